What follows belongs to an exercise in optimizing a design on an open flow for small area, a short achievable clock period and few clock cycles; a production flow would make more cautious choices.
Where RTL was checked, it was by simulation tests only, not by an equivalence proof against the original.
The runs stand in the order in which they began. Some may have run side by side, so a run need not build on the results above it, and the first need not be the original design.
Some runs may be left out. An edit can pass the tests and still lose a function that they never use.
Function not checked in runs 3 to 7, 10 to 12, 18 and 19: the RTL went through the layout flow alone.
Power is estimated from default activity; no workload was simulated.

## design/flow/config.mk

```make
export PLATFORM = sky130hd
export DESIGN_NAME = ce_errx
export DESIGN_NICKNAME = ce_errx
export VERILOG_FILES = /design/flow/design.v
export SDC_FILE = /design/flow/constraint.sdc
export NUM_CORES = 4
export LEC_CHECK = 0
export CAP_MARGIN = 20
export CORE_MARGIN = 2
export CORE_UTILIZATION = 40
export PLACE_DENSITY = 0.6
export SLEW_MARGIN = 20
```

## design/flow/constraint.sdc

```tcl
create_clock -name core_clock -period 17.0 [get_ports {clk}]
set_input_delay 3.4000 -clock core_clock [delete_from_list [all_inputs] [get_ports {clk}]]
set_output_delay 3.4000 -clock core_clock [all_outputs]
set_load 0.01 [all_outputs]
```

## design/flow/design.v

```verilog
module ce_errx (
    input  wire         clk,
    input  wire         rst,
    input  wire         start,
    output reg          done,
    input  wire         voa,       
    input  wire [31:0]  y,         
    input  wire [2:0]   seq,       
    input  wire [7:0]   dseq,      
    input  wire [2:0]   dlag,      
    input  wire [2:0]   dsh,       
    input  wire         ext,       
    input  wire [31:0]  yavg_in,   
    input  wire [31:0]  m_in,      
    input  wire [31:0]  refv,      
    input  wire         ref_ok,    
    input  wire [15:0]  kref,      
    input  wire [31:0]  yfloor,    
    input  wire [31:0]  target,    
    output reg  [15:0]  e,         
    output reg  [31:0]  yavg_out,
    output reg  [31:0]  m_out,
    output reg          wd         
);
    localparam NQ = 47;            
    localparam [1:0] S_IDLE = 2'd0,
                     S_PREP = 2'd1,
                     S_DIV  = 2'd2,
                     S_FIN  = 2'd3;
    reg  [1:0]  state;
    reg  [5:0]  cnt;
    reg  [46:0] num;       
    reg  [39:0] den;       
    reg  [40:0] rem;       
    reg         neg;       
    wire [2:0]  lag_idx = seq - dlag;
    wire        wl = dseq[lag_idx];
    wire signed [33:0] dy      = $signed({2'b00, y}) - $signed({2'b00, yavg_in});
    wire signed [33:0] dy_sh   = dy >>> 6;
    wire signed [33:0] yavg_nx = $signed({2'b00, yavg_in}) + dy_sh;
    wire signed [33:0] dq      = $signed({2'b00, y}) - yavg_nx;
    wire signed [34:0] q       = wl ? dq : -dq;
    wire signed [35:0] qm      = q - $signed(m_in);
    wire signed [35:0] qm_sh   = qm >>> dsh;
    wire signed [35:0] m_sum   = $signed(m_in) + qm_sh;
    wire signed [31:0] m_nx    = (m_sum > 36'sd2147483647)  ? 32'sh7fffffff :
                                 (m_sum < -36'sd2147483648) ? 32'sh80000000 : m_sum[31:0];
    wire [47:0] refk   = refv * kref;
    wire [39:0] refs   = refk[47:8];
    wire [39:0] r_el   = (ref_ok && refs > {8'd0, yfloor}) ? refs : {8'd0, yfloor};
    wire [39:0] r_voa  = (target > yfloor) ? {8'd0, target} : {8'd0, yfloor};
    wire [39:0] r_sel  = voa ? r_voa : r_el;
    wire [39:0] r_div  = (r_sel == 40'd0) ? 40'd1 : r_sel;
    wire signed [32:0] n_voa = $signed({1'b0, target}) - $signed({1'b0, y});
    wire signed [32:0] n_sel = voa ? n_voa : {m_nx[31], m_nx};
    wire [31:0]        n_mag = n_sel[32] ? -n_sel[31:0] : n_sel[31:0];
    wire [40:0] rem_sh = {rem[39:0], num[46]};
    wire [41:0] trial  = {1'b0, rem_sh} - {2'b00, den};
    wire        qbit   = ~trial[41];
    wire [46:0] quo   = num;             
    wire signed [16:0] g = neg ? ((quo > 47'd32768) ? -17'sd32768 : -$signed({1'b0, quo[15:0]}))
                               : ((quo > 47'd32767) ?  17'sd32767 :  $signed({1'b0, quo[15:0]}));
    wire signed [17:0] gt = g - $signed(target[15:0]);
    wire signed [17:0] es = ext ? gt : -gt;
    wire signed [15:0] e_el = (es > 18'sd32767) ? 16'sh7fff : (es < -18'sd32768) ? 16'sh8000 : es[15:0];
    always @(posedge clk) begin
        if (rst) begin
            state <= S_IDLE;
            done  <= 1'b0;
        end else begin
            done <= 1'b0;
            case (state)
                S_IDLE: if (start) state <= S_PREP;
                S_PREP: begin
                    if (voa) begin
                        yavg_out <= yavg_in;
                        m_out    <= m_in;
                        wd       <= 1'b0;
                    end else begin
                        yavg_out <= yavg_nx[31:0];
                        m_out    <= m_nx;
                        wd       <= dseq[seq];
                    end
                    num   <= {n_mag, 15'd0};
                    den   <= r_div;
                    rem   <= 41'd0;
                    neg   <= n_sel[32];
                    cnt   <= 6'd0;
                    state <= S_DIV;
                end
                S_DIV: begin
                    rem   <= qbit ? trial[40:0] : rem_sh;
                    num   <= {num[45:0], qbit};
                    cnt   <= cnt + 6'd1;
                    if (cnt == NQ - 1)
                        state <= S_FIN;
                end
                S_FIN: begin
                    e     <= voa ? g[15:0] : e_el;
                    done  <= 1'b1;
                    state <= S_IDLE;
                end
            endcase
        end
    end
endmodule
```

## design/flow/run.sh

```bash
#!/bin/bash
# synth_recipe.tcl (not shown) runs the flow's synth.tcl, then flattens the netlist and writes it again
# the make line also repeats each setting of config.mk as NAME=value (left out here)
make -C /OpenROAD-flow-scripts/flow DESIGN_CONFIG=/design/flow/config.mk WORK_HOME=/design/flow/orfs CLKGATE_MAP_FILE= SYNTH_SCRIPT=/design/flow/synth_recipe.tcl finish
```

==> reports/results.txt, run 1 <==
Nets@finish: 7100
Synth Register Bits: 218
Sequential cell area fraction in the yosys report: 0.1489
Syn Nets: 6374
Post-route insts no fill: 7437
Yosys cell types: 96
Routed via count: 40440
Worst-path clk slew: 0.06 ns
Hold WS: 0.5188 ns
CP dominant cell by count: a21o_1
Fin Clk Skew: 0.02028 ns
# clock sinks: 218
CP required: 17.45 ns
Cells after synthesis: 5269
Drt via density: 5.438
Num CTS Buffers: 28
GPL Wtd Cong: 1.015
Critical Path AT: 16.85 ns
Synth async-reset ratio: 0
Row count: 121
Post-Syn Area: 0.04376 mm²
Relative slew slack: 0.2833
Pin count of the biggest net entering global routing: 90
Fin crit share: 0.9648
Initial antenna violation count: 20
Vias in the first global route: 39550
Filler cells: 10620
GR Overflow Total: 0
Hold depth: 2
Hold Path Class: flop to flop
EDFF count, synth: 215
Slew @ Worst Pin: 1.075 ns
Footprint of the multi-input gates: 0.03450 mm²
DRT Wirelength: 155100 µm
Die width: 334.8 µm
Crit Path Class: primary input to flop
GRT Max-Usage Layer: met2
Die Y: 334.8 µm
Register area: 0.006516 mm²
Met2 global-route usage: 0.4340
Post-route ant nets: 0
Crit. End Element: flop
Hpwl dp: 126700 µm
Gr usage total: 0.2719
Max incr delay on CP: 0.54 ns
Starting DRC count in detailed routing: 3170
Max-cap violations: 0
M1 GR Usage: 0.3770
Max frequency: 60.97 MHz
Status: finished clean
Core Area: 0.1087 mm²
PortBufs: 312
Worst path slowest cell: or4b_4
Final-report hold violation count: 0
GRT met3 Usage: 0.05170
H-tree depth: 1
Syn Area/Cell: 8.305 µm²
Number of primary I/O pins: 313
Share of layout cells above drive strength 1: 0.1363
Final Max Slew Viols: 0
Hold path start: state[0]
DRC viols: 0
1st-pass router iterations: 5
Area grow syn2layout: 22.85%
Starting Density: 0.4026
CTS tree: built
FF-to-FF path depth: 29
CP Launch Type: primary input
Endpoints failing setup: 0
Register-to-register setup slack: 8.23 ns
Root Driver: clkbuf_16
Post-route minimum period: 16.40 ns
Crit Reg-Reg Startpoint: num[0]
YS warnings: 1
Avg WL per Cell: 20.85 µm
Top_reg_cell synth: edfxtp_1
Critical-path maximum fanout: 6
Die area: 0.1121 mm²
First-pass GRT wire length: 235500 µm
Hold Path End: state[0]
Worst R2R End: e[0]
Clock latency on the worst-skew pair: 0.63 ns
Placed insts: 7365
Longest Clk Path Bufs: 3
==> area by class of cell <==
type / instances / share of cell area
multi-input cells: 4157 / 0.6417
repair buffers: 887 / 0.1377
flip-flops and latches: 218 / 0.1212
inverters: 703 / 0.04909
well taps: 1414 / 0.03291
clock buffers: 33 / 0.01338
clock inverters: 17 / 0.003654
diodes: 8 / 0.0003724
==> timing repair <==
action | in CTS | in global routing
setup endpoints to repair | 16 | 43
hold buffers | 0 | 0
endpoints found under the hold margin | 0 | 0
pin swaps | 0 | 47
resized for setup | 7 | 120
setup buffers | 0 | 14
==> synthesized netlist by cell type, drive strengths merged, types with 45 or more instances <==
library cell,n,area share
edfxtp,215,0.15
nand4,45,0.0064
nand2,720,0.062
clkbuf,180,0.015
nand3,72,0.0082
a21o,135,0.023
nor2,250,0.022
xor2,126,0.025
and2,211,0.030
nor3,63,0.0073
inv,702,0.060
a21oi,312,0.036
or3,47,0.0067
ha,449,0.13
fa,425,0.19
xnor2,197,0.040
a211oi,50,0.0086
nand2b,46,0.0066
o21ai,305,0.035
mux2i,108,0.025
nor2b,56,0.0080
==> placed cells by master (no fill, tap or decap), types with 54 or more instances in the layout <==
cell,count
xnor2_1,188
o21ai_0,266
edfxtp_1,215
mux2i_1,108
nor2b_1,54
ha_1,444
nor3_1,62
and2_1,209
nor2_1,246
nand3_1,70
fa_1,425
clkdlybuf4s50_1,294
xor2_1,124
buf_4,571
nand2_1,718
a21oi_1,291
inv_1,700
a21o_1,135
==> per-stage QoR <==
stage          setup slack, ns  setup TNS (ns)  instance area [µm²]    util
2_1_floorplan           0.9335               0                43760       -
3_3_place_gp           -0.7650          -12.04                52140  0.4796
3_5_place_dp           -0.8919          -15.73                52140  0.4796
4_1_cts                0.01858               0                53080  0.4883
5_1_grt               -0.06964         -0.3816                53750  0.4945
6_report                0.5983               0                53760  0.4946
==> registers in the layout, indices dropped and copies added (netlist names) <==
| register | flops |
|---|---|
| done | 1 |
| m_out | 32 |
| cnt | 6 |
| state | 2 |
| rem | 40 |
| num | 47 |
| wd | 1 |
| den | 40 |
| neg | 1 |
| e | 16 |
| yavg_out | 32 |
==> per-layer routing <==
metal / part of all wire / vias to the layer above
met5: 0.00062 / -
met4: 0.027 / 16
met3: 0.077 / 183
met2: 0.45 / 1239
met1: 0.45 / 19610
li1: - / 19390
==> cell families (layout without fill, tap and decap cells) <==
kind of cell               Yosys count  after routing  share of synthesized area
buffers and inverters              894           1640                    0.07717
and+or+nand+nor                   1632           1632                     0.1764
other                                0              8                          0
xor gates and xnor gates           323            323                    0.06482
DFF                                218            218                     0.1489
adders and majority gates          874            874                     0.3228
AOI/OAI and AO/OA                 1180           1180                     0.1739
muxes                              148            148                    0.03603
==> worst max-delay path: cells and delay by family <==
kind | cells | cell delay (ns)
simple gates | 21 | 4.27
xor+xnor | 5 | 0.61
compound gates | 30 | 5.26
mux | 1 | 0.30
fa+ha+maj | 5 | 1.41
buf+inv | 8 | 1.55
==> how the worst max path moves through the flow <==
stage / startpoint / end / slack, ns / cells after the start
floorplan: yavg_in[6] / num[46] / 0.93 / 62
global placement: y[2] / num[40] / -0.77 / 67
detailed placement: y[2] / num[40] / -0.89 / 65
CTS: y[2] / num[46] / 0.02 / 67
global route: yavg_in[6] / num[39] / -0.07 / 74
finish: y[2] / num[46] / 0.60 / 70
Testbench counts, summed over its fixed seeds: cycles 80,000.
Power of run 1 is not shown: default switching activity piles up to over one toggle a cycle in this logic, so the estimate is an artifact.
==> run 2: changes to the inputs <==
==> design/flow/design.v (replaced) <==
module ce_errx (
    input  wire         clk,
    input  wire         rst,
    input  wire         start,
    output reg          done,
    input  wire         voa,
    input  wire [31:0]  y,
    input  wire [2:0]   seq,
    input  wire [7:0]   dseq,
    input  wire [2:0]   dlag,
    input  wire [2:0]   dsh,
    input  wire         ext,
    input  wire [31:0]  yavg_in,
    input  wire [31:0]  m_in,
    input  wire [31:0]  refv,
    input  wire         ref_ok,
    input  wire [15:0]  kref,
    input  wire [31:0]  yfloor,
    input  wire [31:0]  target,
    output reg  [15:0]  e,
    output reg  [31:0]  yavg_out,
    output reg  [31:0]  m_out,
    output reg          wd
);
    localparam [1:0] S_IDLE = 2'd0,
                     S_MUL  = 2'd1,
                     S_DIV  = 2'd2,
                     S_FIN  = 2'd3;
    reg  [1:0]  state;
    reg         load;      
    reg  [3:0]  cnt;
    reg  [47:0] acc;       
    reg  [39:0] den;       
    reg         lsb;       
    reg         neg;       
    reg         sat;       
    wire [2:0]  lag_idx = seq - dlag;
    wire        wl = dseq[lag_idx];
    wire signed [33:0] dy      = $signed({2'b00, y}) - $signed({2'b00, yavg_in});
    wire signed [33:0] dy_sh   = dy >>> 6;
    wire signed [33:0] yavg_nx = $signed({2'b00, yavg_in}) + dy_sh;
    wire signed [33:0] dq      = dy - dy_sh;
    wire signed [35:0] qm      = wl ? (dq - $signed(m_in)) : (-dq - $signed(m_in));
    wire signed [35:0] qm_sh   = qm >>> dsh;
    wire signed [35:0] m_sum   = $signed(m_in) + qm_sh;
    wire signed [31:0] m_nx    = (m_sum > 36'sd2147483647)  ? 32'sh7fffffff :
                                 (m_sum < -36'sd2147483648) ? 32'sh80000000 : m_sum[31:0];
    always @(posedge clk) begin
        yavg_out <= voa ? yavg_in : yavg_nx[31:0];
        m_out    <= voa ? m_in    : m_nx;
        wd       <= ~voa & dseq[seq];
    end
    reg [3:0] kmsb;
    integer k;
    always @* begin
        kmsb = 4'd0;
        for (k = 1; k < 16; k = k + 1)
            if (kref[k]) kmsb = k[3:0];
    end
    wire mul_go = ~voa & ref_ok & (kref != 16'd0);
    wire [47:0] acc_mul = {acc[46:0], 1'b0} + (kref[cnt] ? {16'd0, refv} : 48'd0);
    wire [39:0] r_a   = voa ? {8'd0, target} : acc[47:8];
    wire [39:0] r_max = (r_a > {8'd0, yfloor}) ? r_a : {8'd0, yfloor};
    wire [39:0] r_div = {r_max[39:1], r_max[0] | (r_max == 40'd0)};
    wire signed [32:0] n_voa = $signed({1'b0, target}) - $signed({1'b0, y});
    wire signed [32:0] n_sel = voa ? n_voa : {m_out[31], m_out};
    wire [31:0]        n_mag = n_sel[32] ? -n_sel[31:0] : n_sel[31:0];
    wire        first = (cnt == 4'd0);
    wire [41:0] t1    = {1'b0, acc[39:0], first & lsb} - {2'b00, den};
    wire        q1    = ~t1[41];
    wire [40:0] a1    = q1 ? t1[40:0] : {acc[39:0], first & lsb};
    wire [41:0] t2    = {a1, 1'b0} - {2'b00, den};
    wire        q2    = ~t2[41];
    wire [40:0] a2    = q2 ? t2[40:0] : {a1[39:0], 1'b0};
    wire [14:0] quo = e[14:0];
    wire signed [16:0] g = sat ? (neg ? -17'sd32768 : 17'sd32767)
                               : (neg ? -$signed({2'b00, quo}) : $signed({2'b00, quo}));
    wire signed [17:0] gt = g - $signed(target[15:0]);
    wire signed [17:0] es = ext ? gt : -gt;
    wire signed [15:0] e_el = (es > 18'sd32767) ? 16'sh7fff : (es < -18'sd32768) ? 16'sh8000 : es[15:0];
    always @(posedge clk) begin
        if (rst) begin
            state <= S_IDLE;
            done  <= 1'b0;
        end else begin
            done <= 1'b0;
            case (state)
                S_IDLE: if (start) begin
                    acc  <= mul_go ? {16'd0, refv} : 48'd0;
                    cnt  <= kmsb - 4'd1;
                    load <= 1'b1;
                    state <= (mul_go && kmsb != 4'd0) ? S_MUL : S_DIV;
                end
                S_MUL: begin
                    acc <= acc_mul;
                    cnt <= cnt - 4'd1;
                    if (cnt == 4'd0) state <= S_DIV;
                end
                S_DIV: begin
                    if (load) begin
                        load <= 1'b0;
                        den  <= r_div;
                        acc  <= {17'd0, n_mag[31:1]};
                        lsb  <= n_mag[0];
                        neg  <= n_sel[32];
                        cnt  <= 4'd0;
                        sat  <= 1'b0;
                    end else begin
                        acc  <= {8'd0, a2[39:0]};
                        e    <= {e[13:0], q1, q2};
                        cnt  <= cnt + 4'd1;
                        if (first && q1) begin
                            sat   <= 1'b1;
                            state <= S_FIN;
                        end
                        if (cnt == 4'd7) state <= S_FIN;
                    end
                end
                S_FIN: begin
                    e     <= voa ? g[15:0] : e_el;
                    done  <= 1'b1;
                    state <= S_IDLE;
                end
            endcase
        end
    end
endmodule
==> run 2 against run 1 <==
Still clean. Critical path depth down 16. Sequential cell count down 38. Worst hold slack better by 0.016 ns.
==> reports/results.txt, run 2 <==
Post-Syn Area: 0.03269 mm²
Final-report hold violation count: 0
Status: finished clean
Drt via density: 5.819
Cell Pwr Density: 184.9 mW/mm²
Die width: 289.9 µm
TNS Setup: 0 ns
Fin Clk Skew: 0.02171 ns
Most common cell after layout, fill and taps aside: a21oi_1
Max VDD drop: 309.4 µV
Longest Clk Path Bufs: 2
DP Area: 0.03679 mm²
Syn Area/Cell: 7.486 µm²
Relative slew slack: 0.2642
Area leader, netlist: ha_1
GPL Wtd Cong: 0.9589
Cells after synthesis: 4367
Num CTS Buffers: 17
Die Y: 289.9 µm
Largest registers: acc: 48 flops, den: 40 flops
Final Max Slew Viols: 0
Count leader, synth: a21oi_1
Synth async-reset ratio: 0
Starting Density: 0.4052
Initial antenna violation count: 5
Routed via count: 32890
Area grow syn2layout: 14.29%
Die area: 0.08403 mm²
Max reg flops: 48
Biggest register: acc
Crit. End Element: flop
YS warnings: 1
Area contributors post-synth: ha_1 (16%), edfxtp_1 (10%), a21oi_1 (6.9%)
Synth top area share: 0.1650
Yosys cell types: 110
DRT Wirelength: 117900 µm
Slew @ Worst Pin: 1.101 ns
Critical-path maximum fanout: 22
Most frequent cells in the layout: a21oi_1 (450), ha_1 (431), inv_1 (394), nor2_1 (352), nand2_1 (331)
Vias in the first global route: 31390
1st-pass router iterations: 9
Gr usage total: 0.2728
Post-route insts no fill: 5653
Clock latency on the worst-skew pair: 0.53 ns
Pre-CTS WS: 1.343 ns
Synth Register Bits: 180
CP Launch Type: primary input
Final instance area: 0.03736 mm²
Max incr delay on CP: 0.60 ns
Hpwl dp: 97560 µm
Syn Nets: 5041
RSZ-0062 raised after global routing: false
Avg WL per Cell: 20.86 µm
Root Driver: clkbuf_16
Endpoints failing setup: 0
Starting DRC count in detailed routing: 2595
Post-route setup slack: 1.778 ns
Post-route ant nets: 0
Post-synth top cells: a21oi_1 (453), ha_1 (431), inv_1 (395), nor2_1 (352), nand2_1 (331)
Share of layout cells above drive strength 1: 0.04161
Placed insts: 5618
Critical Path AT: 15.59 ns
Post-CTS setup buffers: 0
Core Area: 0.08068 mm²
Top_reg_cell synth: edfxtp_1
H-tree depth: 4
EDFF count, synth: 112
Worst path slowest cell: clkdlybuf4s50_1
First-pass GRT wire length: 180600 µm
Max-cap violations: 0
CTS tree: built
Resized cells post-CTS: 0
Pin count of the biggest net entering global routing: 72
Lkg Pwr: 16.51 nW
Row count: 104
Sequential cell area fraction in the yosys report: 0.1445
Post-CTS Hold Fix Bufs: 0
PortBufs: 312
# clock sinks: 180
Post-route minimum period: 15.22 ns
Fin crit share: 0.8954
DRC viols: 0
Worst-path clk slew: 0.08 ns
Max frequency: 65.69 MHz
CP required: 17.37 ns
Crit Path Class: primary input to flop
Nets@finish: 5251
Hold Path Class: flop to flop
Number of primary I/O pins: 313
GR Overflow Total: 0
[run 2: path summary, 6_finish.rpt]
kind | cells past startpoint | start | slack (ns) | to
worst max-delay path | 54 | yavg_in[1] | 1.78 | m_out[10]
worst min-delay path | 2 | state[1] | 0.53 | state[1]
worst max register to register | 31 | cnt[0] | 8.55 | acc[9]
worst min register to register | 2 | state[1] | 0.53 | state[1]
[run 2: cell families after synthesis]
kind of cell | after synthesis | share of synthesized area
simple gates | 1241 | 0.1835
flops | 180 | 0.1445
compound gates | 1446 | 0.2861
mux | 134 | 0.04673
xor+xnor | 375 | 0.1016
buf+inv | 544 | 0.06403
fa+ha+maj | 447 | 0.1736
[run 2: metal layers]
| metal | share of wire | vias to the layer above | routed length [µm] | global-route usage |
|---|---|---|---|---|
| met5 | 0 | - | 0 | 0 |
| met4 | 0.030 | 0 | 3501 | 0.08867 |
| met3 | 0.058 | 151 | 6788 | 0.02581 |
| met2 | 0.46 | 1033 | 54550 | 0.4608 |
| met1 | 0.45 | 15430 | 53110 | 0.3648 |
| li1 | - | 16280 | - | - |
[run 2: critical path, delay by kind of cell]
kind | cells | cell delay, ns
xor+xnor | 3 | 0.87
compound gates | 26 | 6.02
fa+ha+maj | 6 | 1.96
buf+inv | 5 | 1.31
simple gates | 12 | 1.61
mux | 2 | 0.38
[run 2: final cells by class]
class,count,area [µm²]
fill,8284,43320
multi-input combinational,3643,25930
sequential,180,4725
timing repair buffer,338,3314
inverter,397,1490
tap,1060,1326
clock buffer,18,429.2
clock inverter,14,137.6
antenna,3,7.507
[run 2: report_power, final]
group | switching, mW | internal, mW | leakage [nW] | total, mW
Combinational | 3.36 | 2.38 | 14.6 | 5.74
Sequential | 0.154 | 0.592 | 1.61 | 0.746
Clock | 0.232 | 0.195 | 0.278 | 0.427
[run 2: metrics by stage]
step	total power, mW	hold slack (ns)	utilization
floorplan	5.000	0.4793	-
finish	6.910	0.5347	0.4631
detailed placement	6.377	0.5208	0.4560
global placement	6.375	0.5023	0.4560
global route	7.569	0.5588	0.4631
CTS	6.843	0.5373	0.4630
Testbench counts for the RTL of run 2, summed over its fixed seeds: cycles 22,483.
==> run 3: changes to the inputs <==
==> design/flow/design.v (replaced) <==
module ce_errx (
    input  wire         clk,
    input  wire         rst,
    input  wire         start,
    output reg          done,
    input  wire         voa,
    input  wire [31:0]  y,
    input  wire [2:0]   seq,
    input  wire [7:0]   dseq,
    input  wire [2:0]   dlag,
    input  wire [2:0]   dsh,
    input  wire         ext,
    input  wire [31:0]  yavg_in,
    input  wire [31:0]  m_in,
    input  wire [31:0]  refv,
    input  wire         ref_ok,
    input  wire [15:0]  kref,
    input  wire [31:0]  yfloor,
    input  wire [31:0]  target,
    output reg  [15:0]  e,
    output reg  [31:0]  yavg_out,
    output reg  [31:0]  m_out,
    output reg          wd
);
    localparam [1:0] S_IDLE = 2'd0,
                     S_MUL  = 2'd1,
                     S_LOAD = 2'd2,
                     S_DIV  = 2'd3;
    reg  [1:0]  state;
    reg  [2:0]  cnt;
    reg  [47:0] acc;       
    reg  [39:0] den;       
    reg         lsb;       
    reg         neg;       
    reg         sdo;       
    reg         mdone;     
    wire        smode = (state == S_IDLE) | sdo;
    function [79:0] csa(input [39:0] a, input [39:0] b, input [39:0] c);
        csa = {(a & b) | (a & c) | (b & c), a ^ b ^ c};
    endfunction
    wire        bw   = y[5:0] < yavg_in[5:0];
    wire [31:0] ya0  = yavg_in;
    wire [31:0] ya1  = {6'd0, y[31:6]};
    wire [31:0] ya2  = ~{6'd0, yavg_in[31:6]};
    wire [31:0] yas  = ya0 ^ ya1 ^ ya2;
    wire [31:0] yac  = (ya0 & ya1) | (ya0 & ya2) | (ya1 & ya2);
    wire [31:0] yavg_nx = yas + {yac[30:0], 1'b0} + {31'd0, ~bw};
    always @(posedge clk) begin
        yavg_out <= voa ? yavg_in : yavg_nx;
        wd       <= ~voa & dseq[seq];
    end
    wire [2:0]  lag_idx = seq - dlag;
    wire        wl = dseq[lag_idx];
    wire [39:0] y40  = {8'd0, y};
    wire [39:0] Y40  = {8'd0, yavg_out};
    wire [39:0] m40  = {{8{m_in[31]}}, m_in};
    wire [39:0] mm40 = m40 << dsh;
    wire [39:0] o1 = (wl & ~voa) ? y40 : ~y40;
    wire [39:0] o2 = voa ? {8'd0, target} : (wl ? ~Y40 : Y40);
    wire [39:0] o3 = voa ? 40'd0 : ~m40;
    wire [39:0] o4 = voa ? 40'd0 : mm40;
    wire [79:0] c1 = csa(o1, o2, o3);
    wire [79:0] c2 = csa(c1[39:0], {c1[78:40], ~voa}, o4);
    wire [39:0] s_x = c2[39:0];
    wire [39:0] s_y = {c2[78:40], 1'b0};
    wire [2:0] kd [0:5];
    assign kd[0] = kref[2:0];
    assign kd[1] = kref[5:3];
    assign kd[2] = kref[8:6];
    assign kd[3] = kref[11:9];
    assign kd[4] = kref[14:12];
    assign kd[5] = {2'b00, kref[15]};
    reg [2:0] klead;
    integer k;
    always @* begin
        klead = 3'd0;
        for (k = 1; k < 6; k = k + 1)
            if (kd[k] != 3'd0) klead = k[2:0];
    end
    wire        mfirst = (state == S_IDLE);
    wire [2:0]  dig    = (mfirst ? (ref_ok ? kd[klead] : 3'd0) : kd[cnt]);
    wire [47:0] pp0    = dig[0] ? {16'd0, refv} : 48'd0;
    wire [47:0] pp1    = dig[1] ? {15'd0, refv, 1'b0} : 48'd0;
    wire [47:0] pp2    = dig[2] ? {14'd0, refv, 2'b0} : 48'd0;
    wire [47:0] pa     = mfirst ? 48'd0 : {acc[44:0], 3'b0};
    wire [47:0] ms1    = pp0 ^ pp1 ^ pp2;
    wire [47:0] mc1    = ((pp0 & pp1) | (pp0 & pp2) | (pp1 & pp2)) << 1;
    wire [47:0] ms2    = ms1 ^ mc1 ^ pa;
    wire [47:0] mc2    = ((ms1 & mc1) | (ms1 & pa) | (mc1 & pa)) << 1;
    wire [47:0] mul_nx = ms2 + mc2;
    wire [39:0] r_max = (acc[47:8] > {8'd0, yfloor}) ? acc[47:8] : {8'd0, yfloor};
    wire [39:0] r_div = {r_max[39:1], r_max[0] | (r_max == 40'd0)};
    wire signed [39:0] m_sh  = $signed(den) >>> dsh;
    wire        m_hi  = ~m_sh[39] & (m_sh[38:31] != 8'h00);
    wire        m_lo  =  m_sh[39] & (m_sh[38:31] != 8'hff);
    wire [31:0] m_val = m_hi ? 32'h7fffffff : m_lo ? 32'h80000000 : m_sh[31:0];
    wire [32:0] n_sel = voa ? den[32:0] : {m_val[31], m_val};
    wire [31:0] n_mag = n_sel[32] ? -n_sel[31:0] : n_sel[31:0];
    wire        first = (cnt == 3'd0);
    wire [40:0] i1 = {acc[39:0], first & lsb};
    wire [41:0] t1 = {1'b0, i1} + ~{2'b00, den} + 42'd1;
    wire        q1 = ~t1[41];
    wire [39:0] a1 = q1 ? t1[39:0] : i1[39:0];
    wire [40:0] i2 = {a1, 1'b0};
    wire [41:0] t2 = {1'b0, i2} - {2'b00, den};
    wire        q2 = ~t2[41];
    wire [39:0] a2 = q2 ? t2[39:0] : i2[39:0];
    wire [40:0] i3 = {a2, 1'b0};
    wire [41:0] x3 = smode ? {2'b00, s_x} : {1'b0, i3};
    wire [41:0] y3 = smode ? {2'b00, s_y} : ~{2'b00, den};
    wire [41:0] t3 = x3 + y3 + 42'd1;
    wire        q3 = ~t3[41];
    wire [39:0] a3 = q3 ? t3[39:0] : i3[39:0];
    wire        last = (cnt == 3'd5);
    wire [15:0] qv   = first ? (neg ? 16'h8000 : 16'h7fff) : {1'b0, e[13:0], q1};
    wire        posq = voa ? ~neg : (ext ^ neg);
    wire signed [17:0] tg  = voa ? 18'sd0 : (ext ? -$signed(target[15:0]) : $signed(target[15:0]));
    wire signed [17:0] qs  = posq ? $signed({2'b00, qv}) : -$signed({2'b00, qv});
    wire signed [17:0] es  = qs + tg;
    wire [15:0] e_fin = (es > 18'sd32767) ? 16'h7fff : (es < -18'sd32768) ? 16'h8000 : es[15:0];
    wire        fin   = (first & q1) | last;
    always @(posedge clk) begin
        if (rst) begin
            state <= S_IDLE;
            done  <= 1'b0;
        end else begin
            done <= 1'b0;
            case (state)
                S_IDLE: if (start) begin
                    den   <= t3[39:0];
                    acc   <= voa ? {8'd0, target, 8'd0} : mul_nx;
                    cnt   <= klead - 3'd1;
                    sdo   <= ~voa;
                    mdone <= ~(ref_ok && klead != 3'd0);
                    state <= voa ? S_LOAD : S_MUL;
                end
                S_MUL: begin
                    sdo <= 1'b0;
                    if (sdo) den <= t3[39:0];
                    if (!mdone) begin
                        acc <= mul_nx;
                        cnt <= cnt - 3'd1;
                        if (cnt == 3'd0) mdone <= 1'b1;
                    end
                    if (mdone || cnt == 3'd0) state <= S_LOAD;
                end
                S_LOAD: begin
                    m_out <= voa ? m_in : m_val;
                    den   <= r_div;
                    acc   <= {17'd0, n_mag[31:1]};
                    lsb   <= n_mag[0];
                    neg   <= n_sel[32];
                    cnt   <= 3'd0;
                    state <= S_DIV;
                end
                S_DIV: begin
                    acc <= {8'd0, a3};
                    cnt <= cnt + 3'd1;
                    if (fin) begin
                        e     <= e_fin;
                        done  <= 1'b1;
                        state <= S_IDLE;
                    end else begin
                        e     <= {e[12:0], q1, q2, q3};
                    end
                end
            endcase
        end
    end
endmodule
==> run 3 against run 2 <==
Worst hold slack better by 0.021 ns. Sequential share of layout area is 0.46 points higher. Design area is 2.4% higher. Register-to-register slack worse by 3.4 ns. First-iteration DRC count is 61% higher. Routed wire length is 23% higher. Worst setup slack better by 3.4 ns. Maximum frequency is 28% higher. Utilization is 0.36 points lower. Final cell count is 1.6% lower. Global-route usage is 5.7 points higher.
==> reports/results.txt, run 3 <==
Die width: 293.2 µm
Worst path slowest cell: o211a_1
Number of primary I/O pins: 313
Clock latency on the worst-skew pair: 0.48 ns
Die area: 0.08596 mm²
Synth top area share: 0.1284
1st-pass router iterations: 7
Crit path to: acc[1]
Endpoints failing setup: 0
GR Overflow Total: 0
RSZ-0062 raised after global routing: false
Worst R2R End: acc[1]
Gr usage total: 0.3298
Final Max Slew Viols: 0
Top_reg_cell synth: edfxtp_1
Count leader, synth: nand2_1
Post-CTS Hold Fix Bufs: 0
Post-route ant nets: 0
Core Area: 0.08329 mm²
Biggest register: acc
Status: finished clean
Critical-path maximum fanout: 45
Synth async-reset ratio: 0
CP Launch Type: flop
Syn Area/Cell: 7.807 µm²
Slew @ Worst Pin: 1.069 ns
Hold Path Class: flop to flop
YS warnings: 1
First-pass GRT wire length: 210700 µm
Max frequency: 84.41 MHz
Starting DRC count in detailed routing: 4185
Most frequent cells in the layout: nand2_1 (452), inv_1 (446), a21oi_1 (332), clkdlybuf4s50_1 (308)
Share of layout cells above drive strength 1: 0.05366
TNS Setup: 0 ns
Final-report hold violation count: 0
H-tree depth: 4
Sequential cell area fraction in the yosys report: 0.1499
PortBufs: 312
Resized cells post-CTS: 0
# clock sinks: 179
Register area: 0.005015 mm²
Longest Clk Path Bufs: 2
Crit path from: cnt[0]
Yosys cell types: 88
Footprint of the multi-input gates: 0.02608 mm²
Worst-path clk slew: 0.08 ns
Filler cells: 8465
Crit Reg-Reg Startpoint: cnt[0]
CP required: 17.23 ns
Vias in the first global route: 31600
Crit Path Class: flop to flop
Num CTS Buffers: 17
GPL Wtd Cong: 1.026
Crit. End Element: flop
Routed via count: 33920
CTS tree: built
Max reg flops: 48
Area contributors post-synth: edfxtp_1 (13%), fa_1 (9.8%), ha_1 (9.6%)
Row count: 106
Die Y: 293.2 µm
Max incr delay on CP: 0.77 ns
Drt via density: 6.100
Critical Path AT: 12.08 ns
EDFF count, synth: 143
Post-CTS setup buffers: 0
CP dominant cell by count: buf_4
Register-to-register setup slack: 5.15 ns
Area leader, netlist: edfxtp_1
Synth Register Bits: 179
Avg WL per Cell: 26.11 µm
Fin crit share: 0.6969
Hpwl dp: 119200 µm
DRC viols: 0
Pin count of the biggest net entering global routing: 114
Relative slew slack: 0.2686
Post-synth top cells: nand2_1 (452), inv_1 (446), a21oi_1 (332), nor2_1 (310), o21ai_0 (308)
Starting Density: 0.4016
Area grow syn2layout: 14.40%
Post-route minimum period: 11.85 ns
Syn Nets: 4937
Largest registers: acc: 48 flops, den: 40 flops
Cells after synthesis: 4285
Fin Clk Skew: 0.02344 ns
Post-Syn Area: 0.03345 mm²
Max-cap violations: 0
FF-to-FF path depth: 43
DRT Wirelength: 145200 µm
Nets@finish: 5112
Root Driver: clkbuf_16
Initial antenna violation count: 7
Most common cell after layout, fill and taps aside: nand2_1
run 3: how the worst min path moves through the flow:
stage                   from  depth (start not counted)       end  slack (ns)
floorplan           state[1]                          2  state[1]        0.51
global placement    state[1]                          2  state[1]        0.54
detailed placement  state[1]                          2  state[1]        0.54
CTS                 state[1]                          2  state[1]        0.55
global route        state[1]                          2  state[1]        0.57
finish              state[0]                          2  state[0]        0.56
run 3: per-stage QoR:
step,util,std cells,cell area (µm²),worst slack (ns),hold WS [ns]
5_1_grt,0.4593,5553,38250,4.446,0.5692
2_1_floorplan,-,4285,33450,6.554,0.5096
3_5_place_dp,0.4519,5521,37640,5.238,0.5415
6_report,0.4595,5561,38270,5.153,0.5557
3_3_place_gp,0.4517,5520,37620,4.864,0.5359
4_1_cts,0.4593,5553,38250,5.366,0.5527
run 3: critical path, delay by kind of cell, from the launching register on:
kind | cells | cell delay (ns)
AOI/OAI and AO/OA | 14 | 3.85
xor gates and xnor gates | 1 | 0.09
adders and majority gates | 5 | 1.69
buffers and inverters | 6 | 1.74
DFF | 1 | 0.44
muxes | 4 | 1.20
and+or+nand+nor | 13 | 2.54
run 3: cells by family (layout without fill, tap and decap cells):
| family | count (synthesis) | after routing | share of synthesized area |
|---|---|---|---|
| fa+ha+maj | 421 | 421 | 0.1940 |
| mux | 260 | 260 | 0.09837 |
| flops | 179 | 179 | 0.1499 |
| buf+inv | 657 | 845 | 0.07462 |
| simple gates | 1262 | 1262 | 0.1757 |
| compound gates | 1225 | 1225 | 0.2338 |
| xor+xnor | 281 | 281 | 0.07357 |
| other cells | 0 | 8 | 0 |
run 3: cell type report:
type                            instances  area share
Clock buffer                           17     0.01112
Timing Repair Buffer                  362     0.09160
Multi-Input combinational cell       3449      0.6813
Inverter                              451     0.04423
Sequential cell                       179      0.1310
Antenna cell                            8   0.0005231
Tap cell                             1080     0.03531
Clock inverter                         15    0.004871
run 3: layer usage:
layer  up-vias  GRT usage  routed length, µm
met4         4     0.1241               6081
li1      15540          -                  -
met5         -          0                 23
met3       241    0.06899              16050
met2      1894     0.5122              63150
met1     16250     0.4500              59910
Power of run 3 is not shown: default switching activity piles up to over one toggle a cycle in this logic, so the estimate is an artifact.
==> run 4: changes to the inputs <==
--- a/design/flow/design.v
+++ b/design/flow/design.v
@@ -34,20 +34,16 @@
     reg         neg;       
     reg         sdo;       
     reg         mdone;     
-    wire        smode = (state == S_IDLE) | sdo;
+    wire        sc    = (state == S_MUL) & sdo;    
+    wire        smode = (state == S_IDLE) | sc;
     function [79:0] csa(input [39:0] a, input [39:0] b, input [39:0] c);
         csa = {(a & b) | (a & c) | (b & c), a ^ b ^ c};
     endfunction
     wire        bw   = y[5:0] < yavg_in[5:0];
-    wire [31:0] ya0  = yavg_in;
-    wire [31:0] ya1  = {6'd0, y[31:6]};
-    wire [31:0] ya2  = ~{6'd0, yavg_in[31:6]};
-    wire [31:0] yas  = ya0 ^ ya1 ^ ya2;
-    wire [31:0] yac  = (ya0 & ya1) | (ya0 & ya2) | (ya1 & ya2);
-    wire [31:0] yavg_nx = yas + {yac[30:0], 1'b0} + {31'd0, ~bw};
     always @(posedge clk) begin
-        yavg_out <= voa ? yavg_in : yavg_nx;
-        wd       <= ~voa & dseq[seq];
+        if (state == S_IDLE)
+            yavg_out <= voa ? yavg_in : t3[31:0];
+        wd <= ~voa & dseq[seq];
     end
     wire [2:0]  lag_idx = seq - dlag;
     wire        wl = dseq[lag_idx];
@@ -55,12 +51,15 @@
     wire [39:0] Y40  = {8'd0, yavg_out};
     wire [39:0] m40  = {{8{m_in[31]}}, m_in};
     wire [39:0] mm40 = m40 << dsh;
-    wire [39:0] o1 = (wl & ~voa) ? y40 : ~y40;
-    wire [39:0] o2 = voa ? {8'd0, target} : (wl ? ~Y40 : Y40);
-    wire [39:0] o3 = voa ? 40'd0 : ~m40;
-    wire [39:0] o4 = voa ? 40'd0 : mm40;
+    wire        yc = (state == S_IDLE) & ~voa;
+    wire [39:0] yh40 = {14'd0, y[31:6]};
+    wire [39:0] ah40 = {14'd0, yavg_in[31:6]};
+    wire [39:0] o1 = yc ? {8'd0, yavg_in} : (wl & sc) ? y40 : ~y40;
+    wire [39:0] o2 = voa ? {8'd0, target} : yc ? yh40 : (wl ? ~Y40 : Y40);
+    wire [39:0] o3 = voa ? 40'd0 : yc ? ~ah40 : ~m40;
+    wire [39:0] o4 = voa ? 40'd0 : yc ? {40{bw}} : mm40;
     wire [79:0] c1 = csa(o1, o2, o3);
-    wire [79:0] c2 = csa(c1[39:0], {c1[78:40], ~voa}, o4);
+    wire [79:0] c2 = csa(c1[39:0], {c1[78:40], sc}, o4);
     wire [39:0] s_x = c2[39:0];
     wire [39:0] s_y = {c2[78:40], 1'b0};
     wire [2:0] kd [0:5];
@@ -111,6 +110,15 @@
     wire [41:0] t3 = x3 + y3 + 42'd1;
     wire        q3 = ~t3[41];
     wire [39:0] a3 = q3 ? t3[39:0] : i3[39:0];
+    reg  [39:0] hmask;     
+    integer h;
+    always @* begin
+        hmask[39] = 1'b1;
+        for (h = 38; h >= 0; h = h - 1)
+            hmask[h] = hmask[h + 1] & ~den[h + 1];
+    end
+    wire [45:0] i1s  = {i1, 5'd0};
+    wire        skip = (cnt <= 3'd3) && (i1s[45:40] == 6'd0) && ((i1s[39:0] & hmask) == 40'd0);
     wire        last = (cnt == 3'd5);
     wire [15:0] qv   = first ? (neg ? 16'h8000 : 16'h7fff) : {1'b0, e[13:0], q1};
     wire        posq = voa ? ~neg : (ext ^ neg);
@@ -136,7 +144,7 @@
                 end
                 S_MUL: begin
                     sdo <= 1'b0;
-                    if (sdo) den <= t3[39:0];
+                    if (sc) den <= t3[39:0];
                     if (!mdone) begin
                         acc <= mul_nx;
                         cnt <= cnt - 3'd1;
@@ -154,9 +162,11 @@
                     state <= S_DIV;
                 end
                 S_DIV: begin
-                    acc <= {8'd0, a3};
-                    cnt <= cnt + 3'd1;
-                    if (fin) begin
+                    acc <= {8'd0, skip ? i1s[39:0] : a3};
+                    cnt <= cnt + (skip ? 3'd2 : 3'd1);
+                    if (skip) begin
+                        e <= {e[9:0], 6'd0};
+                    end else if (fin) begin
                         e     <= e_fin;
                         done  <= 1'b1;
                         state <= S_IDLE;
==> run 4 against run 3 <==
Still clean on timing, DRC and antenna. Clock skew shrank 0.0058 ns. Routed wire length grew 14%. Sequential cell count is the same. Register-to-register slack lost 0.78 ns. Final cell count grew 0.36%. Via count grew 6.6%. Design area is essentially flat. Critical path type unchanged.
==> reports/results.txt, run 4 <==
Status: finished clean
Initial antenna violation count: 15
Adder-cell share of the synthesized area: 0.1695
Endpoints failing setup: 0
RSZ-0062 raised after global routing: false
CTS tree: built
EDFF count, synth: 175
Slew @ Worst Pin: 1.292 ns
Largest family of logic cells by synthesized area: compound AO/OA/AOI/OAI gates
Max incr delay on CP: 0.84 ns
Hold depth: 2
Pin count of the biggest net entering global routing: 91
Hold path start: state[0]
Longest Clk Path Bufs: 2
Most frequent cells in the layout: nand2_1 (488), o21ai_0 (388), a21oi_1 (377), nor2_1 (318), clkdlybuf4s50_1 (308)
CP Launch Type: flop
Synth async-reset ratio: 0
FF-to-FF path depth: 39
Clock latency on the worst-skew pair: 0.53 ns
Yosys cell types: 96
First-pass GRT wire length: 234000 µm
Syn Nets: 4913
Most common cell after layout, fill and taps aside: nand2_1
Num CTS Buffers: 17
Fin Clk Skew: 0.01763 ns
Simple-gate share of the synthesized area: 0.1834
Fin crit share: 0.7430
Final-report hold violation count: 0
GR Overflow Total: 0
Worst path depth: 39
Worst R2R End: acc[6]
Core Area: 0.08237 mm²
Synth Register Bits: 179
Post-CTS Hold Fix Bufs: 0
Count leader, synth: nand2_1
Avg WL per Cell: 29.54 µm
Vias in the first global route: 33250
# clock sinks: 179
Area leader, netlist: edfxtp_1
CP required: 17.29 ns
Sequential cell area fraction in the yosys report: 0.1599
DRT Wirelength: 164900 µm
Delay-heaviest family, CP: compound AO/OA/AOI/OAI gates
Critical Path AT: 12.92 ns
Crit Reg-Reg Startpoint: den[32]
Die width: 292.8 µm
YS warnings: 1
Post-Syn Area: 0.03336 mm²
Hold Path Class: flop to flop
Mux contribution to synthesized area: 0.09271
Hpwl dp: 133100 µm
Starting Density: 0.4050
Post-route ant nets: 0
Worst path slowest cell: inv_2
Relative slew slack: 0.1327
Post-CTS setup buffers: 0
CP bufs+invs: 5
Top_reg_cell synth: edfxtp_1
Die Y: 292.8 µm
Cells after synthesis: 4314
Crit. End Element: flop
Final Max Slew Viols: 0
Row count: 105
Gr usage total: 0.3759
TNS Setup: 0 ns
Xor and xnor area share after synthesis: 0.06721
Routed via count: 36140
Die area: 0.08573 mm²
PortBufs: 312
Register-to-register setup slack: 4.37 ns
Syn Area/Cell: 7.733 µm²
Drt via density: 6.476
Starting DRC count in detailed routing: 5035
Max-cap violations: 0
Post-synthesis compound-gate area fraction: 0.2624
Worst-path clk slew: 0.09 ns
Resized cells post-CTS: 0
Hold Path End: state[0]
Biggest register: acc
Post-route minimum period: 12.63 ns
Max reg flops: 48
Largest registers: acc: 48 flops, den: 40 flops
Critical-path maximum fanout: 31
DRC viols: 0
H-tree depth: 4
GPL Wtd Cong: 1.038
Hold WS: 0.5724 ns
CP dominant cell by count: a21oi_1
Number of primary I/O pins: 313
Root Driver: clkbuf_16
Crit Path Class: flop to flop
Synth top area share: 0.1575
1st-pass router iterations: 7
Share of layout cells above drive strength 1: 0.06584
Nets@finish: 5082
Max frequency: 79.18 MHz
Post-synth top cells: nand2_1 (489), o21ai_0 (388), a21oi_1 (379), nor2_1 (322), inv_1 (296)
Area grow syn2layout: 14.74%
Area contributors post-synth: edfxtp_1 (16%), ha_1 (8.6%), fa_1 (8.4%)
## run 4: cell count changes in the layout (fill, tap and decap cells not counted), moves of 32 or more
cell / change
xnor2_1: -37
dfxtp_1: -32
edfxtp_1: +32
nand2_1: +36
buf_4: +42
inv_1: -152
a21oi_1: +45
o21ai_0: +81
and2_1: -37
## run 4: worst max path at each step
| stage | from | to | slack [ns] |
|---|---|---|---|
| 3_5_place_dp | seq[0] | acc[11] | 4.13 |
| 3_3_place_gp | seq[0] | acc[6] | 4.23 |
| 2_1_floorplan | start | acc[0] | 4.81 |
| 4_1_cts | seq[0] | acc[6] | 4.66 |
| 5_1_grt | cnt[0] | acc[6] | 3.68 |
| 6_report | den[32] | acc[6] | 4.37 |
## run 4: logic make-up after synthesis
family | count (synthesis)
AO/OA/AOI/OAI | 1384
XOR/XNOR | 256
adder cells (fa/ha/maj) | 368
buffers and inverters | 552
flip-flops | 179
multiplexers | 262
AND/OR/NAND/NOR | 1313
## run 4: worst register-to-register path, delay by kind of cell, from the launching register on
kind | cells | cell delay (ns)
flops | 1 | 0.75
mux | 2 | 0.97
compound gates | 20 | 5.41
simple gates | 9 | 2.12
fa+ha+maj | 3 | 1.13
buf+inv | 5 | 2.03
## run 4: cell type report
cell class / instances / area [µm²]
diodes: 15 / 37.54
clock buffers: 17 / 425.4
clock inverters: 15 / 201.4
fillers: 8251 / 44090
inverters: 298 / 1121
multi-input cells: 3583 / 25990
flip-flops and latches: 179 / 5335
well taps: 1070 / 1339
repair buffers: 404 / 3825
## run 4: layer usage
| layer | vias up | wire (µm) | track usage |
|---|---|---|---|
| li1 | 15930 | - | - |
| met1 | 17300 | 63370 | 0.4824 |
| met2 | 2393 | 69560 | 0.5595 |
| met3 | 514 | 18540 | 0.08438 |
| met4 | 8 | 13360 | 0.2620 |
| met5 | - | 52 | 0 |
## run 4: metrics by stage
stage	instance area, µm²	util	setup slack [ns]	std cells
floorplan	33360	-	4.806	4314
global placement	37580	0.4562	4.230	5533
detailed placement	37580	0.4562	4.132	5533
CTS	38210	0.4638	4.655	5565
global route	38250	0.4643	3.679	5569
finish	38280	0.4647	4.370	5581
Power of run 4 is left out for the same reason.
==> run 5: changes to the inputs <==
==> design/flow/design.v (replaced) <==
module ce_errx (
    input  wire         clk,
    input  wire         rst,
    input  wire         start,
    output reg          done,
    input  wire         voa,
    input  wire [31:0]  y,
    input  wire [2:0]   seq,
    input  wire [7:0]   dseq,
    input  wire [2:0]   dlag,
    input  wire [2:0]   dsh,
    input  wire         ext,
    input  wire [31:0]  yavg_in,
    input  wire [31:0]  m_in,
    input  wire [31:0]  refv,
    input  wire         ref_ok,
    input  wire [15:0]  kref,
    input  wire [31:0]  yfloor,
    input  wire [31:0]  target,
    output reg  [15:0]  e,
    output reg  [31:0]  yavg_out,
    output reg  [31:0]  m_out,
    output reg          wd
);
    localparam [1:0] S_IDLE = 2'd0,
                     S_MUL  = 2'd1,
                     S_DIV  = 2'd2;
    reg  [1:0]  state;
    reg  [2:0]  cnt;
    reg  [47:0] acc;       
    reg  [39:0] den;       
    reg         lsb;       
    reg         neg;       
    reg         sdo;       
    wire        idle  = (state == S_IDLE);
    wire        sc    = (state == S_MUL) & sdo;    
    wire        smode = idle | sc;
    function [79:0] csa(input [39:0] a, input [39:0] b, input [39:0] c);
        csa = {(a & b) | (a & c) | (b & c), a ^ b ^ c};
    endfunction
    wire        bw      = y[5:0] < yavg_in[5:0];
    wire [2:0]  lag_idx = seq - dlag;
    wire        wl      = dseq[lag_idx];
    wire [39:0] y40  = {8'd0, y};
    wire [39:0] Y40  = {8'd0, yavg_out};
    wire [39:0] m40  = {{8{m_in[31]}}, m_in};
    wire [39:0] mm40 = m40 << dsh;
    wire [39:0] yh40 = {14'd0, y[31:6]};
    wire [39:0] ah40 = {14'd0, yavg_in[31:6]};
    wire [39:0] o1 = sc ? (wl ? y40 : ~y40) : {8'd0, yavg_in};
    wire [39:0] o2 = sc ? (wl ? ~Y40 : Y40) : yh40;
    wire [39:0] o3 = sc ? ~m40 : ~ah40;
    wire [39:0] o4 = sc ? mm40 : {40{bw}};
    wire [79:0] c1 = csa(o1, o2, o3);
    wire [79:0] c2 = csa(c1[39:0], {c1[78:40], sc}, o4);
    wire [39:0] s_x = c2[39:0];
    wire [39:0] s_y = {c2[78:40], 1'b0};
    always @(posedge clk) begin
        if (idle)
            yavg_out <= voa ? yavg_in : t3[31:0];
        wd <= ~voa & dseq[seq];
    end
    wire [2:0] kd [0:5];
    assign kd[0] = kref[2:0];
    assign kd[1] = kref[5:3];
    assign kd[2] = kref[8:6];
    assign kd[3] = kref[11:9];
    assign kd[4] = kref[14:12];
    assign kd[5] = {2'b00, kref[15]};
    reg [2:0] klead;
    integer k;
    always @* begin
        klead = 3'd2;
        for (k = 3; k < 6; k = k + 1)
            if (kd[k] != 3'd0) klead = k[2:0];
    end
    wire [2:0]  dig = (ref_ok & ~voa) ? (idle ? kd[klead] : kd[cnt]) : 3'd0;
    wire [47:0] pp0 = voa ? {16'd0, target} : dig[0] ? {16'd0, refv} : 48'd0;
    wire [47:0] pp1 = voa ? ~{16'd0, y}     : dig[1] ? {15'd0, refv, 1'b0} : 48'd0;
    wire [47:0] pp2 = dig[2] ? {14'd0, refv, 2'b0} : 48'd0;
    wire [47:0] pa  = idle ? 48'd0 : {acc[44:0], 3'b0};
    wire [47:0] ms1 = pp0 ^ pp1 ^ pp2;
    wire [47:0] mc1 = {((pp0[46:0] & pp1[46:0]) | (pp0[46:0] & pp2[46:0]) | (pp1[46:0] & pp2[46:0])), voa};
    wire [47:0] ms2 = ms1 ^ mc1 ^ pa;
    wire [47:0] mc2 = {((ms1[46:0] & mc1[46:0]) | (ms1[46:0] & pa[46:0]) | (mc1[46:0] & pa[46:0])), 1'b0};
    wire [47:0] mul_nx = ms2 + mc2;
    wire [31:0] yf_nz = {yfloor[31:1], yfloor[0] | (yfloor == 32'd0)};
    wire [48:0] zf  = {~{9'd0, yfloor}, 8'd0};
    wire [48:0] cs1 = {1'b0, ms2} ^ {1'b0, mc2} ^ zf;
    wire [48:0] cc1 = {(({1'b0, ms2[46:0]} & {1'b0, mc2[46:0]}) | ({1'b0, ms2[46:0]} & zf[47:0]) | ({1'b0, mc2[46:0]} & zf[47:0])), 1'b0};
    wire [48:0] dgt = cs1 + cc1;
    wire        p_gt = ~dgt[48];
    wire [39:0] r_el  = p_gt ? mul_nx[47:8] : {8'd0, yf_nz};
    wire [39:0] r_voa = (target > yfloor) ? {8'd0, target} : {8'd0, yf_nz};
    wire [39:0] r_div = idle ? r_voa : r_el;
    wire signed [39:0] m_sh  = $signed(den) >>> dsh;
    wire        m_hi  = ~m_sh[39] & (m_sh[38:31] != 8'h00);
    wire        m_lo  =  m_sh[39] & (m_sh[38:31] != 8'hff);
    wire [31:0] m_val = m_hi ? 32'h7fffffff : m_lo ? 32'h80000000 : m_sh[31:0];
    wire [32:0] n_sel = idle ? mul_nx[32:0] : {m_val[31], m_val};
    wire [31:0] n_mag = n_sel[32] ? -n_sel[31:0] : n_sel[31:0];
    wire        first = (cnt == 3'd0);
    wire [40:0] i1 = {acc[39:0], first & lsb};
    wire [41:0] t1 = {1'b0, i1} + ~{2'b00, den} + 42'd1;
    wire        q1 = ~t1[41];
    wire [39:0] a1 = q1 ? t1[39:0] : i1[39:0];
    wire [40:0] i2 = {a1, 1'b0};
    wire [41:0] t2 = {1'b0, i2} + ~{2'b00, den} + 42'd1;
    wire        q2 = ~t2[41];
    wire [39:0] a2 = q2 ? t2[39:0] : i2[39:0];
    wire [40:0] i3 = {a2, 1'b0};
    wire [41:0] x3 = smode ? {2'b00, s_x} : {1'b0, i3};
    wire [41:0] y3 = smode ? {2'b00, s_y} : ~{2'b00, den};
    wire [41:0] t3 = x3 + y3 + 42'd1;
    wire        q3 = ~t3[41];
    wire [39:0] a3 = q3 ? t3[39:0] : i3[39:0];
    reg  [39:0] hmask;     
    integer h;
    always @* begin
        hmask[39] = 1'b1;
        for (h = 38; h >= 0; h = h - 1)
            hmask[h] = hmask[h + 1] & ~den[h + 1];
    end
    wire [45:0] i1s  = {i1, 5'd0};
    wire        skip = (cnt <= 3'd3) && (i1s[45:40] == 6'd0) && ((i1s[39:0] & hmask) == 40'd0);
    wire        last = (cnt == 3'd5);
    wire [15:0] qv   = first ? (neg ? 16'h8000 : 16'h7fff) : {1'b0, e[13:0], q1};
    wire        posq = voa ? ~neg : (ext ^ neg);
    wire signed [17:0] tg  = voa ? 18'sd0 : (ext ? -$signed(target[15:0]) : $signed(target[15:0]));
    wire signed [17:0] qs  = posq ? $signed({2'b00, qv}) : -$signed({2'b00, qv});
    wire signed [17:0] es  = qs + tg;
    wire [15:0] e_fin = (es > 18'sd32767) ? 16'h7fff : (es < -18'sd32768) ? 16'h8000 : es[15:0];
    wire        fin   = (first & q1) | last;
    task load;
        begin
            den   <= r_div;
            acc   <= {17'd0, n_mag[31:1]};
            lsb   <= n_mag[0];
            neg   <= n_sel[32];
            cnt   <= 3'd0;
            state <= S_DIV;
        end
    endtask
    always @(posedge clk) begin
        if (rst) begin
            state <= S_IDLE;
            done  <= 1'b0;
        end else begin
            done <= 1'b0;
            case (state)
                S_IDLE: if (start) begin
                    if (voa) begin
                        m_out <= m_in;
                        load;
                    end else begin
                        acc   <= mul_nx;
                        cnt   <= klead - 3'd1;
                        sdo   <= 1'b1;
                        state <= S_MUL;
                    end
                end
                S_MUL: begin
                    sdo <= 1'b0;
                    if (sc) begin
                        den <= t3[39:0];
                        acc <= mul_nx;
                        cnt <= cnt - 3'd1;
                    end else if (cnt == 3'd0) begin
                        m_out <= m_val;
                        load;
                    end else begin
                        acc <= mul_nx;
                        cnt <= cnt - 3'd1;
                    end
                end
                default: begin
                    acc <= {8'd0, skip ? i1s[39:0] : a3};
                    cnt <= cnt + (skip ? 3'd2 : 3'd1);
                    if (skip) begin
                        e <= {e[9:0], 6'd0};
                    end else if (fin) begin
                        e     <= e_fin;
                        done  <= 1'b1;
                        state <= S_IDLE;
                    end else begin
                        e     <= {e[12:0], q1, q2, q3};
                    end
                end
            endcase
        end
    end
endmodule
==> run 5 against run 4 <==
Largest cell class unchanged. Via count grew 6.3%. Synthesized area grew 6.0%. Final cell count grew 7.6%. Worst hold slack gained 0.21 ns. Worst setup slack lost 0.073 ns. Clock skew grew 0.0075 ns. Still clean on timing, DRC and antenna.
==> reports/results.txt, run 5 <==
PortBufs: 312
Resized cells post-CTS: 0
Area leader, netlist: edfxtp_1
Post-route setup slack: 4.297 ns
Crit. End Element: flop
GPL Wtd Cong: 1.092
GR Overflow Total: 0
Gr usage total: 0.4048
Critical-path maximum fanout: 42
M1 GR Usage: 0.5129
Met2 global-route usage: 0.6098
Post-CTS Hold Fix Bufs: 0
Worst-path clk slew: 0.09 ns
Clock latency on the worst-skew pair: 0.55 ns
Max incr delay on CP: 0.70 ns
Final core utilization: 0.4587
Final-report hold violation count: 0
Critical Path AT: 13.08 ns
TNS Setup: 0 ns
Post-CTS setup buffers: 0
Pin count of the biggest net entering global routing: 75
Status: finished clean
# clock sinks: 175
Largest registers: acc: 45 flops, den: 40 flops
Synth async-reset ratio: 0
Num CTS Buffers: 17
First-pass GRT wire length: 262100 µm
Starting Density: 0.4018
Relative slew slack: 0.1038
Routed via count: 38400
1st-pass router iterations: 8
GRT Max-Usage Layer: met2
Drt via density: 6.394
Post-Syn Area: 0.03535 mm²
Nets@finish: 5529
Max reg flops: 45
Post-route minimum period: 12.70 ns
GRT met3 Usage: 0.1261
Count leader, synth: nand2_1
Endpoints failing setup: 0
Post-synth top cells: nand2_1 (591), a21oi_1 (430), nor2_1 (413), inv_1 (401), o21ai_0 (326)
Synth Register Bits: 175
CTS tree: built
Initial antenna violation count: 25
Hpwl dp: 155700 µm
Synth top area share: 0.1453
Max frequency: 78.72 MHz
YS warnings: 1
Core Area: 0.08797 mm²
Fin Clk Skew: 0.02516 ns
Starting DRC count in detailed routing: 5215
Most frequent cells in the layout: nand2_1 (590), a21oi_1 (429), nor2_1 (410), inv_1 (399), o21ai_0 (323)
Longest Clk Path Bufs: 2
Max-cap violations: 0
CP required: 17.38 ns
H-tree depth: 4
Die width: 301.3 µm
RSZ-0062 raised after global routing: false
CP bufs+invs: 5
EDFF count, synth: 171
Top_reg_cell synth: edfxtp_1
Cells after synthesis: 4648
Root Driver: clkbuf_16
Die Y: 301.3 µm
Slew @ Worst Pin: 1.330 ns
Biggest register: acc
Final Max Slew Viols: 0
Number of primary I/O pins: 313
Area contributors post-synth: edfxtp_1 (15%), ha_1 (11%), fa_1 (10%)
Syn Nets: 5359
Vias in the first global route: 36150
Syn Area/Cell: 7.605 µm²
DRT Wirelength: 187900 µm
Yosys cell types: 103
Worst path slowest cell: a21oi_1
Share of layout cells above drive strength 1: 0.05299
DRC viols: 0
Pre-CTS WS: 4.334 ns
Sequential cell area fraction in the yosys report: 0.1475
CP Launch Type: flop
Delay-heaviest family, CP: compound AO/OA/AOI/OAI gates
Row count: 109
Avg WL per Cell: 31.28 µm
Area grow syn2layout: 14.16%
Die area: 0.09076 mm²
Crit Path Class: flop to flop
Fin crit share: 0.7472
Most common cell after layout, fill and taps aside: nand2_1
Post-route ant nets: 0
Hold Path Class: flop to flop
Filler cells: 9085
-- run 5: cell count changes after synthesis, moves of 30 or more --
cell	before	now
nand2_1	489	591
fa_1	140	176
a21oi_1	379	430
ha_1	228	304
a21o_1	138	94
mux2i_1	165	100
o211ai_1	56	24
nor2_1	322	413
a211oi_1	29	64
inv_1	296	401
o21ai_0	388	326
a22oi_1	23	53
-- run 5: worst min-delay path: cells and delay by family (launching register included) --
family / cells / cell delay [ns]
compound gates: 1 / 0.14
flops: 1 / 0.32
buf+inv: 1 / 0.21
-- run 5: through the flow --
stage                     hold slack [ns]  std cells  instance area [µm²]
final                              0.7818       6006                40350
after CTS                          0.7612       5996                40320
after global routing               0.7953       5997                40330
after global placement             0.7292       5964                39720
after detailed placement           0.7417       5964                39730
after floorplan                    0.5821       4648                35350
-- run 5: final timing paths --
check,slack [ns],to,startpoint,depth (start not counted)
setup / recovery,4.30,acc[28],cnt[0],43
hold reg to reg,0.78,cnt[1],state[1],2
setup reg to reg,4.30,acc[28],cnt[0],43
hold / removal,0.78,cnt[1],state[1],2
-- run 5: cells by family after synthesis --
logic type	Yosys count	synth area share
AOI/OAI and AO/OA	1469	0.2649
and+or+nand+nor	1439	0.1823
buffers and inverters	653	0.07083
adders and majority gates	480	0.2073
xor gates and xnor gates	256	0.06343
muxes	176	0.06368
DFF	175	0.1475
-- run 5: per-layer routing --
metal	share of wire	wire length, µm	vias up
met5	0.00078	146	-
li1	-	-	16980
met2	0.43	80400	2383
met4	0.065	12140	22
met1	0.39	73220	18520
met3	0.12	21970	503
-- run 5: layout make-up --
type / instances / area (µm²) / share of cell area
multi-input cells: 3820 / 27770 / 0.6882
clock buffers: 17 / 425.4 / 0.01054
repair buffers: 398 / 3756 / 0.09309
flip-flops and latches: 175 / 5215 / 0.1292
inverters: 406 / 1526 / 0.03783
well taps: 1165 / 1458 / 0.03613
clock inverters: 15 / 173.9 / 0.004310
diodes: 10 / 25.02 / 0.0006202
Power of run 5 is left out for the same reason.
==> run 6: changes to the inputs <==
--- a/design/flow/design.v
+++ b/design/flow/design.v
@@ -40,7 +40,7 @@
     endfunction
     wire        bw      = y[5:0] < yavg_in[5:0];
     wire [2:0]  lag_idx = seq - dlag;
-    wire        wl      = dseq[lag_idx];
+    reg         wl;        
     wire [39:0] y40  = {8'd0, y};
     wire [39:0] Y40  = {8'd0, yavg_out};
     wire [39:0] m40  = {{8{m_in[31]}}, m_in};
@@ -74,7 +74,8 @@
         for (k = 3; k < 6; k = k + 1)
             if (kd[k] != 3'd0) klead = k[2:0];
     end
-    wire [2:0]  dig = (ref_ok & ~voa) ? (idle ? kd[klead] : kd[cnt]) : 3'd0;
+    reg  [2:0]  dnext;     
+    wire [2:0]  dig = idle ? ((ref_ok & ~voa) ? kd[klead] : 3'd0) : dnext;
     wire [47:0] pp0 = voa ? {16'd0, target} : dig[0] ? {16'd0, refv} : 48'd0;
     wire [47:0] pp1 = voa ? ~{16'd0, y}     : dig[1] ? {15'd0, refv, 1'b0} : 48'd0;
     wire [47:0] pp2 = dig[2] ? {14'd0, refv, 2'b0} : 48'd0;
@@ -100,7 +101,7 @@
     wire [32:0] n_sel = idle ? mul_nx[32:0] : {m_val[31], m_val};
     wire [31:0] n_mag = n_sel[32] ? -n_sel[31:0] : n_sel[31:0];
     wire        first = (cnt == 3'd0);
-    wire [40:0] i1 = {acc[39:0], first & lsb};
+    wire [40:0] i1 = {acc[39:0], lsb};
     wire [41:0] t1 = {1'b0, i1} + ~{2'b00, den} + 42'd1;
     wire        q1 = ~t1[41];
     wire [39:0] a1 = q1 ? t1[39:0] : i1[39:0];
@@ -155,12 +156,15 @@
                     end else begin
                         acc   <= mul_nx;
                         cnt   <= klead - 3'd1;
+                        wl    <= dseq[lag_idx];
+                        dnext <= ref_ok ? kd[klead - 3'd1] : 3'd0;
                         sdo   <= 1'b1;
                         state <= S_MUL;
                     end
                 end
                 S_MUL: begin
                     sdo <= 1'b0;
+                    dnext <= ref_ok ? kd[cnt - 3'd1] : 3'd0;
                     if (sc) begin
                         den <= t3[39:0];
                         acc <= mul_nx;
@@ -174,6 +178,7 @@
                     end
                 end
                 default: begin
+                    lsb <= 1'b0;
                     acc <= {8'd0, skip ? i1s[39:0] : a3};
                     cnt <= cnt + (skip ? 3'd2 : 3'd1);
                     if (skip) begin
--- a/design/flow/config.mk
+++ b/design/flow/config.mk
@@ -5,6 +5,7 @@
 export SDC_FILE = /design/flow/constraint.sdc
 export NUM_CORES = 4
 export LEC_CHECK = 0
+export ABC_AREA = 1
 export CAP_MARGIN = 20
 export CORE_MARGIN = 2
 export CORE_UTILIZATION = 40
==> run 6 against run 5 <==
Register-to-register slack improved by 0.53 ns. Critical path type unchanged. Design area grew 1.0%. Clock-buffer cell count unchanged.
==> reports/results.txt, run 6 <==
Max reg flops: 45
GPL Wtd Cong: 1.034
Critical Path AT: 12.46 ns
# clock sinks: 179
Register-to-register setup slack: 4.83 ns
Slew @ Worst Pin: 1.288 ns
Synth async-reset ratio: 0
1st-pass router iterations: 7
GR Overflow Total: 0
M1 GR Usage: 0.5424
Worst path slowest cell: edfxtp_1
Crit. End Element: flop
Post-CTS Hold Fix Bufs: 0
Final core utilization: 0.4597
Post-route setup slack: 4.827 ns
First-pass GRT wire length: 275000 µm
Post-route minimum period: 12.17 ns
PortBufs: 312
Worst-path clk slew: 0.10 ns
Hold Path End: state[0]
Synth Register Bits: 179
Post-route ant nets: 0
Met2 global-route usage: 0.6219
GRT met3 Usage: 0.1288
Starting DRC count in detailed routing: 5567
Hold path start: state[0]
Final instance area: 0.04075 mm²
Pin count of the biggest net entering global routing: 90
Final-report hold violation count: 0
Critical-path maximum fanout: 45
Fin crit share: 0.7161
Root Driver: clkbuf_16
Vias in the first global route: 39220
Number of primary I/O pins: 313
Post-Syn Area: 0.03588 mm²
Final Max Slew Viols: 0
CP required: 17.29 ns
Share of layout cells above drive strength 1: 0.03572
Post-CTS setup buffers: 0
Synth top area share: 0.1465
Gr usage total: 0.4201
Pre-CTS WS: 4.691 ns
Nets@finish: 6386
YS warnings: 1
CTS tree: built
Status: finished clean
Row count: 109
Max frequency: 82.15 MHz
Count leader, synth: nand2_1
Core Area: 0.08865 mm²
Area grow syn2layout: 13.59%
Syn Nets: 6209
Die Y: 303.5 µm
Largest registers: acc: 45 flops, den: 40 flops
Cells after synthesis: 5493
EDFF count, synth: 175
Area contributors post-synth: edfxtp_1 (15%), nand2_1 (13%), ha_1 (11%)
RSZ-0062 raised after global routing: false
Relative slew slack: 0.1379
Top_reg_cell synth: edfxtp_1
DRC viols: 0
DRT Wirelength: 196900 µm
Post-synth top cells: nand2_1 (1217), inv_1 (791), o21ai_0 (661), nor2_1 (470), a21oi_1 (407)
Area leader, netlist: edfxtp_1
Filler cells: 9583
Most common cell after layout, fill and taps aside: nand2_1
Starting Density: 0.4047
Longest Clk Path Bufs: 2
Footprint of the multi-input gates: 0.02665 mm²
FF-to-FF path depth: 55
Syn Area/Cell: 6.531 µm²
Hold Path Class: flop to flop
Num CTS Buffers: 17
Worst R2R End: acc[23]
Drt via density: 6.042
Max incr delay on CP: 0.84 ns
Max-cap violations: 0
TNS Setup: 0 ns
Die area: 0.09210 mm²
Resized cells post-CTS: 0
Fin Clk Skew: 0.03467 ns
Hold depth: 4
Crit Reg-Reg Startpoint: den[0]
Endpoints failing setup: 0
H-tree depth: 4
Routed via count: 41420
GRT Max-Usage Layer: met2
Initial antenna violation count: 18
Yosys cell types: 66
Biggest register: acc
Die width: 303.5 µm
Most frequent cells in the layout: nand2_1 (1215), inv_1 (789), o21ai_0 (658), nor2_1 (468), a21oi_1 (407)
Crit Path Class: flop to flop
CP Launch Type: flop
Register area: 0.005335 mm²
DP Area: 0.04010 mm²
Avg WL per Cell: 28.72 µm
Clock latency on the worst-skew pair: 0.56 ns
Hpwl dp: 162300 µm
Sequential cell area fraction in the yosys report: 0.1487
-- run 6: cell types whose count changed after synthesis, sizes merged, moves of 50 or more --
cell	previous run	this run
xnor2	138	84
mux2i	100	45
a21o	94	25
nor2	415	480
nand2	591	1222
o221ai	26	76
o22ai	22	75
nand3	53	133
inv	402	809
o21ai	359	738
-- run 6: critical path: cells and delay by family (launching register included) --
family                     cells  cell delay [ns]
DFF                            1             0.84
and+or+nand+nor               24             3.60
AOI/OAI and AO/OA             18             4.50
xor gates and xnor gates       1             0.26
buffers and inverters          8             1.35
adders and majority gates      3             1.12
muxes                          1             0.17
-- run 6: logic make-up after synthesis --
family	Yosys count	synth area share
adder cells (fa/ha/maj)	485	0.2062
AO/OA/AOI/OAI	1563	0.2498
buffers and inverters	1033	0.1103
multiplexers	45	0.01255
XOR/XNOR	188	0.04590
flip-flops	179	0.1487
AND/OR/NAND/NOR	2000	0.2265
-- run 6: worst max-delay path by stage --
| stage | from | end | slack (ns) | depth (start not counted) |
|---|---|---|---|---|
| 2_1_floorplan | kref[12] | den[39] | 7.75 | 33 |
| 3_3_place_gp | kref[13] | acc[30] | 4.30 | 34 |
| 3_5_place_dp | kref[13] | acc[30] | 4.69 | 36 |
| 4_1_cts | kref[13] | acc[30] | 5.25 | 36 |
| 5_1_grt | den[0] | acc[23] | 4.59 | 55 |
| 6_report | den[0] | acc[23] | 4.83 | 55 |
-- run 6: routing by layer --
metal | wire [µm] | vias to the layer above | part of all wire
li1 | - | 18840 | -
met1 | 78060 | 19590 | 0.40
met2 | 82410 | 2539 | 0.42
met3 | 23690 | 437 | 0.12
met4 | 12610 | 16 | 0.064
met5 | 106 | - | 0.00054
-- run 6: final cells by class --
type | count | share of cell area
multi-input cells | 4281 | 0.6540
flip-flops and latches | 179 | 0.1309
repair buffers | 378 | 0.08855
inverters | 813 | 0.07504
well taps | 1165 | 0.03577
clock buffers | 17 | 0.01044
clock inverters | 15 | 0.004882
diodes | 7 | 0.0004298
-- run 6: stage by stage --
| stage | hold slack (ns) | instances |
|---|---|---|
| 2_1_floorplan | 0.5451 | 5493 |
| 5_1_grt | 0.6987 | 6848 |
| 4_1_cts | 0.6255 | 6848 |
| 6_report | 0.6274 | 6855 |
| 3_3_place_gp | 0.5840 | 6815 |
| 3_5_place_dp | 0.6110 | 6816 |
Power of run 6 is left out for the same reason.
==> run 7: changes to the inputs <==
--- a/design/flow/config.mk
+++ b/design/flow/config.mk
@@ -5,7 +5,6 @@
 export SDC_FILE = /design/flow/constraint.sdc
 export NUM_CORES = 4
 export LEC_CHECK = 0
-export ABC_AREA = 1
 export CAP_MARGIN = 20
 export CORE_MARGIN = 2
 export CORE_UTILIZATION = 40
==> run 7 against run 6 <==
Non-clock buffer count grew 16. Worst setup slack worse by 0.45 ns. Sequential cell count stayed put. Clock-buffer cell count is the same. Worst hold slack better by 0.11 ns. Utilization down 0.27 points. Sequential share of layout area fell by 0.083 points. Final cell count shrank 12%. Synthesized cell count decreased by 14%. Maximum frequency fell by 3.6%. Clock skew is 0.017 ns lower. Critical path depth fell by 17. Critical endpoint is now acc[20].
==> reports/results.txt, run 7 <==
Status: finished clean
RSZ-0062 raised after global routing: false
Pin count of the biggest net entering global routing: 110
Most frequent cells in the layout: nand2_1 (516), a21oi_1 (398), inv_1 (392), nor2_1 (390), o21ai_0 (336)
Syn Nets: 5414
EDFF count, synth: 175
Placed insts: 6018
GR Overflow Total: 0
Slew @ Worst Pin: 1.199 ns
Biggest register: acc
Max-cap violations: 0
Final-report hold violation count: 0
Top_reg_cell synth: edfxtp_1
H-tree depth: 4
DRT Wirelength: 174900 µm
Crit. End Element: flop
Fin Clk Skew: 0.01755 ns
Num CTS Buffers: 17
Die area: 0.09273 mm²
Synth async-reset ratio: 0
Count leader, synth: nand2_1
CP dominant cell by count: buf_4
CP bufs+invs: 7
Post-synth top cells: nand2_1 (518), a21oi_1 (399), inv_1 (395), nor2_1 (391), o21ai_0 (338)
Post-route ant nets: 0
Die Y: 304.5 µm
Number of primary I/O pins: 313
CP required: 17.28 ns
DRC viols: 0
# clock sinks: 179
Post-CTS setup buffers: 0
Relative slew slack: 0.1925
Fin crit share: 0.7428
Post-Syn Area: 0.03612 mm²
Clock latency on the worst-skew pair: 0.53 ns
Crit Reg-Reg Startpoint: den[1]
Hpwl dp: 143000 µm
Delay-heaviest family, CP: compound AO/OA/AOI/OAI gates
Drt via density: 6.416
Gr usage total: 0.3655
Area leader, netlist: edfxtp_1
PortBufs: 312
TNS Setup: 0 ns
Critical-path maximum fanout: 33
Most common cell after layout, fill and taps aside: nand2_1
Final core utilization: 0.4570
Final Max Slew Viols: 0
Max incr delay on CP: 0.97 ns
Sequential cell area fraction in the yosys report: 0.1477
Cells after synthesis: 4698
Endpoints failing setup: 0
CP Launch Type: flop
Starting DRC count in detailed routing: 5541
Worst-path clk slew: 0.09 ns
Max reg flops: 45
Die width: 304.5 µm
Initial antenna violation count: 9
Critical Path AT: 12.91 ns
First-pass GRT wire length: 250300 µm
YS warnings: 1
Worst path slowest cell: o21ai_0
Hold Path Class: flop to flop
Final instance area: 0.04101 mm²
CTS tree: built
Avg WL per Cell: 28.87 µm
Root Driver: clkbuf_16
Post-CTS Hold Fix Bufs: 0
Resized cells post-CTS: 0
Post-route insts no fill: 6057
Nets@finish: 5577
Share of layout cells above drive strength 1: 0.05294
Longest Clk Path Bufs: 2
Worst R2R End: acc[20]
FF-to-FF path depth: 38
DP Area: 0.04041 mm²
Area contributors post-synth: edfxtp_1 (15%), ha_1 (11%), fa_1 (9.8%)
1st-pass router iterations: 11
Area grow syn2layout: 13.53%
Post-route minimum period: 12.63 ns
Largest registers: acc: 45 flops, den: 40 flops
Synth Register Bits: 179
Starting Density: 0.4026
Syn Area/Cell: 7.689 µm²
Worst path depth: 38
Routed via count: 38860
Crit Path Class: flop to flop
Vias in the first global route: 36470
Crit path from: den[1]
Yosys cell types: 88
Max frequency: 79.19 MHz
Register-to-register setup slack: 4.37 ns
Crit path to: acc[20]
Core Area: 0.08974 mm²
Synth top area share: 0.1455
GPL Wtd Cong: 1.049
Row count: 110
==> run 7: changes by cell type in the layout (fill, tap and decap cells not counted), moves of 82 or more <==
cell     previous run  this run
a21o_1             25       117
xnor2_1            83       165
o21ai_0           658       336
inv_1             789       392
mux2i_1            45       153
nand2_1          1215       516
==> run 7: metrics by stage <==
step                setup WS [ns]  hold WS (ns)
finish                      4.372        0.7354
global route                3.875        0.7653
CTS                         4.649        0.7370
detailed placement          4.558        0.7056
global placement            4.444        0.7050
floorplan                   6.927        0.5647
==> run 7: worst min-delay path by stage <==
| stage | from | end | cells after the start |
|---|---|---|---|
| 5_1_grt | e[0] | e[6] | 1 |
| 6_report | e[0] | e[6] | 1 |
| 4_1_cts | state[0] | state[0] | 3 |
| 3_5_place_dp | e[0] | e[6] | 1 |
| 3_3_place_gp | state[0] | state[0] | 3 |
| 2_1_floorplan | state[1] | done | 2 |
==> run 7: cells by family (layout without fill, tap and decap cells) <==
logic type	Yosys count	after routing	synth area share
AOI/OAI and AO/OA	1461	1461	0.2597
adders and majority gates	485	485	0.2048
xor gates and xnor gates	263	263	0.06376
buffers and inverters	650	825	0.06854
other	0	8	0
DFF	179	179	0.1477
muxes	251	251	0.07824
and+or+nand+nor	1409	1409	0.1773
==> run 7: cell type report <==
type | instances | area (µm²)
diodes | 8 | 20.02
clock buffers | 17 | 425.4
clock inverters | 14 | 156.4
fillers | 9154 | 48720
inverters | 400 | 1503
multi-input cells | 3869 | 28370
flip-flops and latches | 179 | 5335
well taps | 1176 | 1471
repair buffers | 394 | 3731
==> run 7: layer usage <==
| layer | GRT usage | up-vias | wire length, µm |
|---|---|---|---|
| met3 | 0.1217 | 422 | 22850 |
| met5 | 0.01034 | - | 199 |
| met4 | 0.1561 | 12 | 8601 |
| li1 | - | 17230 | - |
| met2 | 0.5463 | 2458 | 73880 |
| met1 | 0.4793 | 18740 | 69340 |
Power of run 7 is not shown: the default activity estimate is doubtful for this run.
==> run 8: changes to the inputs <==
--- a/design/flow/design.v
+++ b/design/flow/design.v
@@ -17,7 +17,7 @@
     input  wire [15:0]  kref,
     input  wire [31:0]  yfloor,
     input  wire [31:0]  target,
-    output reg  [15:0]  e,
+    output wire [15:0]  e,
     output reg  [31:0]  yavg_out,
     output reg  [31:0]  m_out,
     output reg          wd
@@ -27,9 +27,13 @@
                      S_DIV  = 2'd2;
     reg  [1:0]  state;
     reg  [2:0]  cnt;
+    reg  [4:0]  rem;       
+    reg  [14:0] quo;       
+    reg         satr;      
+    reg         posq;      
+    reg  [17:0] tx;        
     reg  [47:0] acc;       
     reg  [39:0] den;       
-    reg         lsb;       
     reg         neg;       
     reg         sdo;       
     wire        idle  = (state == S_IDLE);
@@ -88,7 +92,7 @@
     wire [31:0] yf_nz = {yfloor[31:1], yfloor[0] | (yfloor == 32'd0)};
     wire [48:0] zf  = {~{9'd0, yfloor}, 8'd0};
     wire [48:0] cs1 = {1'b0, ms2} ^ {1'b0, mc2} ^ zf;
-    wire [48:0] cc1 = {(({1'b0, ms2[46:0]} & {1'b0, mc2[46:0]}) | ({1'b0, ms2[46:0]} & zf[47:0]) | ({1'b0, mc2[46:0]} & zf[47:0])), 1'b0};
+    wire [48:0] cc1 = {((ms2 & mc2) | (ms2 & zf[47:0]) | (mc2 & zf[47:0])), 1'b0};
     wire [48:0] dgt = cs1 + cc1;
     wire        p_gt = ~dgt[48];
     wire [39:0] r_el  = p_gt ? mul_nx[47:8] : {8'd0, yf_nz};
@@ -100,8 +104,7 @@
     wire [31:0] m_val = m_hi ? 32'h7fffffff : m_lo ? 32'h80000000 : m_sh[31:0];
     wire [32:0] n_sel = idle ? mul_nx[32:0] : {m_val[31], m_val};
     wire [31:0] n_mag = n_sel[32] ? -n_sel[31:0] : n_sel[31:0];
-    wire        first = (cnt == 3'd0);
-    wire [40:0] i1 = {acc[39:0], lsb};
+    wire [40:0] i1 = {acc[39:0], 1'b0};
     wire [41:0] t1 = {1'b0, i1} + ~{2'b00, den} + 42'd1;
     wire        q1 = ~t1[41];
     wire [39:0] a1 = q1 ? t1[39:0] : i1[39:0];
@@ -123,23 +126,26 @@
             hmask[h] = hmask[h + 1] & ~den[h + 1];
     end
     wire [45:0] i1s  = {i1, 5'd0};
-    wire        skip = (cnt <= 3'd3) && (i1s[45:40] == 6'd0) && ((i1s[39:0] & hmask) == 40'd0);
-    wire        last = (cnt == 3'd5);
-    wire [15:0] qv   = first ? (neg ? 16'h8000 : 16'h7fff) : {1'b0, e[13:0], q1};
-    wire        posq = voa ? ~neg : (ext ^ neg);
-    wire signed [17:0] tg  = voa ? 18'sd0 : (ext ? -$signed(target[15:0]) : $signed(target[15:0]));
-    wire signed [17:0] qs  = posq ? $signed({2'b00, qv}) : -$signed({2'b00, qv});
-    wire signed [17:0] es  = qs + tg;
-    wire [15:0] e_fin = (es > 18'sd32767) ? 16'h7fff : (es < -18'sd32768) ? 16'h8000 : es[15:0];
-    wire        fin   = (first & q1) | last;
-    task load;
+    wire        skip = (rem >= 5'd6) && (i1s[45:40] == 6'd0) && ((i1s[39:0] & hmask) == 40'd0);
+    wire [15:0] qv  = satr ? (neg ? 16'h8000 : 16'h7fff) : {1'b0, quo};
+    wire [17:0] qx  = posq ? {2'b00, qv} : {2'b11, ~qv};
+    wire [17:0] es  = qx + tx + {17'd0, ~posq};
+    assign e = (es[17:15] == 3'b000 || es[17:15] == 3'b111) ? es[15:0]
+             : (es[17] ? 16'h8000 : 16'h7fff);
+    wire        sat = (rem == 5'd15) && (acc[39:0] >= den);
+    wire        n_neg  = n_sel[32];
+    wire        tneg   = ~voa & ext;
+    wire [17:0] tx_nx  = voa ? 18'd0 : (({{2{target[15]}}, target[15:0]} ^ {18{tneg}}) + {17'd0, tneg});
+    task load_common;
         begin
             den   <= r_div;
-            acc   <= {17'd0, n_mag[31:1]};
-            lsb   <= n_mag[0];
-            neg   <= n_sel[32];
-            cnt   <= 3'd0;
-            state <= S_DIV;
+            neg   <= n_neg;
+            posq  <= voa ? ~n_neg : (ext ^ n_neg);
+            tx    <= tx_nx;
+            quo   <= 15'd0;
+            acc   <= {16'd0, n_mag};
+            rem   <= 5'd15;
+            satr  <= 1'b0;
         end
     endtask
     always @(posedge clk) begin
@@ -152,7 +158,8 @@
                 S_IDLE: if (start) begin
                     if (voa) begin
                         m_out <= m_in;
-                        load;
+                        load_common;
+                        state <= S_DIV;
                     end else begin
                         acc   <= mul_nx;
                         cnt   <= klead - 3'd1;
@@ -171,24 +178,34 @@
                         cnt <= cnt - 3'd1;
                     end else if (cnt == 3'd0) begin
                         m_out <= m_val;
-                        load;
+                        load_common;
+                        state <= S_DIV;
                     end else begin
                         acc <= mul_nx;
                         cnt <= cnt - 3'd1;
                     end
                 end
                 default: begin
-                    lsb <= 1'b0;
-                    acc <= {8'd0, skip ? i1s[39:0] : a3};
-                    cnt <= cnt + (skip ? 3'd2 : 3'd1);
-                    if (skip) begin
-                        e <= {e[9:0], 6'd0};
-                    end else if (fin) begin
-                        e     <= e_fin;
+                    if (sat) begin
+                        satr  <= 1'b1;
                         done  <= 1'b1;
                         state <= S_IDLE;
+                    end else if (skip) begin
+                        acc <= {8'd0, i1s[39:0]};
+                        quo <= {quo[8:0], 6'd0};
+                        rem <= rem - 5'd6;
+                        if (rem == 5'd6) begin
+                            done  <= 1'b1;
+                            state <= S_IDLE;
+                        end
                     end else begin
-                        e     <= {e[12:0], q1, q2, q3};
+                        acc <= {8'd0, a3};
+                        quo <= {quo[11:0], q1, q2, q3};
+                        rem <= rem - 5'd3;
+                        if (rem == 5'd3) begin
+                            done  <= 1'b1;
+                            state <= S_IDLE;
+                        end
                     end
                 end
             endcase
--- a/design/flow/config.mk
+++ b/design/flow/config.mk
@@ -5,6 +5,7 @@
 export SDC_FILE = /design/flow/constraint.sdc
 export NUM_CORES = 4
 export LEC_CHECK = 0
+export ABC_AREA = 1
 export CAP_MARGIN = 20
 export CORE_MARGIN = 2
 export CORE_UTILIZATION = 40
==> run 8 against run 7 <==
Worst setup slack improved by 0.98 ns. Non-clock buffer count fell by 12. Via count rose by 9.2%. Routed wire length rose by 15%. First-iteration DRC count rose by 11%. Synthesized area rose by 3.1%. Clock skew rose by 0.060 ns. Critical path depth fell by 3. Global-route usage rose by 4.6 points. Still clean.
==> reports/results.txt, run 8 <==
Yosys cell types: 71
Post-CTS setup buffers: 0
DRT Wirelength: 201800 µm
Max frequency: 85.84 MHz
PortBufs: 312
Largest registers: acc: 45 flops, den: 40 flops
Post-synth top cells: nand2_1 (1349), inv_1 (777), o21ai_0 (610), nor2_1 (433), a21oi_1 (387)
Root Driver: clkbuf_16
Num CTS Buffers: 29
Max incr delay on CP: 0.59 ns
CTS tree: built
Final-report hold violation count: 0
Resized cells post-CTS: 0
Synth top area share: 0.1596
Top_reg_cell synth: edfxtp_1
Post-CTS Hold Fix Bufs: 0
Longest Clk Path Bufs: 3
Footprint of the multi-input gates: 0.02735 mm²
Cells after synthesis: 5596
# clock sinks: 202
Relative slew slack: 0.2584
Row count: 111
Hold Path Class: flop to flop
Crit. End Element: flop
YS warnings: 1
Most common cell after layout, fill and taps aside: nand2_1
Most frequent cells in the layout: nand2_1 (1347), inv_1 (772), o21ai_0 (610), nor2_1 (428), a21oi_1 (387)
Number of primary I/O pins: 313
Die area: 0.09559 mm²
Pin count of the biggest net entering global routing: 78
Fin Clk Skew: 0.07767 ns
Slew @ Worst Pin: 1.111 ns
Count leader, synth: nand2_1
Drt via density: 6.013
Vias in the first global route: 39260
Max-cap violations: 0
Critical-path maximum fanout: 55
DRC viols: 0
1st-pass router iterations: 7
GR Overflow Total: 0
Max reg flops: 45
Avg WL per Cell: 28.61 µm
Nets@finish: 6539
Biggest register: acc
H-tree depth: 1
TNS Setup: 0 ns
Post-Syn Area: 0.03725 mm²
Worst-path clk slew: 0.06 ns
Synth async-reset ratio: 0
Syn Nets: 6352
Starting DRC count in detailed routing: 6156
GPL Wtd Cong: 1.100
Die width: 309.2 µm
Clock latency on the worst-skew pair: 0.66 ns
Synth Register Bits: 202
CP dominant cell by count: inv_1
Gr usage total: 0.4116
Die Y: 309.2 µm
Area leader, netlist: edfxtp_1
Share of layout cells above drive strength 1: 0.03997
Fin crit share: 0.6853
Status: finished clean
Post-route minimum period: 11.65 ns
Area grow syn2layout: 14.31%
Final Max Slew Viols: 0
Routed via count: 42420
RSZ-0062 raised after global routing: false
Post-route ant nets: 0
Endpoints failing setup: 0
EDFF count, synth: 198
Worst path slowest cell: o221ai_1
Crit Path Class: primary input to flop
First-pass GRT wire length: 281900 µm
CP required: 17.46 ns
Register area: 0.006026 mm²
Syn Area/Cell: 6.657 µm²
Filler cells: 9765
Hpwl dp: 168400 µm
Final core utilization: 0.4632
Critical Path AT: 12.11 ns
Core Area: 0.09194 mm²
Area contributors post-synth: edfxtp_1 (16%), nand2_1 (14%), ha_1 (12%)
Starting Density: 0.4052
CP Launch Type: primary input
Sequential cell area fraction in the yosys report: 0.1617
Initial antenna violation count: 16
run 8: cell count changes in the layout (fill, tap and decap cells not counted), sizes merged, moves of 91 or more:
cell | before | now
nand2 | 518 | 1369
inv | 399 | 791
mux2i | 153 | 38
xnor2 | 165 | 74
o21ai | 341 | 664
a21o | 117 | 12
run 8: cell families after synthesis:
logic type	Yosys count	synth area share
compound gates	1458	0.2262
xor+xnor	208	0.04890
flops	202	0.1617
fa+ha+maj	525	0.2116
simple gates	2145	0.2359
buf+inv	1020	0.1054
mux	38	0.01021
run 8: area by class of cell:
class	instances	share of cell area
antenna	6	0.0003526
clock buffer	34	0.01748
clock inverter	19	0.005612
inverter	794	0.07004
multi-input combinational	4374	0.6423
sequential	202	0.1415
tap	1243	0.03652
timing repair buffer	382	0.08620
run 8: through the flow:
step | cells | area, µm² | worst slack, ns | hold slack (ns)
detailed placement | 6994 | 41570 | 4.779 | 0.5357
floorplan | 5596 | 37250 | 7.502 | 0.4741
global route | 7048 | 42570 | 4.704 | 0.5934
global placement | 6994 | 41570 | 4.829 | 0.5128
finish | 7054 | 42590 | 5.350 | 0.5510
CTS | 7047 | 42560 | 5.362 | 0.5502
run 8: metal layers:
layer,track usage,vias to the layer above,wire [µm],part of all wire
met1,0.5926,20130,86280,0.43
met5,0,-,87,0.00043
met3,0.1165,399,27050,0.13
met4,0.1505,14,8887,0.044
met2,0.5785,2673,79550,0.39
li1,-,19200,-,-
run 8: worst max-delay path: cells and delay by family:
| kind | cells | cell delay [ns] |
|---|---|---|
| AO/OA/AOI/OAI | 10 | 2.70 |
| adder cells (fa/ha/maj) | 5 | 2.01 |
| buffers and inverters | 10 | 2.66 |
| AND/OR/NAND/NOR | 10 | 1.23 |
run 8: path summary, 6_finish.rpt:
check	endpoint	from	slack, ns	cells after the start
worst max-delay path	den[39]	kref[9]	5.35	35
worst min-delay path	state[0]	state[0]	0.55	2
worst max register to register	acc[30]	acc[6]	5.55	46
worst min register to register	state[0]	state[0]	0.55	2
Testbench counts for the RTL of run 8, summed over its fixed seeds: cycles 10,589.
Power of run 8 is not shown: default switching activity piles up to over one toggle a cycle in this logic, so the estimate is an artifact.
==> run 9: changes to the inputs <==
==> design/flow/flow/run.sh (new file) <==
#!/bin/bash
# The standard layout (standard.sh, unchanged), with the input and
# output ports buffered by sky130_fd_sc_hd__buf_1 cells instead of the
# default delay-buffer cells. All make/OpenROAD/Yosys output goes to
# standard.log in this folder.
set -euo pipefail
export BUFFER_PORTS_ARGS="-buffer_cell sky130_fd_sc_hd__buf_1"
bash standard.sh > standard.log 2>&1
==> design/flow/standard.sh (new file) <==
#!/bin/bash
# synth_recipe.tcl (not shown) runs the flow's synth.tcl, then flattens the netlist and writes it again
# the make line also repeats each setting of config.mk as NAME=value (left out here)
make -C /OpenROAD-flow-scripts/flow DESIGN_CONFIG=/design/flow/config.mk WORK_HOME=/design/flow/orfs CLKGATE_MAP_FILE= SYNTH_SCRIPT=/design/flow/synth_recipe.tcl "${@:-finish}"
removed: design/flow/run.sh
==> run 9 against run 8 <==
Utilization down 2.3 points. Non-clock buffer count fell by 5. First-iteration DRC count fell by 1.1%. Worst setup slack better by 0.59 ns. Global-route usage fell by 3.2 points. Register-to-register slack improved by 0.39 ns. Routed wire length is 7.8% lower.
==> reports/results.txt, run 9 <==
Starting Density: 0.4052
Post-CTS setup buffers: 0
Fin Clk Skew: 0.03458 ns
Post-synth top cells: nand2_1 (1349), inv_1 (777), o21ai_0 (610), nor2_1 (433), a21oi_1 (387)
Starting DRC count in detailed routing: 6086
Initial antenna violation count: 12
Yosys cell types: 71
Met2 global-route usage: 0.5509
H-tree depth: 1
Pin count of the biggest net entering global routing: 87
Resized cells post-CTS: 0
Fin crit share: 0.6506
Num CTS Buffers: 27
Max reg flops: 45
YS warnings: 1
Number of primary I/O pins: 313
Most common cell after layout, fill and taps aside: nand2_1
Adder-cell share of the synthesized area: 0.2116
Crit Path Class: flop to flop
Endpoints failing setup: 0
GR Overflow Total: 0
First-pass GRT wire length: 264500 µm
Row count: 111
Post-CTS Hold Fix Bufs: 0
TNS Setup: 0 ns
Max frequency: 90.41 MHz
Worst-path clk slew: 0.06 ns
Die Y: 309.2 µm
DRC viols: 0
GRT met3 Usage: 0.1109
Biggest register: acc
CP required: 17.46 ns
Final core utilization: 0.4406
Most frequent cells in the layout: nand2_1 (1347), inv_1 (772), o21ai_0 (609), nor2_1 (428), a21oi_1 (387)
PortBufs: 312
Synth top area share: 0.1596
CTS tree: built
Top_reg_cell synth: edfxtp_1
CP Launch Type: flop
Post-Syn Area: 0.03725 mm²
Largest family of logic cells by synthesized area: simple AND/OR/NAND/NOR gates
# clock sinks: 202
Crit path from: den[34]
DP Area: 0.03959 mm²
Simple-gate share of the synthesized area: 0.2359
Synth async-reset ratio: 0
CP bufs+invs: 12
Drt via density: 5.973
Synth Register Bits: 202
Count leader, synth: nand2_1
Die width: 309.2 µm
Share of layout cells above drive strength 1: 0.03881
Critical-path maximum fanout: 55
Crit. End Element: flop
Xor and xnor area share after synthesis: 0.04890
Crit Reg-Reg Startpoint: den[34]
CP dominant cell by count: nand2_1
Final-report hold violation count: 0
Gr usage total: 0.3799
Longest Clk Path Bufs: 3
Syn Nets: 6352
Sequential cell area fraction in the yosys report: 0.1617
Die area: 0.09559 mm²
Worst path slowest cell: nor2_2
Slew @ Worst Pin: 1.100 ns
Hpwl dp: 155000 µm
Area leader, netlist: edfxtp_1
Core Area: 0.09194 mm²
Mux contribution to synthesized area: 0.01021
Relative slew slack: 0.2587
Status: finished clean
Area grow syn2layout: 8.732%
Final instance area: 0.04051 mm²
Avg WL per Cell: 26.40 µm
Nets@finish: 6532
GRT Max-Usage Layer: met2
1st-pass router iterations: 9
DRT Wirelength: 186000 µm
Hold path start: state[0]
Post-synthesis compound-gate area fraction: 0.2262
Root Driver: clkbuf_16
Routed via count: 42090
RSZ-0062 raised after global routing: false
Filler cells: 9990
Hold Path Class: flop to flop
M1 GR Usage: 0.5334
EDFF count, synth: 198
Max incr delay on CP: 0.77 ns
Post-route ant nets: 0
Area contributors post-synth: edfxtp_1 (16%), nand2_1 (14%), ha_1 (12%)
Delay-heaviest family, CP: simple AND/OR/NAND/NOR gates
Post-route minimum period: 11.06 ns
Cells after synthesis: 5596
Final Max Slew Viols: 0
Critical Path AT: 11.52 ns
Largest registers: acc: 45 flops, den: 40 flops
GPL Wtd Cong: 1.117
Vias in the first global route: 39030
Max-cap violations: 0
Clock latency on the worst-skew pair: 0.63 ns
Syn Area/Cell: 6.657 µm²
==> run 9: path summary, 6_finish.rpt <==
| path | depth (start not counted) | slack (ns) | end |
|---|---|---|---|
| min reg2reg | 2 | 0.52 | state[0] |
| max | 46 | 5.94 | acc[36] |
| max reg2reg | 46 | 5.94 | acc[36] |
| min | 2 | 0.52 | state[0] |
==> run 9: tightest hold or removal path, stage by stage (launching register included) <==
cell and delay (ns):
dfxtp_1 0.36, a21oi_1 0.05, nor2_1 0.08
==> run 9: kinds of logic after synthesis <==
logic type      count (synthesis)
compound gates               1458
xor+xnor                      208
fa+ha+maj                     525
buf+inv                      1020
flops                         202
mux                            38
simple gates                 2145
==> run 9: metrics by stage <==
stage	instances	hold slack (ns)	setup slack, ns
floorplan	5596	0.4741	7.502
global placement	6990	0.5034	5.730
detailed placement	6990	0.5144	5.948
CTS	7040	0.5288	6.431
global route	7043	0.5509	5.388
finish	7047	0.5234	5.940
==> run 9: routing by layer <==
| layer | part of all wire | vias up |
|---|---|---|
| met5 | 0.00024 | - |
| met4 | 0.042 | 2 |
| met3 | 0.14 | 349 |
| met2 | 0.41 | 2750 |
| met1 | 0.41 | 19780 |
| li1 | - | 19210 |
==> run 9: layout make-up <==
type | instances | area [µm²] | area share
antenna | 7 | 17.52 | 0.0004324
clock buffer | 31 | 690.7 | 0.01705
clock inverter | 19 | 211.5 | 0.005220
inverter | 794 | 2985 | 0.07370
multi-input combinational | 4374 | 27350 | 0.6752
sequential | 202 | 6026 | 0.1488
tap | 1243 | 1555 | 0.03839
timing repair buffer | 377 | 1669 | 0.04120
Power of run 9 is left out for the same reason.
==> run 10: changes to the inputs <==
--- a/design/flow/design.v
+++ b/design/flow/design.v
@@ -140,14 +140,16 @@
         begin
             den   <= r_div;
             neg   <= n_neg;
-            posq  <= voa ? ~n_neg : (ext ^ n_neg);
-            tx    <= tx_nx;
             quo   <= 15'd0;
             acc   <= {16'd0, n_mag};
             rem   <= 5'd15;
             satr  <= 1'b0;
         end
     endtask
+    always @(posedge clk) begin
+        posq <= voa ? ~neg : (ext ^ neg);
+        tx   <= tx_nx;
+    end
     always @(posedge clk) begin
         if (rst) begin
             state <= S_IDLE;
--- a/design/flow/flow/run.sh
+++ b/design/flow/flow/run.sh
@@ -5,4 +5,6 @@
 # standard.log in this folder.
 set -euo pipefail
 export BUFFER_PORTS_ARGS="-buffer_cell sky130_fd_sc_hd__buf_1"
+# repair_timing aims at 7 ns of setup slack (a 10 ns period)
+export SETUP_SLACK_MARGIN=7
 bash standard.sh > standard.log 2>&1
==> run 10 against run 9 <==
Routed wire length is 3.6% lower. Worst setup slack better by 1.2 ns. Worst hold slack worse by 0.021 ns. Maximum frequency is 12% higher. Die area hardly changed. Largest cell class unchanged.
==> reports/results.txt, run 10 <==
Status: finished clean
Endpoints failing setup: 0
Max frequency: 101.2 MHz
Hold path start: state[0]
H-tree depth: 1
Critical Path AT: 10.23 ns
Biggest register: acc
Top_reg_cell synth: edfxtp_1
Share of layout cells above drive strength 1: 0.05926
Worst R2R End: acc[38]
Cells after synthesis: 5658
Worst path slowest cell: nand2_1
GPL Wtd Cong: 1.057
Number of primary I/O pins: 313
Vias in the first global route: 38120
Final-report hold violation count: 0
CP dominant cell by count: nand2_1
Most frequent cells in the layout: nand2_1 (1312), inv_1 (790), o21ai_0 (605), nor2_1 (473), a21oi_1 (366)
Critical-path maximum fanout: 22
PortBufs: 312
FF-to-FF path depth: 49
YS warnings: 1
DRT Wirelength: 179300 µm
Pin count of the biggest net entering global routing: 80
Hold Path Class: flop to flop
Post-CTS Hold Fix Bufs: 0
Crit. End Element: flop
Area contributors post-synth: edfxtp_1 (14%), nand2_1 (13%), ha_1 (12%)
Worst-path clk slew: 0.07 ns
Area grow syn2layout: 11.58%
Crit Path Class: primary input to flop
Clock latency on the worst-skew pair: 0.62 ns
Post-synth top cells: nand2_1 (1318), inv_1 (802), o21ai_0 (630), nor2_1 (479), a21oi_1 (377)
Relative slew slack: 0.2209
Max-cap violations: 0
1st-pass router iterations: 7
Avg WL per Cell: 25.08 µm
Root Driver: clkbuf_16
Register-to-register setup slack: 7.19 ns
DRC viols: 0
CP Launch Type: primary input
Area leader, netlist: edfxtp_1
Post-route minimum period: 9.885 ns
Yosys cell types: 63
Most common cell after layout, fill and taps aside: nand2_1
Starting Density: 0.4054
Count leader, synth: nand2_1
Synth async-reset ratio: 0
Crit Reg-Reg Startpoint: den[2]
Gr usage total: 0.3601
Row count: 111
Core Area: 0.09194 mm²
CP required: 17.35 ns
Drt via density: 5.866
GR Overflow Total: 0
Crit path from: y[5]
Synth top area share: 0.1442
Delay-heaviest family, CP: simple AND/OR/NAND/NOR gates
Starting DRC count in detailed routing: 5484
Die Y: 309.3 µm
Post-route setup slack: 7.115 ns
Final Max Slew Viols: 0
Hpwl dp: 145600 µm
First-pass GRT wire length: 254700 µm
Die width: 309.3 µm
Syn Nets: 6414
RSZ-0062 raised after global routing: true
Post-Syn Area: 0.03727 mm²
Sequential cell area fraction in the yosys report: 0.1566
Num CTS Buffers: 27
# clock sinks: 202
TNS Setup: 0 ns
Fin crit share: 0.5815
Largest registers: acc: 45 flops, den: 40 flops
Synth Register Bits: 202
EDFF count, synth: 179
Post-route ant nets: 0
Max incr delay on CP: 0.70 ns
Worst path depth: 32
Longest Clk Path Bufs: 3
Slew @ Worst Pin: 1.156 ns
Syn Area/Cell: 6.587 µm²
Fin Clk Skew: 0.01836 ns
Hold Path End: state[0]
CP bufs+invs: 6
Die area: 0.09564 mm²
Routed via count: 41940
CTS tree: built
Nets@finish: 6641
Max reg flops: 45
Pre-CTS WS: 4.127 ns
Initial antenna violation count: 6
Hold depth: 2
==> run 10: kinds of logic (layout without fill, tap and decap cells) <==
family,count (synthesis),in the layout,synth area share
other cells,0,1,0
fa+ha+maj,525,525,0.2115
mux,47,47,0.01262
buf+inv,1052,1299,0.1092
simple gates,2139,2140,0.2332
compound gates,1477,1477,0.2262
flops,202,202,0.1566
xor+xnor,216,216,0.05076
==> run 10: what timing repair did <==
item                       in CTS  in global routing
gates cloned                    2                  5
hold endpoints to repair        0                  0
pin swaps                       5                 16
resized for setup              59                100
setup endpoints to repair      97                 89
setup buffers                  16                 36
==> run 10: worst max-delay path by stage <==
stage / to / slack [ns]
global route: acc[38] / 6.93
detailed placement: acc[7] / 4.13
finish: acc[38] / 7.11
floorplan: acc[31] / 7.73
CTS: den[31] / 7.01
global placement: acc[7] / 4.34
==> run 10: tightest hold or removal path: stages (launching register included) <==
cell and delay [ns]:
dfxtp_1 0.33, a21oi_1 0.04, nor2_1 0.09
==> run 10: stage by stage <==
stage	hold WS, ns	util	cells	instance area, µm²
floorplan	0.4516	-	5658	37270
global placement	0.4707	0.4295	7038	39490
detailed placement	0.4823	0.4297	7039	39510
CTS	0.4962	0.4433	7107	40760
global route	0.5477	0.4523	7149	41580
finish	0.5024	0.4523	7150	41590
==> run 10: cell type report <==
type / count / area (µm²)
fillers: 9880 / 50350
multi-input cells: 4405 / 27890
flip-flops and latches: 202 / 5837
inverters: 820 / 3136
repair buffers: 427 / 2227
well taps: 1243 / 1555
clock buffers: 35 / 790.8
clock inverters: 15 / 137.6
repair inverters: 2 / 12.51
diodes: 1 / 2.502
==> run 10: layer usage <==
metal	vias up	part of all wire	routed length, µm	GRT usage
met1	19660	0.40	72070	0.4791
li1	19360	-	-	-
met3	432	0.092	16550	0.04058
met4	8	0.073	13110	0.2125
met2	2485	0.43	77520	0.5642
met5	-	0.00035	62	0
Power of run 10 is left out for the same reason.
==> run 11: changes to the inputs <==
--- a/design/flow/flow/run.sh
+++ b/design/flow/flow/run.sh
@@ -5,6 +5,4 @@
 # standard.log in this folder.
 set -euo pipefail
 export BUFFER_PORTS_ARGS="-buffer_cell sky130_fd_sc_hd__buf_1"
-# repair_timing aims at 7 ns of setup slack (a 10 ns period)
-export SETUP_SLACK_MARGIN=7
 bash standard.sh > standard.log 2>&1
--- a/design/flow/config.mk
+++ b/design/flow/config.mk
@@ -9,5 +9,6 @@
 export CAP_MARGIN = 20
 export CORE_MARGIN = 2
 export CORE_UTILIZATION = 40
+export CTS_BUF_LIST = sky130_fd_sc_hd__clkbuf_4 sky130_fd_sc_hd__clkbuf_8
 export PLACE_DENSITY = 0.6
 export SLEW_MARGIN = 20
==> run 11 against run 10 <==
Design area decreased by 2.4%. Non-clock buffer count decreased by 56. Clock skew increased by 0.029 ns. Worst setup slack got worse by 2.4 ns. Synthesized cell count unchanged. Final cell count decreased by 0.38%. Sequential share of layout area increased by 0.35 points. Register-to-register slack got worse by 2.5 ns. Routed wire length decreased by 1.8%. Die area unchanged. Synthesized area unchanged. Via count decreased by 1.2%. Critical path type is now flop to flop. Critical endpoint is now acc[39]. Highest routed layer unchanged.
==> reports/results.txt, run 11 <==
Die Y: 309.3 µm
GPL Wtd Cong: 1.057
Post-Syn Area: 0.03727 mm²
Post-synth top cells: nand2_1 (1318), inv_1 (802), o21ai_0 (630), nor2_1 (479), a21oi_1 (377)
Post-synthesis compound-gate area fraction: 0.2262
Max-cap violations: 0
Sequential cell area fraction in the yosys report: 0.1566
Most common cell after layout, fill and taps aside: nand2_1
YS warnings: 1
Die width: 309.3 µm
H-tree depth: 2
Pin count of the biggest net entering global routing: 80
Relative slew slack: 0.1913
Starting Density: 0.4054
Hold Path End: state[0]
Max frequency: 81.31 MHz
Yosys cell types: 63
Status: finished clean
Count leader, synth: nand2_1
Worst R2R End: acc[39]
Share of layout cells above drive strength 1: 0.04152
Endpoints failing setup: 0
Post-CTS Hold Fix Bufs: 0
Fin crit share: 0.7234
Mux contribution to synthesized area: 0.01262
Initial antenna violation count: 6
Drt via density: 5.815
Synth Register Bits: 202
Max reg flops: 45
Post-route ant nets: 0
Crit. End Element: flop
Hold path start: state[0]
RSZ-0062 raised after global routing: false
PortBufs: 312
Slew @ Worst Pin: 1.200 ns
Crit Reg-Reg Startpoint: den[39]
Area leader, netlist: edfxtp_1
Post-route minimum period: 12.30 ns
Crit Path Class: flop to flop
CP bufs+invs: 14
Die area: 0.09564 mm²
DRC viols: 0
Resized cells post-CTS: 0
FF-to-FF path depth: 48
Hold WS: 0.5014 ns
Row count: 111
Synth top area share: 0.1442
Clock latency on the worst-skew pair: 0.69 ns
Register-to-register setup slack: 4.70 ns
Post-CTS setup buffers: 0
Longest Clk Path Bufs: 3
GR Overflow Total: 0
First-pass GRT wire length: 253900 µm
Worst-path clk slew: 0.06 ns
CP Launch Type: flop
Max incr delay on CP: 0.81 ns
Vias in the first global route: 38080
Fin Clk Skew: 0.04693 ns
Biggest register: acc
Final Max Slew Viols: 0
Num CTS Buffers: 44
Syn Area/Cell: 6.587 µm²
Top_reg_cell synth: edfxtp_1
Largest registers: acc: 45 flops, den: 40 flops
DRT Wirelength: 176100 µm
CP dominant cell by count: nand2_1
1st-pass router iterations: 7
Routed via count: 41420
# clock sinks: 202
Critical-path maximum fanout: 65
Final-report hold violation count: 0
EDFF count, synth: 179
Xor and xnor area share after synthesis: 0.05076
Worst path slowest cell: edfxtp_1
Hpwl dp: 145600 µm
Adder-cell share of the synthesized area: 0.2115
Gr usage total: 0.3598
Hold Path Class: flop to flop
Hold depth: 2
Root Driver: clkbuf_8
Critical Path AT: 12.77 ns
Area grow syn2layout: 8.859%
Nets@finish: 6599
Simple-gate share of the synthesized area: 0.2332
Filler cells: 9937
TNS Setup: 0 ns
Largest family of logic cells by synthesized area: simple AND/OR/NAND/NOR gates
Core Area: 0.09194 mm²
Synth async-reset ratio: 0
Most frequent cells in the layout: nand2_1 (1317), inv_1 (800), o21ai_0 (630), nor2_1 (477), a21oi_1 (377)
Cells after synthesis: 5658
Avg WL per Cell: 24.72 µm
CP required: 17.48 ns
Starting DRC count in detailed routing: 5325
Delay-heaviest family, CP: simple AND/OR/NAND/NOR gates
Syn Nets: 6414
Area contributors post-synth: edfxtp_1 (14%), nand2_1 (13%), ha_1 (12%)
Number of primary I/O pins: 313
CTS tree: built
==> run 11: area by class of cell <==
cell class	instances	area [µm²]	area share
antenna	4	10.01	0.0002467
clock buffer	56	714.4	0.01761
clock inverter	23	319.1	0.007864
inverter	820	3083	0.07598
multi-input combinational	4404	27410	0.6756
sequential	202	5837	0.1439
tap	1243	1555	0.03833
timing repair buffer	371	1644	0.04052
==> run 11: worst max-delay path by stage <==
| stage | from | end | slack, ns | cells after the start |
|---|---|---|---|---|
| global route | kref[13] | acc[13] | 4.30 | 37 |
| global placement | kref[13] | acc[7] | 4.34 | 38 |
| finish | den[39] | acc[39] | 4.70 | 48 |
| floorplan | kref[13] | acc[31] | 7.73 | 37 |
| CTS | kref[13] | acc[7] | 4.79 | 38 |
| detailed placement | kref[13] | acc[7] | 4.13 | 38 |
==> run 11: stage by stage <==
step | utilization | instances | instance area (µm²) | setup WS, ns
2_1_floorplan | - | 5658 | 37270 | 7.732
6_report | 0.4413 | 7123 | 40570 | 4.701
5_1_grt | 0.4412 | 7120 | 40570 | 4.302
3_5_place_dp | 0.4297 | 7039 | 39510 | 4.127
3_3_place_gp | 0.4295 | 7038 | 39490 | 4.338
4_1_cts | 0.4409 | 7118 | 40540 | 4.791
==> run 11: logic make-up (layout without fill, tap and decap cells) <==
logic type	Yosys count	count (layout)
AO/OA/AOI/OAI	1477	1477
XOR/XNOR	216	216
adder cells (fa/ha/maj)	525	525
buffers and inverters	1052	1270
flip-flops	202	202
multiplexers	47	47
other	0	4
AND/OR/NAND/NOR	2139	2139
==> run 11: worst reg2reg max path: cells and delay by family, from the launching register on <==
kind	cells	cell delay, ns
fa+ha+maj	3	1.06
compound gates	5	1.50
simple gates	26	5.05
flops	1	0.81
buf+inv	14	3.69
==> run 11: per-layer routing <==
metal / wire length [µm] / global-route usage / vias up
li1: - / - / 19290
met3: 15400 / 0.04795 / 456
met5: 67 / 0 / -
met4: 12990 / 0.2201 / 10
met2: 76390 / 0.5606 / 2337
met1: 71210 / 0.4736 / 19330
Power of run 11 is left out for the same reason.
==> run 12: changes to the inputs <==
--- a/design/flow/flow/run.sh
+++ b/design/flow/flow/run.sh
@@ -5,4 +5,6 @@
 # standard.log in this folder.
 set -euo pipefail
 export BUFFER_PORTS_ARGS="-buffer_cell sky130_fd_sc_hd__buf_1"
+# repair_timing aims at 9 ns of setup slack
+export SETUP_SLACK_MARGIN=9
 bash standard.sh > standard.log 2>&1
--- a/design/flow/config.mk
+++ b/design/flow/config.mk
@@ -9,6 +9,5 @@
 export CAP_MARGIN = 20
 export CORE_MARGIN = 2
 export CORE_UTILIZATION = 40
-export CTS_BUF_LIST = sky130_fd_sc_hd__clkbuf_4 sky130_fd_sc_hd__clkbuf_8
 export PLACE_DENSITY = 0.6
 export SLEW_MARGIN = 20
==> run 12 against run 11 <==
Utilization increased by 8.9 points. Sequential cell count unchanged. Clock-buffer cell count decreased by 19. Routed wire length rose by 18%. Via count rose by 9.2%. Clock skew up 0.022 ns. First-iteration DRC count grew 21%. Global-route usage grew 5.9 points. Register-to-register slack improved by 3.8 ns. Critical endpoint is now den[25]. Largest cell class unchanged. Highest routed layer unchanged.
==> reports/results.txt, run 12 <==
PortBufs: 312
Final instance area: 0.04879 mm²
Fin Clk Skew: 0.06848 ns
Final-report hold violation count: 0
Gr usage total: 0.4192
Most common cell after layout, fill and taps aside: nand2_1
Biggest register: acc
Relative slew slack: 0.2665
Avg WL per Cell: 27.62 µm
Row count: 111
Worst path slowest cell: fa_1
Max-cap violations: 0
EDFF count, synth: 179
Area grow syn2layout: 30.89%
YS warnings: 1
Synth async-reset ratio: 0
Die Y: 309.3 µm
Root Driver: clkbuf_16
Synth Register Bits: 202
CTS tree: built
DP Area: 0.03970 mm²
Critical-path maximum fanout: 8
Sequential cell area fraction in the yosys report: 0.1566
GPL Wtd Cong: 1.070
# clock sinks: 202
1st-pass router iterations: 8
RSZ-0062 raised after global routing: true
Filler cells: 9296
Routed via count: 45230
Starting Density: 0.4054
Delay-heaviest family, CP: adder cells
Die area: 0.09564 mm²
H-tree depth: 1
Hpwl dp: 156300 µm
First-pass GRT wire length: 291700 µm
Most frequent cells in the layout: nand2_1 (1216), inv_1 (716), o21ai_0 (475), nor2_1 (427), buf_4 (392)
Crit Path Class: primary input to flop
Max incr delay on CP: 0.53 ns
Post-route ant nets: 0
Core Area: 0.09194 mm²
Syn Area/Cell: 6.587 µm²
Synth top area share: 0.1442
TNS Setup: 0 ns
Clock latency on the worst-skew pair: 0.65 ns
Top_reg_cell synth: edfxtp_1
Post-Syn Area: 0.03727 mm²
Critical Path AT: 9.54 ns
Area leader, netlist: edfxtp_1
CP Launch Type: primary input
DRC viols: 0
Post-route minimum period: 9.225 ns
Max reg flops: 45
Pin count of the biggest net entering global routing: 88
Hold WS: 0.5034 ns
Initial antenna violation count: 9
Max frequency: 108.4 MHz
GR Overflow Total: 0
Largest registers: acc: 45 flops, den: 40 flops
Crit. End Element: flop
Post-synth top cells: nand2_1 (1318), inv_1 (802), o21ai_0 (630), nor2_1 (479), a21oi_1 (377)
DRT Wirelength: 208600 µm
Drt via density: 5.989
Share of layout cells above drive strength 1: 0.2130
CP bufs+invs: 13
Starting DRC count in detailed routing: 6420
CP required: 17.31 ns
Num CTS Buffers: 28
Fin crit share: 0.5427
Longest Clk Path Bufs: 3
Area contributors post-synth: edfxtp_1 (14%), nand2_1 (13%), ha_1 (12%)
Die width: 309.3 µm
Vias in the first global route: 41640
Number of primary I/O pins: 313
Syn Nets: 6414
Final Max Slew Viols: 0
Slew @ Worst Pin: 1.100 ns
Endpoints failing setup: 0
Worst-path clk slew: 0.07 ns
Status: finished clean
Nets@finish: 7042
Final core utilization: 0.5306
Hold Path Class: flop to flop
Count leader, synth: nand2_1
Cells after synthesis: 5658
Yosys cell types: 63
CP dominant cell by count: buf_6
==> run 12: final timing paths <==
path | cells after the start | to | startpoint | slack [ns]
worst max-delay path | 38 | den[25] | kref[13] | 7.77
worst min register to register | 2 | state[0] | state[0] | 0.50
worst min-delay path | 2 | state[0] | state[0] | 0.50
worst max register to register | 43 | acc[38] | den[11] | 8.55
==> run 12: worst register-to-register path, delay by kind of cell (launching register included) <==
| family | cells | cell delay [ns] |
|---|---|---|
| AOI/OAI and AO/OA | 10 | 2.06 |
| xor gates and xnor gates | 1 | 0.60 |
| adders and majority gates | 3 | 1.18 |
| buffers and inverters | 9 | 1.17 |
| DFF | 1 | 0.48 |
| and+or+nand+nor | 20 | 2.71 |
==> run 12: cells by family after synthesis <==
| family | count (synthesis) | share of synthesized area |
|---|---|---|
| AND/OR/NAND/NOR | 2139 | 0.2332 |
| flip-flops | 202 | 0.1566 |
| buffers and inverters | 1052 | 0.1092 |
| adder cells (fa/ha/maj) | 525 | 0.2115 |
| AO/OA/AOI/OAI | 1477 | 0.2262 |
| XOR/XNOR | 216 | 0.05076 |
| multiplexers | 47 | 0.01262 |
==> run 12: repair_timing <==
action | CTS | global route
gates resized for setup | 744 | 354
setup buffers | 305 | 129
gates cloned | 18 | 4
endpoints found under the hold margin | 0 | 0
pin swaps | 215 | 192
hold buffers | 0 | 0
setup endpoints to repair | 129 | 124
==> run 12: final cells by class <==
cell class | count | area (µm²) | area share
multi-input cells | 4409 | 31190 | 0.6394
repair buffers | 820 | 5912 | 0.1212
flip-flops and latches | 202 | 5837 | 0.1196
inverters | 820 | 3273 | 0.06709
well taps | 1243 | 1555 | 0.03188
clock buffers | 37 | 808.3 | 0.01657
clock inverters | 13 | 132.6 | 0.002719
repair inverters | 5 | 68.82 | 0.001411
diodes | 3 | 7.507 | 0.0001539
==> run 12: metal layers <==
layer / up-vias / GRT usage / part of all wire
met3: 720 / 0.08430 / 0.11
met5: - / 0 / 0.00019
met1: 21220 / 0.5522 / 0.39
li1: 20200 / - / -
met4: 4 / 0.3007 / 0.091
met2: 3089 / 0.6109 / 0.41
==> run 12: through the flow <==
step	worst slack (ns)	instances
after floorplan	8.170	5658
after global placement	5.651	7043
after detailed placement	5.508	7043
after CTS	8.013	7416
after global routing	7.566	7549
final	7.775	7552
Power of run 12 is left out for the same reason.
==> run 13: changes to the inputs <==
--- a/design/flow/design.v
+++ b/design/flow/design.v
@@ -64,28 +64,23 @@
             yavg_out <= voa ? yavg_in : t3[31:0];
         wd <= ~voa & dseq[seq];
     end
-    wire [2:0] kd [0:5];
-    assign kd[0] = kref[2:0];
-    assign kd[1] = kref[5:3];
-    assign kd[2] = kref[8:6];
-    assign kd[3] = kref[11:9];
-    assign kd[4] = kref[14:12];
-    assign kd[5] = {2'b00, kref[15]};
-    reg [2:0] klead;
-    integer k;
-    always @* begin
-        klead = 3'd2;
-        for (k = 3; k < 6; k = k + 1)
-            if (kd[k] != 3'd0) klead = k[2:0];
-    end
-    reg  [2:0]  dnext;     
-    wire [2:0]  dig = idle ? ((ref_ok & ~voa) ? kd[klead] : 3'd0) : dnext;
+    wire [3:0] kd [0:3];
+    assign kd[0] = kref[3:0];
+    assign kd[1] = kref[7:4];
+    assign kd[2] = kref[11:8];
+    assign kd[3] = kref[15:12];
+    wire [2:0]  klead = (kd[3] != 4'd0) ? 3'd3 : 3'd2;
+    reg  [3:0]  dnext;     
+    wire [3:0]  dig = idle ? ((ref_ok & ~voa) ? kd[klead[1:0]] : 4'd0) : dnext;
     wire [47:0] pp0 = voa ? {16'd0, target} : dig[0] ? {16'd0, refv} : 48'd0;
     wire [47:0] pp1 = voa ? ~{16'd0, y}     : dig[1] ? {15'd0, refv, 1'b0} : 48'd0;
     wire [47:0] pp2 = dig[2] ? {14'd0, refv, 2'b0} : 48'd0;
-    wire [47:0] pa  = idle ? 48'd0 : {acc[44:0], 3'b0};
-    wire [47:0] ms1 = pp0 ^ pp1 ^ pp2;
-    wire [47:0] mc1 = {((pp0[46:0] & pp1[46:0]) | (pp0[46:0] & pp2[46:0]) | (pp1[46:0] & pp2[46:0])), voa};
+    wire [47:0] pp3 = dig[3] ? {13'd0, refv, 3'b0} : 48'd0;
+    wire [47:0] pa  = idle ? 48'd0 : {acc[43:0], 4'b0};
+    wire [47:0] ms0 = pp0 ^ pp1 ^ pp2;
+    wire [47:0] mc0 = {((pp0[46:0] & pp1[46:0]) | (pp0[46:0] & pp2[46:0]) | (pp1[46:0] & pp2[46:0])), voa};
+    wire [47:0] ms1 = ms0 ^ mc0 ^ pp3;
+    wire [47:0] mc1 = {((ms0[46:0] & mc0[46:0]) | (ms0[46:0] & pp3[46:0]) | (mc0[46:0] & pp3[46:0])), 1'b0};
     wire [47:0] ms2 = ms1 ^ mc1 ^ pa;
     wire [47:0] mc2 = {((ms1[46:0] & mc1[46:0]) | (ms1[46:0] & pa[46:0]) | (mc1[46:0] & pa[46:0])), 1'b0};
     wire [47:0] mul_nx = ms2 + mc2;
@@ -166,14 +161,14 @@
                         acc   <= mul_nx;
                         cnt   <= klead - 3'd1;
                         wl    <= dseq[lag_idx];
-                        dnext <= ref_ok ? kd[klead - 3'd1] : 3'd0;
+                        dnext <= ref_ok ? kd[klead[1:0] - 2'd1] : 4'd0;
                         sdo   <= 1'b1;
                         state <= S_MUL;
                     end
                 end
                 S_MUL: begin
                     sdo <= 1'b0;
-                    dnext <= ref_ok ? kd[cnt - 3'd1] : 3'd0;
+                    dnext <= ref_ok ? kd[cnt[1:0] - 2'd1] : 4'd0;
                     if (sc) begin
                         den <= t3[39:0];
                         acc <= mul_nx;
--- a/design/flow/flow/run.sh
+++ b/design/flow/flow/run.sh
@@ -5,6 +5,6 @@
 # standard.log in this folder.
 set -euo pipefail
 export BUFFER_PORTS_ARGS="-buffer_cell sky130_fd_sc_hd__buf_1"
-# repair_timing aims at 9 ns of setup slack
-export SETUP_SLACK_MARGIN=9
+# repair_timing aims at 6 ns of setup slack
+export SETUP_SLACK_MARGIN=6
 bash standard.sh > standard.log 2>&1
==> run 13 against run 12 <==
Routed wire length is 7.4% lower. Sequential share of layout area rose by 2.2 points. Register-to-register slack got worse by 2.3 ns. Global-route usage fell by 3.4 points. First-iteration DRC count shrank 15%. Worst hold slack got worse by 0.0050 ns. Maximum frequency decreased by 14%. Synthesized cell count rose by 0.16%. Largest cell class unchanged. Highest routed layer unchanged.
==> reports/results.txt, run 13 <==
Status: finished clean
Worst path slowest cell: o21ai_0
Largest registers: acc: 44 flops, den: 40 flops
DRC viols: 0
CP Launch Type: flop
DRT Wirelength: 193200 µm
Endpoints failing setup: 0
Core Area: 0.09333 mm²
Vias in the first global route: 39580
Starting Density: 0.4035
Yosys cell types: 67
GPL Wtd Cong: 1.052
Post-synth top cells: nand2_1 (1433), inv_1 (789), o21ai_0 (625), nor2_1 (404), a21oi_1 (379)
Final Max Slew Viols: 0
Area contributors post-synth: nand2_1 (14%), edfxtp_1 (14%), ha_1 (11%)
Number of primary I/O pins: 313
Synth top area share: 0.1428
Crit path from: den[4]
Max reg flops: 44
TNS Setup: 0 ns
Filler cells: 10190
CTS tree: built
Top_reg_cell synth: edfxtp_1
Biggest register: acc
RSZ-0062 raised after global routing: false
Syn Nets: 6448
Max-cap violations: 0
Critical Path AT: 11.04 ns
Slew @ Worst Pin: 1.143 ns
Register area: 0.005836 mm²
Worst-path clk slew: 0.07 ns
Synth Register Bits: 202
EDFF count, synth: 179
Post-CTS Hold Fix Bufs: 0
Root Driver: clkbuf_16
Routed via count: 42120
Footprint of the multi-input gates: 0.02795 mm²
GR Overflow Total: 0
Nets@finish: 6640
Crit Reg-Reg Startpoint: den[4]
Count leader, synth: nand2_1
PortBufs: 312
Post-Syn Area: 0.03766 mm²
Die width: 310.8 µm
Hpwl dp: 161500 µm
Die area: 0.09662 mm²
Die Y: 310.8 µm
Relative slew slack: 0.2300
Sequential cell area fraction in the yosys report: 0.1550
Fin crit share: 0.6298
Post-route minimum period: 10.71 ns
Fin Clk Skew: 0.02017 ns
Max incr delay on CP: 0.76 ns
Drt via density: 5.901
Synth async-reset ratio: 0
Share of layout cells above drive strength 1: 0.04695
Area leader, netlist: nand2_1
Post-route ant nets: 0
Clock latency on the worst-skew pair: 0.59 ns
CP dominant cell by count: nand2_1
H-tree depth: 1
Area grow syn2layout: 9.415%
Most frequent cells in the layout: nand2_1 (1429), inv_1 (783), o21ai_0 (615), nor2_1 (399), a21oi_1 (375)
Critical-path maximum fanout: 60
Gr usage total: 0.3853
Hold Path Class: flop to flop
Pin count of the biggest net entering global routing: 72
Final-report hold violation count: 0
Max frequency: 93.41 MHz
# clock sinks: 202
First-pass GRT wire length: 273400 µm
Crit Path Class: flop to flop
Hold path start: state[0]
CP required: 17.34 ns
YS warnings: 1
Syn Area/Cell: 6.646 µm²
Initial antenna violation count: 13
1st-pass router iterations: 6
Row count: 112
Num CTS Buffers: 27
Cells after synthesis: 5667
Most common cell after layout, fill and taps aside: nand2_1
Longest Clk Path Bufs: 3
Starting DRC count in detailed routing: 5425
Avg WL per Cell: 27.06 µm
Crit. End Element: flop
==> run 13: changes by cell type in the layout (fill, tap and decap cells not counted), sizes merged, moves of 20 or more <==
cell / delta
nand2: +108
o221ai: -20
buf: -413
o211ai: +58
o21ai: -37
nor2: -73
fa: +31
or2: +21
==> run 13: cells by family after synthesis <==
kind of cell | count (synthesis) | share of synthesized area
and+or+nand+nor | 2198 | 0.2381
AOI/OAI and AO/OA | 1433 | 0.2185
buffers and inverters | 1039 | 0.1064
adders and majority gates | 550 | 0.2238
xor gates and xnor gates | 207 | 0.04814
DFF | 202 | 0.1550
muxes | 38 | 0.01010
==> run 13: critical path, delay by kind of cell, from the launching register on <==
family          cells  cell delay (ns)
compound gates     14             3.91
simple gates       21             2.23
buf+inv             9             1.86
fa+ha+maj           3             1.20
flops               1             0.58
xor+xnor            1             0.42
mux                 1             0.16
==> run 13: through the flow <==
| stage | utilization | instance area, µm² | worst slack (ns) | cells | hold WS, ns |
|---|---|---|---|---|---|
| after floorplan | - | 37660 | 7.396 | 5667 | 0.4516 |
| after global placement | 0.4288 | 40020 | 4.478 | 7071 | 0.4828 |
| after detailed placement | 0.4288 | 40020 | 4.274 | 7071 | 0.4833 |
| after CTS | 0.4402 | 41090 | 6.018 | 7128 | 0.4990 |
| after global routing | 0.4414 | 41200 | 5.998 | 7135 | 0.5258 |
| final | 0.4415 | 41210 | 6.294 | 7138 | 0.4984 |
==> run 13: cell type report <==
cell class | count | share of cell area
inverters | 810 | 0.07433
flip-flops and latches | 202 | 0.1416
repair inverters | 3 | 0.0004858
multi-input cells | 4426 | 0.6782
diodes | 5 | 0.0003036
well taps | 1254 | 0.03808
repair buffers | 389 | 0.04378
clock inverters | 14 | 0.004919
clock buffers | 35 | 0.01828
==> run 13: routing by layer <==
| layer | track usage | part of all wire | vias to the layer above |
|---|---|---|---|
| met1 | 0.5293 | 0.41 | 20150 |
| li1 | - | - | 19260 |
| met2 | 0.5811 | 0.42 | 2365 |
| met5 | 0 | 0.00026 | - |
| met4 | 0.1650 | 0.051 | 8 |
| met3 | 0.08378 | 0.12 | 340 |
==> run 13: repair_timing <==
action,4_1_cts,5_1_grt
resized for setup,14,25
gates cloned,2,1
pin swaps,0,0
setup endpoints to repair,85,78
setup buffers,6,4
==> run 13: path summary, 6_finish.rpt <==
path         endpoint  slack, ns  cells after the start
min          state[0]       0.50                      2
max           acc[27]       6.29                     49
min reg2reg  state[0]       0.50                      2
max reg2reg   acc[27]       6.29                     49
Testbench counts for the RTL of run 13, summed over its fixed seeds: cycles 10,260.
Power of run 13 is left out for the same reason.
==> run 14: changes to the inputs <==
--- a/design/flow/flow/run.sh
+++ b/design/flow/flow/run.sh
@@ -5,6 +5,6 @@
 # standard.log in this folder.
 set -euo pipefail
 export BUFFER_PORTS_ARGS="-buffer_cell sky130_fd_sc_hd__buf_1"
-# repair_timing aims at 6 ns of setup slack
-export SETUP_SLACK_MARGIN=6
+# repair_timing aims at 8 ns of setup slack
+export SETUP_SLACK_MARGIN=8
 bash standard.sh > standard.log 2>&1
==> run 14 against run 13 <==
Worst setup slack improved by 1.4 ns. Register-to-register slack gained 1.9 ns. Utilization rose by 4.8 points. Critical path depth is 18 lower. Synthesized area unchanged. Via count grew 4.2%. Synthesized cell count stayed put. Clock skew grew 0.0067 ns. First-iteration DRC count decreased by 0.70%. Routed wire length is 4.0% higher. Non-clock buffer count up 172. Clock-buffer cell count is 3 lower.
==> reports/results.txt, run 14 <==
YS warnings: 1
Area leader, netlist: nand2_1
Max frequency: 106.9 MHz
Syn Area/Cell: 6.646 µm²
Post-Syn Area: 0.03766 mm²
Yosys cell types: 67
Fin crit share: 0.5502
Top layer in use: met5
Core Area: 0.09333 mm²
Syn Nets: 6448
Footprint of the multi-input gates: 0.03026 mm²
Post-route ant nets: 0
Filler cells: 9751
CP Launch Type: primary input
Post-route minimum period: 9.354 ns
Synth Register Bits: 202
Most frequent cells in the layout: nand2_1 (1336), inv_1 (742), o21ai_0 (521), a21oi_1 (343), nor2_1 (342)
Drt via density: 5.995
Hpwl dp: 159900 µm
Starting Density: 0.4035
CP dominant cell by count: fa_2
GPL Wtd Cong: 1.085
Fin Clk Skew: 0.02686 ns
Register-to-register setup slack: 8.16 ns
Final-report hold violation count: 0
Max-cap violations: 0
Num CTS Buffers: 28
Routed via count: 43880
Die Y: 310.8 µm
PortBufs: 312
Vias in the first global route: 40830
Root Driver: clkbuf_16
Metal2 WL: 84610 µm
Largest registers: acc: 44 flops, den: 40 flops
Max reg flops: 44
Cells after synthesis: 5667
Clock latency on the worst-skew pair: 0.62 ns
Initial antenna violation count: 11
WL met1: 78870 µm
CTS tree: built
Final instance area: 0.04565 mm²
Share of layout cells above drive strength 1: 0.1460
Crit Path Class: primary input to flop
EDFF count, synth: 179
CP required: 17.30 ns
Relative slew slack: 0.2587
Worst-path clk slew: 0.07 ns
Most common cell after layout, fill and taps aside: nand2_1
Worst path slowest cell: fa_1
Met3 wire length: 24660 µm
Gr usage total: 0.3944
# clock sinks: 202
Synth top area share: 0.1428
Slew @ Worst Pin: 1.100 ns
Die width: 310.8 µm
Crit. End Element: flop
Avg WL per Cell: 27.44 µm
Nets@finish: 6819
Sequential cell area fraction in the yosys report: 0.1550
DRC viols: 0
DRT Wirelength: 200900 µm
Die area: 0.09662 mm²
Hold Path Class: flop to flop
Pin count of the biggest net entering global routing: 85
Biggest register: acc
Register area: 0.005836 mm²
Longest Clk Path Bufs: 3
Starting DRC count in detailed routing: 5387
Post-synth top cells: nand2_1 (1433), inv_1 (789), o21ai_0 (625), nor2_1 (404), a21oi_1 (379)
Critical Path AT: 9.66 ns
Count leader, synth: nand2_1
Number of primary I/O pins: 313
TNS Setup: 0 ns
RSZ-0062 raised after global routing: true
Critical-path maximum fanout: 5
Endpoints failing setup: 0
Row count: 112
DP Area: 0.04006 mm²
Top_reg_cell synth: edfxtp_1
Status: finished clean
GR Overflow Total: 0
H-tree depth: 1
Area contributors post-synth: nand2_1 (14%), edfxtp_1 (14%), ha_1 (11%)
First-pass GRT wire length: 280200 µm
Area grow syn2layout: 21.21%
Synth async-reset ratio: 0
Final Max Slew Viols: 0
Max incr delay on CP: 0.55 ns
1st-pass router iterations: 8
[run 14: cell counts after synthesis]
Identical to the previous run, type by type.
[run 14: worst max-delay path, delay by kind of cell]
| family | cells | cell delay (ns) |
|---|---|---|
| and+or+nand+nor | 5 | 0.95 |
| adders and majority gates | 5 | 1.96 |
| xor gates and xnor gates | 1 | 0.11 |
| buffers and inverters | 13 | 1.58 |
| AOI/OAI and AO/OA | 7 | 1.60 |
[run 14: cell families (layout without fill, tap and decap cells)]
family                     Yosys count  after routing  synth area share
AOI/OAI and AO/OA                 1433           1433            0.2185
other                                0              5                 0
muxes                               38             38           0.01010
and+or+nand+nor                   2198           2198            0.2381
buffers and inverters             1039           1432            0.1064
xor gates and xnor gates           207            207           0.04814
DFF                                202            202            0.1550
adders and majority gates          550            550            0.2238
[run 14: per-stage QoR]
stage | setup WS [ns] | hold WS [ns] | cells | util
finish | 7.646 | 0.5038 | 7319 | 0.4891
detailed placement | 5.034 | 0.4914 | 7068 | 0.4293
global placement | 5.013 | 0.4861 | 7066 | 0.4289
CTS | 7.815 | 0.5055 | 7212 | 0.4637
global route | 7.542 | 0.5489 | 7314 | 0.4890
floorplan | 7.998 | 0.4516 | 5667 | -
[run 14: repair_timing]
item | in CTS | in global routing
hold buffers | 0 | 0
setup endpoints to repair | 102 | 116
gates resized for setup | 348 | 426
cloned | 17 | 3
setup buffers | 75 | 99
pin swaps | 88 | 175
[run 14: layout make-up]
type                            count  area share
Antenna cell                        5   0.0002741
Timing Repair Buffer              561     0.08162
Clock inverter                     20    0.005674
Timing Repair inverter              9    0.002412
Sequential cell                   202      0.1278
Inverter                          810     0.06863
Tap cell                         1254     0.03437
Clock buffer                       32     0.01636
Multi-Input combinational cell   4426      0.6628
[run 14: worst paths after layout]
| kind | start | endpoint | depth (start not counted) |
|---|---|---|---|
| setup / recovery | voa | den[12] | 31 |
| hold / removal | state[0] | state[0] | 2 |
| setup reg to reg | acc[1] | acc[27] | 45 |
| hold reg to reg | state[0] | state[0] | 2 |
[run 14: layer usage]
metal	vias up	GRT usage
met2	2768	0.5978
li1	19610	-
met4	8	0.1924
met3	534	0.08638
met5	-	0
met1	20960	0.5303
Power of run 14 is left out for the same reason.
==> run 15: changes to the inputs <==
--- a/design/flow/design.v
+++ b/design/flow/design.v
@@ -35,33 +35,43 @@
     reg  [47:0] acc;       
     reg  [39:0] den;       
     reg         neg;       
-    reg         sdo;       
+    reg         ydo;       
     wire        idle  = (state == S_IDLE);
-    wire        sc    = (state == S_MUL) & sdo;    
-    wire        smode = idle | sc;
+    wire        yc    = (state == S_MUL) & ydo;    
+    wire        smode = idle | yc;
     function [79:0] csa(input [39:0] a, input [39:0] b, input [39:0] c);
         csa = {(a & b) | (a & c) | (b & c), a ^ b ^ c};
     endfunction
     wire        bw      = y[5:0] < yavg_in[5:0];
     wire [2:0]  lag_idx = seq - dlag;
-    reg         wl;        
+    wire        wl      = dseq[lag_idx];
     wire [39:0] y40  = {8'd0, y};
-    wire [39:0] Y40  = {8'd0, yavg_out};
+    wire [39:0] a40  = {8'd0, yavg_in};
     wire [39:0] m40  = {{8{m_in[31]}}, m_in};
     wire [39:0] mm40 = m40 << dsh;
     wire [39:0] yh40 = {14'd0, y[31:6]};
     wire [39:0] ah40 = {14'd0, yavg_in[31:6]};
-    wire [39:0] o1 = sc ? (wl ? y40 : ~y40) : {8'd0, yavg_in};
-    wire [39:0] o2 = sc ? (wl ? ~Y40 : Y40) : yh40;
-    wire [39:0] o3 = sc ? ~m40 : ~ah40;
-    wire [39:0] o4 = sc ? mm40 : {40{bw}};
+    wire        sw = wl & ~yc;
+    wire [39:0] o1 = yc ? a40  : sw ? y40   : ~y40;
+    wire [39:0] o2 = yc ? yh40 : sw ? ~a40  : a40;
+    wire [39:0] o3 = yc ? ~ah40 : sw ? ~yh40 : yh40;
+    wire [39:0] o4 = yc ? {40{bw}} : sw ? ah40 : ~ah40;
+    wire [39:0] o5 = yc ? 40'd0 : ~m40;
+    wire [39:0] o6 = yc ? 40'd0 : mm40;
+    wire        k1 = ~yc;
+    wire        k2 = ~yc & (wl | ~bw);
+    wire        k3 = ~yc & wl & bw;
     wire [79:0] c1 = csa(o1, o2, o3);
-    wire [79:0] c2 = csa(c1[39:0], {c1[78:40], sc}, o4);
-    wire [39:0] s_x = c2[39:0];
-    wire [39:0] s_y = {c2[78:40], 1'b0};
+    wire [79:0] c2 = csa(o4, o5, o6);
+    wire [79:0] c3 = csa(c1[39:0], {c1[78:40], k1}, c2[39:0]);
+    wire [79:0] c4 = csa(c3[39:0], {c3[78:40], k2}, {c2[78:40], k3});
+    wire [39:0] s_x = c4[39:0];
+    wire [39:0] s_y = {c4[78:40], 1'b0};
     always @(posedge clk) begin
-        if (idle)
-            yavg_out <= voa ? yavg_in : t3[31:0];
+        if (idle & voa)
+            yavg_out <= yavg_in;
+        else if (yc)
+            yavg_out <= t3[31:0];
         wd <= ~voa & dseq[seq];
     end
     wire [3:0] kd [0:3];
@@ -69,7 +79,7 @@
     assign kd[1] = kref[7:4];
     assign kd[2] = kref[11:8];
     assign kd[3] = kref[15:12];
-    wire [2:0]  klead = (kd[3] != 4'd0) ? 3'd3 : 3'd2;
+    wire [2:0]  klead = (kd[3] != 4'd0) ? 3'd3 : (kd[2] != 4'd0) ? 3'd2 : 3'd1;
     reg  [3:0]  dnext;     
     wire [3:0]  dig = idle ? ((ref_ok & ~voa) ? kd[klead[1:0]] : 4'd0) : dnext;
     wire [47:0] pp0 = voa ? {16'd0, target} : dig[0] ? {16'd0, refv} : 48'd0;
@@ -158,22 +168,18 @@
                         load_common;
                         state <= S_DIV;
                     end else begin
+                        den   <= t3[39:0];
                         acc   <= mul_nx;
                         cnt   <= klead - 3'd1;
-                        wl    <= dseq[lag_idx];
                         dnext <= ref_ok ? kd[klead[1:0] - 2'd1] : 4'd0;
-                        sdo   <= 1'b1;
+                        ydo   <= 1'b1;
                         state <= S_MUL;
                     end
                 end
                 S_MUL: begin
-                    sdo <= 1'b0;
+                    ydo <= 1'b0;
                     dnext <= ref_ok ? kd[cnt[1:0] - 2'd1] : 4'd0;
-                    if (sc) begin
-                        den <= t3[39:0];
-                        acc <= mul_nx;
-                        cnt <= cnt - 3'd1;
-                    end else if (cnt == 3'd0) begin
+                    if (cnt == 3'd0) begin
                         m_out <= m_val;
                         load_common;
                         state <= S_DIV;
--- a/design/flow/flow/run.sh
+++ b/design/flow/flow/run.sh
@@ -5,6 +5,6 @@
 # standard.log in this folder.
 set -euo pipefail
 export BUFFER_PORTS_ARGS="-buffer_cell sky130_fd_sc_hd__buf_1"
-# repair_timing aims at 8 ns of setup slack
-export SETUP_SLACK_MARGIN=8
+# repair_timing aims at 7 ns of setup slack (a 10 ns period)
+export SETUP_SLACK_MARGIN=7
 bash standard.sh > standard.log 2>&1
==> run 15 against run 14 <==
Still clean on timing, DRC and antenna. Design area is 2.9% lower. Synthesized area is 4.1% higher. Final cell count is 0.16% lower. Worst hold slack better by 0.0097 ns. Sequential share of layout area is 0.32 points higher. Die area is 4.0% higher. Clock skew is 0.0062 ns lower. Utilization is 3.2 points lower. Global-route usage is 3.4 points lower. Critical path type unchanged. Largest cell class unchanged.
==> reports/results.txt, run 15 <==
Area leader, netlist: fa_1
Area contributors post-synth: fa_1 (14%), edfxtp_1 (14%), nand2_1 (12%)
CTS tree: built
DRC viols: 0
Longest Clk Path Bufs: 3
Critical Path AT: 10.46 ns
Filler cells: 10230
Status: finished clean
CP dominant cell by count: buf_12
Max reg flops: 44
GR Overflow Total: 0
Max incr delay on CP: 0.57 ns
Final Max Slew Viols: 0
Drt via density: 5.785
Starting Density: 0.4048
Post-route ant nets: 0
Vias in the first global route: 39430
Die width: 317.1 µm
Synth top area share: 0.1445
Die Y: 317.1 µm
TNS Setup: 0 ns
Yosys cell types: 76
CP Launch Type: primary input
Hold Path Class: flop to flop
Relative slew slack: 0.1648
H-tree depth: 1
PortBufs: 312
Pin count of the biggest net entering global routing: 97
Avg WL per Cell: 25.72 µm
Initial antenna violation count: 14
Row count: 114
Num CTS Buffers: 27
Slew @ Worst Pin: 1.253 ns
RSZ-0062 raised after global routing: true
Gr usage total: 0.3604
CP required: 17.44 ns
Endpoints failing setup: 0
YS warnings: 1
Routed via count: 42270
Cells after synthesis: 5733
Count leader, synth: nand2_1
Share of layout cells above drive strength 1: 0.07783
Max-cap violations: 0
GPL Wtd Cong: 1.034
Final-report hold violation count: 0
Post-Syn Area: 0.03920 mm²
Clock latency on the worst-skew pair: 0.63 ns
Starting DRC count in detailed routing: 4990
Syn Area/Cell: 6.838 µm²
Footprint of the multi-input gates: 0.02971 mm²
Worst path slowest cell: fa_1
Hpwl dp: 153300 µm
Post-route minimum period: 10.02 ns
Crit Path Class: primary input to flop
Register area: 0.005806 mm²
Sequential cell area fraction in the yosys report: 0.1481
Synth async-reset ratio: 0
DRT Wirelength: 187900 µm
Critical-path maximum fanout: 7
Max frequency: 99.80 MHz
Crit. End Element: flop
1st-pass router iterations: 8
Synth Register Bits: 201
Biggest register: acc
Worst-path clk slew: 0.06 ns
Fin crit share: 0.5894
Root Driver: clkbuf_16
Area grow syn2layout: 13.05%
EDFF count, synth: 178
Largest registers: acc: 44 flops, den: 40 flops
Nets@finish: 6859
Top_reg_cell synth: edfxtp_1
Syn Nets: 6586
Die area: 0.1005 mm²
Post-CTS Hold Fix Bufs: 0
First-pass GRT wire length: 263000 µm
Fin Clk Skew: 0.02070 ns
# clock sinks: 201
Most common cell after layout, fill and taps aside: nand2_1
Core Area: 0.09685 mm²
Number of primary I/O pins: 313
Post-synth top cells: nand2_1 (1290), inv_1 (934), o21ai_0 (545), nor2_1 (425), a21oi_1 (375)
Most frequent cells in the layout: nand2_1 (1253), inv_1 (920), o21ai_0 (506), nor2_1 (406), a21oi_1 (356)
[run 15: changes by cell type after synthesis, sizes merged, moves of 37 or more]
cell / change
o21ai: -72
inv: +145
o22ai: +37
o21a: +39
o221ai: -50
fa: +77
nand2: -134
[run 15: worst paths after layout]
path         slack [ns]  cells after the start     start        to
min reg2reg        0.51                      2  state[0]  state[0]
max reg2reg        7.29                     47    den[1]   acc[39]
min                0.51                      2  state[0]  state[0]
max                6.98                     41    seq[0]   acc[39]
[run 15: critical path, delay by kind of cell]
family / cells / cell delay, ns
adders and majority gates: 6 / 2.47
and+or+nand+nor: 13 / 1.51
buffers and inverters: 11 / 1.28
AOI/OAI and AO/OA: 8 / 0.94
muxes: 1 / 0.40
xor gates and xnor gates: 2 / 0.39
[run 15: per-stage QoR]
step                cells  hold WS (ns)  worst slack (ns)  instance area, µm²    util
global placement     7147        0.4945             4.592               41380  0.4273
finish               7307        0.5135             6.980               44320  0.4576
CTS                  7231        0.5148             6.971               42920  0.4432
floorplan            5733        0.4722             7.115               39200       -
detailed placement   7147        0.5001             4.523               41380  0.4273
global route         7302        0.5551             6.849               44310  0.4575
[run 15: what timing repair did]
| item | in CTS | in global routing |
|---|---|---|
| gates cloned | 8 | 11 |
| setup buffers | 27 | 60 |
| resized for setup | 65 | 211 |
| endpoints found under the setup margin | 104 | 92 |
| pin swaps | 11 | 82 |
[run 15: logic make-up (layout without fill, tap and decap cells)]
kind of cell             Yosys count  in the layout  share of synthesized area
AO/OA/AOI/OAI                   1408           1408                     0.2064
XOR/XNOR                         207            207                    0.04625
adder cells (fa/ha/maj)          622            622                     0.2527
buffers and inverters           1171           1459                     0.1167
flip-flops                       201            201                     0.1481
multiplexers                      44             44                    0.01159
other                              0              5                          0
AND/OR/NAND/NOR                 2080           2085                     0.2183
[run 15: layer usage]
metal  vias up  global-route usage  routed length, µm
met5         -                   0                 58
met4         8              0.1572              10820
met3       457             0.08191              20180
met2      2252              0.5557              80550
met1     20060              0.4827              76340
li1      19490                   -                  -
[run 15: layout make-up]
cell class              instances  share of cell area
flip-flops and latches        201              0.1310
repair buffers                451             0.05887
inverters                     955             0.08258
clock buffers                  37             0.01779
clock inverters                12            0.002259
well taps                    1276             0.03602
multi-input cells            4366              0.6703
diodes                          5           0.0002823
repair inverters                4           0.0008752
Testbench counts for the RTL of run 15, summed over its fixed seeds: cycles 9,585.
Power of run 15 is left out for the same reason.
==> run 16: changes to the inputs <==
==> design/flow/design.v: back to that of run 13 <==
==> run 16 against run 15 <==
Synthesized area decreased by 3.9%. Register-to-register slack got worse by 0.05 ns. Sequential share of layout area increased by 0.76 points. Highest routed layer unchanged. Design area decreased by 5.0%. Sequential cell count increased by 1. Still clean. Worst hold slack got worse by 0.016 ns.
==> reports/results.txt, run 16 <==
Status: finished clean
Row count: 112
CP Launch Type: primary input
Yosys cell types: 67
GPL Wtd Cong: 1.052
Count leader, synth: nand2_1
Delay-heaviest family, CP: adder cells
Root Driver: clkbuf_16
Largest registers: acc: 44 flops, den: 40 flops
Starting DRC count in detailed routing: 5665
Hold Path Class: flop to flop
Max-cap violations: 0
Area contributors post-synth: nand2_1 (14%), edfxtp_1 (14%), ha_1 (11%)
CTS tree: built
Post-route ant nets: 0
Post-route minimum period: 9.826 ns
TNS Setup: 0 ns
Worst path slowest cell: fa_1
Max reg flops: 44
Slew @ Worst Pin: 1.177 ns
Core Area: 0.09333 mm²
Area grow syn2layout: 11.76%
YS warnings: 1
Synth Register Bits: 202
Longest Clk Path Bufs: 3
Share of layout cells above drive strength 1: 0.06416
DRC viols: 0
Most common cell after layout, fill and taps aside: nand2_1
Die area: 0.09662 mm²
Critical Path AT: 10.09 ns
Synth top area share: 0.1428
Crit Path Class: primary input to flop
Avg WL per Cell: 27.33 µm
Initial antenna violation count: 13
Area leader, netlist: nand2_1
Post-CTS Hold Fix Bufs: 0
Clock latency on the worst-skew pair: 0.59 ns
Syn Area/Cell: 6.646 µm²
Gr usage total: 0.3863
Starting Density: 0.4035
Number of primary I/O pins: 313
Most frequent cells in the layout: nand2_1 (1423), inv_1 (780), o21ai_0 (592), nor2_1 (383), a21oi_1 (365)
Pin count of the biggest net entering global routing: 72
Drt via density: 5.941
Relative slew slack: 0.2152
Post-synth top cells: nand2_1 (1433), inv_1 (789), o21ai_0 (625), nor2_1 (404), a21oi_1 (379)
Cells after synthesis: 5667
Crit. End Element: flop
Critical-path maximum fanout: 31
Vias in the first global route: 39630
Worst-path clk slew: 0.07 ns
H-tree depth: 1
GR Overflow Total: 0
Nets@finish: 6684
Endpoints failing setup: 0
Die Y: 310.8 µm
Top_reg_cell synth: edfxtp_1
Hpwl dp: 161500 µm
# clock sinks: 202
Fin Clk Skew: 0.01604 ns
RSZ-0062 raised after global routing: true
Max frequency: 101.8 MHz
Final Max Slew Viols: 0
Hold WS: 0.4971 ns
CP bufs+invs: 10
First-pass GRT wire length: 274100 µm
Die width: 310.8 µm
Syn Nets: 6448
Routed via count: 42670
Fin crit share: 0.5780
Final-report hold violation count: 0
Num CTS Buffers: 27
EDFF count, synth: 179
Biggest register: acc
Post-Syn Area: 0.03766 mm²
Synth async-reset ratio: 0
CP required: 17.26 ns
1st-pass router iterations: 6
PortBufs: 312
Max incr delay on CP: 0.57 ns
DRT Wirelength: 196300 µm
Sequential cell area fraction in the yosys report: 0.1550
==> run 16: path summary, 6_finish.rpt <==
path,startpoint,endpoint,slack [ns],depth (start not counted)
max,voa,den[13],7.17,33
min,state[0],state[0],0.50,2
max reg2reg,den[15],acc[22],7.24,56
min reg2reg,state[0],state[0],0.50,2
==> run 16: kinds of logic after synthesis <==
group	after synthesis	synth area share
simple gates	2198	0.2381
mux	38	0.01010
compound gates	1433	0.2185
flops	202	0.1550
fa+ha+maj	550	0.2238
buf+inv	1039	0.1064
xor+xnor	207	0.04814
==> run 16: per-layer routing <==
metal / GRT usage / share of wire
met1: 0.5303 / 0.41
met2: 0.5841 / 0.42
met3: 0.08324 / 0.12
met4: 0.1647 / 0.057
met5: 0 / 0.00018
==> run 16: final cells by class <==
class | instances | area, µm²
inverter | 810 | 3080
clock inverter | 14 | 202.7
fill | 10120 | 51240
antenna | 6 | 15.01
timing repair buffer | 433 | 2409
clock buffer | 35 | 753.2
sequential | 202 | 5836
tap | 1254 | 1569
multi-input combinational | 4426 | 28210
timing repair inverter | 3 | 20.02
==> run 16: what timing repair did <==
action	CTS	global route
endpoints found under the setup margin	100	93
resized for setup	56	104
pin swaps	2	24
gates cloned	3	8
setup buffers	14	32
==> run 16: worst reg2reg max path, delay by kind of cell (launching register included) <==
kind / cells / cell delay (ns)
AOI/OAI and AO/OA: 9 / 1.58
xor gates and xnor gates: 1 / 0.57
adders and majority gates: 3 / 1.13
buffers and inverters: 8 / 1.32
DFF: 1 / 0.55
muxes: 1 / 0.16
and+or+nand+nor: 34 / 4.21
==> run 16: through the flow <==
| stage | area, µm² | std cells | utilization | worst slack, ns |
|---|---|---|---|---|
| 6_report | 42090 | 7183 | 0.4510 | 7.174 |
| 5_1_grt | 42080 | 7180 | 0.4509 | 6.939 |
| 4_1_cts | 41310 | 7137 | 0.4426 | 6.985 |
| 3_5_place_dp | 40020 | 7071 | 0.4288 | 4.274 |
| 3_3_place_gp | 40020 | 7071 | 0.4288 | 4.478 |
| 2_1_floorplan | 37660 | 5667 | - | 7.396 |
Testbench counts for the RTL of run 16, summed over its fixed seeds: cycles 10,260.
Power of run 16 is left out for the same reason.
==> run 17: changes to the inputs <==
==> design/flow/design.v: back to that of run 15 <==
--- a/design/flow/config.mk
+++ b/design/flow/config.mk
@@ -8,6 +8,6 @@
 export ABC_AREA = 1
 export CAP_MARGIN = 20
 export CORE_MARGIN = 2
-export CORE_UTILIZATION = 40
-export PLACE_DENSITY = 0.6
+export CORE_UTILIZATION = 60
+export PLACE_DENSITY = 0.75
 export SLEW_MARGIN = 20
==> run 17 against run 16 <==
Routed wire length decreased by 7.2%. Utilization increased by 22 points. Worst setup slack lost 0.27 ns. Synthesized cell count rose by 1.2%. Sequential share of layout area decreased by 0.45 points. Critical path type unchanged.
==> reports/results.txt, run 17 <==
First-pass GRT wire length: 260000 µm
DRC viols: 0
CP dominant cell by count: nand2_1
Crit. End Element: flop
DRT Wirelength: 182200 µm
Top_reg_cell synth: edfxtp_1
EDFF count, synth: 178
DP Area: 0.04079 mm²
Num CTS Buffers: 26
Post-route ant nets: 0
Worst path slowest cell: fa_2
Synth async-reset ratio: 0
Sequential cell area fraction in the yosys report: 0.1481
Clock latency on the worst-skew pair: 0.59 ns
Critical-path maximum fanout: 15
Relative slew slack: 0.2302
Most frequent cells in the layout: nand2_1 (1276), inv_1 (923), o21ai_0 (508), nor2_1 (413), a21oi_1 (357)
Routed via count: 44280
Nets@finish: 6827
Final-report hold violation count: 0
Worst-path clk slew: 0.07 ns
Crit path to: acc[26]
RSZ-0062 raised after global routing: true
Yosys cell types: 76
Largest registers: acc: 44 flops, den: 40 flops
Count leader, synth: nand2_1
1st-pass router iterations: 14
Slew @ Worst Pin: 1.143 ns
CP Launch Type: primary input
Fin crit share: 0.5940
Synth top area share: 0.1445
H-tree depth: 1
CP required: 17.46 ns
Biggest register: acc
Post-synth top cells: nand2_1 (1290), inv_1 (934), o21ai_0 (545), nor2_1 (425), a21oi_1 (375)
Max reg flops: 44
Max-cap violations: 0
Crit Path Class: primary input to flop
TNS Setup: 0 ns
Status: finished clean
Post-route minimum period: 10.10 ns
# clock sinks: 201
Pin count of the biggest net entering global routing: 96
Final instance area: 0.04326 mm²
Crit Reg-Reg Startpoint: acc[1]
Drt via density: 6.457
Worst R2R End: acc[26]
Syn Nets: 6586
Syn Area/Cell: 6.838 µm²
Root Driver: clkbuf_16
Hpwl dp: 142900 µm
Max frequency: 99.03 MHz
Row count: 93
GPL Wtd Cong: 1.082
Die area: 0.06740 mm²
Cells after synthesis: 5733
PortBufs: 312
Core Area: 0.06458 mm²
Longest Clk Path Bufs: 3
Number of primary I/O pins: 313
Die Y: 259.6 µm
Endpoints failing setup: 0
FF-to-FF path depth: 48
Post-CTS Hold Fix Bufs: 0
Area contributors post-synth: fa_1 (14%), edfxtp_1 (14%), nand2_1 (12%)
Gr usage total: 0.5245
Avg WL per Cell: 26.56 µm
YS warnings: 1
Synth Register Bits: 201
Initial antenna violation count: 14
CTS tree: built
Register-to-register setup slack: 6.92 ns
GR Overflow Total: 0
Max incr delay on CP: 0.57 ns
Fin Clk Skew: 0.01386 ns
Starting Density: 0.6070
Post-Syn Area: 0.03920 mm²
Critical Path AT: 10.55 ns
Vias in the first global route: 41310
Hold Path Class: flop to flop
Area grow syn2layout: 10.36%
Final core utilization: 0.6699
Starting DRC count in detailed routing: 7197
Crit path from: dlag[0]
Most common cell after layout, fill and taps aside: nand2_1
Area leader, netlist: fa_1
Die width: 259.6 µm
Share of layout cells above drive strength 1: 0.06557
Final Max Slew Viols: 0
run 17: cell types whose count changed in the layout (fill, tap and decap cells not counted), sizes merged, moves of 10 or more:
cell,previous run,this run
xor2,109,126
clkbuf,47,36
a31oi,44,80
inv,802,956
o21a,18,57
o221ai,60,10
nor2,416,437
o211ai,89,62
or2,35,25
xnor2,98,81
o21ai,685,613
fa,206,283
nand2,1448,1318
o22ai,54,91
run 17: per-layer routing:
layer	global-route usage	up-vias	part of all wire
li1	-	19430	-
met1	0.6356	20440	0.34
met2	0.7626	3574	0.41
met3	0.2121	823	0.16
met4	0.3531	10	0.088
met5	0.01140	-	0.00089
run 17: cell type report:
type	count	area [µm²]
multi-input cells	4367	29510
fillers	5731	21320
flip-flops and latches	201	5806
inverters	955	3649
repair buffers	421	2275
well taps	855	1070
clock buffers	30	739.5
clock inverters	18	178.9
diodes	9	22.52
repair inverters	2	15.01
run 17: stage by stage:
step,setup WS [ns],std cells,hold slack (ns)
6_report,6.902,6858,0.5059
3_3_place_gp,4.820,6720,0.4868
2_1_floorplan,7.115,5733,0.4722
4_1_cts,6.959,6799,0.5098
5_1_grt,6.816,6852,0.5285
3_5_place_dp,4.826,6720,0.5057
run 17: logic make-up after synthesis:
group                      share of synthesized area
AOI/OAI and AO/OA                             0.2064
muxes                                        0.01159
adders and majority gates                     0.2527
and+or+nand+nor                               0.2183
buffers and inverters                         0.1167
DFF                                           0.1481
xor gates and xnor gates                     0.04625
run 17: timing repair:
item                                    in CTS  in global routing
endpoints found under the setup margin     107                 79
gates cloned                                 8                  6
resized for setup                           60                135
setup buffers                               23                 38
pin swaps                                   10                 41
run 17: worst min path at each step:
stage          startpoint  endpoint  slack, ns  depth (start not counted)
6_report         state[0]  state[0]       0.51                          2
5_1_grt          state[0]  state[0]       0.53                          2
4_1_cts          state[0]  state[0]       0.51                          2
3_5_place_dp     state[0]  state[0]       0.51                          2
3_3_place_gp     state[0]  state[0]       0.49                          2
2_1_floorplan    state[0]  state[0]       0.47                          2
run 17: critical path, delay by kind of cell:
kind	cells	cell delay [ns]
AO/OA/AOI/OAI	9	2.02
adder cells (fa/ha/maj)	6	2.69
buffers and inverters	6	0.79
multiplexers	2	0.38
AND/OR/NAND/NOR	14	1.20
Testbench counts for the RTL of run 17, summed over its fixed seeds: cycles 9,585.
Power of run 17 is left out for the same reason.
==> run 18: changes to the inputs <==
--- a/design/flow/design.v
+++ b/design/flow/design.v
@@ -52,10 +52,10 @@
     wire [39:0] yh40 = {14'd0, y[31:6]};
     wire [39:0] ah40 = {14'd0, yavg_in[31:6]};
     wire        sw = wl & ~yc;
-    wire [39:0] o1 = yc ? a40  : sw ? y40   : ~y40;
-    wire [39:0] o2 = yc ? yh40 : sw ? ~a40  : a40;
-    wire [39:0] o3 = yc ? ~ah40 : sw ? ~yh40 : yh40;
-    wire [39:0] o4 = yc ? {40{bw}} : sw ? ah40 : ~ah40;
+    wire [39:0] o1 = a40 ^ {40{sw}};
+    wire [39:0] o2 = yh40 ^ {40{sw}};
+    wire [39:0] o3 = ~ah40 ^ {40{sw}};
+    wire [39:0] o4 = yc ? {40{bw}} : (y40 ^ {40{~sw}});
     wire [39:0] o5 = yc ? 40'd0 : ~m40;
     wire [39:0] o6 = yc ? 40'd0 : mm40;
     wire        k1 = ~yc;
@@ -95,11 +95,7 @@
     wire [47:0] mc2 = {((ms1[46:0] & mc1[46:0]) | (ms1[46:0] & pa[46:0]) | (mc1[46:0] & pa[46:0])), 1'b0};
     wire [47:0] mul_nx = ms2 + mc2;
     wire [31:0] yf_nz = {yfloor[31:1], yfloor[0] | (yfloor == 32'd0)};
-    wire [48:0] zf  = {~{9'd0, yfloor}, 8'd0};
-    wire [48:0] cs1 = {1'b0, ms2} ^ {1'b0, mc2} ^ zf;
-    wire [48:0] cc1 = {((ms2 & mc2) | (ms2 & zf[47:0]) | (mc2 & zf[47:0])), 1'b0};
-    wire [48:0] dgt = cs1 + cc1;
-    wire        p_gt = ~dgt[48];
+    wire        p_gt  = mul_nx[47:8] > {8'd0, yfloor};
     wire [39:0] r_el  = p_gt ? mul_nx[47:8] : {8'd0, yf_nz};
     wire [39:0] r_voa = (target > yfloor) ? {8'd0, target} : {8'd0, yf_nz};
     wire [39:0] r_div = idle ? r_voa : r_el;
@@ -108,7 +104,14 @@
     wire        m_lo  =  m_sh[39] & (m_sh[38:31] != 8'hff);
     wire [31:0] m_val = m_hi ? 32'h7fffffff : m_lo ? 32'h80000000 : m_sh[31:0];
     wire [32:0] n_sel = idle ? mul_nx[32:0] : {m_val[31], m_val};
-    wire [31:0] n_mag = n_sel[32] ? -n_sel[31:0] : n_sel[31:0];
+    reg  [31:0] n_low;
+    integer b;
+    always @* begin
+        n_low[0] = 1'b0;
+        for (b = 1; b < 32; b = b + 1)
+            n_low[b] = n_low[b - 1] | n_sel[b - 1];
+    end
+    wire [31:0] n_mag = n_sel[31:0] ^ (n_low & {32{n_sel[32]}});
     wire [40:0] i1 = {acc[39:0], 1'b0};
     wire [41:0] t1 = {1'b0, i1} + ~{2'b00, den} + 42'd1;
     wire        q1 = ~t1[41];
--- a/design/flow/config.mk
+++ b/design/flow/config.mk
@@ -8,6 +8,6 @@
 export ABC_AREA = 1
 export CAP_MARGIN = 20
 export CORE_MARGIN = 2
-export CORE_UTILIZATION = 60
-export PLACE_DENSITY = 0.75
+export CORE_UTILIZATION = 40
+export PLACE_DENSITY = 0.6
 export SLEW_MARGIN = 20
==> run 18 against run 17 <==
Still clean. Synthesized area shrank 8.2%. First-iteration DRC count decreased by 34%. Clock-buffer cell count up 9. Global-route usage fell by 17 points. Worst hold slack better by 0.044 ns. Utilization down 19 points. Non-clock buffer count rose by 112. Sequential cell count stayed put. Critical endpoint is now den[1]. Largest cell class unchanged.
==> reports/results.txt, run 18 <==
Status: finished clean
H-tree depth: 1
Max frequency: 96.43 MHz
# clock sinks: 201
YS warnings: 1
Initial antenna violation count: 6
Footprint of the multi-input gates: 0.02852 mm²
Drt via density: 5.872
Post-Syn Area: 0.03600 mm²
CP dominant cell by count: inv_2
Final-report hold violation count: 0
PortBufs: 312
Worst R2R End: acc[34]
EDFF count, synth: 178
GPL Wtd Cong: 1.068
Hold Path Class: flop to flop
Routed via count: 39850
Max-cap violations: 0
Avg WL per Cell: 25.50 µm
Root Driver: clkbuf_16
Post-CTS Hold Fix Bufs: 0
CP required: 17.37 ns
Yosys cell types: 76
Die Y: 304.0 µm
Worst path slowest cell: fa_1
Die area: 0.09241 mm²
DRC viols: 0
Largest registers: acc: 44 flops, den: 40 flops
Crit. End Element: flop
Synth async-reset ratio: 0
Vias in the first global route: 37280
Syn Area/Cell: 6.902 µm²
Synth top area share: 0.1485
Starting DRC count in detailed routing: 4715
Endpoints failing setup: 0
Max reg flops: 44
FF-to-FF path depth: 63
Crit Reg-Reg Startpoint: acc[5]
Top_reg_cell synth: edfxtp_1
Synth Register Bits: 201
TNS Setup: 0 ns
Post-synthesis compound-gate area fraction: 0.2150
Clock latency on the worst-skew pair: 0.65 ns
Count leader, synth: nand2_1
Gr usage total: 0.3571
Area leader, netlist: edfxtp_1
Largest family of logic cells by synthesized area: adder cells
Crit path to: den[1]
Xor and xnor area share after synthesis: 0.08029
Most frequent cells in the layout: nand2_1 (1080), inv_1 (695), o21ai_0 (526), a21oi_1 (370), nor2_1 (360)
RSZ-0062 raised after global routing: true
Post-synth top cells: nand2_1 (1124), inv_1 (734), o21ai_0 (599), a21oi_1 (421), nor2_1 (381)
Crit path from: kref[12]
Final instance area: 0.04315 mm²
DP Area: 0.03841 mm²
Fin crit share: 0.6100
Area contributors post-synth: edfxtp_1 (15%), nand2_1 (12%), fa_1 (11%)
CP bufs+invs: 11
Post-route minimum period: 10.37 ns
1st-pass router iterations: 6
First-pass GRT wire length: 246900 µm
CP Launch Type: primary input
Critical Path AT: 10.74 ns
Relative slew slack: 0.2659
Crit Path Class: primary input to flop
Slew @ Worst Pin: 1.091 ns
Mux contribution to synthesized area: 0.01199
Core Area: 0.08960 mm²
Worst path depth: 42
Critical-path maximum fanout: 9
Final Max Slew Viols: 0
Delay-heaviest family, CP: compound AO/OA/AOI/OAI gates
Longest Clk Path Bufs: 3
Sequential cell area fraction in the yosys report: 0.1613
Row count: 110
Number of primary I/O pins: 313
Pin count of the biggest net entering global routing: 92
Max incr delay on CP: 0.57 ns
Post-route ant nets: 0
Nets@finish: 6337
Share of layout cells above drive strength 1: 0.1204
Filler cells: 9149
Cells after synthesis: 5216
Hpwl dp: 135800 µm
Most common cell after layout, fill and taps aside: nand2_1
Hold path start: neg
Die width: 304.0 µm
Num CTS Buffers: 28
Adder-cell share of the synthesized area: 0.2262
Fin Clk Skew: 0.04722 ns
Register area: 0.005806 mm²
Syn Nets: 5968
Area grow syn2layout: 19.86%
Worst-path clk slew: 0.08 ns
GR Overflow Total: 0
Register-to-register setup slack: 7.12 ns
CTS tree: built
Simple-gate share of the synthesized area: 0.2010
Biggest register: acc
DRT Wirelength: 173000 µm
Starting Density: 0.4018
run 18: worst min path at each step:
stage,to,cells after the start,slack (ns)
2_1_floorplan,posq,1,0.45
3_3_place_gp,posq,1,0.52
3_5_place_dp,posq,1,0.52
4_1_cts,posq,1,0.55
5_1_grt,posq,1,0.58
6_report,posq,1,0.55
run 18: area by class of cell:
type                            instances  area share
Clock inverter                         12    0.003277
Tap cell                             1176     0.03410
Clock buffer                           39     0.01841
Timing Repair inverter                  7    0.002697
Multi-Input combinational cell       4067      0.6610
Antenna cell                            4   0.0002320
Inverter                              747     0.06693
Sequential cell                       201      0.1346
Timing Repair Buffer                  533     0.07879
run 18: timing repair:
| action | in CTS | in global routing |
|---|---|---|
| cloned | 13 | 7 |
| setup buffers | 81 | 87 |
| pin swaps | 74 | 150 |
| endpoints found under the setup margin | 108 | 94 |
| resized for setup | 212 | 300 |
run 18: cells by family (layout without fill, tap and decap cells):
logic type               count (synthesis)  after routing
multiplexers                            43             43
AO/OA/AOI/OAI                         1387           1388
other                                    0              4
buffers and inverters                  957           1338
adder cells (fa/ha/maj)                531            531
AND/OR/NAND/NOR                       1767           1775
flip-flops                             201            201
XOR/XNOR                               330            330
run 18: metrics by stage:
| step | hold WS, ns | worst slack, ns | instances | utilization |
|---|---|---|---|---|
| 6_report | 0.5494 | 6.630 | 6786 | 0.4816 |
| 5_1_grt | 0.5772 | 6.385 | 6782 | 0.4814 |
| 4_1_cts | 0.5481 | 6.605 | 6688 | 0.4605 |
| 3_5_place_dp | 0.5158 | 3.555 | 6543 | 0.4287 |
| 3_3_place_gp | 0.5150 | 3.636 | 6543 | 0.4287 |
| 2_1_floorplan | 0.4548 | 6.979 | 5216 | - |
run 18: metal layers:
layer | global-route usage | vias up | part of all wire | wire (µm)
li1 | - | 18160 | - | -
met1 | 0.4450 | 18790 | 0.38 | 65850
met4 | 0.2250 | 6 | 0.078 | 13540
met2 | 0.5589 | 2371 | 0.43 | 75020
met5 | 0 | - | 0.00024 | 41
met3 | 0.08120 | 526 | 0.11 | 18570
Power of run 18 is left out for the same reason.
==> run 19: changes to the inputs <==
--- a/design/flow/design.v
+++ b/design/flow/design.v
@@ -95,7 +95,11 @@
     wire [47:0] mc2 = {((ms1[46:0] & mc1[46:0]) | (ms1[46:0] & pa[46:0]) | (mc1[46:0] & pa[46:0])), 1'b0};
     wire [47:0] mul_nx = ms2 + mc2;
     wire [31:0] yf_nz = {yfloor[31:1], yfloor[0] | (yfloor == 32'd0)};
-    wire        p_gt  = mul_nx[47:8] > {8'd0, yfloor};
+    wire [48:0] zf  = {~{9'd0, yfloor}, 8'd0};
+    wire [48:0] cs1 = {1'b0, ms2} ^ {1'b0, mc2} ^ zf;
+    wire [48:0] cc1 = {((ms2 & mc2) | (ms2 & zf[47:0]) | (mc2 & zf[47:0])), 1'b0};
+    wire [48:0] dgt = cs1 + cc1;
+    wire        p_gt = ~dgt[48];
     wire [39:0] r_el  = p_gt ? mul_nx[47:8] : {8'd0, yf_nz};
     wire [39:0] r_voa = (target > yfloor) ? {8'd0, target} : {8'd0, yf_nz};
     wire [39:0] r_div = idle ? r_voa : r_el;
==> run 19 against run 18 <==
Clock skew down 0.033 ns. First-iteration DRC count down 10%. Design area about the same. Clock-buffer cell count down 5. Synthesized area up 2.4%. Utilization down 1.0 points. Final cell count about the same. Register-to-register slack better by 0.22 ns. Global-route usage down 0.071 points. Non-clock buffer count down 38. Die area up 2.4%. Critical path type unchanged.
==> reports/results.txt, run 19 <==
Status: finished clean
Simple-gate share of the synthesized area: 0.1902
Worst-path clk slew: 0.06 ns
Top_reg_cell synth: edfxtp_1
M1 GR Usage: 0.4484
Post-synth top cells: nand2_1 (1059), inv_1 (814), o21ai_0 (566), nor2_1 (392), a21oi_1 (368)
GR Overflow Total: 0
Max-cap violations: 0
Initial antenna violation count: 12
Syn Area/Cell: 7.018 µm²
Area leader, netlist: edfxtp_1
Final-report hold violation count: 0
Filler cells: 9429
Largest family of logic cells by synthesized area: adder cells
Synth Register Bits: 201
Crit. End Element: flop
Max reg flops: 44
Post-synthesis compound-gate area fraction: 0.2023
Post-route minimum period: 9.922 ns
Share of layout cells above drive strength 1: 0.1043
Num CTS Buffers: 27
Starting Density: 0.4027
Met2 global-route usage: 0.5535
Critical-path maximum fanout: 6
Hpwl dp: 139900 µm
Starting DRC count in detailed routing: 4230
Synth top area share: 0.1450
Die width: 307.6 µm
CTS tree: built
Biggest register: acc
CP dominant cell by count: buf_4
Adder-cell share of the synthesized area: 0.2495
1st-pass router iterations: 6
CP required: 17.33 ns
Fin crit share: 0.5837
Crit Path Class: primary input to flop
Critical Path AT: 10.25 ns
Die Y: 307.6 µm
TNS Setup: 0 ns
Worst path slowest cell: fa_2
Pin count of the biggest net entering global routing: 83
Endpoints failing setup: 0
CP Launch Type: primary input
DRT Wirelength: 174400 µm
Max incr delay on CP: 0.59 ns
Register area: 0.005806 mm²
Xor and xnor area share after synthesis: 0.07889
Number of primary I/O pins: 313
Relative slew slack: 0.2361
Clock latency on the worst-skew pair: 0.61 ns
Most common cell after layout, fill and taps aside: nand2_1
Cells after synthesis: 5252
Max frequency: 100.8 MHz
Vias in the first global route: 37270
Footprint of the multi-input gates: 0.02852 mm²
Root Driver: clkbuf_16
Yosys cell types: 74
Post-route ant nets: 0
YS warnings: 1
Count leader, synth: nand2_1
RSZ-0062 raised after global routing: true
Mux contribution to synthesized area: 0.01253
First-pass GRT wire length: 248000 µm
H-tree depth: 1
Most frequent cells in the layout: nand2_1 (1019), inv_1 (793), o21ai_0 (499), nor2_1 (376), ha_1 (333)
Final Max Slew Viols: 0
# clock sinks: 201
Avg WL per Cell: 25.68 µm
Drt via density: 5.786
EDFF count, synth: 178
Syn Nets: 6061
Area grow syn2layout: 17.06%
Row count: 111
Slew @ Worst Pin: 1.139 ns
DRC viols: 0
Post-Syn Area: 0.03686 mm²
Gr usage total: 0.3564
Longest Clk Path Bufs: 3
Nets@finish: 6387
PortBufs: 312
GRT Max-Usage Layer: met2
GRT met3 Usage: 0.08038
Hold Path Class: flop to flop
Sequential cell area fraction in the yosys report: 0.1575
GPL Wtd Cong: 1.033
Die area: 0.09459 mm²
Fin Clk Skew: 0.01414 ns
Core Area: 0.09152 mm²
Area contributors post-synth: edfxtp_1 (15%), fa_1 (13%), ha_1 (12%)
Routed via count: 39280
Synth async-reset ratio: 0
Post-CTS Hold Fix Bufs: 0
Largest registers: acc: 44 flops, den: 40 flops
run 19: cell types whose count changed in the layout (fill, tap and decap cells not counted), moves of 16 or more:
cell     previous run  this run
o21ai_0           526       499
ha_1              294       333
ha_4               22         5
a31oi_1            22        47
nor2_1            360       376
buf_4             171       139
fa_1              198       232
inv_1             695       793
nand2_1          1080      1019
a21oi_1           370       332
run 19: cell families (layout without fill, tap and decap cells):
family	count (synthesis)	count (layout)
AND/OR/NAND/NOR	1710	1711
AO/OA/AOI/OAI	1322	1322
buffers and inverters	1046	1387
adder cells (fa/ha/maj)	595	595
XOR/XNOR	332	332
flip-flops	201	201
multiplexers	46	49
other	0	6
run 19: critical path: cells and delay by family:
kind,cells,cell delay [ns]
buf+inv,11,1.44
compound gates,12,1.85
simple gates,10,1.23
fa+ha+maj,5,1.76
xor+xnor,2,0.55
run 19: repair_timing:
| item | 4_1_cts | 5_1_grt |
|---|---|---|
| resized for setup | 180 | 251 |
| pin swaps | 50 | 84 |
| setup buffers | 49 | 73 |
| gates cloned | 12 | 8 |
| setup endpoints to repair | 97 | 79 |
run 19: layout make-up:
| cell class | count | area share |
|---|---|---|
| multi-input combinational | 4009 | 0.6609 |
| sequential | 201 | 0.1345 |
| inverter | 838 | 0.07560 |
| timing repair buffer | 495 | 0.07209 |
| tap | 1186 | 0.03439 |
| clock buffer | 34 | 0.01650 |
| clock inverter | 14 | 0.004234 |
| timing repair inverter | 6 | 0.001363 |
| antenna | 6 | 0.0003480 |
run 19: final timing paths:
path,cells after the start,slack (ns),startpoint,to
max,40,7.08,kref[15],acc[26]
min,2,0.53,state[0],state[0]
max reg2reg,55,7.34,den[2],acc[6]
min reg2reg,2,0.53,state[0],state[0]
run 19: routing by layer:
layer | share of wire | vias to the layer above
li1 | - | 18060
met5 | 0.00059 | -
met4 | 0.077 | 16
met3 | 0.10 | 564
met1 | 0.39 | 18560
met2 | 0.43 | 2078
run 19: metrics by stage:
step | utilization | setup slack (ns) | hold WS [ns] | instance area, µm² | std cells
2_1_floorplan | - | 7.007 | 0.4480 | 37010 | 5252
3_5_place_dp | 0.4282 | 4.482 | 0.5158 | 39190 | 6593
5_1_grt | 0.4713 | 6.757 | 0.5625 | 43140 | 6784
4_1_cts | 0.4527 | 6.988 | 0.5277 | 41430 | 6702
6_report | 0.4714 | 7.078 | 0.5347 | 43150 | 6789
3_3_place_gp | 0.4280 | 4.122 | 0.5338 | 39180 | 6592
Power of run 19 is left out for the same reason.
==> run 20: changes to the inputs <==
--- a/design/flow/design.v
+++ b/design/flow/design.v
@@ -108,14 +108,7 @@
     wire        m_lo  =  m_sh[39] & (m_sh[38:31] != 8'hff);
     wire [31:0] m_val = m_hi ? 32'h7fffffff : m_lo ? 32'h80000000 : m_sh[31:0];
     wire [32:0] n_sel = idle ? mul_nx[32:0] : {m_val[31], m_val};
-    reg  [31:0] n_low;
-    integer b;
-    always @* begin
-        n_low[0] = 1'b0;
-        for (b = 1; b < 32; b = b + 1)
-            n_low[b] = n_low[b - 1] | n_sel[b - 1];
-    end
-    wire [31:0] n_mag = n_sel[31:0] ^ (n_low & {32{n_sel[32]}});
+    wire [31:0] n_mag = n_sel[32] ? -n_sel[31:0] : n_sel[31:0];
     wire [40:0] i1 = {acc[39:0], 1'b0};
     wire [41:0] t1 = {1'b0, i1} + ~{2'b00, den} + 42'd1;
     wire        q1 = ~t1[41];
==> run 20 against run 19 <==
Still clean on timing, DRC and antenna. Critical path depth down 4. Worst hold slack better by 0.025 ns. Non-clock buffer count down 64. Utilization down 1.7 points. Synthesized area up 4.5%. Sequential cell count unchanged. Synthesized cell count up 8.4%. Critical endpoint is now acc[11].
==> reports/results.txt, run 20 <==
Status: finished clean
Post-route minimum period: 9.800 ns
TNS Setup: 0 ns
YS warnings: 1
Worst-path clk slew: 0.08 ns
Worst path slowest cell: fa_2
Crit. End Element: flop
Final instance area: 0.04323 mm²
Num CTS Buffers: 28
Avg WL per Cell: 26.14 µm
Crit Path Class: primary input to flop
EDFF count, synth: 178
M1 GR Usage: 0.5003
GPL Wtd Cong: 1.060
Max-cap violations: 0
Nets@finish: 6750
Clock latency on the worst-skew pair: 0.63 ns
Top_reg_cell synth: edfxtp_1
Critical-path maximum fanout: 8
Longest Clk Path Bufs: 3
CTS tree: built
Max reg flops: 44
Final-report hold violation count: 0
CP dominant cell by count: nand2_1
CP bufs+invs: 9
Delay-heaviest family, CP: adder cells
Core Area: 0.09515 mm²
Max incr delay on CP: 0.58 ns
Syn Area/Cell: 6.765 µm²
Area grow syn2layout: 12.27%
Count leader, synth: nand2_1
Row count: 113
Gr usage total: 0.3715
Synth async-reset ratio: 0
Fin Clk Skew: 0.03354 ns
First-pass GRT wire length: 267200 µm
DRC viols: 0
Relative slew slack: 0.1781
Pin count of the biggest net entering global routing: 90
Initial antenna violation count: 13
Largest registers: acc: 44 flops, den: 40 flops
Hold depth: 2
GRT met3 Usage: 0.05764
Max frequency: 102.0 MHz
GR Overflow Total: 0
CP required: 17.36 ns
Hpwl dp: 157600 µm
Hold path start: quo[9]
Sequential cell area fraction in the yosys report: 0.1508
Fin crit share: 0.5765
DP Area: 0.04087 mm²
Number of primary I/O pins: 313
Biggest register: acc
Endpoints failing setup: 0
Final Max Slew Viols: 0
Routed via count: 41450
Hold Path End: quo[12]
Cells after synthesis: 5692
Area leader, netlist: edfxtp_1
Worst R2R End: acc[11]
Vias in the first global route: 39260
Critical Path AT: 10.16 ns
Post-route ant nets: 0
# clock sinks: 201
Drt via density: 5.734
1st-pass router iterations: 6
Starting DRC count in detailed routing: 4988
Met2 global-route usage: 0.5798
Syn Nets: 6502
Synth Register Bits: 201
H-tree depth: 1
Starting Density: 0.4047
Die area: 0.09877 mm²
Crit Reg-Reg Startpoint: den[2]
Hold Path Class: flop to flop
Share of layout cells above drive strength 1: 0.06544
Register-to-register setup slack: 7.38 ns
FF-to-FF path depth: 46
Most frequent cells in the layout: nand2_1 (1290), inv_1 (843), o21ai_0 (529), nor2_1 (432), a21oi_1 (371)
Post-Syn Area: 0.03851 mm²
Root Driver: clkbuf_16
Post-synth top cells: nand2_1 (1301), inv_1 (851), o21ai_0 (554), nor2_1 (454), a21oi_1 (387)
Slew @ Worst Pin: 1.220 ns
Yosys cell types: 76
DRT Wirelength: 189000 µm
Most common cell after layout, fill and taps aside: nand2_1
PortBufs: 312
GRT Max-Usage Layer: met2
Die Y: 314.3 µm
RSZ-0062 raised after global routing: true
Die width: 314.3 µm
CP Launch Type: primary input
Area contributors post-synth: edfxtp_1 (14%), nand2_1 (13%), fa_1 (12%)
Synth top area share: 0.1388
run 20: changes by cell type in the layout (fill, tap and decap cells not counted), moves of 25 or more:
cell,previous run,this run
a21oi_1,332,371
buf_4,139,102
inv_1,793,843
nand2_1,1019,1290
nand2_2,46,14
nand3_1,118,143
nor2_1,376,432
o21ai_0,499,529
run 20: through the flow:
step                cells  setup slack [ns]  utilization  hold slack (ns)
global route         7226             6.912       0.4542           0.6338
CTS                  7170             6.982       0.4432           0.5616
detailed placement   7106             4.661       0.4295           0.5470
floorplan            5692             7.032            -           0.4756
global placement     7105             4.845       0.4293           0.5368
finish               7229             7.200       0.4543           0.5597
run 20: area by class of cell:
| class | count | area [µm²] |
|---|---|---|
| fillers | 10130 | 51920 |
| multi-input cells | 4400 | 29300 |
| flip-flops and latches | 201 | 5806 |
| inverters | 873 | 3328 |
| repair buffers | 431 | 2270 |
| well taps | 1265 | 1583 |
| clock buffers | 35 | 778.2 |
| clock inverters | 15 | 96.34 |
| repair inverters | 5 | 63.81 |
| diodes | 4 | 10.01 |
run 20: tightest hold or removal path, stage by stage (launching register included):
cell,delay (ns)
edfxtp_1,0.34
nand2_1,0.05
o21ai_0,0.06
run 20: cells by family (layout without fill, tap and decap cells):
kind of cell             after synthesis  in the layout  share of synthesized area
AND/OR/NAND/NOR                     2063           2066                     0.2163
AO/OA/AOI/OAI                       1389           1389                     0.2045
buffers and inverters               1094           1359                     0.1088
adder cells (fa/ha/maj)              597            597                     0.2394
XOR/XNOR                             318            318                    0.07233
flip-flops                           201            201                     0.1508
multiplexers                          30             30                   0.007863
other                                  0              4                          0
run 20: worst max path at each step:
| stage | from | depth (start not counted) | slack [ns] | to |
|---|---|---|---|---|
| 6_report | seq[0] | 36 | 7.20 | acc[11] |
| 5_1_grt | seq[0] | 34 | 6.91 | acc[28] |
| 4_1_cts | seq[0] | 30 | 6.98 | acc[24] |
| 3_5_place_dp | seq[0] | 33 | 4.66 | acc[32] |
| 3_3_place_gp | seq[0] | 35 | 4.84 | acc[32] |
| 2_1_floorplan | seq[0] | 33 | 7.03 | acc[38] |
run 20: routing by layer:
metal  vias up  wire length (µm)  share of wire
li1      19280                 -              -
met4         4             11240          0.059
met1     19670             76710           0.41
met5         -                26        0.00014
met3       323             18650          0.099
met2      2168             82360           0.44
run 20: repair_timing:
| action | 4_1_cts | 5_1_grt |
|---|---|---|
| setup buffers | 8 | 51 |
| hold buffers | 0 | 0 |
| pin swaps | 4 | 12 |
| setup endpoints to repair | 99 | 76 |
| cloned | 6 | 4 |
| resized for setup | 60 | 153 |
Testbench counts for the RTL of run 20, summed over its fixed seeds: cycles 9,585.
Power of run 20 is left out for the same reason.
==> run 21: changes to the inputs <==
--- a/design/flow/flow/run.sh
+++ b/design/flow/flow/run.sh
@@ -5,6 +5,6 @@
 # standard.log in this folder.
 set -euo pipefail
 export BUFFER_PORTS_ARGS="-buffer_cell sky130_fd_sc_hd__buf_1"
-# repair_timing aims at 7 ns of setup slack (a 10 ns period)
-export SETUP_SLACK_MARGIN=7
+# repair_timing aims at 7.5 ns of setup slack (a 9.5 ns period)
+export SETUP_SLACK_MARGIN=7.5
 bash standard.sh > standard.log 2>&1
==> run 21 against run 20 <==
Still clean on timing, DRC and antenna. Utilization is 1.5 points higher. Clock-buffer cell count fell by 6. Routed wire length rose by 2.7%. Global-route usage is 0.97 points higher. Via count rose by 1.7%. First-iteration DRC count shrank 9.5%. Critical endpoint unchanged.
==> reports/results.txt, run 21 <==
PortBufs: 312
Sequential cell area fraction in the yosys report: 0.1508
Max incr delay on CP: 0.54 ns
Worst path slowest cell: fa_1
Relative slew slack: 0.1466
Die Y: 314.3 µm
Max reg flops: 44
Core Area: 0.09515 mm²
Hpwl dp: 158700 µm
Die width: 314.3 µm
Most common cell after layout, fill and taps aside: nand2_1
Fin Clk Skew: 0.01993 ns
Syn Nets: 6502
Hold Path Class: flop to flop
Area grow syn2layout: 16.06%
CP Launch Type: primary input
Count leader, synth: nand2_1
Max-cap violations: 0
Num CTS Buffers: 27
Worst-path clk slew: 0.06 ns
CP required: 17.35 ns
Avg WL per Cell: 26.63 µm
GR Overflow Total: 0
Routed via count: 42160
1st-pass router iterations: 6
Critical Path AT: 9.99 ns
First-pass GRT wire length: 273100 µm
Endpoints failing setup: 0
Largest registers: acc: 44 flops, den: 40 flops
Crit Path Class: primary input to flop
Initial antenna violation count: 15
Post-synth top cells: nand2_1 (1301), inv_1 (851), o21ai_0 (554), nor2_1 (454), a21oi_1 (387)
Synth top area share: 0.1388
Post-route minimum period: 9.638 ns
Critical-path maximum fanout: 7
Final-report hold violation count: 0
Row count: 113
Max frequency: 103.8 MHz
Post-route ant nets: 0
Drt via density: 5.787
Yosys cell types: 76
Status: finished clean
DRT Wirelength: 194000 µm
Clock latency on the worst-skew pair: 0.62 ns
DRC viols: 0
Number of primary I/O pins: 313
Synth async-reset ratio: 0
Starting DRC count in detailed routing: 4513
Starting Density: 0.4047
EDFF count, synth: 178
CTS tree: built
Vias in the first global route: 40030
# clock sinks: 201
Nets@finish: 6805
TNS Setup: 0 ns
Gr usage total: 0.3812
Synth Register Bits: 201
Longest Clk Path Bufs: 3
Share of layout cells above drive strength 1: 0.09692
Post-Syn Area: 0.03851 mm²
Area leader, netlist: edfxtp_1
Fin crit share: 0.5670
Syn Area/Cell: 6.765 µm²
H-tree depth: 1
Area contributors post-synth: edfxtp_1 (14%), nand2_1 (13%), fa_1 (12%)
Root Driver: clkbuf_16
Most frequent cells in the layout: nand2_1 (1266), inv_1 (837), o21ai_0 (510), nor2_1 (422), a21oi_1 (353)
Pin count of the biggest net entering global routing: 86
Biggest register: acc
RSZ-0062 raised after global routing: true
Die area: 0.09877 mm²
Final Max Slew Viols: 0
YS warnings: 1
GPL Wtd Cong: 1.006
Top_reg_cell synth: edfxtp_1
Slew @ Worst Pin: 1.272 ns
Crit. End Element: flop
Cells after synthesis: 5692
==> run 21: cell count changes in the layout (fill, tap and decap cells not counted), moves of 14 or more <==
cell     previous run  this run
xnor2_1           104        90
xnor2_2             9        24
nand2_1          1290      1266
o21ai_0           529       510
nand2_2            14        31
a21oi_1           371       353
a21oi_2            12        26
buf_4             102       142
==> run 21: worst max-delay path, delay by kind of cell <==
kind	cells	cell delay, ns
multiplexers	1	0.42
buffers and inverters	7	0.85
AO/OA/AOI/OAI	9	1.45
AND/OR/NAND/NOR	8	0.98
XOR/XNOR	3	0.51
adder cells (fa/ha/maj)	6	2.33
==> run 21: worst paths after layout <==
check | from | end | slack (ns) | depth (start not counted)
worst max-delay path | seq[0] | acc[11] | 7.36 | 34
worst min-delay path | quo[9] | quo[12] | 0.56 | 2
worst max register to register | den[16] | acc[32] | 7.60 | 45
worst min register to register | quo[9] | quo[12] | 0.56 | 2
==> run 21: cell type report <==
cell class / instances / area, µm²
Timing Repair inverter: 4 / 42.54
Clock buffer: 29 / 683.2
Sequential cell: 201 / 5806
Fill cell: 9886 / 50460
Clock inverter: 20 / 211.5
Tap cell: 1265 / 1583
Antenna cell: 5 / 12.51
Timing Repair Buffer: 489 / 2962
Multi-Input combinational cell: 4399 / 30060
Inverter: 873 / 3337
==> run 21: kinds of logic after synthesis <==
family | count (synthesis) | synth area share
simple gates | 2063 | 0.2163
fa+ha+maj | 597 | 0.2394
mux | 30 | 0.007863
compound gates | 1389 | 0.2045
xor+xnor | 318 | 0.07233
flops | 201 | 0.1508
buf+inv | 1094 | 0.1088
==> run 21: repair_timing <==
action,CTS,global route
cloned,11,3
hold buffers,0,0
pin swaps,59,83
resized for setup,207,190
setup endpoints to repair,111,98
setup buffers,63,50
==> run 21: metal layers <==
layer  vias to the layer above  routed length (µm)  global-route usage
li1                      19390                   -                   -
met1                     20130               77710              0.4971
met2                      2243               82940              0.5819
met3                       394               20180             0.07931
met4                         8               13130              0.2248
met5                         -                  56                   0
==> run 21: through the flow <==
step,hold slack (ns),cell area (µm²),std cells,utilization,setup WS (ns)
detailed placement,0.5475,40860,7102,0.4295,4.679
global route,0.5927,44680,7280,0.4696,7.061
floorplan,0.4756,38610,5692,-,7.502
global placement,0.5362,40860,7102,0.4295,4.756
CTS,0.5627,43400,7225,0.4561,7.396
finish,0.5565,44690,7285,0.4697,7.362
Power of run 21 is left out for the same reason.
==> run 22: changes to the inputs <==
--- a/design/flow/flow/run.sh
+++ b/design/flow/flow/run.sh
@@ -5,6 +5,6 @@
 # standard.log in this folder.
 set -euo pipefail
 export BUFFER_PORTS_ARGS="-buffer_cell sky130_fd_sc_hd__buf_1"
-# repair_timing aims at 7.5 ns of setup slack (a 9.5 ns period)
-export SETUP_SLACK_MARGIN=7.5
+# repair_timing aims at 7 ns of setup slack (a 10 ns period)
+export SETUP_SLACK_MARGIN=7
 bash standard.sh > standard.log 2>&1
--- a/design/flow/config.mk
+++ b/design/flow/config.mk
@@ -9,5 +9,5 @@
 export CAP_MARGIN = 20
 export CORE_MARGIN = 2
 export CORE_UTILIZATION = 40
-export PLACE_DENSITY = 0.6
+export PLACE_DENSITY = 0.7
 export SLEW_MARGIN = 20
==> run 22 against run 21 <==
Die area unchanged. Worst hold slack improved by 0.0029 ns. Non-clock buffer count decreased by 69. Routed wire length decreased by 4.7%. Maximum frequency decreased by 2.0%. Design area decreased by 3.5%. Via count decreased by 0.44%. Synthesized cell count unchanged. Synthesized area unchanged. First-iteration DRC count increased by 8.4%. Global-route usage decreased by 1.8 points. Utilization decreased by 1.7 points. Critical path type unchanged.
==> reports/results.txt, run 22 <==
Status: finished clean
Top_reg_cell synth: edfxtp_1
Register-to-register setup slack: 7.29 ns
Final instance area: 0.04311 mm²
Worst path slowest cell: fa_1
Hold Path Class: flop to flop
Max reg flops: 44
Worst path depth: 30
Max incr delay on CP: 0.49 ns
Synth Register Bits: 201
Longest Clk Path Bufs: 3
PortBufs: 312
Drt via density: 5.816
Most frequent cells in the layout: nand2_1 (1286), inv_1 (841), o21ai_0 (535), nor2_1 (438), a21oi_1 (375)
Most common cell after layout, fill and taps aside: nand2_1
Crit. End Element: flop
Syn Nets: 6502
Root Driver: clkbuf_16
TNS Setup: 0 ns
Num CTS Buffers: 26
Number of primary I/O pins: 313
Synth async-reset ratio: 0
Die Y: 314.3 µm
Area grow syn2layout: 11.96%
Synth top area share: 0.1388
Starting Density: 0.4047
DRC viols: 0
Hold WS: 0.5595 ns
Nets@finish: 6735
Die area: 0.09877 mm²
Max frequency: 101.7 MHz
First-pass GRT wire length: 262800 µm
DRT Wirelength: 185000 µm
# clock sinks: 201
GR Overflow Total: 0
FF-to-FF path depth: 43
CP required: 17.38 ns
Endpoints failing setup: 0
Die width: 314.3 µm
Post-synth top cells: nand2_1 (1301), inv_1 (851), o21ai_0 (554), nor2_1 (454), a21oi_1 (387)
Syn Area/Cell: 6.765 µm²
Crit path to: acc[18]
Filler cells: 9950
Initial antenna violation count: 14
Delay-heaviest family, CP: adder cells
Sequential cell area fraction in the yosys report: 0.1508
Fin crit share: 0.5787
Final-report hold violation count: 0
Post-CTS Hold Fix Bufs: 0
Post-Syn Area: 0.03851 mm²
Critical-path maximum fanout: 15
Yosys cell types: 76
Max-cap violations: 0
CP Launch Type: primary input
Row count: 113
Crit path from: seq[0]
CP dominant cell by count: inv_1
Worst-path clk slew: 0.07 ns
1st-pass router iterations: 6
Post-route ant nets: 0
Final Max Slew Viols: 0
Largest registers: acc: 44 flops, den: 40 flops
Pin count of the biggest net entering global routing: 92
GPL Wtd Cong: 1.037
CTS tree: built
Core Area: 0.09515 mm²
YS warnings: 1
Fin Clk Skew: 0.04361 ns
CP bufs+invs: 8
Critical Path AT: 10.21 ns
Vias in the first global route: 39800
Routed via count: 41970
RSZ-0062 raised after global routing: true
Starting DRC count in detailed routing: 4893
Crit Path Class: primary input to flop
Count leader, synth: nand2_1
Crit Reg-Reg Startpoint: acc[1]
Worst R2R End: acc[9]
EDFF count, synth: 178
Avg WL per Cell: 25.63 µm
DP Area: 0.04079 mm²
H-tree depth: 1
Gr usage total: 0.3636
Slew @ Worst Pin: 1.301 ns
Hpwl dp: 154400 µm
Area contributors post-synth: edfxtp_1 (14%), nand2_1 (13%), fa_1 (12%)
Cells after synthesis: 5692
Clock latency on the worst-skew pair: 0.64 ns
Share of layout cells above drive strength 1: 0.06226
Biggest register: acc
Relative slew slack: 0.1232
Area leader, netlist: edfxtp_1
Post-route minimum period: 9.837 ns
## run 22: cell counts after synthesis
Identical to the previous run, type by type.
## run 22: kinds of logic after synthesis
| logic type | after synthesis | share of synthesized area |
|---|---|---|
| compound gates | 1389 | 0.2045 |
| mux | 30 | 0.007863 |
| buf+inv | 1094 | 0.1088 |
| xor+xnor | 318 | 0.07233 |
| flops | 201 | 0.1508 |
| simple gates | 2063 | 0.2163 |
| fa+ha+maj | 597 | 0.2394 |
## run 22: layout make-up
cell class                      count  area (µm²)  share of cell area
Timing Repair inverter              3       23.77           0.0005514
Inverter                          873        3323             0.07708
Antenna cell                        8       20.02           0.0004643
Timing Repair Buffer              420        2161             0.05012
Multi-Input combinational cell   4400       29290              0.6793
Sequential cell                   201        5806              0.1347
Tap cell                         1265        1583             0.03671
Clock inverter                     17       246.5            0.005717
Clock buffer                       29       661.9             0.01535
## run 22: metal layers
metal | GRT usage | vias to the layer above | wire [µm]
li1 | - | 19250 | -
met2 | 0.5626 | 2404 | 79820
met4 | 0.1918 | 2 | 11230
met3 | 0.06785 | 387 | 20230
met5 | 0 | - | 13
met1 | 0.4817 | 19920 | 73650
## run 22: worst min path at each step
stage | startpoint | end | slack (ns) | depth (start not counted)
2_1_floorplan | neg | posq | 0.48 | 1
3_3_place_gp | quo[9] | quo[12] | 0.55 | 2
3_5_place_dp | quo[9] | quo[12] | 0.55 | 2
4_1_cts | quo[9] | quo[12] | 0.56 | 2
5_1_grt | quo[9] | quo[12] | 0.58 | 2
6_report | quo[9] | quo[12] | 0.56 | 2
## run 22: worst register-to-register path: cells and delay by family, from the launching register on
family          cells  cell delay [ns]
buf+inv             5             1.10
flops               1             0.53
compound gates     18             4.01
xor+xnor            1             0.17
simple gates       16             2.61
fa+ha+maj           3             1.05
## run 22: repair_timing
| action | CTS | global route |
|---|---|---|
| setup buffers | 8 | 46 |
| resized for setup | 55 | 142 |
| setup endpoints to repair | 98 | 84 |
| pin swaps | 3 | 32 |
| gates cloned | 6 | 2 |
## run 22: per-stage QoR
| stage | util | cells | setup slack, ns |
|---|---|---|---|
| 6_report | 0.4531 | 7216 | 7.163 |
| 5_1_grt | 0.4529 | 7210 | 6.946 |
| 4_1_cts | 0.4422 | 7158 | 7.014 |
| 3_5_place_dp | 0.4287 | 7098 | 4.779 |
| 3_3_place_gp | 0.4287 | 7098 | 4.836 |
| 2_1_floorplan | - | 5692 | 7.032 |
Power of run 22 is left out for the same reason.
==> run 23: changes to the inputs <==
--- a/design/flow/config.mk
+++ b/design/flow/config.mk
@@ -9,5 +9,5 @@
 export CAP_MARGIN = 20
 export CORE_MARGIN = 2
 export CORE_UTILIZATION = 40
-export PLACE_DENSITY = 0.7
+export PLACE_DENSITY = 0.5
 export SLEW_MARGIN = 20
==> run 23 against run 22 <==
Still clean on timing, DRC and antenna. Worst setup slack worse by 0.13 ns. Highest routed layer is now met4. Die area stayed put. Clock-buffer cell count rose by 4. Utilization rose by 0.23 points. Largest cell class unchanged.
==> reports/results.txt, run 23 <==
Crit Path Class: primary input to flop
1st-pass router iterations: 6
Final Max Slew Viols: 0
M1 GR Usage: 0.5174
Endpoints failing setup: 0
Most frequent cells in the layout: nand2_1 (1288), inv_1 (841), o21ai_0 (537), nor2_1 (431), a21oi_1 (366)
Die area: 0.09877 mm²
FF-to-FF path depth: 45
# clock sinks: 201
RSZ-0062 raised after global routing: true
EDFF count, synth: 178
Crit. End Element: flop
Placed insts: 7111
Hold Path Class: flop to flop
Vias in the first global route: 39270
Largest registers: acc: 44 flops, den: 40 flops
Biggest register: acc
Hold path start: quo[11]
Synth top area share: 0.1388
Post-route insts no fill: 7223
Fin Clk Skew: 0.02652 ns
CP Launch Type: primary input
Slew @ Worst Pin: 1.337 ns
Met2 global-route usage: 0.5741
Gr usage total: 0.3795
Yosys cell types: 76
Post-route ant nets: 0
Root Driver: clkbuf_16
Top_reg_cell synth: edfxtp_1
Post-synth top cells: nand2_1 (1301), inv_1 (851), o21ai_0 (554), nor2_1 (454), a21oi_1 (387)
Hpwl dp: 159400 µm
PortBufs: 312
Synth async-reset ratio: 0
Nets@finish: 6738
Post-route minimum period: 9.965 ns
CTS tree: built
Clock latency on the worst-skew pair: 0.63 ns
Worst-path clk slew: 0.06 ns
Count leader, synth: nand2_1
Register-to-register setup slack: 7.37 ns
Critical-path maximum fanout: 8
GPL Wtd Cong: 1.023
Final-report hold violation count: 0
Row count: 113
Share of layout cells above drive strength 1: 0.07007
DRC viols: 0
Cells after synthesis: 5692
Die width: 314.3 µm
Hold Path End: quo[14]
Syn Nets: 6502
Max incr delay on CP: 0.53 ns
Longest Clk Path Bufs: 3
Fin crit share: 0.5862
Die Y: 314.3 µm
Starting DRC count in detailed routing: 4990
Worst R2R End: acc[11]
Crit Reg-Reg Startpoint: den[1]
Status: finished clean
First-pass GRT wire length: 271300 µm
YS warnings: 1
Initial antenna violation count: 14
Routed via count: 41530
DRT Wirelength: 191900 µm
H-tree depth: 1
Post-CTS Hold Fix Bufs: 0
Critical Path AT: 10.44 ns
Area contributors post-synth: edfxtp_1 (14%), nand2_1 (13%), fa_1 (12%)
Pin count of the biggest net entering global routing: 85
Synth Register Bits: 201
GR Overflow Total: 0
Most common cell after layout, fill and taps aside: nand2_1
Sequential cell area fraction in the yosys report: 0.1508
Core Area: 0.09515 mm²
Relative slew slack: 0.09952
Number of primary I/O pins: 313
Max reg flops: 44
Hold depth: 2
GRT Max-Usage Layer: met2
Max-cap violations: 0
GRT met3 Usage: 0.06989
Area grow syn2layout: 12.53%
Area leader, netlist: edfxtp_1
TNS Setup: 0 ns
Drt via density: 5.749
Worst path slowest cell: fa_1
Num CTS Buffers: 29
Starting Density: 0.4047
Syn Area/Cell: 6.765 µm²
Avg WL per Cell: 26.57 µm
Max frequency: 100.4 MHz
CP required: 17.48 ns
Post-Syn Area: 0.03851 mm²
## run 23: cell count changes in the layout (fill, tap and decap cells not counted), sizes merged
cell	change
buf	-5
bufbuf	-1
bufinv	-3
clkbuf	+13
clkinv	+5
diode	-1
inv	+1
mux2	-1
nand2	-1
## run 23: worst max-delay path by stage
| stage | start | to | cells after the start |
|---|---|---|---|
| floorplan | seq[0] | acc[38] | 33 |
| global placement | seq[0] | acc[15] | 35 |
| detailed placement | seq[0] | acc[18] | 35 |
| CTS | seq[0] | acc[18] | 35 |
| global route | seq[0] | acc[11] | 34 |
| finish | seq[0] | acc[11] | 33 |
## run 23: cell families after synthesis
logic type	count (synthesis)	share of synthesized area
AOI/OAI and AO/OA	1389	0.2045
adders and majority gates	597	0.2394
muxes	30	0.007863
DFF	201	0.1508
xor gates and xnor gates	318	0.07233
and+or+nand+nor	2063	0.2163
buffers and inverters	1094	0.1088
## run 23: cell type report
cell class	instances	area (µm²)
diodes	7	17.52
clock buffers	33	750.7
multi-input cells	4398	29360
clock inverters	21	190.2
flip-flops and latches	201	5806
repair inverters	2	23.77
fillers	10200	51820
repair buffers	423	2256
well taps	1265	1583
inverters	873	3347
## run 23: metrics by stage
stage | setup slack [ns] | util | area [µm²] | hold WS, ns
final | 7.035 | 0.4554 | 43330 | 0.5610
after global routing | 6.869 | 0.4553 | 43320 | 0.5771
after CTS | 6.986 | 0.4437 | 42220 | 0.5675
after detailed placement | 4.667 | 0.4298 | 40890 | 0.5585
after global placement | 4.920 | 0.4298 | 40890 | 0.5677
after floorplan | 7.032 | - | 38520 | 0.4756
## run 23: per-layer routing
layer | vias to the layer above | wire (µm) | part of all wire
met5 | - | 0 | 0
met2 | 2051 | 82160 | 0.43
li1 | 19250 | - | -
met1 | 19950 | 79760 | 0.42
met3 | 284 | 18850 | 0.098
met4 | 0 | 11160 | 0.058
## run 23: critical path: cells and delay by family
kind / cells / cell delay, ns
compound gates: 10 / 1.89
simple gates: 7 / 1.09
xor+xnor: 3 / 0.52
fa+ha+maj: 6 / 2.38
mux: 1 / 0.42
buf+inv: 6 / 0.67
## run 23: repair_timing
item / CTS / global route
setup buffers: 9 / 34
resized for setup: 50 / 178
hold endpoints to repair: 0 / 0
pin swaps: 5 / 39
endpoints found under the setup margin: 91 / 79
cloned: 5 / 2
Power of run 23 is left out for the same reason.
==> run 24: changes to the inputs <==
--- a/design/flow/config.mk
+++ b/design/flow/config.mk
@@ -6,8 +6,8 @@
 export NUM_CORES = 4
 export LEC_CHECK = 0
 export ABC_AREA = 1
-export CAP_MARGIN = 20
+export CAP_MARGIN = 0
 export CORE_MARGIN = 2
 export CORE_UTILIZATION = 40
-export PLACE_DENSITY = 0.5
-export SLEW_MARGIN = 20
+export PLACE_DENSITY = 0.6
+export SLEW_MARGIN = 0
==> run 24 against run 23 <==
Critical path type unchanged. Synthesized cell count is the same. Clock skew shrank 0.0050 ns. Worst hold slack lost 0.0074 ns. Maximum frequency grew 1.7%. Worst setup slack gained 0.17 ns. Via count shrank 0.19%. Critical endpoint is now acc[32]. Design area shrank 0.84%. Utilization shrank 0.38 points. Still clean on timing, DRC and antenna. Global-route usage shrank 0.69 points.
==> reports/results.txt, run 24 <==
Fin Clk Skew: 0.02153 ns
First-pass GRT wire length: 268100 µm
DRT Wirelength: 188300 µm
# clock sinks: 201
GPL Wtd Cong: 1.060
Critical-path maximum fanout: 39
Initial antenna violation count: 13
Most frequent cells in the layout: nand2_1 (1295), inv_1 (844), o21ai_0 (535), nor2_1 (439), a21oi_1 (371)
Cells after synthesis: 5692
Sequential cell area fraction in the yosys report: 0.1508
CP bufs+invs: 3
Largest family of logic cells by synthesized area: adder cells
GR Overflow Total: 0
Die area: 0.09877 mm²
Post-route setup slack: 7.203 ns
Post-route insts no fill: 7211
Post-Syn Area: 0.03851 mm²
Die Y: 314.3 µm
EDFF count, synth: 178
Area contributors post-synth: edfxtp_1 (14%), nand2_1 (13%), fa_1 (12%)
Number of primary I/O pins: 313
Endpoints failing setup: 0
Max reg flops: 44
Register area: 0.005806 mm²
Top_reg_cell synth: edfxtp_1
Row count: 113
Count leader, synth: nand2_1
Syn Nets: 6502
Max frequency: 102.1 MHz
Synth Register Bits: 201
Avg WL per Cell: 26.11 µm
Post-route ant nets: 0
CTS tree: built
Crit. End Element: flop
Worst-path clk slew: 0.06 ns
Delay-heaviest family, CP: simple AND/OR/NAND/NOR gates
Final-report hold violation count: 0
Starting DRC count in detailed routing: 4645
Post-synth top cells: nand2_1 (1301), inv_1 (851), o21ai_0 (554), nor2_1 (454), a21oi_1 (387)
Crit Path Class: primary input to flop
Max incr delay on CP: 0.65 ns
Worst path slowest cell: nor2_1
Yosys cell types: 76
CP Launch Type: primary input
Largest registers: acc: 44 flops, den: 40 flops
Biggest register: acc
Status: finished clean
Slew @ Worst Pin: 1.307 ns
Fin crit share: 0.5763
Final Max Slew Viols: 0
Synth top area share: 0.1388
Relative slew slack: 0.1193
Clock latency on the worst-skew pair: 0.63 ns
Starting Density: 0.4047
Longest Clk Path Bufs: 3
Gr usage total: 0.3726
Hpwl dp: 157600 µm
Die width: 314.3 µm
Num CTS Buffers: 28
Simple-gate share of the synthesized area: 0.2163
Hold Path Class: flop to flop
Vias in the first global route: 39430
TNS Setup: 0 ns
Xor and xnor area share after synthesis: 0.07233
Placed insts: 7105
Post-route minimum period: 9.797 ns
Footprint of the multi-input gates: 0.02916 mm²
Routed via count: 41450
Share of layout cells above drive strength 1: 0.05872
Pin count of the biggest net entering global routing: 90
Post-synthesis compound-gate area fraction: 0.2045
Pre-CTS WS: 4.673 ns
PortBufs: 312
Area grow syn2layout: 11.59%
Adder-cell share of the synthesized area: 0.2394
Max-cap violations: 0
Core Area: 0.09515 mm²
RSZ-0062 raised after global routing: true
Nets@finish: 6732
CP required: 17.36 ns
Area leader, netlist: edfxtp_1
Synth async-reset ratio: 0
H-tree depth: 1
YS warnings: 1
Mux contribution to synthesized area: 0.007863
Filler cells: 10200
Most common cell after layout, fill and taps aside: nand2_1
Critical Path AT: 10.16 ns
Root Driver: clkbuf_16
CP dominant cell by count: nand2_1
1st-pass router iterations: 6
DRC viols: 0
Syn Area/Cell: 6.765 µm²
Drt via density: 5.748
run 24: worst register-to-register path, delay by kind of cell, from the launching register on:
family | cells | cell delay [ns]
AND/OR/NAND/NOR | 14 | 1.93
AO/OA/AOI/OAI | 21 | 5.06
adder cells (fa/ha/maj) | 3 | 1.06
multiplexers | 1 | 0.17
flip-flops | 1 | 0.39
buffers and inverters | 4 | 0.67
run 24: per-stage QoR:
step | hold slack [ns] | util | area [µm²]
after floorplan | 0.4756 | - | 38520
after global placement | 0.5368 | 0.4293 | 40850
after detailed placement | 0.5470 | 0.4293 | 40850
after CTS | 0.5615 | 0.4436 | 42210
after global routing | 0.6213 | 0.4515 | 42960
final | 0.5536 | 0.4516 | 42970
run 24: worst paths after layout:
kind	slack, ns	end	from	cells after the start
worst max-delay path	7.20	acc[32]	y[5]	30
worst min register to register	0.55	quo[12]	quo[9]	2
worst min-delay path	0.55	quo[12]	quo[9]	2
worst max register to register	7.45	acc[28]	den[2]	43
run 24: cell type report:
type | instances | share of cell area
diodes | 3 | 0.0001747
inverters | 873 | 0.07757
repair inverters | 2 | 0.0003494
flip-flops and latches | 201 | 0.1351
well taps | 1265 | 0.03684
repair buffers | 418 | 0.04988
multi-input cells | 4398 | 0.6785
clock buffers | 37 | 0.01829
clock inverters | 14 | 0.003261
run 24: repair_timing:
item,CTS,global route
hold buffers,0,0
cloned,5,0
setup buffers,12,35
gates resized for setup,58,112
setup endpoints to repair,101,81
pin swaps,5,17
run 24: routing by layer:
layer	part of all wire	up-vias	global-route usage	wire (µm)
li1	-	19240	-	-
met1	0.40	19690	0.4955	75840
met2	0.43	2145	0.5760	81100
met3	0.11	361	0.07095	20050
met4	0.059	10	0.1891	11200
met5	0.00035	-	0	65
run 24: logic make-up after synthesis:
kind of cell             count (synthesis)
multiplexers                            30
adder cells (fa/ha/maj)                597
flip-flops                             201
buffers and inverters                 1094
XOR/XNOR                               318
AND/OR/NAND/NOR                       2063
AO/OA/AOI/OAI                         1389
Power of run 24 is left out for the same reason.
==> run 25: changes to the inputs <==
==> design/flow/config.mk (replaced) <==
export PLATFORM = sky130hd
export DESIGN_NAME = ce_errx
export DESIGN_NICKNAME = ce_errx
export VERILOG_FILES = /design/flow/design.v
export SDC_FILE = /design/flow/constraint.sdc
export NUM_CORES = 4
export LEC_CHECK = 0
export CAP_MARGIN = 20
export CORE_MARGIN = 2
export CORE_UTILIZATION = 40
export PLACE_DENSITY = 0.6
export SLEW_MARGIN = 20
==> run 25 against run 24 <==
Still clean. Sequential cell count unchanged. Sequential share of layout area decreased by 0.92 points. Non-clock buffer count increased by 172. Highest routed layer unchanged.
==> reports/results.txt, run 25 <==
Crit Path Class: primary input to flop
Fin Clk Skew: 0.02155 ns
Number of primary I/O pins: 313
Synth top area share: 0.1376
GR Overflow Total: 0
Share of layout cells above drive strength 1: 0.1380
Die area: 0.09961 mm²
EDFF count, synth: 178
Hpwl dp: 164600 µm
Final-report hold violation count: 0
Starting Density: 0.4028
First-pass GRT wire length: 286700 µm
Post-synth top cells: nand2_1 (543), inv_1 (469), a21oi_1 (456), nor2_1 (454), ha_1 (340)
Count leader, synth: nand2_1
Gr usage total: 0.4011
Post-route ant nets: 0
YS warnings: 1
Synth Register Bits: 201
Synth async-reset ratio: 0
CP required: 17.37 ns
Cells after synthesis: 4968
Die Y: 315.6 µm
Sequential cell area fraction in the yosys report: 0.1495
Avg WL per Cell: 31.25 µm
Top_reg_cell synth: edfxtp_1
DRC viols: 0
Routed via count: 42080
Worst-path clk slew: 0.07 ns
Slew @ Worst Pin: 1.267 ns
Hold Path Class: flop to flop
Area contributors post-synth: edfxtp_1 (14%), fa_1 (12%), ha_1 (11%)
Delay-heaviest family, CP: adder cells
Max incr delay on CP: 0.56 ns
Status: finished clean
Crit. End Element: flop
Starting DRC count in detailed routing: 5840
Initial antenna violation count: 15
Fin crit share: 0.5974
Filler cells: 9757
Row count: 114
Most common cell after layout, fill and taps aside: nand2_1
H-tree depth: 1
Worst path slowest cell: fa_2
Max-cap violations: 0
DRT Wirelength: 207500 µm
Area grow syn2layout: 18.74%
Post-Syn Area: 0.03884 mm²
Nets@finish: 6147
CP Launch Type: primary input
Syn Area/Cell: 7.818 µm²
Clock latency on the worst-skew pair: 0.63 ns
Area leader, netlist: edfxtp_1
Longest Clk Path Bufs: 3
CTS tree: built
Num CTS Buffers: 26
Post-route minimum period: 10.16 ns
Final Max Slew Viols: 0
1st-pass router iterations: 9
CP bufs+invs: 9
Max reg flops: 44
Largest registers: acc: 44 flops, den: 40 flops
Pin count of the biggest net entering global routing: 86
Core Area: 0.09642 mm²
Biggest register: acc
Root Driver: clkbuf_16
Yosys cell types: 99
RSZ-0062 raised after global routing: true
Relative slew slack: 0.1491
Syn Nets: 5778
TNS Setup: 0 ns
Critical-path maximum fanout: 5
Drt via density: 6.338
GPL Wtd Cong: 1.121
Most frequent cells in the layout: nand2_1 (531), inv_1 (455), nor2_1 (433), a21oi_1 (405), ha_1 (318)
Vias in the first global route: 38930
# clock sinks: 201
Critical Path AT: 10.53 ns
PortBufs: 312
Endpoints failing setup: 0
Max frequency: 98.46 MHz
Die width: 315.6 µm
## run 25: worst register-to-register path, delay by kind of cell (launching register included)
family | cells | cell delay, ns
DFF | 1 | 0.83
buffers and inverters | 9 | 1.75
adders and majority gates | 3 | 1.19
and+or+nand+nor | 10 | 2.01
AOI/OAI and AO/OA | 18 | 3.86
## run 25: final timing paths
check	startpoint	endpoint	slack, ns	cells after the start
worst max-delay path	seq[0]	acc[36]	6.84	32
worst min-delay path	neg	posq	0.55	1
worst max register to register	den[22]	acc[4]	7.09	40
worst min register to register	neg	posq	0.55	1
## run 25: routing by layer
metal  up-vias  wire length, µm  track usage
met1     20350            80440       0.5337
met5         -              207     0.001420
met4        18            17790       0.2643
li1      18310                -            -
met2      2781            83160       0.5687
met3       624            25890       0.1082
## run 25: cell families after synthesis
group                      count (synthesis)  share of synthesized area
AOI/OAI and AO/OA                       1440                     0.2361
and+or+nand+nor                         1477                     0.1716
muxes                                    185                    0.05692
xor gates and xnor gates                 352                    0.07937
DFF                                      201                     0.1495
buffers and inverters                    724                    0.07135
adders and majority gates                589                     0.2353
## run 25: cell type report
class | instances | area [µm²] | share of cell area
antenna | 6 | 15.01 | 0.0003255
inverter | 474 | 1802 | 0.03906
timing repair buffer | 590 | 3752 | 0.08136
clock buffer | 31 | 754.5 | 0.01636
multi-input combinational | 4044 | 32250 | 0.6992
clock inverter | 17 | 146.4 | 0.003174
tap | 1276 | 1597 | 0.03461
sequential | 201 | 5806 | 0.1259
## run 25: what timing repair did
| action | CTS | global route |
|---|---|---|
| pin swaps | 73 | 124 |
| setup buffers | 63 | 92 |
| resized for setup | 223 | 221 |
| hold endpoints to repair | 0 | 0 |
| endpoints found under the setup margin | 110 | 96 |
| hold buffers | 0 | 0 |
| gates cloned | 6 | 7 |
## run 25: through the flow
step           area, µm²  setup WS [ns]    util  hold slack, ns  cells
2_1_floorplan      38910          7.003       -          0.4822   4968
3_3_place_gp       41610          4.758  0.4316          0.5571   6416
5_1_grt            46110          6.572  0.4782          0.6078   6634
6_report           46120          6.844  0.4783          0.5540   6639
4_1_cts            44160          6.801  0.4580          0.5649   6534
3_5_place_dp       41630          4.728  0.4317          0.5574   6417
Power of run 25 is left out for the same reason.
==> run 26: changes to the inputs <==
==> design/flow/flow/run.sh (replaced) <==
#!/bin/bash
set -euo pipefail
export BUFFER_PORTS_ARGS="-buffer_cell sky130_fd_sc_hd__buf_1"
export SETUP_SLACK_MARGIN=7
bash standard.sh > standard.log 2>&1
--- a/design/flow/config.mk
+++ b/design/flow/config.mk
@@ -5,8 +5,9 @@
 export SDC_FILE = /design/flow/constraint.sdc
 export NUM_CORES = 4
 export LEC_CHECK = 0
-export CAP_MARGIN = 20
+export ABC_AREA = 1
+export CAP_MARGIN = 0
 export CORE_MARGIN = 2
 export CORE_UTILIZATION = 40
 export PLACE_DENSITY = 0.6
-export SLEW_MARGIN = 20
+export SLEW_MARGIN = 0
==> run 26 against run 25 <==
Global-route usage fell by 2.9 points. Routed wire length fell by 9.3%. Maximum frequency rose by 3.7%. Worst hold slack barely moved. Sequential cell count did not move. Design area fell by 6.8%. Clock skew barely moved. Final cell count rose by 8.6%. Register-to-register slack improved by 0.36 ns. Non-clock buffer count fell by 172. First-iteration DRC count fell by 20%. Utilization fell by 2.7 points.
==> reports/results.txt, run 26 <==
Sequential cell area fraction in the yosys report: 0.1508
Synth async-reset ratio: 0
Synth top area share: 0.1388
Row count: 113
Register area: 0.005806 mm²
Filler cells: 10200
DRT Wirelength: 188300 µm
Root Driver: clkbuf_16
RSZ-0062 raised after global routing: true
Area grow syn2layout: 11.59%
PortBufs: 312
Status: finished clean
Syn Nets: 6502
FF-to-FF path depth: 43
Die area: 0.09877 mm²
Fin Clk Skew: 0.02153 ns
Critical-path maximum fanout: 39
Largest family of logic cells by synthesized area: adder cells
Die width: 314.3 µm
Hpwl dp: 157600 µm
Num CTS Buffers: 28
Routed via count: 41450
Yosys cell types: 76
Area contributors post-synth: edfxtp_1 (14%), nand2_1 (13%), fa_1 (12%)
Share of layout cells above drive strength 1: 0.05872
CP dominant cell by count: nand2_1
Starting DRC count in detailed routing: 4645
Synth Register Bits: 201
Most frequent cells in the layout: nand2_1 (1295), inv_1 (844), o21ai_0 (535), nor2_1 (439), a21oi_1 (371)
CP required: 17.36 ns
Post-route ant nets: 0
Vias in the first global route: 39430
EDFF count, synth: 178
Longest Clk Path Bufs: 3
Top_reg_cell synth: edfxtp_1
Gr usage total: 0.3726
Starting Density: 0.4047
Mux contribution to synthesized area: 0.007863
Endpoints failing setup: 0
Nets@finish: 6732
Final Max Slew Viols: 0
TNS Setup: 0 ns
Critical Path AT: 10.16 ns
Max incr delay on CP: 0.65 ns
Count leader, synth: nand2_1
Fin crit share: 0.5763
Slew @ Worst Pin: 1.307 ns
Worst-path clk slew: 0.06 ns
Final core utilization: 0.4516
First-pass GRT wire length: 268100 µm
Xor and xnor area share after synthesis: 0.07233
H-tree depth: 1
Post-route minimum period: 9.797 ns
Relative slew slack: 0.1193
Area leader, netlist: edfxtp_1
DRC viols: 0
Worst path slowest cell: nor2_1
GPL Wtd Cong: 1.060
1st-pass router iterations: 6
Final-report hold violation count: 0
Die Y: 314.3 µm
Drt via density: 5.748
Crit Path Class: primary input to flop
Cells after synthesis: 5692
YS warnings: 1
Most common cell after layout, fill and taps aside: nand2_1
# clock sinks: 201
Max reg flops: 44
Adder-cell share of the synthesized area: 0.2394
Max-cap violations: 0
GR Overflow Total: 0
CTS tree: built
Number of primary I/O pins: 313
Hold WS: 0.5536 ns
Footprint of the multi-input gates: 0.02916 mm²
Worst R2R End: acc[28]
Register-to-register setup slack: 7.45 ns
Hold Path Class: flop to flop
Simple-gate share of the synthesized area: 0.2163
Syn Area/Cell: 6.765 µm²
Max frequency: 102.1 MHz
Pin count of the biggest net entering global routing: 90
Largest registers: acc: 44 flops, den: 40 flops
Biggest register: acc
Post-synthesis compound-gate area fraction: 0.2045
Post-synth top cells: nand2_1 (1301), inv_1 (851), o21ai_0 (554), nor2_1 (454), a21oi_1 (387)
Crit path to: acc[32]
Clock latency on the worst-skew pair: 0.63 ns
Core Area: 0.09515 mm²
Post-Syn Area: 0.03851 mm²
Initial antenna violation count: 13
Crit. End Element: flop
Avg WL per Cell: 26.11 µm
CP Launch Type: primary input
Crit path from: y[5]
Crit Reg-Reg Startpoint: den[2]
==> run 26: cell count changes after synthesis, moves of 69 or more <==
| cell | change |
|---|---|
| o21ai_0 | +222 |
| xor2_1 | +109 |
| nand2_1 | +758 |
| a21o_1 | -99 |
| inv_1 | +382 |
| mux2i_1 | -98 |
| a21oi_1 | -69 |
| xnor2_1 | -143 |
==> run 26: metal layers <==
layer  routed length (µm)  up-vias  GRT usage
met2                81100     2145     0.5760
li1                     -    19240          -
met3                20050      361    0.07095
met1                75840    19690     0.4955
met5                   65        -          0
met4                11200       10     0.1891
==> run 26: area by class of cell <==
type,instances,share of cell area
antenna,3,0.0001747
clock buffer,37,0.01829
clock inverter,14,0.003261
inverter,873,0.07757
multi-input combinational,4398,0.6785
sequential,201,0.1351
tap,1265,0.03684
timing repair buffer,418,0.04988
timing repair inverter,2,0.0003494
==> run 26: worst min-delay path by stage <==
stage,from,to,slack (ns),cells past startpoint
after floorplan,neg,posq,0.48,1
after global routing,quo[11],quo[14],0.62,2
after CTS,quo[9],quo[12],0.56,2
final,quo[9],quo[12],0.55,2
after detailed placement,quo[9],quo[12],0.55,2
after global placement,quo[9],quo[12],0.54,2
==> run 26: timing repair <==
| item | CTS | global route |
|---|---|---|
| gates resized for setup | 58 | 112 |
| endpoints found under the setup margin | 101 | 81 |
| pin swaps | 5 | 17 |
| cloned | 5 | 0 |
| setup buffers | 12 | 35 |
| hold buffers | 0 | 0 |
==> run 26: metrics by stage <==
stage | std cells | setup slack [ns] | cell area, µm²
final | 7211 | 7.203 | 42970
after global routing | 7209 | 6.900 | 42960
after CTS | 7173 | 6.991 | 42210
after detailed placement | 7105 | 4.673 | 40850
after global placement | 7105 | 4.845 | 40850
after floorplan | 5692 | 7.032 | 38520
==> run 26: kinds of logic (layout without fill, tap and decap cells) <==
family                   count (synthesis)  count (layout)
XOR/XNOR                               318             318
buffers and inverters                 1094            1344
other                                    0               3
AO/OA/AOI/OAI                         1389            1389
AND/OR/NAND/NOR                       2063            2064
flip-flops                             201             201
multiplexers                            30              30
adder cells (fa/ha/maj)                597             597
==> run 26: critical path, delay by kind of cell <==
kind / cells / cell delay, ns
buf+inv: 3 / 0.75
compound gates: 9 / 1.17
fa+ha+maj: 5 / 2.30
simple gates: 13 / 2.50
Power of run 26 is left out for the same reason.

## port drivers added, routing unchanged
No port has a modelled driver above. Below, the same layouts with a new extraction and two added sets of constraints. Step 1: set_driving_cell puts a clkbuf_16 on clk and a buf_2 on each other input, an assumption about the parent block. Step 2 moves the port delays by t, midway between the first and last clock arrival at a register: inputs arrive t later, outputs are due t later. That takes back most of the time a late clock gives input paths. Three values: no drivers, after step 1, after step 2; two values: the first two.
run	shift t [ns]	setup WS [ns]	worst slew at a driven data input, ns	cell pins on the clock port's net
run 1	0.689	0.598 / 0.595 / -0.093	0.18	1
run 2	0.583	1.778 / 1.803 / 1.220	0.11	1
run 3	0.541	5.153 / 5.153 / 5.080	0.16	1
run 4	0.597	4.370 / 4.370 / 3.880	0.10	1
run 5	0.614	4.297 / 4.297 / 3.950	0.09	1
run 6	0.613	4.827 / 4.827 / 4.570	0.10	1
run 7	0.595	4.372 / 4.372 / 4.295	0.10	1
run 8	0.684	5.350 / 5.384 / 4.700	0.11	1
run 9	0.674	5.940 / 5.940 / 5.713	0.22	1
run 10	0.670	7.115 / 7.158 / 6.488	0.15	1
run 11	0.732	4.701 / 4.701 / 4.107	0.16	1
run 12	0.680	7.775 / 7.785 / 7.105	0.10	1
run 13	0.648	6.294 / 6.294 / 5.810	0.09	1
run 14	0.677	7.646 / 7.638 / 6.961	0.20	1
run 15	0.691	6.980 / 7.014 / 6.323	0.07	1
run 16	0.652	7.174 / 7.187 / 6.535	0.09	1
run 17	0.659	6.902 / 6.918 / 6.277	0.09	1
run 18	0.693	6.630 / 6.645 / 5.953	0.10	1
run 19	0.680	7.078 / 7.120 / 6.440	0.09	1
run 20	0.681	7.200 / 7.249 / 6.568	0.14	1
run 21	0.680	7.362 / 7.392 / 6.712	0.11	1
run 22	0.692	7.163 / 7.212 / 6.520	0.17	1
run 23	0.692	7.035 / 7.065 / 6.374	0.24	1
run 24	0.694	7.203 / 7.253 / 6.559	0.15	1
run 25	0.698	6.844 / 6.880 / 6.183	0.09	1
run 26	0.694	7.203 / 7.253 / 6.559	0.15	1
Met with ideal ports but missed after step 2: setup timing in run 1. The setup slack of run 1, which loses most, moves by -0.003 ns with the drivers and by -0.691 ns with both steps.
